Background: an optimization exercise with open tools, aiming at small area. Do not read the settings as production practice. At most, simulation tests tie the RTL to the original design; equivalence was not proved. Order is by start time. A run may have started before the one above it ended, and the first run may already hold edits. Some runs may be left out. An edit can pass the tests and still lose a function that they never use. Only the layout flow was run in run 5; the RTL was not checked for function there. The clock port is modelled as an ideal driver; clocking choices that lean on that would not hold on a real chip. Power figures rest on the tool's default switching activity, not on a simulated workload.

==> flow/design.v <==
module tally_port (
    input  wire        clk,
    input  wire        rst,         
    input  wire        tcs_n,
    input  wire        tclk,
    input  wire        tdi,
    output reg         tdo,
    input  wire        tick,
    input  wire [15:0] alert_in,
    output reg         alert_n,
    output reg         srst_req
);
    localparam [3:0] OC_OK        = 4'h0;
    localparam [3:0] OC_NOT_READY = 4'h1;
    localparam [3:0] OC_CRC_BAD   = 4'h2;
    localparam [3:0] OC_MALFORMED = 4'h3;
    localparam [3:0] OC_UNMAPPED  = 4'h4;
    localparam [3:0] OC_DENIED    = 4'h5;
    localparam [3:0] OC_NONE      = 4'h7;
    localparam [6:0] IX_ID        = 7'h00;
    localparam [6:0] IX_REV       = 7'h01;
    localparam [6:0] IX_TCTL      = 7'h02;
    localparam [6:0] IX_TSTAT     = 7'h03;
    localparam [6:0] IX_IWA       = 7'h04;
    localparam [6:0] IX_IWD       = 7'h05;
    localparam [6:0] IX_IWC       = 7'h06;
    localparam [6:0] IX_ALERT_EN  = 7'h20;
    localparam [6:0] IX_ALERT_SRC = 7'h21;
    localparam [31:0] ID_VALUE  = 32'h5259_6416;
    localparam [31:0] REV_VALUE = 32'h0000_01B0;
    function [7:0] crc8_bit;
        input [7:0] c;
        input       b;
        begin
            crc8_bit = {c[6:0], 1'b0} ^ ((c[7] ^ b) ? 8'h07 : 8'h00);
        end
    endfunction
    reg [1:0] tcs_sync, tclk_sync, tdi_sync;
    reg       tcs_prev, tclk_prev;
    always @(posedge clk) begin
        if (rst) begin
            tcs_sync  <= 2'b11;
            tclk_sync <= 2'b00;
            tdi_sync  <= 2'b00;
            tcs_prev  <= 1'b1;
            tclk_prev <= 1'b0;
        end else begin
            tcs_sync  <= {tcs_sync[0], tcs_n};
            tclk_sync <= {tclk_sync[0], tclk};
            tdi_sync  <= {tdi_sync[0], tdi};
            tcs_prev  <= tcs_sync[1];
            tclk_prev <= tclk_sync[1];
        end
    end
    wire tcs_s  = tcs_sync[1];
    wire tclk_s = tclk_sync[1];
    wire tdi_s  = tdi_sync[1];
    wire tcs_fall  = tcs_prev & ~tcs_s;
    wire tcs_rise  = ~tcs_prev & tcs_s;
    reg        lcrc;             
    reg [3:0]  last;             
    reg        f_crc_err, f_malformed, f_unmapped, f_notready, f_denied;
    reg [7:0]  crc_cnt, mal_cnt;
    reg [23:0] iwa;              
    reg [7:0]  iwc_step;         
    reg        iwc_dir;          
    reg        iwc_page;         
    reg [15:0] alert_en;         
    reg [31:0] bkp [0:15];       
    wire        tstat_any = f_crc_err | f_malformed | f_unmapped | f_notready | f_denied;
    wire [15:0] alert_src = {alert_in[15:11], tstat_any, alert_in[9:0]};
    wire [31:0] tstat_value = {mal_cnt, crc_cnt, 5'b0, 2'b00, f_denied, f_notready,
                               f_unmapped, f_malformed, f_crc_err, last};
    reg        open;             
    reg        late;             
    reg        f_lcrc;           
    reg [6:0]  cnt;              
    reg [3:0]  tick_cnt;         
    reg [7:0]  cmd_sr;           
    reg [39:0] in_sr;            
    reg [7:0]  crc;              
    reg        turn_ok;          
    reg [31:0] rd_sr;            
    reg        rd_acc_ok;        
    reg [3:0]  rd_acc;           
    wire tclk_rise = open & ~late & ~tcs_s & ~tclk_prev & tclk_s;
    wire tclk_fall = open & ~late & ~tcs_s & tclk_prev & ~tclk_s;
    wire [7:0] status_byte = {4'b0101, last};    
    wire       is_write = cmd_sr[7];
    wire [6:0] index    = cmd_sr[6:0];
    wire [6:0] clk_no = cnt + 7'd1;
    wire [6:0] cap_index = {cmd_sr[5:0], tdi_s};
    wire       cap_read  = ~cmd_sr[6];
    reg [31:0] rd_value;
    reg [3:0]  rd_outcome;
    always @(*) begin
        rd_value   = 32'd0;
        rd_outcome = OC_OK;
        case (cap_index)
            IX_ID:        rd_value = ID_VALUE;
            IX_REV:       rd_value = REV_VALUE;
            IX_TCTL:      rd_value = {31'd0, lcrc};
            IX_TSTAT:     rd_value = tstat_value;
            IX_IWA:       rd_value = {8'd0, iwa};
            IX_IWD:       rd_outcome = OC_NOT_READY;
            IX_IWC:       rd_value = {22'd0, iwc_page, iwc_dir, iwc_step};
            IX_ALERT_EN:  rd_value = {16'd0, alert_en};
            IX_ALERT_SRC: rd_value = {16'd0, alert_src};
            default: begin
                if (cap_index[6:3] == 4'b0111)
                    rd_value = bkp[{iwc_page, cap_index[2:0]}];
                else
                    rd_outcome = OC_UNMAPPED;
            end
        endcase
    end
    wire [6:0] exp_len  = is_write ? (f_lcrc ? 7'd48 : 7'd40)
                                   : (f_lcrc ? 7'd56 : 7'd48);
    wire       null_frm = (cnt == 7'd0) & ~late;
    wire       malformed = late | (cnt != exp_len);
    wire [31:0] wr_data  = f_lcrc ? in_sr[39:8] : in_sr[31:0];
    wire        wr_crc_ok = ~f_lcrc | (crc == in_sr[7:0]);
    reg [3:0] wr_outcome;
    always @(*) begin
        case (index)
            IX_ID, IX_REV, IX_ALERT_SRC: wr_outcome = OC_DENIED;
            IX_TCTL, IX_TSTAT, IX_IWA, IX_IWC, IX_ALERT_EN: wr_outcome = OC_OK;
            IX_IWD:  wr_outcome = OC_NOT_READY;
            default: wr_outcome = (index[6:3] == 4'b0111) ? OC_OK : OC_UNMAPPED;
        endcase
    end
    reg [3:0] outcome;
    always @(*) begin
        if (malformed)
            outcome = OC_MALFORMED;
        else if (is_write)
            outcome = wr_crc_ok ? wr_outcome : OC_CRC_BAD;
        else
            outcome = turn_ok ? rd_acc : OC_CRC_BAD;
    end
    wire frame_end = open & tcs_rise & ~null_frm;
    wire do_write  = frame_end & is_write & (outcome == OC_OK);
    always @(posedge clk) begin
        if (rst) begin
            open      <= 1'b0;
            late      <= 1'b0;
            f_lcrc    <= 1'b0;
            cnt       <= 7'd0;
            tick_cnt  <= 4'd0;
            cmd_sr    <= 8'd0;
            in_sr     <= 40'd0;
            crc       <= 8'd0;
            turn_ok   <= 1'b1;
            rd_sr     <= 32'd0;
            rd_acc_ok <= 1'b0;
            rd_acc    <= OC_OK;
            tdo       <= 1'b1;
        end else if (tcs_fall) begin
            open      <= 1'b1;
            late      <= 1'b0;
            f_lcrc    <= lcrc;
            cnt       <= 7'd0;
            tick_cnt  <= 4'd0;
            cmd_sr    <= 8'd0;
            in_sr     <= 40'd0;
            crc       <= 8'd0;
            turn_ok   <= 1'b1;
            rd_sr     <= 32'd0;
            rd_acc_ok <= 1'b0;
            rd_acc    <= OC_OK;
            tdo       <= 1'b0;           
        end else if (tcs_rise) begin
            open <= 1'b0;
            tdo  <= 1'b1;
        end else if (open) begin
            if (tick & ~late) begin
                if (tick_cnt == 4'd8) begin
                    late <= 1'b1;
                    tdo  <= 1'b0;
                end else begin
                    tick_cnt <= tick_cnt + 4'd1;
                end
            end
            if (tclk_rise) begin
                if (cnt != 7'd127)
                    cnt <= clk_no;
                if (clk_no <= 7'd8)
                    cmd_sr <= {cmd_sr[6:0], tdi_s};
                else if (clk_no <= 7'd48)
                    in_sr <= {in_sr[38:0], tdi_s};
                if (clk_no <= 7'd8 || (is_write && clk_no <= 7'd40))
                    crc <= crc8_bit(crc, tdi_s);
                if (clk_no == 7'd8 && cap_read) begin
                    rd_sr     <= rd_value;
                    rd_acc    <= rd_outcome;
                    rd_acc_ok <= (rd_outcome == OC_OK);
                end
                if (clk_no == 7'd16 && !is_write && f_lcrc)
                    turn_ok <= (crc == {in_sr[6:0], tdi_s});
            end
            if (tclk_fall) begin
                if (cnt < 7'd8) begin
                    tdo <= status_byte[3'd7 - cnt[2:0]];
                end else if (!is_write && cnt >= 7'd16 && cnt < 7'd48) begin
                    tdo   <= rd_acc_ok & turn_ok & rd_sr[31];
                    rd_sr <= {rd_sr[30:0], 1'b0};
                    crc   <= crc8_bit(crc, rd_acc_ok & turn_ok & rd_sr[31]);
                end else if (!is_write && f_lcrc && cnt >= 7'd48 && cnt < 7'd56) begin
                    tdo <= crc[7] ^ ~(rd_acc_ok & turn_ok);
                    crc <= {crc[6:0], 1'b0};
                end else begin
                    tdo <= 1'b0;
                end
            end
        end
    end
    integer k;
    always @(posedge clk) begin
        if (rst) begin
            lcrc        <= 1'b0;
            last        <= OC_NONE;
            f_crc_err   <= 1'b0;
            f_malformed <= 1'b0;
            f_unmapped  <= 1'b0;
            f_notready  <= 1'b0;
            f_denied    <= 1'b0;
            crc_cnt     <= 8'd0;
            mal_cnt     <= 8'd0;
            iwa         <= 24'd0;
            iwc_step    <= 8'h01;
            iwc_dir     <= 1'b0;
            iwc_page    <= 1'b0;
            alert_en    <= 16'd0;
            srst_req    <= 1'b0;
            for (k = 0; k < 16; k = k + 1)
                bkp[k] <= 32'd0;
        end else begin
            srst_req <= 1'b0;
            if (do_write) begin
                case (index)
                    IX_TCTL: begin
                        lcrc <= wr_data[0];
                        if (wr_data[31:16] == 16'h7A11)
                            srst_req <= 1'b1;
                    end
                    IX_TSTAT: begin
                        if (wr_data[4]) begin
                            f_crc_err <= 1'b0;
                            crc_cnt   <= 8'd0;
                        end
                        if (wr_data[5]) begin
                            f_malformed <= 1'b0;
                            mal_cnt     <= 8'd0;
                        end
                        if (wr_data[6]) f_unmapped <= 1'b0;
                        if (wr_data[7]) f_notready <= 1'b0;
                        if (wr_data[8]) f_denied   <= 1'b0;
                    end
                    IX_IWA:      iwa <= wr_data[23:0];
                    IX_IWC: begin
                        iwc_step <= wr_data[7:0];
                        iwc_dir  <= wr_data[8];
                        iwc_page <= wr_data[9];
                    end
                    IX_ALERT_EN: alert_en <= wr_data[15:0];
                    default: begin
                        if (index[6:3] == 4'b0111)
                            bkp[{iwc_page, index[2:0]}] <= wr_data;
                    end
                endcase
            end
            if (frame_end) begin
                last <= outcome;
                case (outcome)
                    OC_CRC_BAD: begin
                        f_crc_err <= 1'b1;
                        if (crc_cnt != 8'hFF) crc_cnt <= crc_cnt + 8'd1;
                    end
                    OC_MALFORMED: begin
                        f_malformed <= 1'b1;
                        if (mal_cnt != 8'hFF) mal_cnt <= mal_cnt + 8'd1;
                    end
                    OC_UNMAPPED:  f_unmapped <= 1'b1;
                    OC_NOT_READY: f_notready <= 1'b1;
                    OC_DENIED:    f_denied   <= 1'b1;
                    default: ;
                endcase
            end
        end
    end
    always @(posedge clk) begin
        if (rst)
            alert_n <= 1'b1;
        else
            alert_n <= ~|(alert_src & alert_en);
    end
endmodule
==> flow/run.sh <==
#!/bin/bash
# synth_recipe.tcl (not shown) runs the flow's synth.tcl, then flattens the netlist and writes it again
# the make line also repeats each setting of config.mk as NAME=value (left out here)
make -C /OpenROAD-flow-scripts/flow DESIGN_CONFIG=/design/flow/config.mk WORK_HOME=/design/flow/orfs CLKGATE_MAP_FILE= SYNTH_SCRIPT=/design/flow/synth_recipe.tcl finish
==> flow/config.mk <==
export PLATFORM = sky130hd
export DESIGN_NAME = tally_port
export DESIGN_NICKNAME = tally_port
export VERILOG_FILES = /design/flow/design.v
export SDC_FILE = /design/flow/constraint.sdc
export NUM_CORES = 4
export LEC_CHECK = 0
export CAP_MARGIN = 20
export CORE_MARGIN = 2
export CORE_UTILIZATION = 40
export SLEW_MARGIN = 20
==> flow/constraint.sdc <==
create_clock -name core_clock -period 4.2 [get_ports {clk}]
set_input_delay 0.8400 -clock core_clock [delete_from_list [all_inputs] [get_ports {clk}]]
set_output_delay 0.8400 -clock core_clock [all_outputs]
set_load 0.01 [all_outputs]
==> summary.md, run 1 <==
| Metric | Value |
|---|---|
| Die Ht | `around 290 microns` |
| MaxCap Viol Count | `0` |
| Slew headroom | `between 20% and 30%` |
| DRT iter0 DRCs | `2670` |
| Post-CTS Setup Repair Bufs | `0` |
| Status | `timing/DRC/antenna clean` |
| CP cell instances | `inv_1 > ha_1 > or3b_2 > or4_1 > or3_1 > a2111oi_4 > buf_4 > buf_4 > nand3_2 > buf_4 > nor2_1` |
| Asr flop ratio synth | `0%` |
| Final Hold Fails | `0` |
| Via Count | `around 23000` |
| Simple-gate portion of the synthesized area | `14.5%` |
| CTS tree | `built` |
| #FFs+latches synth | `704` |
| Clock Skew | `0.0370 ns` |
| Worst hold slack | `0.411 ns` |
| Root Buffer | `clkbuf_16` |
| Largest family of logic cells by synthesized area | `multiplexers` |
| Mean Syn Cell Area | `approximately 12 sq um` |
| Site row count | `103` |
| Drt via density | `just over 6` |
| Sequential area share after synthesis | `about three fifths` |
| Max incr delay on CP | `0.49 ns` |
| Register Area | `0.0192 sq mm` |
| Post-synthesis compound-gate area fraction | `between 6 and 7%` |
| Fin nets | `~2700` |
| IO Pins | `25` |
| Combinational Power Share | `roughly 3.6%` |
| Post-Syn Area | `0.0320 sq mm` |
| Gr usage total | `around 24%` |
| Critical path type | `flop to flop` |
| Crit path arrival time | `around 4.4 ns` |
| Clock power frac | `between 40% and 50%` |
| Number of flops mapped to enable cells by yosys | `~510` |
| Pwr/cell area | `399 mW/mm^2` |
| Drt total wl | `roughly 100 mm` |
| Clock transition at path regs | `around 0.06 ns` |
| Multiplexer share of the synthesized area | `approximately 15%` |
| Post-synthesis xor/xnor area fraction | `less than 1%` |
| Ys flop type | `edfxtp_1` |
| Fin cells | `between 3000 and 4000` |
| Initial core utilization | `approximately two fifths` |
| Setup crit end kind | `flop` |
| Vias in the first global route | `around 22000` |
| Leakage | `approximately 12 nW` |
| Max clock buf depth | `3` |
| Yosys warns | `1` |
| DRC viols | `0` |
| Worst slack, placed | `~0.39 ns` |
| Number of buffers created by CTS | `74` |
| Tmin final | `roughly 3.9 ns` |
| Switching part of the total | `between 20% and 30%` |
| RePlAce Congestion | `0.871` |
| Dpl cells | `3625` |
| Fraction of layout cells with a size suffix above 1 | `roughly 17%` |
| Die X | `around 290 microns` |
| Max FO, Critical Path | `40` |
| FMAX | `around 0.26 GHz` |
| Worst Tran Pin Value | `approximately 1.1 ns` |
| Core area | `just under 0.08 sq mm` |
| Setup TNS | `0 ns` |
| Antenna-violating nets left | `0` |
| Startpoint types | `flop` |
| Mapped Nets | `approximately 2700` |
| RSZ-0062 raised after global routing | `no` |
| Pre-antenna DRT Iters | `5` |
| Post-cts hold buffer count | `0` |
| H-tree levels | `3` |
| Sequential share of power | `between 50% and 60%` |
| Area grow syn2layout | `14.0%` |
| Final setup margin | `a little under 0.3 ns` |
| Antenna violations before repair | `2` |
| CP dominant cell by count | `buf_4` |
| Clk Latency, worst-skew pair | `around 0.63 ns` |
| Final Slew Violations | `0` |
| Min-delay worst type | `flop to flop` |
| Adder-Cell Fraction of Synth Area | `less than 1%` |
| Slowest-stage cell, CP | `or3b_2` |
| Final setup fails | `0` |
| Port buffer count | `23` |
| Ant. Diodes | `0` |
| Netlist cell types | `81` |
| Post_cts resized | `0` |
| WL per Instance | `about 27 microns` |
| Overall die area | `0.0823 sq mm` |
| First-pass GRT wire length | `148 mm` |
| Worst VDD drop | `0.309 mV` |
| Util after Layout | `around 46%` |
| Clk sink count | `704` |
| GRT overflow | `0` |
| # fillers | `7142` |
| Multi-input logic area | `about 0.012 sq mm` |
| Tcrit/Tclk final | `around 93%` |
| Psw | `around 3.1 mW` |
| Worst Path Required | `between 4 and 5 ns` |
| Post-Syn Instances | `between 2000 and 3000` |
| Largest net degree at the start of global routing | `93` |
| Internal power | `approximately 11 mW` |
| HPWL after DPL | `between 60 and 70 mm` |
[through the flow]
stage	instance area, sq um	power [mW]
floorplan	32100	8.06
global placement	34100	8.29
detailed placement	34100	8.31
CTS	36500	14.7
global route	36500	15.0
finish	36500	14.6
[kinds of logic (layout without fill, tap and decap cells)]
kind of cell / Yosys count / in the layout
flops: 704 / 704
fa+ha+maj: 11 / 11
mux: 295 / 295
compound gates: 313 / 313
buf+inv: 239 / 295
xor+xnor: 32 / 32
simple gates: 1062 / 1062
[worst paths after layout]
| path | endpoint | start | cells after the start | slack, ns |
|---|---|---|---|---|
| worst max-delay path | bkp[10][31] | cnt[0] | 11 | 0.29 |
| worst min-delay path | tcs_sync[1] | tcs_sync[0] | 1 | 0.41 |
| worst max register to register | bkp[10][31] | cnt[0] | 11 | 0.29 |
| worst min register to register | tcs_sync[1] | tcs_sync[0] | 1 | 0.41 |
[power by group through the flow]
stage / Combinational (mW) / Clock (mW) / Sequential, mW
after floorplan: 0.287 / 0 / 7.77
after global placement: 0.513 / 0 / 7.78
after detailed placement: 0.518 / 0 / 7.79
after CTS: 0.520 / 6.50 / 7.64
after global routing: 0.540 / 6.76 / 7.65
final: 0.519 / 6.43 / 7.64
[area by class of cell]
| class | instances | share of cell area (%) |
|---|---|---|
| clock inverter | 21 | 0.469 |
| timing repair buffer | 143 | 3.98 |
| multi-input combinational | 1713 | 33.1 |
| clock buffer | 115 | 6.00 |
| sequential | 704 | 52.7 |
| tap | 1050 | 3.60 |
| inverter | 16 | 0.164 |
[cell usage after synthesis (6+ instances only)]
| cell | number | area (sq um) |
|---|---|---|
| dfxtp_1 | 192 | 3840 |
| buf_2 | 6 | 30.0 |
| or2_2 | 16 | 100 |
| inv_1 | 15 | 56.3 |
| o21ai_0 | 43 | 215 |
| a32oi_1 | 13 | 114 |
| o221ai_1 | 6 | 52.6 |
| nand4_1 | 24 | 150 |
| o32ai_1 | 11 | 96.3 |
| buf_1 | 29 | 109 |
| mux2_2 | 19 | 214 |
| nor4_1 | 8 | 50.1 |
| xor2_1 | 7 | 61.3 |
| nor2b_1 | 15 | 93.8 |
| o22ai_1 | 25 | 156 |
| a311oi_1 | 7 | 61.3 |
| a2111oi_0 | 6 | 52.6 |
| a221oi_1 | 8 | 70.1 |
| mux2i_1 | 141 | 1410 |
| or3_1 | 6 | 37.5 |
| o211ai_1 | 8 | 60.1 |
| nor3_1 | 26 | 130 |
| nor2_1 | 652 | 2450 |
| xnor2_1 | 25 | 219 |
| nand4b_1 | 10 | 87.6 |
| ha_1 | 11 | 138 |
| a31oi_1 | 16 | 100 |
| edfxtp_1 | 512 | 15400 |
| a211oi_1 | 11 | 82.6 |
| mux4_2 | 135 | 3040 |
| a21oi_1 | 82 | 410 |
| clkbuf_1 | 186 | 698 |
| nand2_1 | 132 | 495 |
| and3_1 | 17 | 106 |
| a22oi_1 | 12 | 90.1 |
| and2_1 | 11 | 68.8 |
| nand3_1 | 83 | 415 |
| nand2b_1 | 30 | 188 |
[worst max-delay path, delay by kind of cell, from the launching register on]
kind	cells	cell delay [ns]
simple gates	5	1.66
buf+inv	4	1.19
flops	1	0.37
compound gates	1	0.34
fa+ha+maj	1	0.17
[routing by layer]
metal  routed length, microns  share of wire [%]  GRT usage [%]  up-vias
met5                        0                  0              0        -
met4                     3680                3.7           8.49        0
met3                     9930                9.9           4.32      221
li1                         -                  -              -     9790
met2                    45900                 46           38.0     1264
met1                    40600                 41           34.0    11600
[sequential cells by signal (all words and copies together), names as in the netlist, 3 cells and up]
| signal | cells |
|---|---|
| in_sr | 40 |
| bkp | 512 |
| alert_en | 16 |
| crc | 8 |
| tick_cnt | 4 |
| cmd_sr | 8 |
| rd_sr | 32 |
| iwc_step | 8 |
| iwa | 24 |
| mal_cnt | 8 |
| crc_cnt | 8 |
| last | 3 |
| cnt | 7 |
[placed cells by master (no fill, tap or decap), drive strengths merged, types with 24 or more instances in the layout]
master,synthesis,routed
nor2,652,652
edfxtp,512,512
dfxtp,192,192
mux2i,141,141
mux4,135,135
nand2,132,132
buf,37,120
clkbuf,186,116
nand3,83,83
a21oi,82,82
o21ai,43,43
nand2b,30,30
nor3,26,26
xnor2,25,25
o22ai,25,25
nand4,24,24
==> run 2, diff against run 1 <==
==> flow/design.v (replaced) <==
module tally_port (
    input  wire        clk,
    input  wire        rst,         
    input  wire        tcs_n,
    input  wire        tclk,
    input  wire        tdi,
    output reg         tdo,
    input  wire        tick,
    input  wire [15:0] alert_in,
    output wire        alert_n,
    output reg         srst_req
);
    localparam [3:0] OC_OK        = 4'h0;
    localparam [3:0] OC_NOT_READY = 4'h1;
    localparam [3:0] OC_CRC_BAD   = 4'h2;
    localparam [3:0] OC_MALFORMED = 4'h3;
    localparam [3:0] OC_UNMAPPED  = 4'h4;
    localparam [3:0] OC_DENIED    = 4'h5;
    localparam [3:0] OC_NONE      = 4'h7;
    function [7:0] crc8_bit;
        input [7:0] c;
        input       b;
        begin
            crc8_bit = {c[6:0], 1'b0} ^ ((c[7] ^ b) ? 8'h07 : 8'h00);
        end
    endfunction
    reg [1:0] tcs_sync, tclk_sync, tdi_sync;
    reg       tclk_prev;
    always @(posedge clk) begin
        tcs_sync  <= {tcs_sync[0], tcs_n};
        tclk_sync <= {tclk_sync[0], tclk};
        tdi_sync  <= {tdi_sync[0], tdi};
        tclk_prev <= tclk_sync[1];
    end
    wire tcs_s  = tcs_sync[1];
    wire tclk_s = tclk_sync[1];
    wire tdi_s  = tdi_sync[1];
    reg        lcrc;
    reg [3:0]  last;
    reg        f_crc_err, f_malformed, f_unmapped, f_notready, f_denied;
    reg [7:0]  crc_cnt, mal_cnt;
    reg [23:0] iwa;
    reg [7:0]  iwc_step;
    reg        iwc_dir;
    reg        iwc_page;
    reg [15:0] alert_en;
    wire        tstat_any = f_crc_err | f_malformed | f_unmapped | f_notready | f_denied;
    wire [15:0] alert_src = {alert_in[15:11], tstat_any, alert_in[9:0]};
    assign alert_n = ~|(alert_src & alert_en);
    reg        open;
    reg [5:0]  cnt;              
    reg [3:0]  tick_cnt;         
    reg [7:0]  cmd_sr;
    reg [31:0] sr;               
    reg [7:0]  crc;
    reg        turn_ok;
    wire late      = tick_cnt[3] & tick_cnt[0];
    wire tcs_fall  = ~open & ~tcs_s;
    wire tcs_rise  = open & tcs_s;
    wire tclk_rise = ~late & ~tclk_prev & tclk_s;
    wire tclk_fall = ~late & tclk_prev & ~tclk_s;
    wire       is_write = cmd_sr[7];
    wire [6:0] index    = cmd_sr[6:0];
    wire       idx_bkp  = (index[6:3] == 4'b0111);
    reg [3:0] rd_acc, wr_acc;
    always @(*) begin
        case (index)
            7'h00, 7'h01: begin rd_acc = OC_OK; wr_acc = OC_DENIED; end
            7'h21:        begin rd_acc = OC_OK; wr_acc = OC_DENIED; end
            7'h02, 7'h03, 7'h04, 7'h06, 7'h20:
                          begin rd_acc = OC_OK; wr_acc = OC_OK; end
            7'h05:        begin rd_acc = OC_NOT_READY; wr_acc = OC_NOT_READY; end
            default: begin
                rd_acc = idx_bkp ? OC_OK : OC_UNMAPPED;
                wr_acc = idx_bkp ? OC_OK : OC_UNMAPPED;
            end
        endcase
    end
    wire rd_ok = turn_ok & (rd_acc == OC_OK);
    reg [511:0] ring;
    reg [3:0]   phase;
    reg         clearing;
    wire [31:0] ring0  = ring[31:0];
    wire        hit    = (phase == {iwc_page, index[2:0]});
    wire        wr_pend = (last == OC_OK) & is_write & idx_bkp & (~open | (cnt == 6'd0));
    wire        ins    = clearing | (wr_pend & hit);
    always @(posedge clk) begin
        ring <= {ins ? sr : ring0, ring[511:32]};
        if (rst) begin
            phase    <= 4'd0;
            clearing <= 1'b1;
        end else begin
            phase <= phase + 4'd1;
            if (phase == 4'd15)
                clearing <= 1'b0;
        end
    end
    wire [6:0] cap_index = {cmd_sr[5:0], tdi_s};
    reg [31:0] rd_value;
    always @(*) begin
        case (cap_index)
            7'h00: rd_value = 32'h5259_6416;
            7'h01: rd_value = 32'h0000_01B0;
            7'h02: rd_value = {31'd0, lcrc};
            7'h03: rd_value = {mal_cnt, crc_cnt, 7'd0, f_denied, f_notready,
                               f_unmapped, f_malformed, f_crc_err, last};
            7'h04: rd_value = {8'd0, iwa};
            7'h06: rd_value = {22'd0, iwc_page, iwc_dir, iwc_step};
            7'h20: rd_value = {16'd0, alert_en};
            7'h21: rd_value = {16'd0, alert_src};
            default: rd_value = 32'd0;
        endcase
    end
    wire rd_frame = open & ~is_write;
    wire cap8     = tclk_rise & (cnt == 6'd7) & ~cmd_sr[6];
    wire bkp_load = rd_frame & idx_bkp & (cnt[5:3] == 3'd1) & hit;
    wire data_bit = turn_ok & sr[31];
    wire in_write_data = (cnt[5:3] != 3'd0) & (~cnt[5] | (cnt[4:3] == 2'd0));  
    always @(posedge clk) begin
        if (rst) begin
            open <= 1'b0;
        end else if (tcs_fall) begin
            open <= 1'b1;
        end else if (tcs_rise) begin
            open <= 1'b0;
        end
        if (clearing)
            sr <= 32'd0;
        else if (open & cap8)
            sr <= rd_value;
        else if (bkp_load)
            sr <= ring0;
        else if (open & ((tclk_rise & is_write & in_write_data) |
                         (tclk_fall & ~is_write & (cnt[5:4] != 2'd0))))
            sr <= {sr[30:0], tdi_s};
        if (tcs_fall) begin
            cnt      <= 6'd0;
            tick_cnt <= 4'd0;
            crc      <= 8'd0;
            turn_ok  <= 1'b1;
        end else if (open & ~tcs_s) begin
            if (tick & ~late)
                tick_cnt <= tick_cnt + 4'd1;
            if (tclk_rise) begin
                if (cnt != 6'd63)
                    cnt <= cnt + 6'd1;
                if (cnt[5:3] == 3'd0)
                    cmd_sr <= {cmd_sr[6:0], tdi_s};
                if (cnt[5:3] == 3'd0 || is_write)
                    crc <= crc8_bit(crc, tdi_s);
                else if (cnt[5:3] == 3'd1) begin
                    crc <= {crc[6:0], crc[7]};
                    if (lcrc && (tdi_s != crc[7]))
                        turn_ok <= 1'b0;
                end
            end
            if (tclk_fall & ~is_write & (cnt[5:4] != 2'd0))
                crc <= crc8_bit(crc, (cnt[5:4] == 2'd3) ? crc[7] : data_bit);
        end
        if (~open)
            tdo <= 1'b0;
        else if (tclk_fall) begin
            if (cnt[5:3] == 3'd0)
                tdo <= (cnt[2] ? last[~cnt[1:0]] : cnt[0]);
            else if (~is_write & (cnt[5:4] != 2'd0) & (cnt[5:4] != 2'd3))
                tdo <= data_bit;
            else if (~is_write & lcrc & (cnt[5:3] == 3'd6))
                tdo <= crc[7] ^ ~rd_ok;
            else
                tdo <= 1'b0;
        end
    end
    wire [5:0] exp_len  = is_write ? (lcrc ? 6'd48 : 6'd40)
                                   : (lcrc ? 6'd56 : 6'd48);
    wire       null_frm = (cnt == 6'd0) & ~late;
    wire       malformed = late | (cnt != exp_len);
    wire       wr_crc_ok = ~lcrc | (crc == 8'd0);
    reg [3:0] outcome;
    always @(*) begin
        if (malformed)
            outcome = OC_MALFORMED;
        else if (is_write)
            outcome = wr_crc_ok ? wr_acc : OC_CRC_BAD;
        else
            outcome = turn_ok ? rd_acc : OC_CRC_BAD;
    end
    wire frame_end = tcs_rise & ~null_frm;
    wire do_write  = frame_end & is_write & (outcome == OC_OK);
    always @(posedge clk) begin
        if (clearing | (do_write & (index == 7'h04)))
            iwa <= sr[23:0];
        if (clearing | (do_write & (index == 7'h06))) begin
            iwc_step <= {sr[7:1], sr[0] | clearing};
            iwc_dir  <= sr[8];
            iwc_page <= sr[9];
        end
        if (clearing | (do_write & (index == 7'h20)))
            alert_en <= sr[15:0];
    end
    always @(posedge clk) begin
        if (rst) begin
            lcrc        <= 1'b0;
            last        <= OC_NONE;
            f_crc_err   <= 1'b0;
            f_malformed <= 1'b0;
            f_unmapped  <= 1'b0;
            f_notready  <= 1'b0;
            f_denied    <= 1'b0;
            crc_cnt     <= 8'd0;
            mal_cnt     <= 8'd0;
            srst_req    <= 1'b0;
        end else begin
            srst_req <= do_write & (index == 7'h02) & (sr[31:16] == 16'h7A11);
            if (do_write & (index == 7'h02))
                lcrc <= sr[0];
            if (do_write & (index == 7'h03)) begin
                if (sr[4]) begin
                    f_crc_err <= 1'b0;
                    crc_cnt   <= 8'd0;
                end
                if (sr[5]) begin
                    f_malformed <= 1'b0;
                    mal_cnt     <= 8'd0;
                end
                if (sr[6]) f_unmapped <= 1'b0;
                if (sr[7]) f_notready <= 1'b0;
                if (sr[8]) f_denied   <= 1'b0;
            end
            if (frame_end) begin
                last <= outcome;
                case (outcome)
                    OC_CRC_BAD: begin
                        f_crc_err <= 1'b1;
                        if (crc_cnt != 8'hFF) crc_cnt <= crc_cnt + 8'd1;
                    end
                    OC_MALFORMED: begin
                        f_malformed <= 1'b1;
                        if (mal_cnt != 8'hFF) mal_cnt <= mal_cnt + 8'd1;
                    end
                    OC_UNMAPPED:  f_unmapped <= 1'b1;
                    OC_NOT_READY: f_notready <= 1'b1;
                    OC_DENIED:    f_denied   <= 1'b1;
                    default: ;
                endcase
            end
        end
    end
endmodule
==> summary.md, run 2 <==
| Metric | Value |
|---|---|
| Ys flop type | `dfxtp_1` |
| Clk sink count | `661 (-6.1%)` |
| Synth area leaders | `dfxtp_1, edfxtp_1, mux2_2, nor2_1, mux2i_1` |
| Number of flops mapped to enable cells by yosys | `58 (-89%)` |
| IO Pins | `25 (unchanged)` |
| Setup crit end kind | `output pin` |
| Worst VDD drop | `0.409 mV (+32%)` |
| Post-Syn Instances | `1322 (-50%)` |
| MaxCap Viol Count | `0 (unchanged)` |
| Drt total wl | `32.6 mm (-67%)` |
| Final setup margin | `0.620 ns (+0.328 ns)` |
| Pre-antenna DRT Iters | `6 (+1)` |
| Core area | `0.0444 sq mm (-44%)` |
| Largest family of logic cells by synthesized area | `compound AO/OA/AOI/OAI gates` |
| Gr usage total | `14.1% (-10 points)` |
| Max reg flops | `512 (unchanged)` |
| Worst Hold Launch | `tcs_sync[0]` |
| Die X | `217 microns (-24%)` |
| Vias in the first global route | `9466 (-58%)` |
| Max clock buf depth | `3 (unchanged)` |
| GRT overflow | `0 (unchanged)` |
| Most frequent cells in the layout | `dfxtp_1, nor2_1, nand2_1, clkbuf_16, edfxtp_1` |
| First-pass GRT wire length | `52.3 mm (-65%)` |
| Ant. Diodes | `0 (unchanged)` |
| Root Buffer | `clkbuf_16` |
| DRT iter0 DRCs | `618 (-77%)` |
| Via Count | `9765 (-57%)` |
| Startpoint types | `input port` |
| Area grow syn2layout | `16.2%` |
| Yosys warns | `1 (unchanged)` |
| Synth area leader | `dfxtp_1` |
| Site row count | `77 (-25%)` |
| H-tree levels | `2 (-1)` |
| WL per Instance | `16.3 microns (-39%)` |
| Max FO, Critical Path | `2 (-95%)` |
| Slew headroom | `25.3% (-2.1 points)` |
| Asr flop ratio synth | `0% (unchanged)` |
| Post_cts resized | `0 (unchanged)` |
| Antenna-violating nets left | `0 (unchanged)` |
| Worst Path Required | `3.36 ns (-1.31 ns)` |
| Yosys top cell area share | `66.7% (+19 points)` |
| Final Hold Fails | `0 (unchanged)` |
| Antenna violations before repair | `1 (-1)` |
| Port buffer count | `23 (unchanged)` |
| Pwr/cell area | `565 mW/mm^2 (+41%)` |
| Die Ht | `217 microns (-24%)` |
| #FFs+latches synth | `661 (-6.1%)` |
| HPWL after DPL | `20.2 mm (-67%)` |
| Worst Tran Pin Value | `1.12 ns (+0.0347 ns)` |
| Setup TNS | `0 ns (unchanged)` |
| Worst slack, placed | `0.627 ns (+0.241 ns)` |
| Mapped Nets | `1356 (-50%)` |
| Tmin final | `3.58 ns (-0.328 ns)` |
| Netlist cell types | `71 (-12%)` |
| Initial core utilization | `40.7% (+0.26 points)` |
| Min-delay worst type | `flop to flop` |
| Tcrit/Tclk final | `85.2% (-7.8 points)` |
| Post-Syn Area | `0.0181 sq mm (-44%)` |
| Clock transition at path regs | `0.06 ns (about the same)` |
| Simple-gate portion of the synthesized area | `7.81% (-6.7 points)` |
| Count leader, synth | `dfxtp_1` |
| R2R Path Start | `cmd_sr[7]` |
| RSZ-0062 raised after global routing | `no` |
| Post-cts hold buffer count | `0 (unchanged)` |
| Worst hold slack | `0.314 ns (-0.0973 ns)` |
| Post-CTS Setup Repair Bufs | `0 (unchanged)` |
| Final Slew Violations | `0 (unchanged)` |
| RePlAce Congestion | `0.862 (-0.95%)` |
| Biggest regs | `ring x512, sr x32, iwa x24` |
| Synth cell count leaders | `dfxtp_1, nor2_1, nand2_1` |
| Status | `timing/DRC/antenna clean` |
| Largest Register | `ring` |
| Number of buffers created by CTS | `59 (-20%)` |
| Post-synthesis compound-gate area fraction | `7.92% (+1.2 points)` |
| Worst reg-to-reg setup slack | `0.68 ns (+0.39 ns)` |
| Leakage | `8.08 nW (-30%)` |
| Largest net degree at the start of global routing | `41 (-56%)` |
| Worst setup path start | `alert_in[15]` |
| Clock Skew | `0.0270 ns (-0.0101 ns)` |
| FMAX | `0.279 GHz (+9.2%)` |
| Drt via density | `4.87 (-20%)` |
| Crit path arrival time | `2.74 ns (-1.64 ns)` |
| Fraction of layout cells with a size suffix above 1 | `13.1% (-3.7 points)` |
| Multiplexer share of the synthesized area | `4.45% (-10 points)` |
| Mean Syn Cell Area | `13.7 sq um (+14%)` |
| Fin nets | `1402 (-48%)` |
| Fin cells | `2007 (-47%)` |
| Overall die area | `0.0469 sq mm (-43%)` |
| Final setup fails | `0 (unchanged)` |
| Post-synthesis xor/xnor area fraction | `1.02% (+0.14 points)` |
| Dpl cells | `1899 (-48%)` |
| Sequential area share after synthesis | `76.4% (+16 points)` |
| Clk Latency, worst-skew pair | `0.61 ns (-0.02 ns)` |
| DRC viols | `0 (unchanged)` |
| Critical path type | `input port to output pin` |
| Adder-Cell Fraction of Synth Area | `0.885% (+0.46 points)` |
| Leading cell type in the layout, fill and taps excluded | `dfxtp_1` |
| CTS tree | `built` |
run 2: changes by cell type in the layout (fill, tap and decap cells not counted), moves of 47 or more:
cell,change
mux2i_1,-115
buf_4,-75
nand2_1,-63
edfxtp_1,-454
nor2_1,-564
a21oi_1,-47
mux4_2,-135
dfxtp_1,+416
run 2: per-layer routing:
metal  track usage (%)  wire [microns]  vias to the layer above
li1                  -               -                     4745
met1              19.6           16000                     4722
met2              21.0           13900                      219
met3              3.13            1610                       77
met4              6.42            1040                        2
met5                 0              11                        -
run 2: final timing paths:
check,to,depth (start not counted)
setup reg to reg,iwa[20],7
hold reg to reg,tcs_sync[1],0
setup / recovery,alert_n,5
hold / removal,tcs_sync[1],0
run 2: cell type report:
cell class | count | area [sq um]
multi-input cells | 589 | 4020
inverters | 15 | 56.3
flip-flops and latches | 661 | 13800
fillers | 3860 | 23400
clock buffers | 77 | 1680
well taps | 592 | 741
repair buffers | 42 | 373
clock inverters | 31 | 350
run 2: critical path, cell delays in order:
cell and delay [ns]:
clkdlybuf4s50_1 0.48, a22oi_1 0.35, nand3_1 0.12, a211oi_1 0.34
clkdlybuf4s50_1 0.61
run 2: kinds of logic (layout without fill, tap and decap cells):
group | after synthesis | count (layout)
xor gates and xnor gates | 21 | 21
muxes | 74 | 74
and+or+nand+nor | 282 | 282
buffers and inverters | 72 | 165
adders and majority gates | 13 | 13
AOI/OAI and AO/OA | 199 | 199
DFF | 661 | 661
run 2: metrics by stage:
| stage | utilization, % | area [sq um] | power [mW] |
|---|---|---|---|
| 6_report | 47.3 | 21000 | 11.9 |
| 5_1_grt | 47.3 | 21000 | 12.3 |
| 4_1_cts | 47.3 | 21000 | 12.0 |
| 3_5_place_dp | 42.8 | 19000 | 6.59 |
| 3_3_place_gp | 42.8 | 19000 | 6.59 |
| 2_1_floorplan | - | 18100 | 6.55 |
run 2: report_power, final:
group          switching [mW]  leakage [nW]  total, mW  internal (mW)
combinational          0.0477          1.54     0.0857         0.0380
sequential             0.0110          5.54       6.37           6.35
clock                    2.29         0.989       5.43           3.14
==> run 3, diff against run 2 <==
--- a/flow/config.mk
+++ b/flow/config.mk
@@ -8,4 +8,7 @@
 export CAP_MARGIN = 20
 export CORE_MARGIN = 2
-export CORE_UTILIZATION = 40
+export CORE_UTILIZATION = 70
+export CTS_BUF_LIST = sky130_fd_sc_hd__clkbuf_16
+export CTS_CLUSTER_DIAMETER = 60
+export CTS_CLUSTER_SIZE = 30
 export SLEW_MARGIN = 20
==> summary.md, run 3 <==
| Metric | Value |
|---|---|
| DRC viols | `0 (unchanged)` |
| Slew headroom | `31.3% (+6.0 points)` |
| Crit path arrival time | `2.75 ns (about the same)` |
| Max FO, Critical Path | `2 (unchanged)` |
| Finished Cell Area | `0.0199 sq mm (-5.3%)` |
| Pre-antenna DRT Iters | `8 (+2)` |
| Sequential area share after synthesis | `76.4% (unchanged)` |
| Leakage | `7.68 nW (-4.9%)` |
| Clk sink count | `661 (unchanged)` |
| Final Slew Violations | `0 (unchanged)` |
| Gr usage total | `26.1% (+12 points)` |
| H-tree levels | `2 (unchanged)` |
| Area grow syn2layout | `10.1%` |
| Max clock buf depth | `3 (unchanged)` |
| GRT overflow | `0 (unchanged)` |
| Util after Layout | `78.9% (+32 points)` |
| RSZ-0062 raised after global routing | `no` |
| Simple-gate portion of the synthesized area | `7.81% (unchanged)` |
| Drt total wl | `35.0 mm (+7.2%)` |
| Switching part of the total | `21.6% (+1.8 points)` |
| Drt via density | `5.84 (+20%)` |
| Top delay family on crit path | `buffers and inverters` |
| Pwr/cell area | `521 mW/mm^2 (-7.8%)` |
| Adder-Cell Fraction of Synth Area | `0.885% (unchanged)` |
| Post-cts hold buffer count | `0 (unchanged)` |
| Post-CTS Setup Repair Bufs | `0 (unchanged)` |
| Ant. Diodes | `0 (unchanged)` |
| Setup crit end kind | `output pin` |
| Synth area leader | `dfxtp_1` |
| Psw | `2.24 mW (-4.5%)` |
| Sequential share of power | `61.3% (+7.7 points)` |
| Die X | `165 microns (-24%)` |
| Min-delay worst type | `flop to flop` |
| CTS tree | `built` |
| Netlist cell types | `71 (unchanged)` |
| Number of flops mapped to enable cells by yosys | `58 (unchanged)` |
| Fin cells | `1695 (-16%)` |
| Die Ht | `165 microns (-24%)` |
| Mapped Nets | `1356 (unchanged)` |
| CP dominant cell by count | `clkdlybuf4s50_1` |
| Fin nets | `1378 (-1.7%)` |
| Status | `timing/DRC/antenna clean` |
| Worst slack, placed | `0.614 ns (-0.0132 ns)` |
| Placed Instance Area | `0.0187 sq mm (-1.7%)` |
| Yosys warns | `1 (unchanged)` |
| MaxCap Viol Count | `0 (unchanged)` |
| Clk Latency, worst-skew pair | `0.54 ns (-0.07 ns)` |
| Largest net degree at the start of global routing | `31 (-24%)` |
| Biggest regs | `ring x512, sr x32, iwa x24` |
| Core area | `0.0253 sq mm (-43%)` |
| Most frequent cells in the layout | `dfxtp_1, nor2_1, nand2_1, edfxtp_1, mux2_2` |
| Yosys top cell area share | `66.7% (unchanged)` |
| Post-Syn Area | `0.0181 sq mm (unchanged)` |
| Tmin final | `3.59 ns (+0.00923 ns)` |
| CP cell instances | `clkdlybuf4s50_1 > a222oi_1 > nand3_1 > a211oi_1 > clkdlybuf4s50_1` |
| Vias in the first global route | `9884 (+4.4%)` |
| Multiplexer share of the synthesized area | `4.45% (unchanged)` |
| Final setup fails | `0 (unchanged)` |
| Overall die area | `0.0271 sq mm (-42%)` |
| Antenna violations before repair | `1 (unchanged)` |
| Clock Skew | `0.0203 ns (-0.00671 ns)` |
| Post-Syn Instances | `1322 (unchanged)` |
| Setup TNS | `0 ns (unchanged)` |
| First-pass GRT wire length | `54.1 mm (+3.4%)` |
| Site row count | `58 (-25%)` |
| Post-synthesis compound-gate area fraction | `7.92% (unchanged)` |
| Startpoint types | `input port` |
| Total power | `10.4 mW (-13%)` |
| Worst hold slack | `0.320 ns (+0.00620 ns)` |
| #FFs+latches synth | `661 (unchanged)` |
| Port buffer count | `23 (unchanged)` |
| Tcrit/Tclk final | `85.5% (+0.22 points)` |
| Worst VDD drop | `0.607 mV (+48%)` |
| Dpl cells | `1637 (-14%)` |
| Post-synthesis xor/xnor area fraction | `1.02% (unchanged)` |
| Worst Tran Pin Value | `1.02 ns (-0.101 ns)` |
| Leading cell type in the layout, fill and taps excluded | `dfxtp_1` |
| Clock power frac | `37.9% (-7.8 points)` |
| Slowest-stage cell, CP | `clkdlybuf4s50_1` |
| Initial core utilization | `71.6% (+31 points)` |
| Largest family of logic cells by synthesized area | `compound AO/OA/AOI/OAI gates` |
| Clock transition at path regs | `0.10 ns (+0.04 ns)` |
| RePlAce Congestion | `0.884 (+2.6%)` |
| Asr flop ratio synth | `0% (unchanged)` |
| Final setup margin | `0.610 ns (-0.00923 ns)` |
| Synth area leaders | `dfxtp_1, edfxtp_1, mux2_2, nor2_1, mux2i_1` |
| FMAX | `0.279 GHz (-0.26%)` |
| HPWL after DPL | `20.6 mm (+1.7%)` |
| Largest Register | `ring` |
| Max reg flops | `512 (unchanged)` |
| WL per Instance | `20.6 microns (+27%)` |
| Ys flop type | `dfxtp_1` |
| Final Hold Fails | `0 (unchanged)` |
| Internal power | `8.14 mW (-15%)` |
| Worst Path Required | `3.36 ns (about the same)` |
| IO Pins | `25 (unchanged)` |
| Max incr delay on CP | `0.60 ns (about the same)` |
| Combinational Power Share | `0.8% (about the same)` |
| Root Buffer | `clkbuf_16` |
| DRT iter0 DRCs | `999 (+62%)` |
| Synth cell count leaders | `dfxtp_1, nor2_1, nand2_1` |
| Antenna-violating nets left | `0 (unchanged)` |
| Number of buffers created by CTS | `35 (-41%)` |
| Fraction of layout cells with a size suffix above 1 | `10.4% (-2.7 points)` |
| Count leader, synth | `dfxtp_1` |
| Post_cts resized | `0 (unchanged)` |
| Critical path type | `input port to output pin` |
| Mean Syn Cell Area | `13.7 sq um (unchanged)` |
| Via Count | `9901 (+1.4%)` |
| WP buf/inv | `2 (unchanged)` |
==> run 3: final timing paths <==
check	startpoint	to	slack, ns	cells past startpoint
hold reg to reg	ring[445]	ring[413]	0.32	0
setup / recovery	alert_in[12]	alert_n	0.61	5
setup reg to reg	cnt[3]	sr[15]	0.73	7
hold / removal	ring[445]	ring[413]	0.32	0
==> run 3: area by class of cell <==
cell class / count / area, sq um
fill: 1422 / 5340
clock buffer: 37 / 926
multi-input combinational: 589 / 4020
inverter: 15 / 56.3
sequential: 661 / 13800
timing repair buffer: 42 / 385
tap: 330 / 413
clock inverter: 21 / 302
==> run 3: worst register-to-register path: stages (launching register included) <==
cell and delay (ns):
dfxtp_1 0.56, nor2_1 0.10, ha_1 0.28, and4_1 0.16, o21ai_0 0.79, nand3_1 0.72, buf_4 0.42, a211oi_1 0.34
==> run 3: logic make-up after synthesis <==
family / after synthesis
and+or+nand+nor: 282
AOI/OAI and AO/OA: 199
muxes: 74
xor gates and xnor gates: 21
adders and majority gates: 13
buffers and inverters: 72
DFF: 661
==> run 3: layer usage <==
layer	up-vias	global-route usage [%]	share of wire, %
li1	4682	-	-
met1	4762	35.7	44
met2	379	42.8	47
met3	78	4.29	6.5
met4	0	9.13	2.8
met5	-	0	0
==> run 3: power by group through the flow <==
stage	Clock, mW	Sequential, mW	Combinational (mW)
after floorplan	0	6.50	0.0451
after CTS	3.98	6.36	0.0803
after global placement	0	6.51	0.0778
after detailed placement	0	6.51	0.0792
final	3.94	6.36	0.0817
after global routing	4.20	6.37	0.0881
==> run 4, diff against run 3 <==
--- a/flow/config.mk
+++ b/flow/config.mk
@@ -9,6 +9,6 @@
 export CORE_MARGIN = 2
 export CORE_UTILIZATION = 70
-export CTS_BUF_LIST = sky130_fd_sc_hd__clkbuf_16
-export CTS_CLUSTER_DIAMETER = 60
-export CTS_CLUSTER_SIZE = 30
+export CTS_BUF_LIST = sky130_fd_sc_hd__clkbuf_8
+export CTS_CLUSTER_DIAMETER = 40
+export CTS_CLUSTER_SIZE = 18
 export SLEW_MARGIN = 20
==> summary.md, run 4 <==
| Metric | Value |
|---|---|
| Slowest-stage cell, CP | `clkdlybuf4s50_1` |
| Util after Layout | `78.2% (-0.69 points)` |
| Tmin final | `3.59 ns (+0.00137 ns)` |
| Fraction of layout cells with a size suffix above 1 | `12.0% (+1.6 points)` |
| Overall die area | `0.0271 sq mm (unchanged)` |
| IO Pins | `25 (unchanged)` |
| Count leader, synth | `dfxtp_1` |
| DRC viols | `0 (unchanged)` |
| Clock transition at path regs | `0.09 ns (about the same)` |
| Worst Tran Pin Value | `1.01 ns (-0.0115 ns)` |
| MaxCap Viol Count | `0 (unchanged)` |
| CP cell instances | `clkdlybuf4s50_1 > a222oi_1 > nand3_1 > a211oi_1 > clkdlybuf4s50_1` |
| Worst VDD drop | `0.493 mV (-19%)` |
| Startpoint types | `input port` |
| Number of flops mapped to enable cells by yosys | `58 (unchanged)` |
| Total power | `9.89 mW (-4.8%)` |
| GRT overflow | `0 (unchanged)` |
| Max clock buf depth | `3 (unchanged)` |
| Via Count | `9716 (-1.9%)` |
| CP dominant cell by count | `clkdlybuf4s50_1` |
| Ys flop type | `dfxtp_1` |
| Leading cell type in the layout, fill and taps excluded | `dfxtp_1` |
| Sequential area share after synthesis | `76.4% (unchanged)` |
| Fin nets | `1394 (+1.2%)` |
| Max reg flops | `512 (unchanged)` |
| Setup crit end kind | `output pin` |
| Leakage | `7.62 nW (-0.81%)` |
| Worst-case reg-to-reg path depth | `7 (unchanged)` |
| H-tree levels | `2 (unchanged)` |
| Initial core utilization | `71.6% (unchanged)` |
| Site row count | `58 (unchanged)` |
| Clk Latency, worst-skew pair | `0.61 ns (+0.07 ns)` |
| Adder-Cell Fraction of Synth Area | `0.885% (unchanged)` |
| Placed Instance Area | `0.0187 sq mm (unchanged)` |
| Drt total wl | `31.9 mm (-8.6%)` |
| Most frequent cells in the layout | `dfxtp_1, nor2_1, nand2_1, edfxtp_1, clkbuf_8` |
| Synth area leader | `dfxtp_1` |
| HPWL after DPL | `20.6 mm (unchanged)` |
| Slew headroom | `32.7% (+1.4 points)` |
| Synth cell count leaders | `dfxtp_1, nor2_1, nand2_1` |
| Largest family of logic cells by synthesized area | `compound AO/OA/AOI/OAI gates` |
| FMAX | `0.278 GHz (about the same)` |
| Final setup fails | `0 (unchanged)` |
| Root Buffer | `clkbuf_8` |
| RePlAce Congestion | `0.884 (unchanged)` |
| Post-Syn Instances | `1322 (unchanged)` |
| Finished Cell Area | `0.0197 sq mm (-0.88%)` |
| Antenna-violating nets left | `0 (unchanged)` |
| Post_cts resized | `0 (unchanged)` |
| Multiplexer share of the synthesized area | `4.45% (unchanged)` |
| CTS tree | `built` |
| Port buffer count | `23 (unchanged)` |
| Simple-gate portion of the synthesized area | `7.81% (unchanged)` |
| Max incr delay on CP | `0.61 ns (about the same)` |
| First-pass GRT wire length | `50.2 mm (-7.2%)` |
| #FFs+latches synth | `661 (unchanged)` |
| Number of buffers created by CTS | `51 (+46%)` |
| Post-synthesis compound-gate area fraction | `7.92% (unchanged)` |
| Asr flop ratio synth | `0% (unchanged)` |
| Tcrit/Tclk final | `85.5% (about the same)` |
| Die Ht | `165 microns (unchanged)` |
| Drt via density | `5.66 (-3.2%)` |
| Post-cts hold buffer count | `0 (unchanged)` |
| Vias in the first global route | `9622 (-2.7%)` |
| Mapped Nets | `1356 (unchanged)` |
| WL per Instance | `18.6 microns (-9.8%)` |
| Gr usage total | `24.0% (-2.1 points)` |
| Clock Skew | `0.0300 ns (+0.00973 ns)` |
| Post-synthesis xor/xnor area fraction | `1.02% (unchanged)` |
| Ant. Diodes | `0 (unchanged)` |
| Pwr/cell area | `501 mW/mm^2 (-3.9%)` |
| Clk sink count | `661 (unchanged)` |
| Biggest regs | `ring x512, sr x32, iwa x24` |
| Mean Syn Cell Area | `13.7 sq um (unchanged)` |
| Largest net degree at the start of global routing | `29 (-6.5%)` |
| DRT iter0 DRCs | `753 (-25%)` |
| Netlist cell types | `71 (unchanged)` |
| Post-CTS Setup Repair Bufs | `0 (unchanged)` |
| Setup TNS | `0 ns (unchanged)` |
| Worst Path Required | `3.36 ns (about the same)` |
| Antenna violations before repair | `0 (-1)` |
| Yosys warns | `1 (unchanged)` |
| Area grow syn2layout | `9.12%` |
| Max FO, Critical Path | `2 (unchanged)` |
| Pre-antenna DRT Iters | `6 (-2)` |
| Status | `timing/DRC/antenna clean` |
| Hold Crit Depth | `0 (unchanged)` |
| Final Hold Fails | `0 (unchanged)` |
| Post-Syn Area | `0.0181 sq mm (unchanged)` |
| Final Slew Violations | `0 (unchanged)` |
| Yosys top cell area share | `66.7% (unchanged)` |
| Die X | `165 microns (unchanged)` |
| Critical path type | `input port to output pin` |
| Core area | `0.0253 sq mm (unchanged)` |
| Min-delay worst type | `flop to flop` |
| Crit path arrival time | `2.75 ns (about the same)` |
| RSZ-0062 raised after global routing | `no` |
| Largest Register | `ring` |
| Synth area leaders | `dfxtp_1, edfxtp_1, mux2_2, nor2_1, mux2i_1` |
run 4: cell counts after synthesis:
Identical to the previous run, type by type.
run 4: through the flow:
stage	cells	worst slack [ns]	hold WS (ns)
global route	1718	0.486	0.300
finish	1718	0.609	0.306
detailed placement	1637	0.614	0.312
global placement	1637	0.575	0.310
floorplan	1322	1.39	0.310
CTS	1718	0.602	0.306
run 4: area by class of cell:
type                    instances  area [sq um]
flip-flops and latches        661         13800
fillers                      1457          5510
multi-input cells             589          4020
clock buffers                  56           771
well taps                     330           413
repair buffers                 42           385
clock inverters                25           282
inverters                      15          56.3
run 4: critical path: cells and delay by family:
kind,cells,cell delay [ns]
AO/OA/AOI/OAI,2,0.71
buffers and inverters,2,1.09
AND/OR/NAND/NOR,1,0.12
run 4: logic make-up after synthesis:
kind of cell / count (synthesis)
buffers and inverters: 72
adder cells (fa/ha/maj): 13
AND/OR/NAND/NOR: 282
flip-flops: 661
multiplexers: 74
AO/OA/AOI/OAI: 199
XOR/XNOR: 21
run 4: final timing paths:
kind / from / slack [ns] / to
setup / recovery: alert_in[12] / 0.61 / alert_n
hold / removal: ring[393] / 0.31 / ring[361]
setup reg to reg: cmd_sr[7] / 0.72 / iwa[4]
hold reg to reg: ring[393] / 0.31 / ring[361]
run 4: power by group:
part / internal [mW] / switching, mW
clock network: 1.43 / 2.01
logic: 0.0376 / 0.0438
registers: 6.35 / 0.0147
total: 7.81 / 2.07
run 4: routing by layer:
layer,wire (microns),track usage (%),vias up
met2,14700,38.8,310
met1,14500,32.9,4632
met3,1980,4.55,68
li1,-,-,4706
met5,0,0,-
met4,779,8.30,0
==> run 5, diff against run 4 <==
--- a/flow/design.v
+++ b/flow/design.v
@@ -9,5 +9,5 @@
     input  wire [15:0] alert_in,
     output wire        alert_n,
-    output reg         srst_req
+    output wire        srst_req
 );
     localparam [3:0] OC_OK        = 4'h0;
@@ -97,22 +97,26 @@
     end
     wire [6:0] cap_index = {cmd_sr[5:0], tdi_s};
-    reg [31:0] rd_value;
-    always @(*) begin
-        case (cap_index)
-            7'h00: rd_value = 32'h5259_6416;
-            7'h01: rd_value = 32'h0000_01B0;
-            7'h02: rd_value = {31'd0, lcrc};
-            7'h03: rd_value = {mal_cnt, crc_cnt, 7'd0, f_denied, f_notready,
-                               f_unmapped, f_malformed, f_crc_err, last};
-            7'h04: rd_value = {8'd0, iwa};
-            7'h06: rd_value = {22'd0, iwc_page, iwc_dir, iwc_step};
-            7'h20: rd_value = {16'd0, alert_en};
-            7'h21: rd_value = {16'd0, alert_src};
-            default: rd_value = 32'd0;
-        endcase
-    end
     wire rd_frame = open & ~is_write;
-    wire cap8     = tclk_rise & (cnt == 6'd7) & ~cmd_sr[6];
+    wire cap8     = open & tclk_rise & (cnt == 6'd7) & ~cmd_sr[6];
     wire bkp_load = rd_frame & idx_bkp & (cnt[5:3] == 3'd1) & hit;
+    wire s_id    = cap8 & (cap_index == 7'h00);
+    wire s_rev   = cap8 & (cap_index == 7'h01);
+    wire s_tctl  = cap8 & (cap_index == 7'h02);
+    wire s_tstat = cap8 & (cap_index == 7'h03);
+    wire s_iwa   = cap8 & (cap_index == 7'h04);
+    wire s_iwc   = cap8 & (cap_index == 7'h06);
+    wire s_en    = cap8 & (cap_index == 7'h20);
+    wire s_src   = cap8 & (cap_index == 7'h21);
+    wire [31:0] load_val =
+          ({32{s_id}}    & 32'h5259_6416)
+        | ({32{s_rev}}   & 32'h0000_01B0)
+        | ({32{s_tctl}}  & {31'd0, lcrc})
+        | ({32{s_tstat}} & {mal_cnt, crc_cnt, 7'd0, f_denied, f_notready,
+                            f_unmapped, f_malformed, f_crc_err, last})
+        | ({32{s_iwa}}   & {8'd0, iwa})
+        | ({32{s_iwc}}   & {22'd0, iwc_page, iwc_dir, iwc_step})
+        | ({32{s_en}}    & {16'd0, alert_en})
+        | ({32{s_src}}   & {16'd0, alert_src})
+        | ({32{bkp_load}} & ring0);
     wire data_bit = turn_ok & sr[31];
     wire in_write_data = (cnt[5:3] != 3'd0) & (~cnt[5] | (cnt[4:3] == 2'd0));  
@@ -127,8 +131,6 @@
         if (clearing)
             sr <= 32'd0;
-        else if (open & cap8)
-            sr <= rd_value;
-        else if (bkp_load)
-            sr <= ring0;
+        else if (cap8 | bkp_load)
+            sr <= load_val;
         else if (open & ((tclk_rise & is_write & in_write_data) |
                          (tclk_fall & ~is_write & (cnt[5:4] != 2'd0))))
@@ -187,4 +189,5 @@
     wire frame_end = tcs_rise & ~null_frm;
     wire do_write  = frame_end & is_write & (outcome == OC_OK);
+    assign srst_req = do_write & (index == 7'h02) & (sr[31:16] == 16'h7A11);
     always @(posedge clk) begin
         if (clearing | (do_write & (index == 7'h04)))
@@ -209,7 +212,5 @@
             crc_cnt     <= 8'd0;
             mal_cnt     <= 8'd0;
-            srst_req    <= 1'b0;
         end else begin
-            srst_req <= do_write & (index == 7'h02) & (sr[31:16] == 16'h7A11);
             if (do_write & (index == 7'h02))
                 lcrc <= sr[0];
==> flow/flow/run.sh (new file) <==
#!/bin/bash
# Own layout flow: the standard synthesis, then an area re-mapping of its
# combinational logic (flip-flops untouched), then the standard ORFS flow with
# smaller port buffers and a clock tree without dummy loads.
set -euo pipefail
W=$PWD
R=$W/orfs/results/$FLOW_PLATFORM/tally_port/base
LIB=$FLOW_HOME/platforms/$FLOW_PLATFORM/lib/sky130_fd_sc_hd__tt_025C_1v80.lib
YOSYS=${YOSYS_EXE:-yosys}
command -v "$YOSYS" >/dev/null 2>&1 || YOSYS=$FLOW_HOME/../tools/install/yosys/bin/yosys

# 1. standard synthesis, unchanged
bash standard.sh synth > $W/flow_synth.log 2>&1

# 2. re-map the combinational logic for area
cp $R/1_2_yosys.v $W/std_1_2_yosys.v
REOPT_LIB=$LIB REOPT_NETLIST=$W/std_1_2_yosys.v REOPT_OUT=$W/reopt_1_2_yosys.v \
REOPT_TOP=$FLOW_TOP "$YOSYS" -c $W/flow/reopt.tcl > $W/flow_reopt.log 2>&1
cp $W/reopt_1_2_yosys.v $R/1_2_yosys.v
rm -f $R/1_synth.odb $R/1_synth.sdc

# 3. the rest of the standard flow
export BUFFER_PORTS_ARGS="-buffer_cell sky130_fd_sc_hd__buf_1"
export CTS_ARGS="-sink_clustering_enable -repair_clock_nets -buf_list sky130_fd_sc_hd__clkbuf_8 -sink_clustering_size 18 -sink_clustering_max_diameter 40 -dont_use_dummy_load"
bash standard.sh finish > $W/flow_finish.log 2>&1
==> flow/flow/reopt.tcl (new file) <==
# Re-map the combinational logic of the standard synthesis netlist for area.
# Flip-flops (and tie cells) are kept as they are, with their instance names.
yosys -import
set lib $::env(REOPT_LIB)
set netlist $::env(REOPT_NETLIST)
set out $::env(REOPT_OUT)
read_liberty -ignore_miss_func $lib
read_verilog $netlist
hierarchy -top $::env(REOPT_TOP)
# keep every sequential and tie cell as an instance
set keep {}
foreach c [split [tee -q -s result.string select -list-mod =*] "\n"] {
  set c [string trim $c]
  if {[regexp {__(df|edf|sdf|sedf|dl|conb)} $c]} { lappend keep $c }
}
blackbox {*}$keep
flatten
opt -purge
abc -liberty $lib -dont_use *lpflow* -dont_use *probe* -script "+strash;&get,-n;&fraig,-x;&put;scorr;dc2;strash;&get,-n;&dch,-f;&nf,-R,1000;&put"
opt_clean -purge
splitnets
opt_clean -purge
hilomap -singleton -hicell sky130_fd_sc_hd__conb_1 HI -locell sky130_fd_sc_hd__conb_1 LO
insbuf -buf sky130_fd_sc_hd__buf_1 A X
opt_clean -purge
stat -liberty $lib
write_verilog -noattr -nohex -nodec $out
==> flow/standard.sh (new file) <==
#!/bin/bash
# synth_recipe.tcl (not shown) runs the flow's synth.tcl, then flattens the netlist and writes it again
# the make line also repeats each setting of config.mk as NAME=value (left out here)
make -C /OpenROAD-flow-scripts/flow DESIGN_CONFIG=/design/flow/config.mk WORK_HOME=/design/flow/orfs CLKGATE_MAP_FILE= SYNTH_SCRIPT=/design/flow/synth_recipe.tcl "${@:-finish}"
removed: flow/run.sh
==> summary.md, run 5 <==
| Metric | Value |
|---|---|
| Worst VDD drop | `0.439 mV (-11%)` |
| Port buffer count | `23 (unchanged)` |
| Drt via density | `5.67 (+0.27%)` |
| Overall die area | `0.0255 sq mm (-5.9%)` |
| Startpoint types | `flop` |
| Worst-case reg-to-reg path depth | `10 (+3)` |
| Multi-input logic area | `0.00324 sq mm (-19%)` |
| RR Endpoint | `sr[3]` |
| Antenna-violating nets left | `0 (unchanged)` |
| Worst Tran Pin Value | `0.928 ns (-0.0808 ns)` |
| DRC viols | `0 (unchanged)` |
| Die Ht | `160 microns (-3.0%)` |
| Yosys warns | `1 (unchanged)` |
| Biggest regs | `ring x512, sr x32, iwa x24` |
| MaxCap Viol Count | `0 (unchanged)` |
| Pre-antenna DRT Iters | `5 (-1)` |
| Site row count | `57 (-1.7%)` |
| Root Buffer | `clkbuf_8` |
| Leading cell type in the layout, fill and taps excluded | `dfxtp_1` |
| Worst Path Required | `3.36 ns (about the same)` |
| Clock Skew | `0.0746 ns (+0.0446 ns)` |
| Crit path arrival time | `3.14 ns (+0.39 ns)` |
| Setup TNS | `0 ns (unchanged)` |
| GRT overflow | `0 (unchanged)` |
| Ant. Diodes | `0 (unchanged)` |
| Leakage | `7.08 nW (-7.0%)` |
| Final Hold Fails | `0 (unchanged)` |
| FMAX | `0.251 GHz (-9.8%)` |
| Initial core utilization | `70.5% (-1.1 points)` |
| Final Slew Violations | `0 (unchanged)` |
| Tcrit/Tclk final | `94.7% (+9.2 points)` |
| Clk sink count | `660 (-0.15%)` |
| Most frequent cells in the layout | `dfxtp_1, nand2_1, nor2_1, a21oi_1, edfxtp_1` |
| Fin cells | `1596 (-7.1%)` |
| Max clock buf depth | `3 (unchanged)` |
| Largest Register | `ring` |
| Mean Syn Cell Area | `14.4 sq um (+5.4%)` |
| Mapped Nets | `1200 (-12%)` |
| Vias in the first global route | `8963 (-6.8%)` |
| Number of buffers created by CTS | `49 (-3.9%)` |
| Clock transition at path regs | `0.10 ns (about the same)` |
| Setup crit end kind | `output pin` |
| Worst Hold Launch | `ring[284]` |
| Status | `timing/DRC/antenna clean` |
| Worst hold slack | `0.274 ns (-0.0312 ns)` |
| Fin nets | `1296 (-7.0%)` |
| Final setup fails | `0 (unchanged)` |
| Util after Layout | `76.3% (-1.9 points)` |
| WL per Instance | `18.9 microns (+1.7%)` |
| Die X | `160 microns (-3.0%)` |
| Antenna violations before repair | `0 (unchanged)` |
| HPWL after DPL | `19.1 mm (-7.0%)` |
| R2R Path Start | `cmd_sr[1]` |
| Post-Syn Area | `0.0170 sq mm (-6.0%)` |
| RSZ-0062 raised after global routing | `no` |
| CTS tree | `built` |
| Register Area | `0.0138 sq mm (-0.14%)` |
| # fillers | `1453 (-0.27%)` |
| Gr usage total | `24.0% (+0.046 points)` |
| Via Count | `9050 (-6.9%)` |
| Drt total wl | `30.2 mm (-5.5%)` |
| Post-cts hold buffer count | `0 (unchanged)` |
| Largest net degree at the start of global routing | `39 (+34%)` |
| Tmin final | `3.98 ns (+0.388 ns)` |
| Worst reg-to-reg setup slack | `1.01 ns (+0.29 ns)` |
| Post-CTS Setup Repair Bufs | `0 (unchanged)` |
| Hold Crit Depth | `0 (unchanged)` |
| Max reg flops | `512 (unchanged)` |
| Area grow syn2layout | `8.19%` |
| Pwr/cell area | `498 mW/mm^2 (-0.52%)` |
| Slew headroom | `38.1% (+5.5 points)` |
| Critical path type | `flop to output pin` |
| DRT iter0 DRCs | `778 (+3.3%)` |
| Fraction of layout cells with a size suffix above 1 | `6.21% (-5.7 points)` |
| Post-Syn Instances | `1178 (-11%)` |
| Clk Latency, worst-skew pair | `0.59 ns (-0.02 ns)` |
| H-tree levels | `2 (unchanged)` |
| Core area | `0.0241 sq mm (-4.5%)` |
| RePlAce Congestion | `0.887 (+0.33%)` |
| Min-delay worst type | `flop to flop` |
| Dpl cells | `1547 (-5.5%)` |
| First-pass GRT wire length | `48.1 mm (-4.1%)` |
| IO Pins | `25 (unchanged)` |
| Max FO, Critical Path | `9 (+7)` |
| Hold EP | `ring[252]` |
-- run 5: worst max-delay path, stage by stage (launching register included) --
cell	delay (ns)
edfxtp_1	0.39
buf_4	0.19
nor2b_1	0.20
nor2_1	0.09
xnor2_1	0.17
nand3_2	0.17
or4b_1	0.56
nand4bb_2	0.38
nor4_4	0.26
buf_1	0.19
-- run 5: worst max-delay path by stage --
| stage | from | slack [ns] | to |
|---|---|---|---|
| floorplan | cnt[5] | 0.37 | sr[2] |
| global placement | cmd_sr[7] | 0.48 | srst_req |
| detailed placement | cmd_sr[7] | 0.49 | srst_req |
| CTS | cmd_sr[7] | 0.01 | srst_req |
| global route | cmd_sr[7] | 0.10 | srst_req |
| finish | cmd_sr[7] | 0.22 | srst_req |
-- run 5: cell type report --
type	instances	share of cell area, %
multi-input cells	512	17.6
repair buffers	45	1.37
well taps	324	2.20
clock buffers	49	3.67
inverters	6	0.122
flip-flops and latches	660	75.0
-- run 5: per-layer routing --
| metal | global-route usage, % | wire, microns | share of wire [%] | vias to the layer above |
|---|---|---|---|---|
| met5 | 0 | 0 | 0 | - |
| met3 | 4.10 | 1970 | 6.5 | 66 |
| met4 | 8.76 | 935 | 3.1 | 0 |
| li1 | - | - | - | 4364 |
| met2 | 37.9 | 13700 | 45 | 323 |
| met1 | 34.1 | 13600 | 45 | 4297 |
-- run 5: timing repair --
item,CTS,global route
setup endpoints to repair,1,1
pin swaps,0,1
gates resized for setup,2,2
-- run 5: power by group --
group	total (mW)	switching [mW]	internal, mW
logic	0.0601	0.0358	0.0243
registers	6.36	0.0153	6.34
clock network	2.74	1.70	1.05
-- run 5: stage by stage --
stage	worst slack [ns]	total power, mW	cell area (sq um)
after floorplan	0.365	6.53	17000
after global placement	0.482	6.56	17700
after detailed placement	0.487	6.56	17700
after CTS	0.0116	9.23	18400
after global routing	0.105	9.45	18400
final	0.221	9.16	18400
==> run 6, diff against run 5 <==
--- a/flow/design.v
+++ b/flow/design.v
@@ -40,6 +40,4 @@
     reg        f_crc_err, f_malformed, f_unmapped, f_notready, f_denied;
     reg [7:0]  crc_cnt, mal_cnt;
-    reg [23:0] iwa;
-    reg [7:0]  iwc_step;
     reg        iwc_dir;
     reg        iwc_page;
@@ -78,19 +76,26 @@
     end
     wire rd_ok = turn_ok & (rd_acc == OC_OK);
-    reg [511:0] ring;
-    reg [3:0]   phase;
+    reg [543:0] ring;
+    reg [4:0]   phase;
     reg         clearing;
+    wire        idx_iwa = (index == 7'h04);
+    wire        idx_iwc = (index == 7'h06);
     wire [31:0] ring0  = ring[31:0];
-    wire        hit    = (phase == {iwc_page, index[2:0]});
-    wire        wr_pend = (last == OC_OK) & is_write & idx_bkp & (~open | (cnt == 6'd0));
-    wire        ins    = clearing | (wr_pend & hit);
-    always @(posedge clk) begin
-        ring <= {ins ? sr : ring0, ring[511:32]};
+    wire        hit    = (phase == (idx_bkp ? {1'b0, iwc_page, index[2:0]} : 5'd16));
+    wire        wr_pend = (last == OC_OK) & is_write & (~open | (cnt == 6'd0)) & hit;
+    wire        ins_lo = clearing | (wr_pend & (idx_bkp | idx_iwa));
+    wire        ins_hi = clearing | (wr_pend & (idx_bkp | idx_iwc));
+    wire [7:0]  ins_hi_val = idx_iwc ? sr[7:0] : sr[31:24];
+    wire [31:0] ins_val = {ins_hi ? {ins_hi_val[7:1], ins_hi_val[0] | (clearing & phase[4])}
+                                  : ring0[31:24],
+                           ins_lo ? sr[23:0] : ring0[23:0]};
+    always @(posedge clk) begin
+        ring <= {ins_val, ring[543:32]};
         if (rst) begin
-            phase    <= 4'd0;
+            phase    <= 5'd0;
             clearing <= 1'b1;
         end else begin
-            phase <= phase + 4'd1;
-            if (phase == 4'd15)
+            phase <= phase[4] ? 5'd0 : phase + 5'd1;
+            if (phase[4])
                 clearing <= 1'b0;
         end
@@ -99,11 +104,12 @@
     wire rd_frame = open & ~is_write;
     wire cap8     = open & tclk_rise & (cnt == 6'd7) & ~cmd_sr[6];
-    wire bkp_load = rd_frame & idx_bkp & (cnt[5:3] == 3'd1) & hit;
+    wire ring_load = rd_frame & (cnt[5:3] == 3'd1) & hit;
+    wire l_bkp = ring_load & idx_bkp;
+    wire l_iwa = ring_load & idx_iwa;
+    wire l_iwc = ring_load & idx_iwc;
     wire s_id    = cap8 & (cap_index == 7'h00);
     wire s_rev   = cap8 & (cap_index == 7'h01);
     wire s_tctl  = cap8 & (cap_index == 7'h02);
     wire s_tstat = cap8 & (cap_index == 7'h03);
-    wire s_iwa   = cap8 & (cap_index == 7'h04);
-    wire s_iwc   = cap8 & (cap_index == 7'h06);
     wire s_en    = cap8 & (cap_index == 7'h20);
     wire s_src   = cap8 & (cap_index == 7'h21);
@@ -114,9 +120,9 @@
         | ({32{s_tstat}} & {mal_cnt, crc_cnt, 7'd0, f_denied, f_notready,
                             f_unmapped, f_malformed, f_crc_err, last})
-        | ({32{s_iwa}}   & {8'd0, iwa})
-        | ({32{s_iwc}}   & {22'd0, iwc_page, iwc_dir, iwc_step})
         | ({32{s_en}}    & {16'd0, alert_en})
         | ({32{s_src}}   & {16'd0, alert_src})
-        | ({32{bkp_load}} & ring0);
+        | ({32{l_bkp}}   & ring0)
+        | ({32{l_iwa}}   & {8'd0, ring0[23:0]})
+        | ({32{l_iwc}}   & {22'd0, iwc_page, iwc_dir, ring0[31:24]});
     wire data_bit = turn_ok & sr[31];
     wire in_write_data = (cnt[5:3] != 3'd0) & (~cnt[5] | (cnt[4:3] == 2'd0));  
@@ -131,5 +137,5 @@
         if (clearing)
             sr <= 32'd0;
-        else if (cap8 | bkp_load)
+        else if (cap8 | l_bkp | l_iwa | l_iwc)
             sr <= load_val;
         else if (open & ((tclk_rise & is_write & in_write_data) |
@@ -191,8 +197,5 @@
     assign srst_req = do_write & (index == 7'h02) & (sr[31:16] == 16'h7A11);
     always @(posedge clk) begin
-        if (clearing | (do_write & (index == 7'h04)))
-            iwa <= sr[23:0];
         if (clearing | (do_write & (index == 7'h06))) begin
-            iwc_step <= {sr[7:1], sr[0] | clearing};
             iwc_dir  <= sr[8];
             iwc_page <= sr[9];
--- a/flow/flow/run.sh
+++ b/flow/flow/run.sh
@@ -22,4 +22,4 @@
 # 3. the rest of the standard flow
 export BUFFER_PORTS_ARGS="-buffer_cell sky130_fd_sc_hd__buf_1"
-export CTS_ARGS="-sink_clustering_enable -repair_clock_nets -buf_list sky130_fd_sc_hd__clkbuf_8 -sink_clustering_size 18 -sink_clustering_max_diameter 40 -dont_use_dummy_load"
+export CTS_ARGS="-sink_clustering_enable -repair_clock_nets -buf_list sky130_fd_sc_hd__clkbuf_4 -sink_clustering_size 10 -sink_clustering_max_diameter 30 -dont_use_dummy_load"
 bash standard.sh finish > $W/flow_finish.log 2>&1
--- a/flow/config.mk
+++ b/flow/config.mk
@@ -12,3 +12,4 @@
 export CTS_CLUSTER_DIAMETER = 40
 export CTS_CLUSTER_SIZE = 18
+export GPL_TIMING_DRIVEN = 0
 export SLEW_MARGIN = 20
==> summary.md, run 6 <==
| Metric | Value |
|---|---|
| Status | `timing/DRC/antenna clean` |
| Top delay family on crit path | `simple AND/OR/NAND/NOR gates` |
| Total power | `9.13 mW (-0.34%)` |
| Area grow syn2layout | `8.65%` |
| Combinational Power Share | `0.7% (about the same)` |
| WP buf/inv | `1 (-1)` |
| Max FO, Critical Path | `17 (+8)` |
| Drt via density | `5.58 (-1.6%)` |
| Post-Syn Area | `0.0166 sq mm (-2.0%)` |
| Largest Register | `ring` |
| Leading cell type in the layout, fill and taps excluded | `dfxtp_1` |
| Max clock buf depth | `3 (unchanged)` |
| Port buffer count | `23 (unchanged)` |
| Placed Instance Area | `0.0173 sq mm (-2.2%)` |
| Yosys warns | `1 (unchanged)` |
| Die Ht | `158 microns (-1.0%)` |
| MaxCap Viol Count | `0 (unchanged)` |
| Finished Cell Area | `0.0181 sq mm (-1.6%)` |
| Setup TNS | `0 ns (unchanged)` |
| Worst hold slack | `0.229 ns (-0.0452 ns)` |
| Via Count | `9086 (+0.40%)` |
| Util after Layout | `77.3% (+1.0 points)` |
| Post-Syn Instances | `1183 (+0.42%)` |
| Fraction of layout cells with a size suffix above 1 | `8.94% (+2.7 points)` |
| Worst reg-to-reg setup slack | `0.51 ns (-0.50 ns)` |
| Tmin final | `4.01 ns (+0.0328 ns)` |
| Initial core utilization | `71.1% (+0.63 points)` |
| CP dominant cell by count | `nand4_1` |
| Clk Latency, worst-skew pair | `0.72 ns (+0.13 ns)` |
| Biggest regs | `ring x544, sr x32, alert_en x16` |
| RSZ-0062 raised after global routing | `no` |
| IO Pins | `25 (unchanged)` |
| Leakage | `6.94 nW (-2.0%)` |
| DRC viols | `0 (unchanged)` |
| Worst slack, placed | `0.164 ns (-0.323 ns)` |
| Dpl cells | `1531 (-1.0%)` |
| H-tree levels | `3 (+1)` |
| Pre-antenna DRT Iters | `6 (+1)` |
| Vias in the first global route | `8811 (-1.7%)` |
| HPWL after DPL | `18.9 mm (-1.4%)` |
| DRT iter0 DRCs | `924 (+19%)` |
| Worst VDD drop | `0.376 mV (-14%)` |
| Site row count | `56 (-1.8%)` |
| Root Buffer | `clkbuf_4` |
| Min-delay worst type | `input port to flop` |
| Psw | `1.81 mW (+3.4%)` |
| Setup crit end kind | `output pin` |
| Antenna-violating nets left | `0 (unchanged)` |
| First-pass GRT wire length | `45.2 mm (-6.2%)` |
| Clock power frac | `30.0% (about the same)` |
| Crit path arrival time | `3.17 ns (+0.03 ns)` |
| Most frequent cells in the layout | `dfxtp_1, nand2_1, clkbuf_4, nor2_1, a21oi_1` |
| Tcrit/Tclk final | `95.5% (+0.78 points)` |
| Post-cts hold buffer count | `0 (unchanged)` |
| Clk sink count | `661 (+0.15%)` |
| Mapped Nets | `1205 (+0.42%)` |
| Critical path type | `flop to output pin` |
| Switching part of the total | `19.8% (+0.71 points)` |
| Pwr/cell area | `505 mW/mm^2 (+1.3%)` |
| Sequential share of power | `69.3% (about the same)` |
| Final Hold Fails | `0 (unchanged)` |
| Slowest-stage cell, CP | `nor3_1` |
| CP cell instances | `nor3_1 > nand4_1 > a31oi_1 > nor3_4 > nand4_1 > nor4_4 > buf_1` |
| Overall die area | `0.0250 sq mm (-2.0%)` |
| Max reg flops | `544 (+6.3%)` |
| CTS tree | `built` |
| Fin cells | `1628 (+2.0%)` |
| Mean Syn Cell Area | `14.1 sq um (-2.5%)` |
| FMAX | `0.249 GHz (-0.82%)` |
| Final setup fails | `0 (unchanged)` |
| Fin nets | `1332 (+2.8%)` |
| Slew headroom | `34.1% (-4.0 points)` |
| Number of buffers created by CTS | `90 (+84%)` |
| Clock Skew | `0.102 ns (+0.0270 ns)` |
| RePlAce Congestion | `0.895 (+0.85%)` |
| Worst Tran Pin Value | `0.979 ns (+0.0511 ns)` |
| Startpoint types | `flop` |
| Die X | `158 microns (-1.0%)` |
| Antenna violations before repair | `1 (+1)` |
| # fillers | `1428 (-1.7%)` |
| Gr usage total | `23.6% (-0.41 points)` |
| Worst Path Required | `3.36 ns (about the same)` |
| Core area | `0.0234 sq mm (-2.9%)` |
| Largest net degree at the start of global routing | `31 (-21%)` |
| Drt total wl | `28.9 mm (-4.4%)` |
| Max incr delay on CP | `0.76 ns (+0.20 ns)` |
| Clock transition at path regs | `0.07 ns (-0.03 ns)` |
| WL per Instance | `17.7 microns (-6.2%)` |
| Final setup margin | `0.188 ns (-0.0328 ns)` |
| GRT overflow | `0 (unchanged)` |
| Internal power | `7.32 mW (-1.2%)` |
| Final Slew Violations | `0 (unchanged)` |
[run 6: area by class of cell]
cell class              instances  area (sq um)  area share [%]
clock buffers                  90           676            3.74
well taps                     319           399            2.21
repair buffers                 35           248            1.37
flip-flops and latches        661         13500            74.6
diodes                          1          2.50          0.0138
inverters                      12          45.0           0.249
multi-input cells             510          3220            17.8
[run 6: metal layers]
metal  track usage, %  part of all wire, %  vias up
met3             4.60                  5.8       66
met4             10.4                  2.9        0
met5                0                    0        -
met2             36.3                   45      318
li1                 -                    -     4399
met1             33.0                   46     4303
[run 6: power groups by stage]
| stage | logic [mW] | registers, mW | clock network [mW] |
|---|---|---|---|
| 3_3_place_gp | 0.0592 | 6.47 | 0 |
| 3_5_place_dp | 0.0602 | 6.47 | 0 |
| 6_report | 0.0642 | 6.33 | 2.74 |
| 2_1_floorplan | 0.0373 | 6.47 | 0 |
| 5_1_grt | 0.0705 | 6.33 | 3.05 |
| 4_1_cts | 0.0615 | 6.33 | 2.84 |
[run 6: repair_timing]
item,in CTS,in global routing
resized for setup,6,1
pin swaps,0,2
setup buffers,3,2
endpoints found under the setup margin,1,1
[run 6: worst register-to-register path, cell delays in order (launching register included)]
cell      delay (ns)
edfxtp_1        0.60
nor3_1          0.76
nand2_1         0.16
nor4_1          0.77
and3_1          0.86
a21oi_1         0.14
o21ai_0         0.22
a21oi_1         0.06
nor2_1          0.10
[run 6: path summary, 6_finish.rpt]
check / from / end / depth (start not counted)
setup / recovery: cmd_sr[1] / srst_req / 7
hold / removal: tcs_n / tcs_sync[0] / 1
setup reg to reg: cmd_sr[1] / sr[28] / 8
hold reg to reg: ring[447] / ring[415] / 0
==> run 7, diff against run 6 <==
--- a/flow/flow/run.sh
+++ b/flow/flow/run.sh
@@ -22,4 +22,4 @@
 # 3. the rest of the standard flow
 export BUFFER_PORTS_ARGS="-buffer_cell sky130_fd_sc_hd__buf_1"
-export CTS_ARGS="-sink_clustering_enable -repair_clock_nets -buf_list sky130_fd_sc_hd__clkbuf_4 -sink_clustering_size 10 -sink_clustering_max_diameter 30 -dont_use_dummy_load"
+export CTS_ARGS="-sink_clustering_enable -repair_clock_nets -buf_list sky130_fd_sc_hd__clkbuf_8 -sink_clustering_size 22 -sink_clustering_max_diameter 50 -dont_use_dummy_load"
 bash standard.sh finish > $W/flow_finish.log 2>&1
==> summary.md, run 7 <==
| Metric | Value |
|---|---|
| Fin nets | `1281 (-3.8%)` |
| FMAX | `0.251 GHz (+0.85%)` |
| Leading cell type in the layout, fill and taps excluded | `dfxtp_1` |
| Largest Register | `ring` |
| Die Ht | `158 microns (unchanged)` |
| HPWL after DPL | `18.9 mm (unchanged)` |
| Crit path arrival time | `3.14 ns (-0.03 ns)` |
| Status | `timing/DRC/antenna clean` |
| IO Pins | `25 (unchanged)` |
| CTS tree | `built` |
| First-pass GRT wire length | `44.6 mm (-1.3%)` |
| Via Count | `8801 (-3.1%)` |
| Drt total wl | `28.6 mm (-0.94%)` |
| Initial core utilization | `71.1% (unchanged)` |
| R2R Path Start | `cmd_sr[1]` |
| Drt via density | `5.58 (about the same)` |
| DRT iter0 DRCs | `911 (-1.4%)` |
| Worst VDD drop | `0.558 mV (+48%)` |
| Antenna violations before repair | `1 (unchanged)` |
| RSZ-0062 raised after global routing | `no` |
| Critical path type | `flop to output pin` |
| Biggest regs | `ring x544, sr x32, alert_en x16` |
| Worst Path Required | `3.36 ns (about the same)` |
| Max reg flops | `544 (unchanged)` |
| H-tree levels | `2 (-1)` |
| Slew headroom | `30.5% (-3.6 points)` |
| Clock transition at path regs | `0.11 ns (+0.04 ns)` |
| Port buffer count | `23 (unchanged)` |
| Ant. Diodes | `0 (-1)` |
| Site row count | `56 (unchanged)` |
| Tmin final | `3.98 ns (-0.0337 ns)` |
| Fraction of layout cells with a size suffix above 1 | `5.25% (-3.7 points)` |
| Antenna-violating nets left | `0 (unchanged)` |
| Die X | `158 microns (unchanged)` |
| Gr usage total | `23.2% (-0.41 points)` |
| Max FO, Critical Path | `3 (-14)` |
| Final setup margin | `0.222 ns (+0.0337 ns)` |
| Tcrit/Tclk final | `94.7% (-0.80 points)` |
| Util after Layout | `76.7% (-0.57 points)` |
| Mapped Nets | `1205 (unchanged)` |
| Post-Syn Instances | `1183 (unchanged)` |
| Worst slack, placed | `0.164 ns (unchanged)` |
| MaxCap Viol Count | `0 (unchanged)` |
| Max incr delay on CP | `0.41 ns (-0.35 ns)` |
| Overall die area | `0.0250 sq mm (unchanged)` |
| Post-Syn Area | `0.0166 sq mm (unchanged)` |
| Root Buffer | `clkbuf_8` |
| Largest net degree at the start of global routing | `31 (unchanged)` |
| Yosys warns | `1 (unchanged)` |
| Vias in the first global route | `8417 (-4.5%)` |
| Leakage | `6.81 nW (-1.9%)` |
| Setup crit end kind | `output pin` |
| CP cell instances | `nor4_1 > nand2_1 > o41ai_2 > nand2_1 > clkinv_1 > nand4_1 > nor3_2 > nand4_1 > nor4_4 > buf_1` |
| Final Slew Violations | `0 (unchanged)` |
| Clock Skew | `0.0905 ns (-0.0111 ns)` |
| Clk Latency, worst-skew pair | `0.59 ns (-0.13 ns)` |
| Final setup fails | `0 (unchanged)` |
| DRC viols | `0 (unchanged)` |
| GRT overflow | `0 (unchanged)` |
| Core area | `0.0234 sq mm (unchanged)` |
| Most frequent cells in the layout | `dfxtp_1, nand2_1, nor2_1, a21oi_1, o21ai_0` |
| Max clock buf depth | `3 (unchanged)` |
| Worst Hold Launch | `ring[312]` |
| Slowest-stage cell, CP | `nor4_4` |
| Pre-antenna DRT Iters | `6 (unchanged)` |
| Post-cts hold buffer count | `0 (unchanged)` |
| Mean Syn Cell Area | `14.1 sq um (unchanged)` |
| WL per Instance | `18.1 microns (+2.3%)` |
| Min-delay worst type | `flop to flop` |
| Pwr/cell area | `500 mW/mm^2 (-0.84%)` |
| Worst Tran Pin Value | `1.03 ns (+0.0533 ns)` |
| Area grow syn2layout | `7.85%` |
| Startpoint types | `flop` |
| Final Hold Fails | `0 (unchanged)` |
| RePlAce Congestion | `0.895 (unchanged)` |
| Number of buffers created by CTS | `42 (-53%)` |
| Clk sink count | `661 (unchanged)` |
| Worst reg-to-reg setup slack | `0.45 ns (-0.06 ns)` |
| Worst setup path start | `crc[3]` |
==> run 7: repair_timing <==
item | 4_1_cts | 5_1_grt
resized for setup | 5 | 1
setup endpoints to repair | 1 | 1
hold endpoints to repair | 0 | 0
setup buffers | 0 | 2
==> run 7: path summary, 6_finish.rpt <==
kind,end,depth (start not counted)
max,srst_req,10
min,ring[280],0
max reg2reg,sr[28],8
min reg2reg,ring[280],0
==> run 7: final cells by class <==
cell class | instances | area [sq um]
Clock buffer | 42 | 578
Fill cell | 1407 | 5450
Inverter | 12 | 45.0
Multi-Input combinational cell | 510 | 3220
Sequential cell | 661 | 13500
Tap cell | 319 | 399
Timing Repair Buffer | 32 | 221
==> run 7: through the flow <==
stage | power [mW] | instances | setup TNS [ns] | instance area [sq um] | hold WS (ns)
after global routing | 9.25 | 1576 | 0 | 18000 | 0.292
final | 8.99 | 1576 | 0 | 18000 | 0.293
after floorplan | 6.50 | 1183 | 0 | 16700 | 0.310
after detailed placement | 6.53 | 1531 | 0 | 17300 | 0.312
after global placement | 6.53 | 1525 | -17.15 | 17100 | 0.310
after CTS | 9.04 | 1573 | 0 | 17900 | 0.291
==> run 7: critical path, delay by kind of cell, from the launching register on <==
kind | cells | cell delay, ns
compound gates | 1 | 0.33
buf+inv | 2 | 0.24
flops | 1 | 0.34
simple gates | 7 | 1.66
==> run 7: layer usage <==
| metal | global-route usage, % | wire length (microns) | part of all wire, % |
|---|---|---|---|
| met1 | 33.3 | 13500 | 47 |
| met2 | 35.8 | 12600 | 44 |
| met3 | 4.02 | 1630 | 5.7 |
| met4 | 8.67 | 831 | 2.9 |
| met5 | 0 | 13 | 0.045 |
==> run 7: power by group <==
part	total (mW)	internal [mW]	switching [mW]
Combinational	0.0632	0.0260	0.0372
Clock	2.59	0.905	1.69
Sequential	6.33	6.31	0.0202
==> run 8, diff against run 7 <==
--- a/flow/flow/run.sh
+++ b/flow/flow/run.sh
@@ -16,5 +16,5 @@
 cp $R/1_2_yosys.v $W/std_1_2_yosys.v
 REOPT_LIB=$LIB REOPT_NETLIST=$W/std_1_2_yosys.v REOPT_OUT=$W/reopt_1_2_yosys.v \
-REOPT_TOP=$FLOW_TOP "$YOSYS" -c $W/flow/reopt.tcl > $W/flow_reopt.log 2>&1
+REOPT_TOP=$FLOW_TOP REOPT_TMP=$W "$YOSYS" -c $W/flow/reopt.tcl > $W/flow_reopt.log 2>&1
 cp $W/reopt_1_2_yosys.v $R/1_2_yosys.v
 rm -f $R/1_synth.odb $R/1_synth.sdc
@@ -22,4 +22,4 @@
 # 3. the rest of the standard flow
 export BUFFER_PORTS_ARGS="-buffer_cell sky130_fd_sc_hd__buf_1"
-export CTS_ARGS="-sink_clustering_enable -repair_clock_nets -buf_list sky130_fd_sc_hd__clkbuf_8 -sink_clustering_size 22 -sink_clustering_max_diameter 50 -dont_use_dummy_load"
+export CTS_ARGS="-sink_clustering_enable -repair_clock_nets -buf_list sky130_fd_sc_hd__clkbuf_8 -sink_clustering_size 20 -sink_clustering_max_diameter 45 -dont_use_dummy_load"
 bash standard.sh finish > $W/flow_finish.log 2>&1
==> flow/flow/reopt.tcl (replaced) <==
# Re-map the combinational logic of the standard synthesis netlist for area.
# Flip-flops (and tie cells) stay as they are, with their instance names.
# Several ABC scripts are tried; the one giving the smallest area is kept.
yosys -import
set lib $::env(REOPT_LIB)
set netlist $::env(REOPT_NETLIST)
set out $::env(REOPT_OUT)
set tmp $::env(REOPT_TMP)
read_liberty -ignore_miss_func $lib
read_verilog $netlist
hierarchy -top $::env(REOPT_TOP)
set keep {}
foreach c [split [tee -q -s result.string select -list-mod =*] "\n"] {
  set c [string trim $c]
  if {[regexp {__(df|edf|sdf|sedf|dl|conb)} $c]} { lappend keep $c }
}
blackbox {*}$keep
flatten
opt -purge
design -save base

set pre "+strash;&get,-n;&fraig,-x;&put;scorr;dc2;strash;&get,-n"
set scripts [list \
  "$pre;&dch,-f;&nf,-R,1000;&put" \
  "$pre;&deepsyn,-T,60;&nf,-R,1000;&put" \
]
set best_area 1e18
set best_i -1
set i 0
foreach s $scripts {
  design -load base
  abc -liberty $lib -dont_use *lpflow* -dont_use *probe* -script $s
  opt_clean -purge
  tee -q -o $tmp/stat_$i.txt stat -liberty $lib
  set fh [open $tmp/stat_$i.txt r]
  set txt [read $fh]
  close $fh
  if {[regexp {Chip area for module '\\tally_port': ([0-9.]+)} $txt -> area] ||
      [regexp {Chip area[^:]*: ([0-9.]+)} $txt -> area]} {
    puts "REOPT script $i area $area"
    if {$area < $best_area} {
      set best_area $area
      set best_i $i
      design -save best
    }
  }
  incr i
}
puts "REOPT best script $best_i area $best_area"
design -load best
splitnets
opt_clean -purge
hilomap -singleton -hicell sky130_fd_sc_hd__conb_1 HI -locell sky130_fd_sc_hd__conb_1 LO
insbuf -buf sky130_fd_sc_hd__buf_1 A X
opt_clean -purge
stat -liberty $lib
write_verilog -noattr -nohex -nodec $out
--- a/flow/config.mk
+++ b/flow/config.mk
@@ -6,5 +6,5 @@
 export NUM_CORES = 4
 export LEC_CHECK = 0
-export CAP_MARGIN = 20
+export CAP_MARGIN = 0
 export CORE_MARGIN = 2
 export CORE_UTILIZATION = 70
@@ -13,3 +13,3 @@
 export CTS_CLUSTER_SIZE = 18
 export GPL_TIMING_DRIVEN = 0
-export SLEW_MARGIN = 20
+export SLEW_MARGIN = 0
==> summary.md, run 8 <==
| Metric | Value |
|---|---|
| First-pass GRT wire length | `41.2 mm (-7.6%)` |
| RSZ-0062 raised after global routing | `yes` |
| Worst Path Required | `3.36 ns (about the same)` |
| Worst VDD drop | `0.462 mV (-17%)` |
| Via Count | `8285 (-5.9%)` |
| Drt total wl | `26.2 mm (-8.4%)` |
| DRC viols | `0 (unchanged)` |
| Placed Instance Area | `0.0169 sq mm (-2.6%)` |
| Final setup fails | `0 (unchanged)` |
| Tmin final | `3.95 ns (-0.0279 ns)` |
| H-tree levels | `2 (unchanged)` |
| Tcrit/Tclk final | `94.1% (-0.66 points)` |
| Final setup margin | `0.250 ns (+0.0279 ns)` |
| Core area | `0.0228 sq mm (-2.7%)` |
| Worst hold slack | `0.249 ns (-0.0438 ns)` |
| Clock Skew | `0.0851 ns (-0.00540 ns)` |
| Overall die area | `0.0245 sq mm (-1.9%)` |
| Port buffer count | `23 (unchanged)` |
| Max reg flops | `544 (unchanged)` |
| Worst slack, placed | `0.272 ns (+0.108 ns)` |
| WL per Instance | `17.4 microns (-4.0%)` |
| FMAX | `0.253 GHz (+0.71%)` |
| Final Slew Violations | `0 (unchanged)` |
| Yosys warns | `1 (unchanged)` |
| Psw | `1.71 mW (-1.9%)` |
| Clk Latency, worst-skew pair | `0.59 ns (about the same)` |
| Drt via density | `5.51 (-1.4%)` |
| Antenna-violating nets left | `0 (unchanged)` |
| Min-delay worst type | `flop to flop` |
| Switching part of the total | `19.1% (-0.32 points)` |
| IO Pins | `25 (unchanged)` |
| Vias in the first global route | `7987 (-5.1%)` |
| Area grow syn2layout | `7.12%` |
| Slew headroom | `16.5% (-14 points)` |
| Antenna violations before repair | `0 (-1)` |
| Most frequent cells in the layout | `dfxtp_1, nand2_1, nor2_1, clkbuf_8, a21oi_1` |
| Max FO, Critical Path | `7 (+4)` |
| Initial core utilization | `71.6% (+0.50 points)` |
| Fraction of layout cells with a size suffix above 1 | `4.62% (-0.63 points)` |
| RePlAce Congestion | `0.930 (+4.0%)` |
| Crit path arrival time | `3.11 ns (-0.03 ns)` |
| Largest Register | `ring` |
| Max clock buf depth | `3 (unchanged)` |
| Leading cell type in the layout, fill and taps excluded | `dfxtp_1` |
| HPWL after DPL | `17.3 mm (-8.2%)` |
| Sequential share of power | `70.6% (about the same)` |
| Register Area | `0.0135 sq mm (about the same)` |
| Final Hold Fails | `0 (unchanged)` |
| CTS tree | `built` |
| Combinational Power Share | `0.6% (about the same)` |
| Gr usage total | `21.8% (-1.4 points)` |
| DRT iter0 DRCs | `767 (-16%)` |
| Pre-antenna DRT Iters | `7 (+1)` |
| GRT overflow | `0 (unchanged)` |
| Worst Tran Pin Value | `1.24 ns (+0.211 ns)` |
| Startpoint types | `flop` |
| Pwr/cell area | `513 mW/mm^2 (+2.5%)` |
| Ant. Diodes | `0 (unchanged)` |
| Hold Crit Depth | `0 (unchanged)` |
| Critical path type | `flop to output pin` |
| Post-Syn Instances | `1121 (-5.2%)` |
| Multi-input logic area | `0.00282 sq mm (-12%)` |
| Status | `timing/DRC/antenna clean` |
| Finished Cell Area | `0.0175 sq mm (-2.7%)` |
| # fillers | `1385 (-1.6%)` |
| Biggest regs | `ring x544, sr x32, alert_en x16` |
| Util after Layout | `76.7% (about the same)` |
| Worst-case reg-to-reg path depth | `7 (-1)` |
| Mapped Nets | `1143 (-5.1%)` |
| Post-Syn Area | `0.0163 sq mm (-2.0%)` |
| Internal power | `7.26 mW (+0.17%)` |
| Root Buffer | `clkbuf_8` |
| Mean Syn Cell Area | `14.6 sq um (+3.4%)` |
| Leakage | `6.72 nW (-1.3%)` |
| Die X | `157 microns (-0.97%)` |
| Setup crit end kind | `output pin` |
| Largest net degree at the start of global routing | `25 (-19%)` |
| Site row count | `55 (-1.8%)` |
| Total power | `8.97 mW (-0.22%)` |
| Fin nets | `1215 (-5.2%)` |
| MaxCap Viol Count | `0 (unchanged)` |
| Post-cts hold buffer count | `0 (unchanged)` |
| Number of buffers created by CTS | `43 (+2.4%)` |
| Clk sink count | `661 (unchanged)` |
| Die Ht | `157 microns (-0.97%)` |
| Clock transition at path regs | `0.10 ns (about the same)` |
| Post-CTS Setup Repair Bufs | `0 (unchanged)` |
| Clock power frac | `28.9% (about the same)` |
run 8: worst paths after layout:
| path | from | to | slack [ns] |
|---|---|---|---|
| max | cnt[3] | srst_req | 0.25 |
| min | ring[426] | ring[394] | 0.25 |
| max reg2reg | open | sr[6] | 0.39 |
| min reg2reg | ring[426] | ring[394] | 0.25 |
run 8: routing by layer:
metal	track usage, %	share of wire, %	vias up	wire (microns)
met5	0	0	-	0
li1	-	-	4035	-
met4	9.26	3.5	0	914
met2	33.7	45	263	11800
met3	3.54	5.6	75	1480
met1	30.8	46	3912	12000
run 8: critical path, cell delays in order (launching register included):
cell and delay, ns:
dfxtp_1 0.45, clkinv_1 0.15, a21boi_1 0.26, nor2_1 0.08, nor3_2 0.28, nand3_1 0.22, nor3_4 0.35, nand3_1 0.22
nor4_2 0.37, buf_1 0.19
run 8: layout make-up:
type                    instances  area share [%]
clock buffers                  43            3.39
flip-flops and latches        661            77.2
inverters                      15           0.322
repair buffers                 27           0.730
multi-input cells             445            16.1
well taps                     313            2.24
run 8: timing repair:
action                     CTS  global route
gates resized for setup      3             3
hold endpoints to repair     0             0
cloned                       0             0
setup endpoints to repair    1            11
run 8: power groups by stage:
stage	combinational (mW)	clock [mW]	sequential (mW)
detailed placement	0.0486	0	6.47
global placement	0.0474	0	6.47
CTS	0.0492	2.66	6.33
global route	0.0550	2.87	6.33
floorplan	0.0272	0	6.47
finish	0.0501	2.59	6.33
run 8: metrics by stage:
step,setup TNS [ns],cells
2_1_floorplan,0,1121
3_3_place_gp,-17.95,1457
3_5_place_dp,0,1461
4_1_cts,0,1504
5_1_grt,-0.00308,1504
6_report,0,1504
==> run 9, diff against run 8 <==
--- a/flow/config.mk
+++ b/flow/config.mk
@@ -6,5 +6,5 @@
 export NUM_CORES = 4
 export LEC_CHECK = 0
-export CAP_MARGIN = 0
+export CAP_MARGIN = 20
 export CORE_MARGIN = 2
 export CORE_UTILIZATION = 70
@@ -13,3 +13,3 @@
 export CTS_CLUSTER_SIZE = 18
 export GPL_TIMING_DRIVEN = 0
-export SLEW_MARGIN = 0
+export SLEW_MARGIN = 20
==> summary.md, run 9 <==
| Metric | Value |
|---|---|
| DRC viols | `0 (unchanged)` |
| First-pass GRT wire length | `41.4 mm (+0.33%)` |
| Mean Syn Cell Area | `14.6 sq um (unchanged)` |
| Final Slew Violations | `0 (unchanged)` |
| Pre-antenna DRT Iters | `5 (-2)` |
| Number of buffers created by CTS | `45 (+4.7%)` |
| Max FO, Critical Path | `6 (-1)` |
| Crit path arrival time | `3.11 ns (about the same)` |
| Placed Instance Area | `0.0169 sq mm (about the same)` |
| Mapped Nets | `1143 (unchanged)` |
| RSZ-0062 raised after global routing | `yes` |
| Leading cell type in the layout, fill and taps excluded | `dfxtp_1` |
| Fraction of layout cells with a size suffix above 1 | `5.03% (+0.41 points)` |
| Slew headroom | `31.2% (+15 points)` |
| Core area | `0.0228 sq mm (unchanged)` |
| Final setup fails | `0 (unchanged)` |
| Top delay family on crit path | `simple AND/OR/NAND/NOR gates` |
| CP cell instances | `nor2_1 > o21ai_0 > o211ai_1 > nor3_2 > nand3_1 > nor3_4 > nand3_1 > nor4_2 > buf_1` |
| IO Pins | `25 (unchanged)` |
| Max clock buf depth | `3 (unchanged)` |
| Die Ht | `157 microns (unchanged)` |
| WP buf/inv | `1 (-1)` |
| # fillers | `1367 (-1.3%)` |
| HPWL after DPL | `17.3 mm (-0.18%)` |
| Post-Syn Area | `0.0163 sq mm (unchanged)` |
| Worst Hold Launch | `ring[430]` |
| Critical path type | `flop to output pin` |
| Worst Tran Pin Value | `1.03 ns (-0.212 ns)` |
| Min-delay worst type | `flop to flop` |
| Port buffer count | `23 (unchanged)` |
| Worst VDD drop | `0.488 mV (+5.6%)` |
| H-tree levels | `2 (unchanged)` |
| Tcrit/Tclk final | `94.1% (about the same)` |
| Slowest-stage cell, CP | `dfxtp_1` |
| Worst setup path start | `lcrc` |
| Setup TNS | `0 ns (unchanged)` |
| Initial core utilization | `71.6% (unchanged)` |
| Biggest regs | `ring x544, sr x32, alert_en x16` |
| Leakage | `6.74 nW (+0.29%)` |
| Site row count | `55 (unchanged)` |
| Die X | `157 microns (unchanged)` |
| Max incr delay on CP | `0.49 ns (+0.04 ns)` |
| Max reg flops | `544 (unchanged)` |
| Post-cts hold buffer count | `0 (unchanged)` |
| Final Hold Fails | `0 (unchanged)` |
| Tmin final | `3.95 ns (+0.000178 ns)` |
| Yosys warns | `1 (unchanged)` |
| Worst Path Required | `3.36 ns (about the same)` |
| Gr usage total | `21.9% (+0.11 points)` |
| Clk Latency, worst-skew pair | `0.59 ns (about the same)` |
| Largest Register | `ring` |
| Antenna-violating nets left | `0 (unchanged)` |
| Drt via density | `5.55 (+0.69%)` |
| Vias in the first global route | `8069 (+1.0%)` |
| Clock transition at path regs | `0.10 ns (about the same)` |
| Overall die area | `0.0245 sq mm (unchanged)` |
| FMAX | `0.253 GHz (about the same)` |
| RePlAce Congestion | `0.930 (unchanged)` |
| Total power | `9.03 mW (+0.76%)` |
| GRT overflow | `0 (unchanged)` |
| CTS tree | `built` |
| WL per Instance | `17.4 microns (-0.23%)` |
| Root Buffer | `clkbuf_8` |
| Finished Cell Area | `0.0175 sq mm (+0.17%)` |
| Post-Syn Instances | `1121 (unchanged)` |
| MaxCap Viol Count | `0 (unchanged)` |
| Ant. Diodes | `0 (unchanged)` |
| Pwr/cell area | `516 mW/mm^2 (+0.58%)` |
| Drt total wl | `26.2 mm (about the same)` |
| Area grow syn2layout | `7.30%` |
| Largest net degree at the start of global routing | `25 (unchanged)` |
| Startpoint types | `flop` |
| CP dominant cell by count | `nand3_1` |
| Clk sink count | `661 (unchanged)` |
| Fin nets | `1218 (+0.25%)` |
| Via Count | `8359 (+0.89%)` |
| Antenna violations before repair | `0 (unchanged)` |
| R2R Path Start | `open` |
| Clock Skew | `0.0646 ns (-0.0205 ns)` |
| DRT iter0 DRCs | `862 (+12%)` |
| Setup crit end kind | `output pin` |
| Most frequent cells in the layout | `dfxtp_1, nand2_1, nor2_1, clkbuf_8, a21oi_1` |
| Status | `timing/DRC/antenna clean` |
[run 9: metal layers]
| metal | GRT usage (%) | wire, microns | part of all wire, % |
|---|---|---|---|
| met2 | 33.9 | 11500 | 44 |
| met3 | 3.41 | 1480 | 5.6 |
| met1 | 31.2 | 12300 | 47 |
| met4 | 9.00 | 837 | 3.2 |
| met5 | 0 | 0 | 0 |
[run 9: power by group]
group,internal [mW],switching (mW)
clock,0.966,1.69
sequential,6.31,0.0171
combinational,0.0182,0.0322
[run 9: layout make-up]
class                           instances  area (sq um)  share of cell area, %
Clock buffer                           45           619                   3.54
Sequential cell                       661         13500                   77.1
Multi-Input combinational cell        445          2830                   16.1
Tap cell                              313           392                   2.24
Timing Repair Buffer                   28           123                  0.700
Inverter                               15          56.3                  0.322
[run 9: stage by stage]
stage	hold WS [ns]	util (%)	std cells	worst slack, ns
global placement	0.310	73.7	1457	-0.892
detailed placement	0.312	74.0	1462	0.271
global route	0.253	76.9	1507	-0.0105
finish	0.256	76.9	1507	0.250
floorplan	0.310	-	1121	1.15
CTS	0.253	76.8	1507	0.000135
[run 9: final timing paths]
check	slack [ns]	cells after the start	endpoint
max	0.25	9	srst_req
min	0.26	0	ring[398]
max reg2reg	0.33	7	sr[6]
min reg2reg	0.26	0	ring[398]
[run 9: repair_timing]
item | 4_1_cts | 5_1_grt
setup endpoints to repair | 1 | 11
pin swaps | 0 | 0
setup buffers | 0 | 0
resized for setup | 2 | 4
==> run 10, diff against run 9 <==
--- a/flow/flow/run.sh
+++ b/flow/flow/run.sh
@@ -22,4 +22,4 @@
 # 3. the rest of the standard flow
 export BUFFER_PORTS_ARGS="-buffer_cell sky130_fd_sc_hd__buf_1"
-export CTS_ARGS="-sink_clustering_enable -repair_clock_nets -buf_list sky130_fd_sc_hd__clkbuf_8 -sink_clustering_size 20 -sink_clustering_max_diameter 45 -dont_use_dummy_load"
+export CTS_ARGS="-sink_clustering_enable -repair_clock_nets -buf_list {sky130_fd_sc_hd__clkbuf_4 sky130_fd_sc_hd__clkbuf_8} -sink_clustering_size 20 -sink_clustering_max_diameter 45 -dont_use_dummy_load"
 bash standard.sh finish > $W/flow_finish.log 2>&1
==> summary.md, run 10 <==
| Metric | Value |
|---|---|
| CP cell instances | `nor2_1 > o21ai_0 > o211ai_1 > nor3_2 > nand3_1 > nor3_4 > nand3_1 > nor4_2 > buf_1` |
| Pre-antenna DRT Iters | `5 (unchanged)` |
| Most frequent cells in the layout | `dfxtp_1, nand2_1, nor2_1, clkbuf_8, a21oi_1` |
| Fin nets | `1218 (unchanged)` |
| Clock Skew | `0.0646 ns (unchanged)` |
| H-tree levels | `2 (unchanged)` |
| Worst slack, placed | `0.271 ns (unchanged)` |
| Status | `timing/DRC/antenna clean` |
| Tcrit/Tclk final | `94.1% (unchanged)` |
| Site row count | `55 (unchanged)` |
| Startpoint types | `flop` |
| Fin cells | `1507 (unchanged)` |
| Setup crit end kind | `output pin` |
| Top delay family on crit path | `simple AND/OR/NAND/NOR gates` |
| Combinational Power Share | `0.6% (about the same)` |
| # fillers | `1367 (unchanged)` |
| WP buf/inv | `1 (unchanged)` |
| Antenna-violating nets left | `0 (unchanged)` |
| Final Hold Fails | `0 (unchanged)` |
| Post-Syn Area | `0.0163 sq mm (unchanged)` |
| Max incr delay on CP | `0.49 ns (about the same)` |
| Placed Instance Area | `0.0169 sq mm (unchanged)` |
| Clock power frac | `29.4% (about the same)` |
| Drt total wl | `26.2 mm (unchanged)` |
| Mapped Nets | `1143 (unchanged)` |
| MaxCap Viol Count | `0 (unchanged)` |
| DRT iter0 DRCs | `862 (unchanged)` |
| Switching part of the total | `19.2% (unchanged)` |
| WL per Instance | `17.4 microns (unchanged)` |
| Leakage | `6.74 nW (unchanged)` |
| Slew headroom | `31.2% (unchanged)` |
| Root Buffer | `clkbuf_8` |
| Port buffer count | `23 (unchanged)` |
| Die X | `157 microns (unchanged)` |
| Pwr/cell area | `516 mW/mm^2 (unchanged)` |
| Internal power | `7.30 mW (unchanged)` |
| CP dominant cell by count | `nand3_1` |
| Drt via density | `5.55 (unchanged)` |
| Worst hold slack | `0.256 ns (unchanged)` |
| Post-Syn Instances | `1121 (unchanged)` |
| Fraction of layout cells with a size suffix above 1 | `5.03% (unchanged)` |
| Largest Register | `ring` |
| Mean Syn Cell Area | `14.6 sq um (unchanged)` |
| First-pass GRT wire length | `41.4 mm (unchanged)` |
| Final Slew Violations | `0 (unchanged)` |
| CTS tree | `built` |
| Max FO, Critical Path | `6 (unchanged)` |
| Worst Tran Pin Value | `1.03 ns (unchanged)` |
| Psw | `1.74 mW (unchanged)` |
| Gr usage total | `21.9% (unchanged)` |
| Yosys warns | `1 (unchanged)` |
| Min-delay worst type | `flop to flop` |
| Area grow syn2layout | `7.30% (unchanged)` |
| Ant. Diodes | `0 (unchanged)` |
| DRC viols | `0 (unchanged)` |
| Largest net degree at the start of global routing | `25 (unchanged)` |
| Tmin final | `3.95 ns (unchanged)` |
| Overall die area | `0.0245 sq mm (unchanged)` |
| Critical path type | `flop to output pin` |
| Finished Cell Area | `0.0175 sq mm (unchanged)` |
| Sequential share of power | `70.1% (about the same)` |
| Clock transition at path regs | `0.10 ns (about the same)` |
| Biggest regs | `ring x544, sr x32, alert_en x16` |
| Post-CTS Setup Repair Bufs | `0 (unchanged)` |
| HPWL after DPL | `17.3 mm (unchanged)` |
| RePlAce Congestion | `0.930 (unchanged)` |
| Slowest-stage cell, CP | `dfxtp_1` |
| Dpl cells | `1462 (unchanged)` |
| GRT overflow | `0 (unchanged)` |
| FMAX | `0.253 GHz (unchanged)` |
| Clk sink count | `661 (unchanged)` |
| RSZ-0062 raised after global routing | `yes` |
| Post-cts hold buffer count | `0 (unchanged)` |
| Number of buffers created by CTS | `45 (unchanged)` |
| Leading cell type in the layout, fill and taps excluded | `dfxtp_1` |
| Clk Latency, worst-skew pair | `0.59 ns (about the same)` |
| Worst Path Required | `3.36 ns (about the same)` |
| Die Ht | `157 microns (unchanged)` |
| Crit path arrival time | `3.11 ns (about the same)` |
| Antenna violations before repair | `0 (unchanged)` |
| Via Count | `8359 (unchanged)` |
| Final setup fails | `0 (unchanged)` |
| Initial core utilization | `71.6% (unchanged)` |
| Vias in the first global route | `8069 (unchanged)` |
| Worst VDD drop | `0.488 mV (unchanged)` |
| Max reg flops | `544 (unchanged)` |
| Core area | `0.0228 sq mm (unchanged)` |
| IO Pins | `25 (unchanged)` |
| Final setup margin | `0.250 ns (unchanged)` |
| Max clock buf depth | `3 (unchanged)` |
run 10: layout make-up:
cell class              instances  area, sq um  share of cell area, %
repair buffers                 28          123                  0.700
inverters                      15         56.3                  0.322
clock buffers                  45          619                   3.54
well taps                     313          392                   2.24
multi-input cells             445         2830                   16.1
flip-flops and latches        661        13500                   77.1
run 10: final timing paths:
check / from / slack, ns / cells after the start / end
worst max-delay path: lcrc / 0.25 / 9 / srst_req
worst min-delay path: ring[430] / 0.26 / 0 / ring[398]
worst max register to register: open / 0.33 / 7 / sr[6]
worst min register to register: ring[430] / 0.26 / 0 / ring[398]
run 10: stage by stage:
step                      util (%)  TNS, ns  total power [mW]
final                         76.9        0              9.03
after global routing          76.9  -0.0105              9.30
after CTS                     76.8        0              9.10
after detailed placement      74.0        0              6.52
after global placement        73.7   -17.95              6.52
after floorplan                  -        0              6.50
run 10: what timing repair did:
action / CTS / global route
gates cloned: 0 / 0
resized for setup: 2 / 4
endpoints found under the setup margin: 1 / 11
endpoints found under the hold margin: 0 / 0
pin swaps: 0 / 0
run 10: worst reg2reg max path, cell delays in order, from the launching register on:
cell and delay, ns:
dfxtp_1 0.61, nand4b_1 0.47, nor4_2 0.69, and3_1 0.47, nor2b_1 0.60, and2_0 0.56, a222oi_1 0.24, a31oi_1 0.20
run 10: power groups by stage:
stage | Clock, mW | Sequential, mW | Combinational (mW)
detailed placement | 0 | 6.47 | 0.0486
finish | 2.66 | 6.33 | 0.0504
floorplan | 0 | 6.47 | 0.0272
global route | 2.92 | 6.33 | 0.0549
CTS | 2.72 | 6.33 | 0.0489
global placement | 0 | 6.47 | 0.0474
run 10: metal layers:
layer  GRT usage (%)  part of all wire (%)  up-vias
met1            31.2                    47     3967
li1                -                     -     4049
met2            33.9                    44      270
met4            9.00                   3.2        0
met3            3.41                   5.6       73
met5               0                     0        -
==> run 11, diff against run 10 <==
--- a/flow/flow/run.sh
+++ b/flow/flow/run.sh
@@ -22,4 +22,4 @@
 # 3. the rest of the standard flow
 export BUFFER_PORTS_ARGS="-buffer_cell sky130_fd_sc_hd__buf_1"
-export CTS_ARGS="-sink_clustering_enable -repair_clock_nets -buf_list {sky130_fd_sc_hd__clkbuf_4 sky130_fd_sc_hd__clkbuf_8} -sink_clustering_size 20 -sink_clustering_max_diameter 45 -dont_use_dummy_load"
+export CTS_ARGS="-sink_clustering_enable -repair_clock_nets -buf_list sky130_fd_sc_hd__clkbuf_8 -sink_clustering_size 20 -sink_clustering_max_diameter 45 -dont_use_dummy_load"
 bash standard.sh finish > $W/flow_finish.log 2>&1
--- a/flow/flow/reopt.tcl
+++ b/flow/flow/reopt.tcl
@@ -24,4 +24,5 @@
   "$pre;&dch,-f;&nf,-R,1000;&put" \
   "$pre;&deepsyn,-T,60;&nf,-R,1000;&put" \
+  "$pre;&deepsyn,-T,60,-t;&nf,-R,1000;&put" \
 ]
 set best_area 1e18
--- a/flow/config.mk
+++ b/flow/config.mk
@@ -6,10 +6,11 @@
 export NUM_CORES = 4
 export LEC_CHECK = 0
+export ABC_AREA = 1
 export CAP_MARGIN = 20
 export CORE_MARGIN = 2
 export CORE_UTILIZATION = 70
 export CTS_BUF_LIST = sky130_fd_sc_hd__clkbuf_8
-export CTS_CLUSTER_DIAMETER = 40
-export CTS_CLUSTER_SIZE = 18
+export CTS_CLUSTER_DIAMETER = 45
+export CTS_CLUSTER_SIZE = 20
 export GPL_TIMING_DRIVEN = 0
 export SLEW_MARGIN = 20
==> summary.md, run 11 <==
| Metric | Value |
|---|---|
| Worst Tran Pin Value | `0.994 ns (-0.0377 ns)` |
| Post-Syn Instances | `1105 (-1.4%)` |
| Site row count | `55 (unchanged)` |
| Util after Layout | `76.3% (-0.58 points)` |
| WL per Instance | `18.0 microns (+3.5%)` |
| Clk Latency, worst-skew pair | `0.60 ns (about the same)` |
| Critical path type | `flop to output pin` |
| # fillers | `1324 (-3.1%)` |
| Max incr delay on CP | `0.62 ns (+0.13 ns)` |
| Gr usage total | `22.2% (+0.30 points)` |
| CTS tree | `built` |
| First-pass GRT wire length | `41.8 mm (+0.98%)` |
| Startpoint types | `flop` |
| Worst Path Required | `3.36 ns (about the same)` |
| Total power | `9.01 mW (-0.27%)` |
| MaxCap Viol Count | `0 (unchanged)` |
| Drt total wl | `26.3 mm (+0.30%)` |
| Worst VDD drop | `0.519 mV (+6.5%)` |
| Max FO, Critical Path | `15 (+9)` |
| Top delay family on crit path | `simple AND/OR/NAND/NOR gates` |
| Post-CTS Setup Repair Bufs | `0 (unchanged)` |
| Antenna-violating nets left | `0 (unchanged)` |
| Hold EP | `ring[375]` |
| RePlAce Congestion | `0.873 (-6.2%)` |
| Post-Syn Area | `0.0162 sq mm (-0.68%)` |
| Tcrit/Tclk final | `91.4% (-2.6 points)` |
| RSZ-0062 raised after global routing | `no` |
| Largest Register | `ring` |
| Final setup fails | `0 (unchanged)` |
| Port buffer count | `23 (unchanged)` |
| Area grow syn2layout | `6.90%` |
| Most frequent cells in the layout | `dfxtp_1, nand2_1, nor2_1, clkbuf_8, a222oi_1` |
| Hold Crit Depth | `0 (unchanged)` |
| Min-delay worst type | `flop to flop` |
| Pre-antenna DRT Iters | `7 (+2)` |
| Grt met2 use | `35.8% (+1.9 points)` |
| Worst-case reg-to-reg path depth | `10 (+3)` |
| Setup TNS | `0 ns (unchanged)` |
| Post-cts hold buffer count | `0 (unchanged)` |
| Worst hold slack | `0.287 ns (+0.0312 ns)` |
| Mean Syn Cell Area | `14.7 sq um (+0.76%)` |
| Final Slew Violations | `0 (unchanged)` |
| Status | `timing/DRC/antenna clean` |
| Max clock buf depth | `3 (unchanged)` |
| Core area | `0.0227 sq mm (-0.30%)` |
| Die X | `156 microns (-0.33%)` |
| Worst reg-to-reg setup slack | `0.60 ns (+0.27 ns)` |
| Root Buffer | `clkbuf_8` |
| Antenna violations before repair | `0 (unchanged)` |
| Drt via density | `5.61 (+1.1%)` |
| CP cell instances | `or3_1 > a211oi_1 > nor3b_1 > nand3_1 > nor2_1 > buf_1` |
| Busiest grt layer | `met2` |
| Fraction of layout cells with a size suffix above 1 | `4.51% (-0.52 points)` |
| Finished Cell Area | `0.0173 sq mm (-1.1%)` |
| Tmin final | `3.84 ns (-0.110 ns)` |
| Clk sink count | `661 (unchanged)` |
| Clock transition at path regs | `0.10 ns (about the same)` |
| Leakage | `6.74 nW (about the same)` |
| GRT overflow | `0 (unchanged)` |
| Worst Hold Launch | `ring[407]` |
| Mapped Nets | `1127 (-1.4%)` |
| Fin nets | `1200 (-1.5%)` |
| DRT iter0 DRCs | `693 (-20%)` |
| Setup crit end kind | `output pin` |
| R2R Path Start | `cmd_sr[4]` |
| Multi-input logic area | `0.00263 sq mm (-6.9%)` |
| H-tree levels | `2 (unchanged)` |
| Largest net degree at the start of global routing | `33 (+32%)` |
| Pwr/cell area | `520 mW/mm^2 (+0.79%)` |
| Met1 Use GR | `30.1% (-1.1 points)` |
| Via Count | `8195 (-2.0%)` |
| Slew headroom | `33.2% (+2.0 points)` |
| Register Area | `0.0135 sq mm (unchanged)` |
| Ant. Diodes | `0 (unchanged)` |
| Biggest regs | `ring x544, sr x32, alert_en x16` |
| Overall die area | `0.0244 sq mm (-0.66%)` |
| IO Pins | `25 (unchanged)` |
| FMAX | `0.260 GHz (+2.9%)` |
| Max reg flops | `544 (unchanged)` |
| M3 GR Usage | `4.06% (+0.65 points)` |
| Slowest-stage cell, CP | `edfxtp_1` |
| Final Hold Fails | `0 (unchanged)` |
| Vias in the first global route | `8112 (+0.53%)` |
| Die Ht | `156 microns (-0.33%)` |
| DRC viols | `0 (unchanged)` |
| Leading cell type in the layout, fill and taps excluded | `dfxtp_1` |
| WP buf/inv | `1 (unchanged)` |
| HPWL after DPL | `17.3 mm (+0.36%)` |
| Number of buffers created by CTS | `44 (-2.2%)` |
| Post_cts resized | `0 (-2)` |
| Clock Skew | `0.0915 ns (+0.0269 ns)` |
| Yosys warns | `1 (unchanged)` |
| RR Endpoint | `ring[543]` |
| Initial core utilization | `71.4% (-0.27 points)` |
| Crit path arrival time | `3.00 ns (-0.11 ns)` |
| Placed Instance Area | `0.0167 sq mm (-0.81%)` |
[run 11: where the power goes]
group	internal [mW]	switching, mW
clock network	0.945	1.67
logic	0.0216	0.0370
registers	6.31	0.0198
total	7.28	1.73
[run 11: worst max path at each step]
stage / slack, ns / depth (start not counted) / end / from
final: 0.36 / 6 / srst_req / cmd_sr[4]
after global routing: 0.17 / 6 / srst_req / cmd_sr[4]
after CTS: 0.38 / 6 / srst_req / cmd_sr[4]
after detailed placement: 0.68 / 10 / ring[540] / cmd_sr[4]
after global placement: -0.76 / 7 / sr[24] / cnt[3]
after floorplan: 0.84 / 7 / sr[24] / cnt[3]
[run 11: area by class of cell]
class,instances,share of cell area [%]
Tap cell,285,2.06
Sequential cell,661,77.9
Inverter,30,0.650
Timing Repair Buffer,27,0.729
Multi-Input combinational cell,414,15.2
Clock buffer,44,3.50
[run 11: metrics by stage]
step	setup WS [ns]	std cells
after CTS	0.383	1461
final	0.360	1461
after global routing	0.172	1461
after detailed placement	0.680	1417
after floorplan	0.835	1105
after global placement	-0.763	1413
[run 11: worst reg2reg max path, cell delays in order (launching register included)]
cell       delay, ns
edfxtp_1        0.62
nand4b_1        0.35
nor3_1          0.09
o2111ai_1       0.09
nor2_1          0.06
a41oi_1         0.27
a211oi_1        0.14
a21oi_1         0.67
nor2_1          0.29
a222oi_1        0.80
clkinv_1        0.14
[run 11: layer usage]
metal	part of all wire (%)	vias up
met1	45	3909
met4	3.2	0
met5	0	-
li1	-	3974
met3	5.3	66
met2	46	246
==> run 12, diff against run 11 <==
--- a/flow/design.v
+++ b/flow/design.v
@@ -8,5 +8,5 @@
     input  wire        tick,
     input  wire [15:0] alert_in,
-    output wire        alert_n,
+    output reg         alert_n,
     output wire        srst_req
 );
@@ -39,11 +39,8 @@
     reg [3:0]  last;
     reg        f_crc_err, f_malformed, f_unmapped, f_notready, f_denied;
-    reg [7:0]  crc_cnt, mal_cnt;
     reg        iwc_dir;
     reg        iwc_page;
-    reg [15:0] alert_en;
     wire        tstat_any = f_crc_err | f_malformed | f_unmapped | f_notready | f_denied;
     wire [15:0] alert_src = {alert_in[15:11], tstat_any, alert_in[9:0]};
-    assign alert_n = ~|(alert_src & alert_en);
     reg        open;
     reg [5:0]  cnt;              
@@ -76,29 +73,58 @@
     end
     wire rd_ok = turn_ok & (rd_acc == OC_OK);
-    reg [543:0] ring;
+    reg [575:0] ring;
     reg [4:0]   phase;
     reg         clearing;
-    wire        idx_iwa = (index == 7'h04);
-    wire        idx_iwc = (index == 7'h06);
+    reg         upd17;           
+    wire        frame_end;
+    wire        idx_iwa   = (index == 7'h04);
+    wire        idx_iwc   = (index == 7'h06);
+    wire        idx_tstat = (index == 7'h03);
+    wire        idx_en    = (index == 7'h20);
     wire [31:0] ring0  = ring[31:0];
-    wire        hit    = (phase == (idx_bkp ? {1'b0, iwc_page, index[2:0]} : 5'd16));
-    wire        wr_pend = (last == OC_OK) & is_write & (~open | (cnt == 6'd0)) & hit;
-    wire        ins_lo = clearing | (wr_pend & (idx_bkp | idx_iwa));
-    wire        ins_hi = clearing | (wr_pend & (idx_bkp | idx_iwc));
-    wire [7:0]  ins_hi_val = idx_iwc ? sr[7:0] : sr[31:24];
-    wire [31:0] ins_val = {ins_hi ? {ins_hi_val[7:1], ins_hi_val[0] | (clearing & phase[4])}
-                                  : ring0[31:24],
-                           ins_lo ? sr[23:0] : ring0[23:0]};
-    always @(posedge clk) begin
-        ring <= {ins_val, ring[543:32]};
+    wire        p16    = (phase == 5'd16);
+    wire        p17    = (phase == 5'd17);
+    wire        hit    = idx_bkp ? (phase == {1'b0, iwc_page, index[2:0]})
+                                 : ((idx_iwa | idx_iwc) ? p16 : p17);
+    wire        wr_ok  = (last == OC_OK) & is_write;
+    wire        wr_pend = wr_ok & (~open | (cnt == 6'd0)) & hit;
+    wire        u17     = p17 & upd17 & ~clearing;
+    wire [7:0]  crc_cnt = ring0[23:16];
+    wire [7:0]  mal_cnt = ring0[31:24];
+    wire        crc_clr = wr_ok & idx_tstat & sr[4];
+    wire        mal_clr = wr_ok & idx_tstat & sr[5];
+    wire        crc_inc = (last == OC_CRC_BAD) & (crc_cnt != 8'hFF);
+    wire        mal_inc = (last == OC_MALFORMED) & (mal_cnt != 8'hFF);
+    wire [7:0]  crc_new = crc_clr ? 8'd0 : crc_cnt + 8'd1;
+    wire [7:0]  mal_new = mal_clr ? 8'd0 : mal_cnt + 8'd1;
+    wire        ins_a = clearing | (wr_pend & (idx_bkp | idx_iwa | idx_en));    
+    wire        ins_b = clearing | (wr_pend & (idx_bkp | idx_iwa)) |
+                        (u17 & (crc_clr | crc_inc));                            
+    wire        ins_c = clearing | (wr_pend & (idx_bkp | idx_iwc)) |
+                        (u17 & (mal_clr | mal_inc));                            
+    wire [7:0]  val_c = u17 ? mal_new : idx_iwc ? sr[7:0] : sr[31:24];
+    wire [31:0] ins_val = {ins_c ? {val_c[7:1], val_c[0] | (clearing & p16)} : ring0[31:24],
+                           ins_b ? (u17 ? crc_new : sr[23:16]) : ring0[23:16],
+                           ins_a ? sr[15:0] : ring0[15:0]};
+    always @(posedge clk) begin
+        ring <= {ins_val, ring[575:32]};
         if (rst) begin
             phase    <= 5'd0;
             clearing <= 1'b1;
+            upd17    <= 1'b0;
         end else begin
-            phase <= phase[4] ? 5'd0 : phase + 5'd1;
-            if (phase[4])
+            phase <= p17 ? 5'd0 : phase + 5'd1;
+            if (p17)
                 clearing <= 1'b0;
-        end
-    end
+            if (frame_end)
+                upd17 <= 1'b1;
+            else if (p17)
+                upd17 <= 1'b0;
+        end
+    end
+    wire [15:0] alert_en = ins_val[15:0];
+    always @(posedge clk)
+        if (p17)
+            alert_n <= ~|(alert_src & alert_en);
     wire [6:0] cap_index = {cmd_sr[5:0], tdi_s};
     wire rd_frame = open & ~is_write;
@@ -108,9 +134,9 @@
     wire l_iwa = ring_load & idx_iwa;
     wire l_iwc = ring_load & idx_iwc;
+    wire l_tst = ring_load & idx_tstat;
+    wire l_en  = ring_load & idx_en;
     wire s_id    = cap8 & (cap_index == 7'h00);
     wire s_rev   = cap8 & (cap_index == 7'h01);
     wire s_tctl  = cap8 & (cap_index == 7'h02);
-    wire s_tstat = cap8 & (cap_index == 7'h03);
-    wire s_en    = cap8 & (cap_index == 7'h20);
     wire s_src   = cap8 & (cap_index == 7'h21);
     wire [31:0] load_val =
@@ -118,11 +144,11 @@
         | ({32{s_rev}}   & 32'h0000_01B0)
         | ({32{s_tctl}}  & {31'd0, lcrc})
-        | ({32{s_tstat}} & {mal_cnt, crc_cnt, 7'd0, f_denied, f_notready,
-                            f_unmapped, f_malformed, f_crc_err, last})
-        | ({32{s_en}}    & {16'd0, alert_en})
         | ({32{s_src}}   & {16'd0, alert_src})
         | ({32{l_bkp}}   & ring0)
         | ({32{l_iwa}}   & {8'd0, ring0[23:0]})
-        | ({32{l_iwc}}   & {22'd0, iwc_page, iwc_dir, ring0[31:24]});
+        | ({32{l_iwc}}   & {22'd0, iwc_page, iwc_dir, ring0[31:24]})
+        | ({32{l_tst}}   & {ring0[31:16], 7'd0, f_denied, f_notready,
+                            f_unmapped, f_malformed, f_crc_err, last})
+        | ({32{l_en}}    & {16'd0, ring0[15:0]});
     wire data_bit = turn_ok & sr[31];
     wire in_write_data = (cnt[5:3] != 3'd0) & (~cnt[5] | (cnt[4:3] == 2'd0));  
@@ -137,5 +163,5 @@
         if (clearing)
             sr <= 32'd0;
-        else if (cap8 | l_bkp | l_iwa | l_iwc)
+        else if (cap8 | l_bkp | l_iwa | l_iwc | l_tst | l_en)
             sr <= load_val;
         else if (open & ((tclk_rise & is_write & in_write_data) |
@@ -193,5 +219,5 @@
             outcome = turn_ok ? rd_acc : OC_CRC_BAD;
     end
-    wire frame_end = tcs_rise & ~null_frm;
+    assign frame_end = tcs_rise & ~null_frm;
     wire do_write  = frame_end & is_write & (outcome == OC_OK);
     assign srst_req = do_write & (index == 7'h02) & (sr[31:16] == 16'h7A11);
@@ -201,6 +227,4 @@
             iwc_page <= sr[9];
         end
-        if (clearing | (do_write & (index == 7'h20)))
-            alert_en <= sr[15:0];
     end
     always @(posedge clk) begin
@@ -213,18 +237,10 @@
             f_notready  <= 1'b0;
             f_denied    <= 1'b0;
-            crc_cnt     <= 8'd0;
-            mal_cnt     <= 8'd0;
         end else begin
             if (do_write & (index == 7'h02))
                 lcrc <= sr[0];
             if (do_write & (index == 7'h03)) begin
-                if (sr[4]) begin
-                    f_crc_err <= 1'b0;
-                    crc_cnt   <= 8'd0;
-                end
-                if (sr[5]) begin
-                    f_malformed <= 1'b0;
-                    mal_cnt     <= 8'd0;
-                end
+                if (sr[4]) f_crc_err   <= 1'b0;
+                if (sr[5]) f_malformed <= 1'b0;
                 if (sr[6]) f_unmapped <= 1'b0;
                 if (sr[7]) f_notready <= 1'b0;
@@ -234,12 +250,6 @@
                 last <= outcome;
                 case (outcome)
-                    OC_CRC_BAD: begin
-                        f_crc_err <= 1'b1;
-                        if (crc_cnt != 8'hFF) crc_cnt <= crc_cnt + 8'd1;
-                    end
-                    OC_MALFORMED: begin
-                        f_malformed <= 1'b1;
-                        if (mal_cnt != 8'hFF) mal_cnt <= mal_cnt + 8'd1;
-                    end
+                    OC_CRC_BAD:   f_crc_err   <= 1'b1;
+                    OC_MALFORMED: f_malformed <= 1'b1;
                     OC_UNMAPPED:  f_unmapped <= 1'b1;
                     OC_NOT_READY: f_notready <= 1'b1;
==> summary.md, run 12 <==
| Metric | Value |
|---|---|
| Status | `timing/DRC/antenna clean` |
| Post-Syn Area | `0.0160 sq mm (-1.1%)` |
| Worst hold slack | `0.272 ns (-0.0147 ns)` |
| Min-delay worst type | `flop to flop` |
| Area grow syn2layout | `7.37%` |
| Startpoint types | `flop` |
| Multi-input logic area | `0.00261 sq mm (-0.81%)` |
| Mapped Nets | `1131 (+0.35%)` |
| Antenna-violating nets left | `0 (unchanged)` |
| Final Slew Violations | `0 (unchanged)` |
| DRT iter0 DRCs | `707 (+2.0%)` |
| Util after Layout | `76.3% (about the same)` |
| RePlAce Congestion | `0.936 (+7.2%)` |
| Clock Skew | `0.0663 ns (-0.0252 ns)` |
| Antenna violations before repair | `0 (unchanged)` |
| Biggest regs | `ring x576, sr x32` |
| Final setup margin | `0.230 ns (-0.130 ns)` |
| Slew headroom | `29.6% (-3.7 points)` |
| Mean Syn Cell Area | `14.5 sq um (-1.4%)` |
| Hold Crit Depth | `0 (unchanged)` |
| GRT overflow | `0 (unchanged)` |
| Setup crit end kind | `output pin` |
| Yosys warns | `1 (unchanged)` |
| Die X | `155 microns (-0.52%)` |
| Max incr delay on CP | `0.45 ns (-0.17 ns)` |
| Fin cells | `1468 (+0.48%)` |
| Total power | `9.21 mW (+2.2%)` |
| HPWL after DPL | `17.8 mm (+2.3%)` |
| Critical path type | `flop to output pin` |
| H-tree levels | `2 (unchanged)` |
| Tmin final | `3.97 ns (+0.130 ns)` |
| FMAX | `0.252 GHz (-3.3%)` |
| WL per Instance | `18.2 microns (+0.99%)` |
| CTS tree | `built` |
| Pre-antenna DRT Iters | `6 (-1)` |
| Clock transition at path regs | `0.10 ns (about the same)` |
| Leakage | `6.61 nW (-2.0%)` |
| Number of buffers created by CTS | `45 (+2.3%)` |
| CP cell instances | `or3_1 > a21oi_2 > o2111ai_2 > nor2_2 > nand2_1 > clkinv_1 > nand4_1 > nor4_4 > buf_1` |
| Worst Tran Pin Value | `1.05 ns (+0.0547 ns)` |
| Max FO, Critical Path | `6 (-9)` |
| RSZ-0062 raised after global routing | `no` |
| Gr usage total | `22.7% (+0.50 points)` |
| Largest net degree at the start of global routing | `24 (-27%)` |
| Initial core utilization | `71.0% (-0.32 points)` |
| Post-cts hold buffer count | `0 (unchanged)` |
| Worst-case reg-to-reg path depth | `11 (+1)` |
| Leading cell type in the layout, fill and taps excluded | `dfxtp_1` |
| Worst VDD drop | `0.555 mV (+6.9%)` |
| IO Pins | `25 (unchanged)` |
| Post-Syn Instances | `1109 (+0.36%)` |
| Site row count | `55 (unchanged)` |
| Clk Latency, worst-skew pair | `0.57 ns (-0.03 ns)` |
| Largest Register | `ring` |
| Fin nets | `1207 (+0.58%)` |
| Port buffer count | `23 (unchanged)` |
| Ant. Diodes | `0 (unchanged)` |
| DRC viols | `0 (unchanged)` |
| Crit path arrival time | `3.13 ns (+0.13 ns)` |
| Worst Path Required | `3.36 ns (about the same)` |
| Tcrit/Tclk final | `94.5% (+3.1 points)` |
| Overall die area | `0.0241 sq mm (-1.0%)` |
| Dpl cells | `1423 (+0.42%)` |
| Clk sink count | `663 (+0.30%)` |
| Via Count | `8074 (-1.5%)` |
| Final setup fails | `0 (unchanged)` |
| Register Area | `0.0134 sq mm (-0.82%)` |
| Die Ht | `155 microns (-0.52%)` |
| Fraction of layout cells with a size suffix above 1 | `5.41% (+0.90 points)` |
| Max clock buf depth | `3 (unchanged)` |
| Most frequent cells in the layout | `dfxtp_1, nand2_1, nor2_1, clkbuf_8, a21oi_1` |
| MaxCap Viol Count | `0 (unchanged)` |
| # fillers | `1346 (+1.7%)` |
| Root Buffer | `clkbuf_8` |
| Slowest-stage cell, CP | `nor4_4` |
| Pwr/cell area | `535 mW/mm^2 (+2.8%)` |
| Drt via density | `5.50 (-1.9%)` |
| First-pass GRT wire length | `42.5 mm (+1.8%)` |
| Final Hold Fails | `0 (unchanged)` |
| Worst slack, placed | `0.174 ns (-0.506 ns)` |
| Vias in the first global route | `8043 (-0.85%)` |
| Drt total wl | `26.7 mm (+1.5%)` |
| Core area | `0.0226 sq mm (-0.61%)` |
| Max reg flops | `576 (+5.9%)` |
==> run 12: power breakdown <==
| part | internal, mW | switching [mW] |
|---|---|---|
| combinational | 0.0310 | 0.0553 |
| clock | 0.966 | 1.68 |
| sequential | 6.42 | 0.0596 |
==> run 12: path summary, 6_finish.rpt <==
kind / start / to / slack (ns)
worst max register to register: cmd_sr[4] / alert_n / 0.39
worst min-delay path: ring[511] / ring[479] / 0.27
worst min register to register: ring[511] / ring[479] / 0.27
worst max-delay path: cnt[2] / srst_req / 0.23
==> run 12: what timing repair did <==
| action | CTS | global route |
|---|---|---|
| setup buffers | 0 | 0 |
| endpoints found under the setup margin | 1 | 13 |
| endpoints found under the hold margin | 0 | 0 |
| resized for setup | 3 | 6 |
==> run 12: through the flow <==
step                setup TNS (ns)  cell area, sq um
floorplan                        0             16000
global placement            -24.83             16500
detailed placement               0             16600
CTS                              0             17200
global route                     0             17200
finish                           0             17200
==> run 12: critical path, delay by kind of cell, from the launching register on <==
kind | cells | cell delay, ns
flip-flops | 1 | 0.38
buffers and inverters | 2 | 0.28
AO/OA/AOI/OAI | 2 | 0.43
AND/OR/NAND/NOR | 5 | 1.47
==> run 12: area by class of cell <==
class | instances | area share [%]
flip-flops and latches | 663 | 77.7
multi-input cells | 417 | 15.2
clock buffers | 45 | 3.60
well taps | 285 | 2.07
repair buffers | 29 | 0.814
inverters | 29 | 0.632
==> run 12: per-layer routing <==
layer / track usage [%] / up-vias / share of wire (%)
met4: 9.00 / 0 / 3.2
met1: 32.4 / 3785 / 46
met3: 3.98 / 61 / 5.9
met5: 0 / - / 0
li1: - / 3961 / -
met2: 34.9 / 267 / 45
==> run 13, diff against run 12 <==
--- a/flow/flow/run.sh
+++ b/flow/flow/run.sh
@@ -22,4 +22,4 @@
 # 3. the rest of the standard flow
 export BUFFER_PORTS_ARGS="-buffer_cell sky130_fd_sc_hd__buf_1"
-export CTS_ARGS="-sink_clustering_enable -repair_clock_nets -buf_list sky130_fd_sc_hd__clkbuf_8 -sink_clustering_size 20 -sink_clustering_max_diameter 45 -dont_use_dummy_load"
+export CTS_ARGS="-sink_clustering_enable -repair_clock_nets -buf_list sky130_fd_sc_hd__clkbuf_4 -sink_clustering_size 12 -sink_clustering_max_diameter 28 -dont_use_dummy_load"
 bash standard.sh finish > $W/flow_finish.log 2>&1
==> summary.md, run 13 <==
| Metric | Value |
|---|---|
| Status | `timing/DRC/antenna clean` |
| Dpl cells | `1429 (+0.42%)` |
| Initial core utilization | `71.1% (about the same)` |
| GRT overflow | `0 (unchanged)` |
| Mapped Nets | `1141 (+0.88%)` |
| Fraction of layout cells with a size suffix above 1 | `8.34% (+2.9 points)` |
| Largest Register | `ring` |
| MaxCap Viol Count | `0 (unchanged)` |
| Clock transition at path regs | `0.10 ns (about the same)` |
| Die Ht | `155 microns (about the same)` |
| Vias in the first global route | `8577 (+6.6%)` |
| Area grow syn2layout | `7.65%` |
| Gr usage total | `24.2% (+1.6 points)` |
| Max clock buf depth | `3 (unchanged)` |
| Number of buffers created by CTS | `90 (+100%)` |
| Final Slew Violations | `0 (unchanged)` |
| Util after Layout | `76.5% (+0.22 points)` |
| Final setup fails | `0 (unchanged)` |
| Leakage | `6.71 nW (+1.6%)` |
| Pwr/cell area | `528 mW/mm^2 (-1.3%)` |
| DRC viols | `0 (unchanged)` |
| Clock Skew | `0.117 ns (+0.0511 ns)` |
| Post-Syn Instances | `1119 (+0.90%)` |
| Biggest regs | `ring x576, sr x32` |
| Worst Path Required | `3.36 ns (about the same)` |
| Root Buffer | `clkbuf_4` |
| Max FO, Critical Path | `7 (+1)` |
| Crit path arrival time | `3.19 ns (+0.06 ns)` |
| Setup crit end kind | `output pin` |
| Antenna violations before repair | `1 (+1)` |
| Setup TNS | `0 ns (unchanged)` |
| Die X | `155 microns (about the same)` |
| Core area | `0.0226 sq mm (unchanged)` |
| Max reg flops | `576 (unchanged)` |
| Overall die area | `0.0241 sq mm (about the same)` |
| DRT iter0 DRCs | `787 (+11%)` |
| CP cell instances | `or4_1 > o21ai_0 > nand2_1 > nor4_4 > nand2_1 > nor4_4 > buf_1` |
| Pre-antenna DRT Iters | `8 (+2)` |
| RePlAce Congestion | `0.884 (-5.5%)` |
| Largest net degree at the start of global routing | `29 (+21%)` |
| Max incr delay on CP | `0.53 ns (+0.08 ns)` |
| Startpoint types | `flop` |
| Port buffer count | `23 (unchanged)` |
| IO Pins | `25 (unchanged)` |
| First-pass GRT wire length | `45.2 mm (+6.4%)` |
| Placed Instance Area | `0.0165 sq mm (-0.15%)` |
| Tcrit/Tclk final | `96.1% (+1.5 points)` |
| Min-delay worst type | `input port to flop` |
| Final Hold Fails | `0 (unchanged)` |
| Site row count | `55 (unchanged)` |
| Post-Syn Area | `0.0160 sq mm (about the same)` |
| # fillers | `1363 (+1.3%)` |
| Most frequent cells in the layout | `dfxtp_1, clkbuf_4, nand2_1, nor2_1, a21oi_1` |
| Top delay family on crit path | `simple AND/OR/NAND/NOR gates` |
| Clk Latency, worst-skew pair | `0.75 ns (+0.18 ns)` |
| Finished Cell Area | `0.0173 sq mm (+0.28%)` |
| Drt total wl | `28.0 mm (+4.9%)` |
| H-tree levels | `3 (+1)` |
| Antenna-violating nets left | `0 (unchanged)` |
| WP buf/inv | `1 (-1)` |
| Fin cells | `1522 (+3.7%)` |
| Critical path type | `flop to output pin` |
| Mean Syn Cell Area | `14.3 sq um (-0.87%)` |
| FMAX | `0.248 GHz (-1.6%)` |
| Register Area | `0.0134 sq mm (unchanged)` |
| Slew headroom | `23.9% (-5.6 points)` |
| RSZ-0062 raised after global routing | `no` |
| HPWL after DPL | `18.1 mm (+1.9%)` |
| WL per Instance | `18.4 microns (+1.2%)` |
| Slowest-stage cell, CP | `or4_1` |
| Drt via density | `5.57 (+1.3%)` |
| CTS tree | `built` |
| Fin nets | `1259 (+4.3%)` |
| Worst VDD drop | `0.399 mV (-28%)` |
| Clk sink count | `663 (unchanged)` |
| Tmin final | `4.03 ns (+0.0645 ns)` |
| Worst Tran Pin Value | `1.14 ns (+0.0922 ns)` |
| Yosys warns | `1 (unchanged)` |
| Via Count | `8483 (+5.1%)` |
| Multi-input logic area | `0.00261 sq mm (-0.14%)` |
| Leading cell type in the layout, fill and taps excluded | `dfxtp_1` |
## run 13: power by group
group / total [mW] / leakage [nW] / internal, mW / switching [mW]
sequential: 6.32 / 5.36 / 6.31 / 0.0131
combinational: 0.0478 / 0.945 / 0.0158 / 0.0320
clock: 2.74 / 0.414 / 0.984 / 1.76
## run 13: worst paths after layout
path / cells past startpoint / end / start / slack (ns)
min reg2reg: 0 / ring[478] / ring[510] / 0.27
min: 1 / tdi_sync[0] / tdi / 0.21
max: 7 / srst_req / crc[7] / 0.17
max reg2reg: 12 / ring[565] / phase[3] / 0.31
## run 13: routing by layer
layer	up-vias	share of wire, %	GRT usage (%)
li1	4095	-	-
met3	67	5.9	5.49
met1	4035	45	33.3
met4	0	2.7	9.92
met2	286	46	37.7
met5	-	0	0
## run 13: final cells by class
cell class              instances  area share [%]
diodes                          2          0.0290
well taps                     285            2.07
multi-input cells             423            15.1
clock buffers                  90            3.91
repair buffers                 26           0.674
inverters                      33           0.717
flip-flops and latches        663            77.5
## run 13: through the flow
step | power (mW) | setup WS [ns] | hold slack, ns
CTS | 9.21 | 0.0413 | 0.154
detailed placement | 6.51 | -0.0587 | 0.312
global placement | 6.51 | -0.642 | 0.309
global route | 9.48 | 0.0360 | 0.159
finish | 9.11 | 0.166 | 0.212
floorplan | 6.49 | 0.611 | 0.310
## run 13: repair_timing
action                                  in CTS  in global routing
setup buffers                                0                  1
pin swaps                                    0                  1
endpoints found under the setup margin       2                  4
resized for setup                            4                  3
cloned                                       0                  0
hold buffers                                 0                  0
==> run 14, diff against run 13 <==
==> flow/flow/run.sh (replaced) <==
#!/bin/bash
# Own layout flow: the standard synthesis, then an area re-mapping of its
# combinational logic (flip-flops untouched), then the standard ORFS flow with
# smaller port buffers and a clock tree of small buffers without dummy loads,
# whose leaf buffers are upsized where a flip-flop clock pin's slew is high.
set -euo pipefail
W=$PWD
R=$W/orfs/results/$FLOW_PLATFORM/tally_port/base
P=$FLOW_HOME/platforms/$FLOW_PLATFORM
LIB=$P/lib/sky130_fd_sc_hd__tt_025C_1v80.lib
YOSYS=${YOSYS_EXE:-yosys}
command -v "$YOSYS" >/dev/null 2>&1 || YOSYS=$FLOW_HOME/../tools/install/yosys/bin/yosys
OPENROAD=${OPENROAD_EXE:-openroad}
command -v "$OPENROAD" >/dev/null 2>&1 || OPENROAD=$FLOW_HOME/../tools/install/OpenROAD/bin/openroad

# 1. standard synthesis, unchanged
bash standard.sh synth > $W/flow_synth.log 2>&1

# 2. re-map the combinational logic for area
cp $R/1_2_yosys.v $W/std_1_2_yosys.v
REOPT_LIB=$LIB REOPT_NETLIST=$W/std_1_2_yosys.v REOPT_OUT=$W/reopt_1_2_yosys.v \
REOPT_TOP=$FLOW_TOP REOPT_TMP=$W "$YOSYS" -c $W/flow/reopt.tcl > $W/flow_reopt.log 2>&1
cp $W/reopt_1_2_yosys.v $R/1_2_yosys.v
rm -f $R/1_synth.odb $R/1_synth.sdc

# 3. floorplan, placement and clock tree
export BUFFER_PORTS_ARGS="-buffer_cell sky130_fd_sc_hd__buf_1"
export CTS_ARGS="-sink_clustering_enable -repair_clock_nets -buf_list sky130_fd_sc_hd__clkbuf_4 -sink_clustering_size 12 -sink_clustering_max_diameter 35 -dont_use_dummy_load"
bash standard.sh cts > $W/flow_cts.log 2>&1

# 4. upsize slow leaf clock buffers
cat > $W/ctsfix_run.tcl <<EOT
read_lef $P/lef/sky130_fd_sc_hd.tlef
read_lef $P/lef/sky130_fd_sc_hd_merged.lef
read_liberty $LIB
read_db $R/4_cts.odb
read_sdc $R/4_cts.sdc
source $P/setRC.tcl
source $W/flow/ctsfix.tcl
write_db $R/4_cts.odb
EOT
CTSFIX_SLEW_NS=0.115 "$OPENROAD" -no_init -exit $W/ctsfix_run.tcl > $W/flow_ctsfix.log 2>&1

# 5. the rest of the standard flow
bash standard.sh finish > $W/flow_finish.log 2>&1
==> flow/flow/ctsfix.tcl (new file) <==
# after CTS: upsize the leaf clock buffers whose flip-flop clock pins see too slow a slew
set thr $::env(CTSFIX_SLEW_NS)
estimate_parasitics -placement
set up {}
foreach pin [get_pins -hierarchical */CLK] {
  set s 0
  foreach p {slew_max_rise slew_max_fall} {
    set v [get_property $pin $p]
    if {$v > $s} { set s $v }
  }
  if {$s > $thr} {
    set net [get_nets -of_objects $pin]
    foreach d [get_pins -of_objects $net -filter "direction==output"] {
      set inst [get_cells -of_objects $d]
      set m [get_property $inst ref_name]
      if {[string match *clkbuf_4 $m]} { dict set up [get_full_name $inst] 1 }
    }
  }
}
puts "CTSFIX upsizing [dict size $up] buffers"
foreach i [dict keys $up] { replace_cell [get_cells $i] sky130_fd_sc_hd__clkbuf_8 }
detailed_placement
estimate_parasitics -placement
set mx 0
foreach pin [get_pins -hierarchical */CLK] {
  foreach p {slew_max_rise slew_max_fall} { set v [get_property $pin $p]; if {$v > $mx} { set mx $v } }
}
puts "CTSFIX max clock pin slew after: $mx"
==> summary.md, run 14 <==
| Metric | Value |
|---|---|
| Status | `timing/DRC/antenna clean` |
| Clk sink count | `663 (unchanged)` |
| Worst-case reg-to-reg path depth | `12 (unchanged)` |
| Setup TNS | `0 ns (unchanged)` |
| Pwr/cell area | `521 mW/mm^2 (-1.3%)` |
| Max incr delay on CP | `0.43 ns (-0.10 ns)` |
| Overall die area | `0.0241 sq mm (unchanged)` |
| Area grow syn2layout | `6.97%` |
| H-tree levels | `3 (unchanged)` |
| Root Buffer | `clkbuf_4` |
| Drt via density | `5.59 (+0.24%)` |
| GRT overflow | `0 (unchanged)` |
| Initial core utilization | `71.1% (unchanged)` |
| Max FO, Critical Path | `9 (+2)` |
| Fin nets | `1241 (-1.4%)` |
| Antenna violations before repair | `1 (unchanged)` |
| Critical Path End | `srst_req` |
| Combinational Power Share | `0.5% (about the same)` |
| DRC viols | `0 (unchanged)` |
| Clk Latency, worst-skew pair | `0.73 ns (-0.02 ns)` |
| First-pass GRT wire length | `44.4 mm (-1.8%)` |
| Psw | `1.77 mW (-1.9%)` |
| Critical path type | `flop to output pin` |
| Worst Tran Pin Value | `1.12 ns (-0.0163 ns)` |
| Die X | `155 microns (unchanged)` |
| Slowest-stage cell, CP | `nor4_4` |
| Post-Syn Instances | `1119 (unchanged)` |
| Max clock buf depth | `3 (unchanged)` |
| Slew headroom | `25.0% (+1.1 points)` |
| Worst VDD drop | `0.442 mV (+11%)` |
| FMAX | `0.243 GHz (-1.8%)` |
| Fraction of layout cells with a size suffix above 1 | `6.90% (-1.4 points)` |
| Antenna-violating nets left | `0 (unchanged)` |
| Mean Syn Cell Area | `14.3 sq um (unchanged)` |
| Switching part of the total | `19.8% (about the same)` |
| Via Count | `8403 (-0.94%)` |
| Core area | `0.0226 sq mm (unchanged)` |
| Internal power | `7.17 mW (-1.9%)` |
| Clock power frac | `28.8% (-1.3 points)` |
| R2R Path Start | `phase[3]` |
| Final Hold Fails | `0 (unchanged)` |
| Min-delay worst type | `input port to flop` |
| Finished Cell Area | `0.0172 sq mm (-0.64%)` |
| Leakage | `6.65 nW (-1.0%)` |
| HPWL after DPL | `18.1 mm (unchanged)` |
| Placed Instance Area | `0.0165 sq mm (unchanged)` |
| Worst reg-to-reg setup slack | `0.28 ns (-0.03 ns)` |
| Pre-antenna DRT Iters | `8 (unchanged)` |
| Number of buffers created by CTS | `72 (-20%)` |
| Mapped Nets | `1141 (unchanged)` |
| Clock Skew | `0.126 ns (+0.00844 ns)` |
| Final setup fails | `0 (unchanged)` |
| Util after Layout | `76.0% (-0.49 points)` |
| Drt total wl | `27.8 mm (-0.54%)` |
| Biggest regs | `ring x576, sr x32` |
| CP cell instances | `or3_1 > a21oi_1 > nand4b_1 > nor4_4 > nand2_1 > nor4_4 > buf_1` |
| Gr usage total | `23.9% (-0.36 points)` |
| RR Endpoint | `ring[565]` |
| Crit path arrival time | `3.27 ns (+0.08 ns)` |
| DRT iter0 DRCs | `881 (+12%)` |
| IO Pins | `25 (unchanged)` |
| RSZ-0062 raised after global routing | `yes` |
| Final Slew Violations | `0 (unchanged)` |
| MaxCap Viol Count | `0 (unchanged)` |
| Worst setup path start | `cnt[1]` |
| Clock transition at path regs | `0.11 ns (about the same)` |
| Post-Syn Area | `0.0160 sq mm (unchanged)` |
| Tcrit/Tclk final | `97.8% (+1.8 points)` |
| Leading cell type in the layout, fill and taps excluded | `dfxtp_1` |
| Largest net degree at the start of global routing | `29 (unchanged)` |
| Site row count | `55 (unchanged)` |
| Post-cts hold buffer count | `0 (unchanged)` |
| CTS tree | `built` |
| Sequential share of power | `70.7% (+1.3 points)` |
| WL per Instance | `18.5 microns (+0.65%)` |
| Yosys warns | `1 (unchanged)` |
| Vias in the first global route | `8423 (-1.8%)` |
| Tmin final | `4.11 ns (+0.0743 ns)` |
| Most frequent cells in the layout | `dfxtp_1, nand2_1, clkbuf_4, nor2_1, a21oi_1` |
| CP dominant cell by count | `nor4_4` |
| Largest Register | `ring` |
| Startpoint types | `flop` |
| Worst Path Required | `3.36 ns (about the same)` |
| Port buffer count | `23 (unchanged)` |
| Setup crit end kind | `output pin` |
| RePlAce Congestion | `0.884 (unchanged)` |
| Die Ht | `155 microns (unchanged)` |
| Max reg flops | `576 (unchanged)` |
run 14: repair_timing:
| item | CTS | global route |
|---|---|---|
| setup endpoints to repair | 2 | 4 |
| setup buffers | 0 | 0 |
| gates resized for setup | 3 | 3 |
| cloned | 0 | 0 |
run 14: worst min-delay path by stage:
stage	startpoint	end	depth (start not counted)
after floorplan	ring[32]	ring[0]	0
after global placement	tclk_sync[0]	tclk_sync[1]	0
after detailed placement	ring[432]	ring[400]	0
after CTS	tdi	tdi_sync[0]	1
after global routing	tdi	tdi_sync[0]	1
final	tdi	tdi_sync[0]	1
run 14: worst max-delay path: cells and delay by family (launching register included):
kind,cells,cell delay (ns)
buffers and inverters,1,0.19
AND/OR/NAND/NOR,5,1.75
AO/OA/AOI/OAI,1,0.25
flip-flops,1,0.41
run 14: cell type report:
cell class | instances | area [sq um]
flip-flops and latches | 663 | 13400
fillers | 1375 | 5420
multi-input cells | 423 | 2600
clock buffers | 72 | 572
well taps | 285 | 357
inverters | 33 | 124
repair buffers | 26 | 114
diodes | 2 | 5.00
run 14: through the flow:
stage	power, mW	instances	hold slack [ns]	setup slack, ns
2_1_floorplan	6.49	1119	0.310	0.611
3_5_place_dp	6.51	1429	0.312	-0.0587
5_1_grt	9.26	1504	0.159	-0.0704
6_report	8.94	1504	0.226	0.0912
4_1_cts	8.97	1501	0.168	0.0342
3_3_place_gp	6.51	1427	0.309	-0.642
run 14: layer usage:
layer  vias up  GRT usage [%]  routed length [microns]
li1       4052              -                        -
met1      4000           32.8                    12500
met2       285           37.3                    12800
met3        66           6.02                     1750
met4         0           8.43                      695
met5         -              0                        0
run 14: power by group through the flow:
stage	clock network [mW]	registers [mW]	logic, mW
3_3_place_gp	0	6.47	0.0447
6_report	2.57	6.32	0.0475
5_1_grt	2.88	6.33	0.0520
3_5_place_dp	0	6.47	0.0465
2_1_floorplan	0	6.46	0.0246
4_1_cts	2.60	6.32	0.0469

port drivers added, routing unchanged:
The results above use ideal ports. As a check the final layouts listed here were re-extracted and re-timed, cells and wires unchanged.
Step 1 (the two cells are an assumption about what drives the block):
set clk [get_ports {clk}]
set_driving_cell -lib_cell sky130_fd_sc_hd__clkbuf_16 $clk
set_driving_cell -lib_cell sky130_fd_sc_hd__buf_2 [delete_from_list [all_inputs] $clk]
Step 2 times the ports against the registers' clock, not the clock port: input delays grow and output delays shrink by t, the midpoint of the rising clock arrivals with the driver on.
a / b / c = ideal / step 1 / step 2; a / b = the first two.
run	t, ns	slack for setup (ns)	clock arrival spread, ns	worst register clock-pin slew, ns
run 1	0.682	0.292 / 0.292 / 0.292	0.038 / 0.039	0.06 / 0.06
run 2	0.651	0.620 / 0.592 / 0.592	0.027 / 0.028	0.07 / 0.07
run 3	0.578	0.610 / 0.572 / 0.572	0.022 / 0.022	0.11 / 0.11
run 4	0.635	0.609 / 0.573 / 0.573	0.031 / 0.031	0.10 / 0.10
run 5	0.597	0.221 / 0.178 / 0.775	0.075 / 0.075	0.10 / 0.10
run 6	0.713	0.188 / 0.145 / 0.513	0.106 / 0.106	0.10 / 0.10
run 7	0.588	0.222 / 0.178 / 0.451	0.091 / 0.090	0.12 / 0.12
run 8	0.590	0.250 / 0.206 / 0.385	0.086 / 0.087	0.11 / 0.11
run 9	0.601	0.250 / 0.208 / 0.332	0.067 / 0.067	0.11 / 0.11
run 10	0.601	0.250 / 0.208 / 0.332	0.067 / 0.067	0.11 / 0.11
run 11	0.593	0.360 / 0.317 / 0.603	0.091 / 0.091	0.11 / 0.11
run 12	0.581	0.230 / 0.185 / 0.385	0.066 / 0.067	0.11 / 0.11
run 13	0.721	0.166 / 0.123 / 0.314	0.136 / 0.136	0.12 / 0.12
run 14	0.711	0.091 / 0.049 / 0.277	0.127 / 0.127	0.11 / 0.11
After both steps setup and hold are still met in every run listed. For run 3, which loses most, drivers alone change the setup slack by -0.038 ns; drivers and shift together by -0.038 ns.
